Background: an optimization exercise with open tools, aiming at small area, a short achievable clock period and few clock cycles per item. Do not read the settings as production practice. Only simulation tests tie the RTL to the original design; equivalence was not proved. Runs are listed by start time; runs that overlapped did not see each other's results, and the first one shown may already differ from the original design. Some runs may be left out. An edit can pass the tests and still lose a function that they never use.

## flow/design.v

```verilog
module cellstep_coef (
    input  wire        [7:0]  phase,
    output reg  signed [17:0] h0,
    output reg  signed [17:0] h1,
    output reg  signed [17:0] h2,
    output reg  signed [17:0] h3
);
    always @(*) begin
        case (phase)
        8'd0: begin h0 = 18'h00000; h1 = 18'h10000; h2 = 18'h00000; h3 = 18'h00000; end
        8'd1: begin h0 = 18'h3ffab; h1 = 18'h0ff80; h2 = 18'h00100; h3 = 18'h3ffd5; end
        8'd2: begin h0 = 18'h3ff57; h1 = 18'h0fefc; h2 = 18'h00202; h3 = 18'h3ffab; end
        8'd3: begin h0 = 18'h3ff04; h1 = 18'h0fe78; h2 = 18'h00304; h3 = 18'h3ff80; end
        8'd4: begin h0 = 18'h3feb3; h1 = 18'h0fdf0; h2 = 18'h00408; h3 = 18'h3ff55; end
        8'd5: begin h0 = 18'h3fe62; h1 = 18'h0fd67; h2 = 18'h0050c; h3 = 18'h3ff2b; end
        8'd6: begin h0 = 18'h3fe12; h1 = 18'h0fcdc; h2 = 18'h00612; h3 = 18'h3ff00; end
        8'd7: begin h0 = 18'h3fdc3; h1 = 18'h0fc4f; h2 = 18'h00718; h3 = 18'h3fed6; end
        8'd8: begin h0 = 18'h3fd75; h1 = 18'h0fbc1; h2 = 18'h0081f; h3 = 18'h3feab; end
        8'd9: begin h0 = 18'h3fd28; h1 = 18'h0fb31; h2 = 18'h00927; h3 = 18'h3fe80; end
        8'd10: begin h0 = 18'h3fcdc; h1 = 18'h0fa9e; h2 = 18'h00a30; h3 = 18'h3fe56; end
        8'd11: begin h0 = 18'h3fc91; h1 = 18'h0fa09; h2 = 18'h00b3a; h3 = 18'h3fe2c; end
        8'd12: begin h0 = 18'h3fc47; h1 = 18'h0f973; h2 = 18'h00c45; h3 = 18'h3fe01; end
        8'd13: begin h0 = 18'h3fbfe; h1 = 18'h0f8db; h2 = 18'h00d50; h3 = 18'h3fdd7; end
        8'd14: begin h0 = 18'h3fbb6; h1 = 18'h0f841; h2 = 18'h00e5d; h3 = 18'h3fdac; end
        8'd15: begin h0 = 18'h3fb6e; h1 = 18'h0f7a6; h2 = 18'h00f6a; h3 = 18'h3fd82; end
        8'd16: begin h0 = 18'h3fb28; h1 = 18'h0f708; h2 = 18'h01078; h3 = 18'h3fd58; end
        8'd17: begin h0 = 18'h3fae3; h1 = 18'h0f668; h2 = 18'h01187; h3 = 18'h3fd2e; end
        8'd18: begin h0 = 18'h3fa9e; h1 = 18'h0f5c7; h2 = 18'h01297; h3 = 18'h3fd04; end
        8'd19: begin h0 = 18'h3fa5b; h1 = 18'h0f524; h2 = 18'h013a7; h3 = 18'h3fcda; end
        8'd20: begin h0 = 18'h3fa18; h1 = 18'h0f480; h2 = 18'h014b8; h3 = 18'h3fcb0; end
        8'd21: begin h0 = 18'h3f9d6; h1 = 18'h0f3da; h2 = 18'h015ca; h3 = 18'h3fc86; end
        8'd22: begin h0 = 18'h3f996; h1 = 18'h0f331; h2 = 18'h016dd; h3 = 18'h3fc5c; end
        8'd23: begin h0 = 18'h3f956; h1 = 18'h0f286; h2 = 18'h017f1; h3 = 18'h3fc33; end
        8'd24: begin h0 = 18'h3f917; h1 = 18'h0f1db; h2 = 18'h01905; h3 = 18'h3fc09; end
        8'd25: begin h0 = 18'h3f8d9; h1 = 18'h0f12d; h2 = 18'h01a1a; h3 = 18'h3fbe0; end
        8'd26: begin h0 = 18'h3f89c; h1 = 18'h0f07e; h2 = 18'h01b30; h3 = 18'h3fbb6; end
        8'd27: begin h0 = 18'h3f860; h1 = 18'h0efcd; h2 = 18'h01c46; h3 = 18'h3fb8d; end
        8'd28: begin h0 = 18'h3f824; h1 = 18'h0ef1b; h2 = 18'h01d5d; h3 = 18'h3fb64; end
        8'd29: begin h0 = 18'h3f7ea; h1 = 18'h0ee66; h2 = 18'h01e75; h3 = 18'h3fb3b; end
        8'd30: begin h0 = 18'h3f7b0; h1 = 18'h0edb1; h2 = 18'h01f8d; h3 = 18'h3fb12; end
        8'd31: begin h0 = 18'h3f778; h1 = 18'h0ecf9; h2 = 18'h020a6; h3 = 18'h3fae9; end
        8'd32: begin h0 = 18'h3f740; h1 = 18'h0ec40; h2 = 18'h021c0; h3 = 18'h3fac0; end
        8'd33: begin h0 = 18'h3f709; h1 = 18'h0eb86; h2 = 18'h022da; h3 = 18'h3fa97; end
        8'd34: begin h0 = 18'h3f6d3; h1 = 18'h0eac9; h2 = 18'h023f5; h3 = 18'h3fa6f; end
        8'd35: begin h0 = 18'h3f69e; h1 = 18'h0ea0a; h2 = 18'h02511; h3 = 18'h3fa47; end
        8'd36: begin h0 = 18'h3f66a; h1 = 18'h0e94b; h2 = 18'h0262d; h3 = 18'h3fa1e; end
        8'd37: begin h0 = 18'h3f636; h1 = 18'h0e88a; h2 = 18'h0274a; h3 = 18'h3f9f6; end
        8'd38: begin h0 = 18'h3f604; h1 = 18'h0e7c7; h2 = 18'h02867; h3 = 18'h3f9ce; end
        8'd39: begin h0 = 18'h3f5d2; h1 = 18'h0e702; h2 = 18'h02985; h3 = 18'h3f9a7; end
        8'd40: begin h0 = 18'h3f5a1; h1 = 18'h0e63d; h2 = 18'h02aa3; h3 = 18'h3f97f; end
        8'd41: begin h0 = 18'h3f571; h1 = 18'h0e575; h2 = 18'h02bc2; h3 = 18'h3f958; end
        8'd42: begin h0 = 18'h3f542; h1 = 18'h0e4ad; h2 = 18'h02ce1; h3 = 18'h3f930; end
        8'd43: begin h0 = 18'h3f513; h1 = 18'h0e3e3; h2 = 18'h02e01; h3 = 18'h3f909; end
        8'd44: begin h0 = 18'h3f4e6; h1 = 18'h0e316; h2 = 18'h02f22; h3 = 18'h3f8e2; end
        8'd45: begin h0 = 18'h3f4b9; h1 = 18'h0e249; h2 = 18'h03043; h3 = 18'h3f8bb; end
        8'd46: begin h0 = 18'h3f48d; h1 = 18'h0e17a; h2 = 18'h03164; h3 = 18'h3f895; end
        8'd47: begin h0 = 18'h3f462; h1 = 18'h0e0aa; h2 = 18'h03286; h3 = 18'h3f86e; end
        8'd48: begin h0 = 18'h3f438; h1 = 18'h0dfd8; h2 = 18'h033a8; h3 = 18'h3f848; end
        8'd49: begin h0 = 18'h3f40f; h1 = 18'h0df04; h2 = 18'h034cb; h3 = 18'h3f822; end
        8'd50: begin h0 = 18'h3f3e6; h1 = 18'h0de30; h2 = 18'h035ee; h3 = 18'h3f7fc; end
        8'd51: begin h0 = 18'h3f3be; h1 = 18'h0dd5b; h2 = 18'h03711; h3 = 18'h3f7d6; end
        8'd52: begin h0 = 18'h3f397; h1 = 18'h0dc83; h2 = 18'h03835; h3 = 18'h3f7b1; end
        8'd53: begin h0 = 18'h3f371; h1 = 18'h0dba9; h2 = 18'h0395a; h3 = 18'h3f78c; end
        8'd54: begin h0 = 18'h3f34b; h1 = 18'h0dad0; h2 = 18'h03a7e; h3 = 18'h3f767; end
        8'd55: begin h0 = 18'h3f327; h1 = 18'h0d9f3; h2 = 18'h03ba4; h3 = 18'h3f742; end
        8'd56: begin h0 = 18'h3f303; h1 = 18'h0d917; h2 = 18'h03cc9; h3 = 18'h3f71d; end
        8'd57: begin h0 = 18'h3f2e0; h1 = 18'h0d838; h2 = 18'h03def; h3 = 18'h3f6f9; end
        8'd58: begin h0 = 18'h3f2be; h1 = 18'h0d759; h2 = 18'h03f15; h3 = 18'h3f6d4; end
        8'd59: begin h0 = 18'h3f29c; h1 = 18'h0d679; h2 = 18'h0403b; h3 = 18'h3f6b0; end
        8'd60: begin h0 = 18'h3f27b; h1 = 18'h0d596; h2 = 18'h04162; h3 = 18'h3f68d; end
        8'd61: begin h0 = 18'h3f25b; h1 = 18'h0d4b3; h2 = 18'h04289; h3 = 18'h3f669; end
        8'd62: begin h0 = 18'h3f23c; h1 = 18'h0d3cd; h2 = 18'h043b1; h3 = 18'h3f646; end
        8'd63: begin h0 = 18'h3f21e; h1 = 18'h0d2e7; h2 = 18'h044d8; h3 = 18'h3f623; end
        8'd64: begin h0 = 18'h3f200; h1 = 18'h0d200; h2 = 18'h04600; h3 = 18'h3f600; end
        8'd65: begin h0 = 18'h3f1e3; h1 = 18'h0d118; h2 = 18'h04728; h3 = 18'h3f5dd; end
        8'd66: begin h0 = 18'h3f1c7; h1 = 18'h0d02e; h2 = 18'h04850; h3 = 18'h3f5bb; end
        8'd67: begin h0 = 18'h3f1ab; h1 = 18'h0cf43; h2 = 18'h04979; h3 = 18'h3f599; end
        8'd68: begin h0 = 18'h3f191; h1 = 18'h0ce56; h2 = 18'h04aa2; h3 = 18'h3f577; end
        8'd69: begin h0 = 18'h3f177; h1 = 18'h0cd68; h2 = 18'h04bcb; h3 = 18'h3f556; end
        8'd70: begin h0 = 18'h3f15d; h1 = 18'h0cc7a; h2 = 18'h04cf4; h3 = 18'h3f535; end
        8'd71: begin h0 = 18'h3f145; h1 = 18'h0cb8a; h2 = 18'h04e1d; h3 = 18'h3f514; end
        8'd72: begin h0 = 18'h3f12d; h1 = 18'h0ca99; h2 = 18'h04f47; h3 = 18'h3f4f3; end
        8'd73: begin h0 = 18'h3f116; h1 = 18'h0c9a6; h2 = 18'h05071; h3 = 18'h3f4d3; end
        8'd74: begin h0 = 18'h3f100; h1 = 18'h0c8b3; h2 = 18'h0519b; h3 = 18'h3f4b2; end
        8'd75: begin h0 = 18'h3f0ea; h1 = 18'h0c7be; h2 = 18'h052c5; h3 = 18'h3f493; end
        8'd76: begin h0 = 18'h3f0d5; h1 = 18'h0c6c9; h2 = 18'h053ef; h3 = 18'h3f473; end
        8'd77: begin h0 = 18'h3f0c1; h1 = 18'h0c5d2; h2 = 18'h05519; h3 = 18'h3f454; end
        8'd78: begin h0 = 18'h3f0ad; h1 = 18'h0c4db; h2 = 18'h05643; h3 = 18'h3f435; end
        8'd79: begin h0 = 18'h3f09a; h1 = 18'h0c3e2; h2 = 18'h0576e; h3 = 18'h3f416; end
        8'd80: begin h0 = 18'h3f088; h1 = 18'h0c2e8; h2 = 18'h05898; h3 = 18'h3f3f8; end
        8'd81: begin h0 = 18'h3f077; h1 = 18'h0c1ec; h2 = 18'h059c3; h3 = 18'h3f3da; end
        8'd82: begin h0 = 18'h3f066; h1 = 18'h0c0f1; h2 = 18'h05aed; h3 = 18'h3f3bc; end
        8'd83: begin h0 = 18'h3f056; h1 = 18'h0bff3; h2 = 18'h05c18; h3 = 18'h3f39f; end
        8'd84: begin h0 = 18'h3f046; h1 = 18'h0bef6; h2 = 18'h05d42; h3 = 18'h3f382; end
        8'd85: begin h0 = 18'h3f037; h1 = 18'h0bdf7; h2 = 18'h05e6d; h3 = 18'h3f365; end
        8'd86: begin h0 = 18'h3f029; h1 = 18'h0bcf6; h2 = 18'h05f98; h3 = 18'h3f349; end
        8'd87: begin h0 = 18'h3f01c; h1 = 18'h0bbf5; h2 = 18'h060c2; h3 = 18'h3f32d; end
        8'd88: begin h0 = 18'h3f00f; h1 = 18'h0baf3; h2 = 18'h061ed; h3 = 18'h3f311; end
        8'd89: begin h0 = 18'h3f003; h1 = 18'h0b9ef; h2 = 18'h06318; h3 = 18'h3f2f6; end
        8'd90: begin h0 = 18'h3eff7; h1 = 18'h0b8ec; h2 = 18'h06442; h3 = 18'h3f2db; end
        8'd91: begin h0 = 18'h3efed; h1 = 18'h0b7e6; h2 = 18'h0656d; h3 = 18'h3f2c0; end
        8'd92: begin h0 = 18'h3efe2; h1 = 18'h0b6e1; h2 = 18'h06697; h3 = 18'h3f2a6; end
        8'd93: begin h0 = 18'h3efd9; h1 = 18'h0b5da; h2 = 18'h067c1; h3 = 18'h3f28c; end
        8'd94: begin h0 = 18'h3efd0; h1 = 18'h0b4d2; h2 = 18'h068ec; h3 = 18'h3f272; end
        8'd95: begin h0 = 18'h3efc8; h1 = 18'h0b3c9; h2 = 18'h06a16; h3 = 18'h3f259; end
        8'd96: begin h0 = 18'h3efc0; h1 = 18'h0b2c0; h2 = 18'h06b40; h3 = 18'h3f240; end
        8'd97: begin h0 = 18'h3efb9; h1 = 18'h0b1b5; h2 = 18'h06c6a; h3 = 18'h3f228; end
        8'd98: begin h0 = 18'h3efb3; h1 = 18'h0b0aa; h2 = 18'h06d94; h3 = 18'h3f20f; end
        8'd99: begin h0 = 18'h3efad; h1 = 18'h0af9e; h2 = 18'h06ebd; h3 = 18'h3f1f8; end
        8'd100: begin h0 = 18'h3efa8; h1 = 18'h0ae91; h2 = 18'h06fe7; h3 = 18'h3f1e0; end
        8'd101: begin h0 = 18'h3efa3; h1 = 18'h0ad84; h2 = 18'h07110; h3 = 18'h3f1c9; end
        8'd102: begin h0 = 18'h3ef9f; h1 = 18'h0ac75; h2 = 18'h07239; h3 = 18'h3f1b3; end
        8'd103: begin h0 = 18'h3ef9c; h1 = 18'h0ab65; h2 = 18'h07362; h3 = 18'h3f19d; end
        8'd104: begin h0 = 18'h3ef99; h1 = 18'h0aa55; h2 = 18'h0748b; h3 = 18'h3f187; end
        8'd105: begin h0 = 18'h3ef97; h1 = 18'h0a943; h2 = 18'h075b4; h3 = 18'h3f172; end
        8'd106: begin h0 = 18'h3ef95; h1 = 18'h0a832; h2 = 18'h076dc; h3 = 18'h3f15d; end
        8'd107: begin h0 = 18'h3ef94; h1 = 18'h0a720; h2 = 18'h07804; h3 = 18'h3f148; end
        8'd108: begin h0 = 18'h3ef94; h1 = 18'h0a60c; h2 = 18'h0792c; h3 = 18'h3f134; end
        8'd109: begin h0 = 18'h3ef94; h1 = 18'h0a4f9; h2 = 18'h07a53; h3 = 18'h3f120; end
        8'd110: begin h0 = 18'h3ef95; h1 = 18'h0a3e4; h2 = 18'h07b7a; h3 = 18'h3f10d; end
        8'd111: begin h0 = 18'h3ef96; h1 = 18'h0a2cf; h2 = 18'h07ca1; h3 = 18'h3f0fa; end
        8'd112: begin h0 = 18'h3ef98; h1 = 18'h0a1b8; h2 = 18'h07dc8; h3 = 18'h3f0e8; end
        8'd113: begin h0 = 18'h3ef9a; h1 = 18'h0a0a2; h2 = 18'h07eee; h3 = 18'h3f0d6; end
        8'd114: begin h0 = 18'h3ef9d; h1 = 18'h09f8a; h2 = 18'h08014; h3 = 18'h3f0c5; end
        8'd115: begin h0 = 18'h3efa1; h1 = 18'h09e72; h2 = 18'h0813a; h3 = 18'h3f0b3; end
        8'd116: begin h0 = 18'h3efa5; h1 = 18'h09d59; h2 = 18'h0825f; h3 = 18'h3f0a3; end
        8'd117: begin h0 = 18'h3efaa; h1 = 18'h09c3f; h2 = 18'h08384; h3 = 18'h3f093; end
        8'd118: begin h0 = 18'h3efaf; h1 = 18'h09b25; h2 = 18'h084a9; h3 = 18'h3f083; end
        8'd119: begin h0 = 18'h3efb5; h1 = 18'h09a0a; h2 = 18'h085cd; h3 = 18'h3f074; end
        8'd120: begin h0 = 18'h3efbb; h1 = 18'h098ef; h2 = 18'h086f1; h3 = 18'h3f065; end
        8'd121: begin h0 = 18'h3efc2; h1 = 18'h097d3; h2 = 18'h08814; h3 = 18'h3f057; end
        8'd122: begin h0 = 18'h3efc9; h1 = 18'h096b7; h2 = 18'h08937; h3 = 18'h3f049; end
        8'd123: begin h0 = 18'h3efd1; h1 = 18'h09599; h2 = 18'h08a5a; h3 = 18'h3f03c; end
        8'd124: begin h0 = 18'h3efd9; h1 = 18'h0947c; h2 = 18'h08b7c; h3 = 18'h3f02f; end
        8'd125: begin h0 = 18'h3efe2; h1 = 18'h0935e; h2 = 18'h08c9e; h3 = 18'h3f022; end
        8'd126: begin h0 = 18'h3efec; h1 = 18'h0923f; h2 = 18'h08dbf; h3 = 18'h3f016; end
        8'd127: begin h0 = 18'h3eff6; h1 = 18'h0911f; h2 = 18'h08ee0; h3 = 18'h3f00b; end
        8'd128: begin h0 = 18'h3f000; h1 = 18'h09000; h2 = 18'h09000; h3 = 18'h3f000; end
        8'd129: begin h0 = 18'h3f00b; h1 = 18'h08ee0; h2 = 18'h0911f; h3 = 18'h3eff6; end
        8'd130: begin h0 = 18'h3f016; h1 = 18'h08dbf; h2 = 18'h0923f; h3 = 18'h3efec; end
        8'd131: begin h0 = 18'h3f022; h1 = 18'h08c9e; h2 = 18'h0935e; h3 = 18'h3efe2; end
        8'd132: begin h0 = 18'h3f02f; h1 = 18'h08b7c; h2 = 18'h0947c; h3 = 18'h3efd9; end
        8'd133: begin h0 = 18'h3f03c; h1 = 18'h08a5a; h2 = 18'h09599; h3 = 18'h3efd1; end
        8'd134: begin h0 = 18'h3f049; h1 = 18'h08937; h2 = 18'h096b7; h3 = 18'h3efc9; end
        8'd135: begin h0 = 18'h3f057; h1 = 18'h08814; h2 = 18'h097d3; h3 = 18'h3efc2; end
        8'd136: begin h0 = 18'h3f065; h1 = 18'h086f1; h2 = 18'h098ef; h3 = 18'h3efbb; end
        8'd137: begin h0 = 18'h3f074; h1 = 18'h085cd; h2 = 18'h09a0a; h3 = 18'h3efb5; end
        8'd138: begin h0 = 18'h3f083; h1 = 18'h084a9; h2 = 18'h09b25; h3 = 18'h3efaf; end
        8'd139: begin h0 = 18'h3f093; h1 = 18'h08384; h2 = 18'h09c3f; h3 = 18'h3efaa; end
        8'd140: begin h0 = 18'h3f0a3; h1 = 18'h0825f; h2 = 18'h09d59; h3 = 18'h3efa5; end
        8'd141: begin h0 = 18'h3f0b3; h1 = 18'h0813a; h2 = 18'h09e72; h3 = 18'h3efa1; end
        8'd142: begin h0 = 18'h3f0c5; h1 = 18'h08014; h2 = 18'h09f8a; h3 = 18'h3ef9d; end
        8'd143: begin h0 = 18'h3f0d6; h1 = 18'h07eee; h2 = 18'h0a0a2; h3 = 18'h3ef9a; end
        8'd144: begin h0 = 18'h3f0e8; h1 = 18'h07dc8; h2 = 18'h0a1b8; h3 = 18'h3ef98; end
        8'd145: begin h0 = 18'h3f0fa; h1 = 18'h07ca1; h2 = 18'h0a2cf; h3 = 18'h3ef96; end
        8'd146: begin h0 = 18'h3f10d; h1 = 18'h07b7a; h2 = 18'h0a3e4; h3 = 18'h3ef95; end
        8'd147: begin h0 = 18'h3f120; h1 = 18'h07a53; h2 = 18'h0a4f9; h3 = 18'h3ef94; end
        8'd148: begin h0 = 18'h3f134; h1 = 18'h0792c; h2 = 18'h0a60c; h3 = 18'h3ef94; end
        8'd149: begin h0 = 18'h3f148; h1 = 18'h07804; h2 = 18'h0a720; h3 = 18'h3ef94; end
        8'd150: begin h0 = 18'h3f15d; h1 = 18'h076dc; h2 = 18'h0a832; h3 = 18'h3ef95; end
        8'd151: begin h0 = 18'h3f172; h1 = 18'h075b4; h2 = 18'h0a943; h3 = 18'h3ef97; end
        8'd152: begin h0 = 18'h3f187; h1 = 18'h0748b; h2 = 18'h0aa55; h3 = 18'h3ef99; end
        8'd153: begin h0 = 18'h3f19d; h1 = 18'h07362; h2 = 18'h0ab65; h3 = 18'h3ef9c; end
        8'd154: begin h0 = 18'h3f1b3; h1 = 18'h07239; h2 = 18'h0ac75; h3 = 18'h3ef9f; end
        8'd155: begin h0 = 18'h3f1c9; h1 = 18'h07110; h2 = 18'h0ad84; h3 = 18'h3efa3; end
        8'd156: begin h0 = 18'h3f1e0; h1 = 18'h06fe7; h2 = 18'h0ae91; h3 = 18'h3efa8; end
        8'd157: begin h0 = 18'h3f1f8; h1 = 18'h06ebd; h2 = 18'h0af9e; h3 = 18'h3efad; end
        8'd158: begin h0 = 18'h3f20f; h1 = 18'h06d94; h2 = 18'h0b0aa; h3 = 18'h3efb3; end
        8'd159: begin h0 = 18'h3f228; h1 = 18'h06c6a; h2 = 18'h0b1b5; h3 = 18'h3efb9; end
        8'd160: begin h0 = 18'h3f240; h1 = 18'h06b40; h2 = 18'h0b2c0; h3 = 18'h3efc0; end
        8'd161: begin h0 = 18'h3f259; h1 = 18'h06a16; h2 = 18'h0b3c9; h3 = 18'h3efc8; end
        8'd162: begin h0 = 18'h3f272; h1 = 18'h068ec; h2 = 18'h0b4d2; h3 = 18'h3efd0; end
        8'd163: begin h0 = 18'h3f28c; h1 = 18'h067c1; h2 = 18'h0b5da; h3 = 18'h3efd9; end
        8'd164: begin h0 = 18'h3f2a6; h1 = 18'h06697; h2 = 18'h0b6e1; h3 = 18'h3efe2; end
        8'd165: begin h0 = 18'h3f2c0; h1 = 18'h0656d; h2 = 18'h0b7e6; h3 = 18'h3efed; end
        8'd166: begin h0 = 18'h3f2db; h1 = 18'h06442; h2 = 18'h0b8ec; h3 = 18'h3eff7; end
        8'd167: begin h0 = 18'h3f2f6; h1 = 18'h06318; h2 = 18'h0b9ef; h3 = 18'h3f003; end
        8'd168: begin h0 = 18'h3f311; h1 = 18'h061ed; h2 = 18'h0baf3; h3 = 18'h3f00f; end
        8'd169: begin h0 = 18'h3f32d; h1 = 18'h060c2; h2 = 18'h0bbf5; h3 = 18'h3f01c; end
        8'd170: begin h0 = 18'h3f349; h1 = 18'h05f98; h2 = 18'h0bcf6; h3 = 18'h3f029; end
        8'd171: begin h0 = 18'h3f365; h1 = 18'h05e6d; h2 = 18'h0bdf7; h3 = 18'h3f037; end
        8'd172: begin h0 = 18'h3f382; h1 = 18'h05d42; h2 = 18'h0bef6; h3 = 18'h3f046; end
        8'd173: begin h0 = 18'h3f39f; h1 = 18'h05c18; h2 = 18'h0bff3; h3 = 18'h3f056; end
        8'd174: begin h0 = 18'h3f3bc; h1 = 18'h05aed; h2 = 18'h0c0f1; h3 = 18'h3f066; end
        8'd175: begin h0 = 18'h3f3da; h1 = 18'h059c3; h2 = 18'h0c1ec; h3 = 18'h3f077; end
        8'd176: begin h0 = 18'h3f3f8; h1 = 18'h05898; h2 = 18'h0c2e8; h3 = 18'h3f088; end
        8'd177: begin h0 = 18'h3f416; h1 = 18'h0576e; h2 = 18'h0c3e2; h3 = 18'h3f09a; end
        8'd178: begin h0 = 18'h3f435; h1 = 18'h05643; h2 = 18'h0c4db; h3 = 18'h3f0ad; end
        8'd179: begin h0 = 18'h3f454; h1 = 18'h05519; h2 = 18'h0c5d2; h3 = 18'h3f0c1; end
        8'd180: begin h0 = 18'h3f473; h1 = 18'h053ef; h2 = 18'h0c6c9; h3 = 18'h3f0d5; end
        8'd181: begin h0 = 18'h3f493; h1 = 18'h052c5; h2 = 18'h0c7be; h3 = 18'h3f0ea; end
        8'd182: begin h0 = 18'h3f4b2; h1 = 18'h0519b; h2 = 18'h0c8b3; h3 = 18'h3f100; end
        8'd183: begin h0 = 18'h3f4d3; h1 = 18'h05071; h2 = 18'h0c9a6; h3 = 18'h3f116; end
        8'd184: begin h0 = 18'h3f4f3; h1 = 18'h04f47; h2 = 18'h0ca99; h3 = 18'h3f12d; end
        8'd185: begin h0 = 18'h3f514; h1 = 18'h04e1d; h2 = 18'h0cb8a; h3 = 18'h3f145; end
        8'd186: begin h0 = 18'h3f535; h1 = 18'h04cf4; h2 = 18'h0cc7a; h3 = 18'h3f15d; end
        8'd187: begin h0 = 18'h3f556; h1 = 18'h04bcb; h2 = 18'h0cd68; h3 = 18'h3f177; end
        8'd188: begin h0 = 18'h3f577; h1 = 18'h04aa2; h2 = 18'h0ce56; h3 = 18'h3f191; end
        8'd189: begin h0 = 18'h3f599; h1 = 18'h04979; h2 = 18'h0cf43; h3 = 18'h3f1ab; end
        8'd190: begin h0 = 18'h3f5bb; h1 = 18'h04850; h2 = 18'h0d02e; h3 = 18'h3f1c7; end
        8'd191: begin h0 = 18'h3f5dd; h1 = 18'h04728; h2 = 18'h0d118; h3 = 18'h3f1e3; end
        8'd192: begin h0 = 18'h3f600; h1 = 18'h04600; h2 = 18'h0d200; h3 = 18'h3f200; end
        8'd193: begin h0 = 18'h3f623; h1 = 18'h044d8; h2 = 18'h0d2e7; h3 = 18'h3f21e; end
        8'd194: begin h0 = 18'h3f646; h1 = 18'h043b1; h2 = 18'h0d3cd; h3 = 18'h3f23c; end
        8'd195: begin h0 = 18'h3f669; h1 = 18'h04289; h2 = 18'h0d4b3; h3 = 18'h3f25b; end
        8'd196: begin h0 = 18'h3f68d; h1 = 18'h04162; h2 = 18'h0d596; h3 = 18'h3f27b; end
        8'd197: begin h0 = 18'h3f6b0; h1 = 18'h0403b; h2 = 18'h0d679; h3 = 18'h3f29c; end
        8'd198: begin h0 = 18'h3f6d4; h1 = 18'h03f15; h2 = 18'h0d759; h3 = 18'h3f2be; end
        8'd199: begin h0 = 18'h3f6f9; h1 = 18'h03def; h2 = 18'h0d838; h3 = 18'h3f2e0; end
        8'd200: begin h0 = 18'h3f71d; h1 = 18'h03cc9; h2 = 18'h0d917; h3 = 18'h3f303; end
        8'd201: begin h0 = 18'h3f742; h1 = 18'h03ba4; h2 = 18'h0d9f3; h3 = 18'h3f327; end
        8'd202: begin h0 = 18'h3f767; h1 = 18'h03a7e; h2 = 18'h0dad0; h3 = 18'h3f34b; end
        8'd203: begin h0 = 18'h3f78c; h1 = 18'h0395a; h2 = 18'h0dba9; h3 = 18'h3f371; end
        8'd204: begin h0 = 18'h3f7b1; h1 = 18'h03835; h2 = 18'h0dc83; h3 = 18'h3f397; end
        8'd205: begin h0 = 18'h3f7d6; h1 = 18'h03711; h2 = 18'h0dd5b; h3 = 18'h3f3be; end
        8'd206: begin h0 = 18'h3f7fc; h1 = 18'h035ee; h2 = 18'h0de30; h3 = 18'h3f3e6; end
        8'd207: begin h0 = 18'h3f822; h1 = 18'h034cb; h2 = 18'h0df04; h3 = 18'h3f40f; end
        8'd208: begin h0 = 18'h3f848; h1 = 18'h033a8; h2 = 18'h0dfd8; h3 = 18'h3f438; end
        8'd209: begin h0 = 18'h3f86e; h1 = 18'h03286; h2 = 18'h0e0aa; h3 = 18'h3f462; end
        8'd210: begin h0 = 18'h3f895; h1 = 18'h03164; h2 = 18'h0e17a; h3 = 18'h3f48d; end
        8'd211: begin h0 = 18'h3f8bb; h1 = 18'h03043; h2 = 18'h0e249; h3 = 18'h3f4b9; end
        8'd212: begin h0 = 18'h3f8e2; h1 = 18'h02f22; h2 = 18'h0e316; h3 = 18'h3f4e6; end
        8'd213: begin h0 = 18'h3f909; h1 = 18'h02e01; h2 = 18'h0e3e3; h3 = 18'h3f513; end
        8'd214: begin h0 = 18'h3f930; h1 = 18'h02ce1; h2 = 18'h0e4ad; h3 = 18'h3f542; end
        8'd215: begin h0 = 18'h3f958; h1 = 18'h02bc2; h2 = 18'h0e575; h3 = 18'h3f571; end
        8'd216: begin h0 = 18'h3f97f; h1 = 18'h02aa3; h2 = 18'h0e63d; h3 = 18'h3f5a1; end
        8'd217: begin h0 = 18'h3f9a7; h1 = 18'h02985; h2 = 18'h0e702; h3 = 18'h3f5d2; end
        8'd218: begin h0 = 18'h3f9ce; h1 = 18'h02867; h2 = 18'h0e7c7; h3 = 18'h3f604; end
        8'd219: begin h0 = 18'h3f9f6; h1 = 18'h0274a; h2 = 18'h0e88a; h3 = 18'h3f636; end
        8'd220: begin h0 = 18'h3fa1e; h1 = 18'h0262d; h2 = 18'h0e94b; h3 = 18'h3f66a; end
        8'd221: begin h0 = 18'h3fa47; h1 = 18'h02511; h2 = 18'h0ea0a; h3 = 18'h3f69e; end
        8'd222: begin h0 = 18'h3fa6f; h1 = 18'h023f5; h2 = 18'h0eac9; h3 = 18'h3f6d3; end
        8'd223: begin h0 = 18'h3fa97; h1 = 18'h022da; h2 = 18'h0eb86; h3 = 18'h3f709; end
        8'd224: begin h0 = 18'h3fac0; h1 = 18'h021c0; h2 = 18'h0ec40; h3 = 18'h3f740; end
        8'd225: begin h0 = 18'h3fae9; h1 = 18'h020a6; h2 = 18'h0ecf9; h3 = 18'h3f778; end
        8'd226: begin h0 = 18'h3fb12; h1 = 18'h01f8d; h2 = 18'h0edb1; h3 = 18'h3f7b0; end
        8'd227: begin h0 = 18'h3fb3b; h1 = 18'h01e75; h2 = 18'h0ee66; h3 = 18'h3f7ea; end
        8'd228: begin h0 = 18'h3fb64; h1 = 18'h01d5d; h2 = 18'h0ef1b; h3 = 18'h3f824; end
        8'd229: begin h0 = 18'h3fb8d; h1 = 18'h01c46; h2 = 18'h0efcd; h3 = 18'h3f860; end
        8'd230: begin h0 = 18'h3fbb6; h1 = 18'h01b30; h2 = 18'h0f07e; h3 = 18'h3f89c; end
        8'd231: begin h0 = 18'h3fbe0; h1 = 18'h01a1a; h2 = 18'h0f12d; h3 = 18'h3f8d9; end
        8'd232: begin h0 = 18'h3fc09; h1 = 18'h01905; h2 = 18'h0f1db; h3 = 18'h3f917; end
        8'd233: begin h0 = 18'h3fc33; h1 = 18'h017f1; h2 = 18'h0f286; h3 = 18'h3f956; end
        8'd234: begin h0 = 18'h3fc5c; h1 = 18'h016dd; h2 = 18'h0f331; h3 = 18'h3f996; end
        8'd235: begin h0 = 18'h3fc86; h1 = 18'h015ca; h2 = 18'h0f3da; h3 = 18'h3f9d6; end
        8'd236: begin h0 = 18'h3fcb0; h1 = 18'h014b8; h2 = 18'h0f480; h3 = 18'h3fa18; end
        8'd237: begin h0 = 18'h3fcda; h1 = 18'h013a7; h2 = 18'h0f524; h3 = 18'h3fa5b; end
        8'd238: begin h0 = 18'h3fd04; h1 = 18'h01297; h2 = 18'h0f5c7; h3 = 18'h3fa9e; end
        8'd239: begin h0 = 18'h3fd2e; h1 = 18'h01187; h2 = 18'h0f668; h3 = 18'h3fae3; end
        8'd240: begin h0 = 18'h3fd58; h1 = 18'h01078; h2 = 18'h0f708; h3 = 18'h3fb28; end
        8'd241: begin h0 = 18'h3fd82; h1 = 18'h00f6a; h2 = 18'h0f7a6; h3 = 18'h3fb6e; end
        8'd242: begin h0 = 18'h3fdac; h1 = 18'h00e5d; h2 = 18'h0f841; h3 = 18'h3fbb6; end
        8'd243: begin h0 = 18'h3fdd7; h1 = 18'h00d50; h2 = 18'h0f8db; h3 = 18'h3fbfe; end
        8'd244: begin h0 = 18'h3fe01; h1 = 18'h00c45; h2 = 18'h0f973; h3 = 18'h3fc47; end
        8'd245: begin h0 = 18'h3fe2c; h1 = 18'h00b3a; h2 = 18'h0fa09; h3 = 18'h3fc91; end
        8'd246: begin h0 = 18'h3fe56; h1 = 18'h00a30; h2 = 18'h0fa9e; h3 = 18'h3fcdc; end
        8'd247: begin h0 = 18'h3fe80; h1 = 18'h00927; h2 = 18'h0fb31; h3 = 18'h3fd28; end
        8'd248: begin h0 = 18'h3feab; h1 = 18'h0081f; h2 = 18'h0fbc1; h3 = 18'h3fd75; end
        8'd249: begin h0 = 18'h3fed6; h1 = 18'h00718; h2 = 18'h0fc4f; h3 = 18'h3fdc3; end
        8'd250: begin h0 = 18'h3ff00; h1 = 18'h00612; h2 = 18'h0fcdc; h3 = 18'h3fe12; end
        8'd251: begin h0 = 18'h3ff2b; h1 = 18'h0050c; h2 = 18'h0fd67; h3 = 18'h3fe62; end
        8'd252: begin h0 = 18'h3ff55; h1 = 18'h00408; h2 = 18'h0fdf0; h3 = 18'h3feb3; end
        8'd253: begin h0 = 18'h3ff80; h1 = 18'h00304; h2 = 18'h0fe78; h3 = 18'h3ff04; end
        8'd254: begin h0 = 18'h3ffab; h1 = 18'h00202; h2 = 18'h0fefc; h3 = 18'h3ff57; end
        8'd255: begin h0 = 18'h3ffd5; h1 = 18'h00100; h2 = 18'h0ff80; h3 = 18'h3ffab; end
        default: begin h0 = 18'h00000; h1 = 18'h10000; h2 = 18'h00000; h3 = 18'h00000; end
        endcase
    end
endmodule
module cellstep_div (
    input  wire               clk,
    input  wire               start,
    input  wire signed [32:0] dividend,
    input  wire        [15:0] divisor,
    output wire               busy,
    output wire signed [31:0] quotient
);
    reg [31:0] q;         
    reg [16:0] r;         
    reg [15:0] d;         
    reg        neg;
    reg [5:0]  count;
    wire [16:0] r_shift = {r[15:0], q[31]};
    wire [17:0] r_sub   = {1'b0, r_shift} - {2'b00, d};
    wire        fits    = ~r_sub[17];
    always @(posedge clk) begin
        if (start) begin
            neg   <= dividend[32];
            q     <= dividend[32] ? -dividend[31:0] : dividend[31:0];
            r     <= 17'd0;
            d     <= divisor;
            count <= 6'd32;
        end else if (count != 6'd0) begin
            r     <= fits ? r_sub[16:0] : r_shift;
            q     <= {q[30:0], fits};
            count <= count - 6'd1;
        end
    end
    assign busy     = (count != 6'd0);
    assign quotient = neg ? -q : q;
endmodule
module cellstep (
    input  wire        clk,
    input  wire        rst,
    input  wire        in_valid,
    output wire        in_ready,
    input  wire        rec_valid,
    input  wire        rec_pend,
    input  wire        rec_out,
    input  wire        hold,
    input  wire [31:0] dcur,
    input  wire [31:0] dstep,
    input  wire [31:0] gcur,
    input  wire [31:0] gstep,
    input  wire [15:0] nrem,
    input  wire [15:0] plen,
    input  wire [31:0] td,
    input  wire [31:0] tg,
    input  wire [31:0] x_m1,      
    input  wire [31:0] x_0,       
    input  wire [31:0] x_p1,      
    input  wire [31:0] x_p2,      
    output wire        out_valid,
    input  wire        out_ready,
    output wire        o_valid,
    output wire        o_pend,
    output wire [31:0] o_dcur,
    output wire [31:0] o_dstep,
    output wire [31:0] o_gcur,
    output wire [31:0] o_gstep,
    output wire [15:0] o_nrem,
    output wire [47:0] contrib
);
    localparam [15:0] OUT_RAMP = 16'd480;
    localparam [2:0] S_IDLE = 3'd0,
                     S_DIV  = 3'd1,
                     S_MUL1 = 3'd2,
                     S_MUL2 = 3'd3,
                     S_DONE = 3'd4;
    reg  [2:0]  state;
    reg         r_valid, r_pend, r_out, r_hold;
    reg  [31:0] r_dcur, r_dstep, r_gcur, r_gstep;
    reg  [15:0] r_nrem, r_plen;
    reg  signed [31:0] r_x0, r_x1, r_x2, r_x3;
    reg  signed [33:0] r_y;
    reg  signed [47:0] r_contrib;
    wire [15:0] ramp_n = r_out ? OUT_RAMP : r_plen;
    wire        div_start = (state == S_IDLE) && in_valid;
    wire        ddiv_busy, gdiv_busy;
    wire signed [31:0] dq, gq;
    wire [15:0] in_n = rec_out ? OUT_RAMP : plen;
    wire signed [32:0] in_ddiff = $signed({1'b0, td}) - $signed({1'b0, dcur});
    wire signed [32:0] in_gdiff = $signed({tg[31], tg}) - $signed({gcur[31], gcur});
    cellstep_div u_ddiv (
        .clk(clk), .start(div_start), .dividend(in_ddiff), .divisor(in_n),
        .busy(ddiv_busy), .quotient(dq));
    cellstep_div u_gdiv (
        .clk(clk), .start(div_start), .dividend(in_gdiff), .divisor(in_n),
        .busy(gdiv_busy), .quotient(gq));
    wire [11:0] k     = r_dcur[31:20];
    wire [7:0]  phase = r_dcur[19:12];
    wire signed [17:0] h0, h1, h2, h3;
    cellstep_coef u_coef (.phase(phase), .h0(h0), .h1(h1), .h2(h2), .h3(h3));
    wire signed [31:0] xa = (k == 12'd0) ? r_x1 : r_x0;
    wire signed [51:0] acc = xa   * h0 + r_x1 * h1
                           + r_x2 * h2 + r_x3 * h3;
    wire signed [33:0] y   = acc[49:16];           
    wire signed [65:0] prod = r_y * $signed(r_gcur);
    wire signed [37:0] c31  = prod[65:28];          
    always @(posedge clk) begin
        if (rst) begin
            state <= S_IDLE;
        end else begin
            case (state)
            S_IDLE:
                if (in_valid) begin
                    r_valid <= rec_valid;
                    r_pend  <= rec_pend;
                    r_out   <= rec_out;
                    r_hold  <= hold;
                    r_dcur  <= dcur;
                    r_dstep <= dstep;
                    r_gcur  <= gcur;
                    r_gstep <= gstep;
                    r_nrem  <= nrem;
                    r_plen  <= plen;
                    r_x0    <= x_m1;
                    r_x1    <= x_0;
                    r_x2    <= x_p1;
                    r_x3    <= x_p2;
                    state   <= (rec_valid && rec_pend) ? S_DIV : S_MUL1;
                end
            S_DIV:
                if (!ddiv_busy && !gdiv_busy) begin
                    r_dstep <= (r_out || r_hold) ? 32'd0 : dq;
                    r_gstep <= gq;
                    r_nrem  <= ramp_n;
                    r_pend  <= 1'b0;
                    state   <= S_MUL1;
                end
            S_MUL1: begin
                if (r_valid && r_hold)
                    r_dstep <= 32'd0;                   
                r_y   <= y;
                state <= S_MUL2;
            end
            S_MUL2: begin
                if (r_valid) begin
                    r_contrib <= {{10{c31[37]}}, c31};
                    if (r_nrem != 16'd0) begin
                        r_dcur <= r_dcur + r_dstep;
                        r_gcur <= r_gcur + r_gstep;
                        r_nrem <= r_nrem - 16'd1;
                        if (r_nrem == 16'd1 && r_out)
                            r_valid <= 1'b0;           
                    end
                end else begin
                    r_contrib <= 48'd0;
                end
                state <= S_DONE;
            end
            S_DONE:
                if (out_ready)
                    state <= S_IDLE;
            default:
                state <= S_IDLE;
            endcase
        end
    end
    assign in_ready  = (state == S_IDLE);
    assign out_valid = (state == S_DONE);
    assign o_valid   = r_valid;
    assign o_pend    = r_pend;
    assign o_dcur    = r_dcur;
    assign o_dstep   = r_dstep;
    assign o_gcur    = r_gcur;
    assign o_gstep   = r_gstep;
    assign o_nrem    = r_nrem;
    assign contrib   = r_contrib;
endmodule
```

## flow/run.sh

```bash
#!/bin/bash
# synth_recipe.tcl (not shown) runs the flow's synth.tcl, then flattens the netlist and writes it again
# the make line also repeats each setting of config.mk as NAME=value (left out here)
make -C /OpenROAD-flow-scripts/flow DESIGN_CONFIG=/design/flow/config.mk WORK_HOME=/design/flow/orfs CLKGATE_MAP_FILE= SYNTH_SCRIPT=/design/flow/synth_recipe.tcl finish
```

## flow/config.mk

```make
export PLATFORM = sky130hd
export DESIGN_NAME = cellstep
export DESIGN_NICKNAME = cellstep
export VERILOG_FILES = /design/flow/design.v
export SDC_FILE = /design/flow/constraint.sdc
export NUM_CORES = 4
export LEC_CHECK = 0
export CAP_MARGIN = 20
export CORE_MARGIN = 2
export CORE_UTILIZATION = 40
export SLEW_MARGIN = 20
export SYNTH_MEMORY_MAX_BITS = 32768
```

## flow/constraint.sdc

```tcl
create_clock -name core_clock -period 12.0 [get_ports {clk}]
set_input_delay 2.4000 -clock core_clock [delete_from_list [all_inputs] [get_ports {clk}]]
set_output_delay 2.4000 -clock core_clock [all_outputs]
set_load 0.01 [all_outputs]
```

==> run summary, run 1 <==
Derived from the worst setup path, the maximum achievable clock frequency is 86.3 MHz. After layout, the worst path uses 96.6% of the clock period. After synthesis, the largest family of logic cells by area is adder cells.

The final routed wire length divided by cell count came out at 27.4 um. The most common library cell in the layout ignoring fill and taps is inv_1. The share of the yosys chip area belonging to registers came out at 10.2%. The overall fraction of global-route tracks in use is 31.6%. After Yosys synthesis, and, or, nand and nor cells account for 14.7% of the synthesized area. The worst hold slack came out at 0.484 ns. The endpoint arrival time on the critical path came out at 12.12 ns.

The number of DRC markers in iteration 0 is 11600. The actual transition at the worst max-transition pin came out at 1.39 ns. Setup total negative slack on the finished layout was measured at 0 ns. The clock slew at the register clock pins of the worst setup and hold paths is 0.06 ns.

The number of buffers created by CTS came out at 83. The final net count came out at 21700. The worst setup path is launched from a flip-flop. The post-placement setup slack came out at 0.477 ns. Summing the areas of all compound-gate instances in the mapped netlist gives 8.48% of the synthesized area. The number of post-CTS setup repair buffers is 0.

The remaining global-route overflow is 0. The mapped netlist covers 0.153 sq mm. Between clock sinks in the finished design, the worst skew comes to 0.119 ns.

For this run, design rule violations remaining after detail routing come to 0. A synthesized cell averages 9.04 sq um. The worst slew slack as a fraction of its limit came out at 7.04%.

The most prevalent standard cell on the critical path is fa_1. STA classifies the critical path endpoint as a flip-flop. The maximum clock path buffer count came out at 4. The adder and majority cell fraction of the synthesized area is 51.8%. The number of clock sinks seen by CTS came out at 553.

The number of global-route vias before repair came out at 128000. The number of iterations in the first detailed-routing pass is 6. The area of the core came out at 0.381 sq mm. The worst register-to-register path has a depth of 33. The relative area change from synthesis to final layout is 9.87%. STA puts the critical path data required time at 12.53 ns.

Multiplexer cells account for 0.653% of the synthesized area. The max-cap violation count came out at 0. The flop-to-flop setup slack is 0.41 ns. The cell depth of the worst min-delay path is 2. The total number of placement rows is 227. The x dimension of the die is 622 um.

The worst path needs 11.59 ns of the cycle, external delays included. The startpoint-to-endpoint class of the critical path is flip-flop to flip-flop. The fraction of layout cells with a size suffix above 1 is 4.53%.

The maximum number of pins on one net before global-route repair is 107. The capture endpoint of the worst hold path is u_gdiv.count[2]. For this configuration, the core starts out at a cell density of 40.1%.

The number of slew-limit violations in the final report came out at 0. The count of state elements after synthesis came out at 553. The deepest level of the CTS H-tree is 3. The share of synthesized registers carrying an async set or reset is 0%. Yosys printed 3 warnings. The startpoint of the worst hold path is u_gdiv.count[2]. The wire length reported by the detailed router came out at 609000 um.

Along the worst path, the maximum fanout reaches 26. The final RePlAce weighted congestion is 1.06. The post-detailed-route count of antenna-violating nets came out at 0. The terminus of the critical flop-to-flop path is r_y[31]. The post-DP HPWL came out at 502000 um. The worst min-delay path category is flip-flop to flip-flop. The cell count after placement is 22100.

The total die area came out at 0.387 sq mm. Yosys mapped a number of flops with a built-in enable equal to 446. The count of final setup violators is 0. The routed via count came out at 123000. The I/O pin count is 556. The count of port buffers added during placement is 555.

After detailed routing, the number of vias per cell comes to 5.52. The overall die height came out at 622 um. The gate count after technology mapping came out at 16900. The post-layout instance count excluding filler cells came out at 22200. The largest incremental delay on the critical path is 0.70 ns. In the layout the commonest cells are inv_1 (3880), fa_1 (3483), nand2_1 (2395), and2_1 (1197), ha_1 (755). In this run the critical register-to-register path is launched from r_dcur[24]. The post-synthesis share of cell area spent on xor and xnor gates is 2.26%. The count of final hold-check violations came out at 0. The global-route wire length before repair came out at 891000 um. The root buffer cell is clkbuf_16. Among all stages on the critical path, the largest delay is contributed by nor4_1. Setup repair after global routing left no endpoint under its margin. The initial antenna violation count came out at 99. The CTS tree is done. The final worst slack is 0.410 ns. In the synthesized netlist the dominant register cell turns out to be edfxtp_1. The number of distinct standard cells referenced by the synthesized netlist is 110.

The flow ran to the end and the layout has no timing, DRC or antenna violations. The clock insertion delay at the later pin of the skew report is 0.90 ns.
-- routing by layer --
layer	GRT usage (%)	vias up	wire, um
li1	-	51600	-
met1	42.6	63900	249000
met2	47.4	5816	264000
met3	8.53	1328	62500
met4	14.3	54	32900
met5	0.185	-	567
-- logic make-up after synthesis --
family | count (synthesis)
buffers and inverters | 4815
AND/OR/NAND/NOR | 4791
adder cells (fa/ha/maj) | 4246
AO/OA/AOI/OAI | 2028
flip-flops | 553
XOR/XNOR | 395
multiplexers | 92
-- cells in the mapped netlist, drive strengths merged, types with 26 or more instances --
master | n | area (sq um)
a211oi | 79 | 621
fa | 3483 | 69700
mux2 | 42 | 473
and3 | 27 | 169
a221oi | 48 | 420
o221ai | 26 | 228
o22ai | 47 | 294
ha | 761 | 9520
o311ai | 36 | 323
mux2i | 48 | 480
edfxtp | 446 | 13400
o211ai | 87 | 658
a311oi | 45 | 400
a21o | 95 | 714
nor2 | 553 | 2090
nand4 | 32 | 200
o21a | 54 | 407
buf | 168 | 787
o31ai | 59 | 443
a31oi | 93 | 582
and2 | 1198 | 7490
dfxtp | 107 | 2140
nand3 | 143 | 716
inv | 3887 | 14600
nor2b | 52 | 333
o21ai | 579 | 2900
xor2 | 174 | 1520
nor4 | 40 | 287
a21oi | 517 | 2590
nand2 | 2397 | 9000
xnor2 | 221 | 1940
o41ai | 27 | 270
or3 | 35 | 229
a2111oi | 26 | 240
nand2b | 94 | 588
nor3 | 145 | 742
clkbuf | 757 | 2840
-- through the flow --
stage,cell area (sq um),util (%)
finish,168000,44.0
global placement,165000,43.3
global route,168000,44.0
CTS,168000,44.0
floorplan,153000,-
detailed placement,165000,43.3
-- layout make-up --
type                    instances  area, sq um
diodes                         45          113
clock buffers                  96         2190
clock inverters                50          573
fillers                     37500       213000
inverters                    3890        14600
multi-input cells           11600       119000
flip-flops and latches        553        15500
well taps                    5038         6300
repair buffers               1019         9140
-- state kept, by name, indices dropped and copies added, names as in the netlist, 17 cells and up --
register / cells
h1: 17
r_contrib: 38
r_dcur: 32
r_dstep: 32
r_gcur: 32
r_gstep: 32
r_x0: 32
r_x1: 32
r_x2: 32
r_x3: 32
r_y: 34
u_ddiv.q: 32
u_gdiv.q: 32
-- critical path: cells and delay by family (launching register included) --
kind	cells	cell delay [ns]
buf+inv	7	1.08
mux	1	0.46
simple gates	4	1.54
flops	1	0.41
fa+ha+maj	11	5.19
compound gates	10	2.45
-- worst max path at each step --
stage / end / slack [ns] / startpoint
6_report: r_y[31] / 0.41 / r_dcur[24]
5_1_grt: r_y[31] / 0.03 / r_dcur[28]
4_1_cts: r_y[31] / 0.39 / r_dcur[24]
3_5_place_dp: r_y[31] / 0.48 / r_dcur[24]
3_3_place_gp: r_y[31] / 0.60 / r_dcur[24]
2_1_floorplan: h1[9] / 1.52 / in_valid
-- what timing repair did --
item / in CTS / in global routing
hold buffers: 0 / 0
resized for setup: 0 / 0
setup endpoints to repair: 0 / 1
hold endpoints to repair: 0 / 0
Testbench counts, summed over its fixed seeds: cycles 28,638, items 4,800.
Power of run 1 is left out: the tool's default activity adds up to more than one toggle a clock period on the data nets, which glitch-free logic cannot reach.
--- run 2: outline of the changes from run 1 ---
flow/design.v: 440 -> 4444 lines; modules unchanged: 1
  cellstep_div: edited, 32 -> 63 lines
  cellstep_div_steps: new, 29 lines
  cellstep: edited, 139 -> 4083 lines, shown in part
==> module cellstep_div as of run 2 <==
module cellstep_div (
    input  wire        clk,
    input  wire        rst,
    input  wire        start,
    input  wire        consume,
    input  wire [31:0] adiv,      
    input  wire [31:0] gdiv,      
    input  wire [15:0] n,
    input  wire [17:0] n3,        
    output wire        idle,
    output reg         done,
    output wire [31:0] qd,
    output wire [31:0] qg
);
    reg        busy;
    reg [2:0]  cnt;
    reg [31:0] ad, ag;
    reg [15:0] rd, rg;
    reg [15:0] nr;
    reg [17:0] n3r;
    wire [31:0] a_d = start ? {adiv[27:0], 4'd0} : ad;
    wire [31:0] a_g = start ? {gdiv[27:0], 4'd0} : ag;
    wire [15:0] r_d = start ? {12'd0, adiv[31:28]} : rd;
    wire [15:0] r_g = start ? {12'd0, gdiv[31:28]} : rg;
    wire [15:0] nn  = start ? n : nr;
    wire [17:0] nn3 = start ? n3 : n3r;
    wire [31:0] a_d2, a_g2;
    wire [15:0] r_d2, r_g2;
    cellstep_div_steps u_sd (.a(a_d), .r(r_d), .n(nn), .n3(nn3), .a_o(a_d2), .r_o(r_d2));
    cellstep_div_steps u_sg (.a(a_g), .r(r_g), .n(nn), .n3(nn3), .a_o(a_g2), .r_o(r_g2));
    always @(posedge clk) begin
        if (rst) begin
            busy <= 1'b0;
            done <= 1'b0;
        end else if (start) begin
            busy <= 1'b1;
        end else if (busy) begin
            if (cnt == 3'd6) begin
                busy <= 1'b0;
                done <= 1'b1;
            end
        end else if (consume) begin
            done <= 1'b0;
        end
        if (start)
            cnt <= 3'd1;
        else if (busy)
            cnt <= cnt + 3'd1;
        if (start || busy) begin
            ad <= a_d2;
            ag <= a_g2;
            rd <= r_d2;
            rg <= r_g2;
        end
        if (start) begin
            nr  <= n;
            n3r <= n3;
        end
    end
    assign idle = ~busy & ~done;
    assign qd = ad;
    assign qg = ag;
endmodule
==> module cellstep_div_steps as of run 2 <==
module cellstep_div_steps (
    input  wire [31:0] a,
    input  wire [15:0] r,
    input  wire [15:0] n,
    input  wire [17:0] n3,
    output wire [31:0] a_o,
    output wire [15:0] r_o
);
    wire [31:0] as [0:2];
    wire [15:0] rs [0:2];
    assign as[0] = a;
    assign rs[0] = r;
    genvar i;
    generate
        for (i = 0; i < 2; i = i + 1) begin : g_step
            wire [17:0] rp = {rs[i], as[i][31:30]};
            wire [18:0] t1 = {1'b0, rp} - {3'b000, n};
            wire [18:0] t2 = {1'b0, rp} - {2'b00, n, 1'b0};
            wire [18:0] t3 = {1'b0, rp} - {1'b0, n3};
            wire ge1 = ~t1[18];
            wire ge2 = ~t2[18];
            wire ge3 = ~t3[18];
            assign rs[i+1] = ge3 ? t3[15:0] : ge2 ? t2[15:0] : ge1 ? t1[15:0] : rp[15:0];
            assign as[i+1] = {as[i][29:0], ge2, ge3 | (ge1 & ~ge2)};
        end
    endgenerate
    assign a_o = as[2];
    assign r_o = rs[2];
endmodule
==> module cellstep, changes in run 2, first 44 of 4155 lines <==
@@ -31,109 +31,4053 @@
     output wire [47:0] contrib
 );
     localparam [15:0] OUT_RAMP = 16'd480;
-    localparam [2:0] S_IDLE = 3'd0,
-                     S_DIV  = 3'd1,
-                     S_MUL1 = 3'd2,
-                     S_MUL2 = 3'd3,
-                     S_DONE = 3'd4;
-    reg  [2:0]  state;
-    reg         r_valid, r_pend, r_out, r_hold;
-    reg  [31:0] r_dcur, r_dstep, r_gcur, r_gstep;
-    reg  [15:0] r_nrem, r_plen;
-    reg  signed [31:0] r_x0, r_x1, r_x2, r_x3;
-    reg  signed [33:0] r_y;
-    reg  signed [47:0] r_contrib;
-    wire [15:0] ramp_n = r_out ? OUT_RAMP : r_plen;
-    wire        div_start = (state == S_IDLE) && in_valid;
-    wire        ddiv_busy, gdiv_busy;
-    wire signed [31:0] dq, gq;
-    wire [15:0] in_n = rec_out ? OUT_RAMP : plen;
-    wire signed [32:0] in_ddiff = $signed({1'b0, td}) - $signed({1'b0, dcur});
-    wire signed [32:0] in_gdiff = $signed({tg[31], tg}) - $signed({gcur[31], gcur});
-    cellstep_div u_ddiv (
-        .clk(clk), .start(div_start), .dividend(in_ddiff), .divisor(in_n),
-        .busy(ddiv_busy), .quotient(dq));
-    cellstep_div u_gdiv (
-        .clk(clk), .start(div_start), .dividend(in_gdiff), .divisor(in_n),
-        .busy(gdiv_busy), .quotient(gq));
-    wire [11:0] k     = r_dcur[31:20];
-    wire [7:0]  phase = r_dcur[19:12];
+    reg  v0, v1, v2, vo;
+    reg  pd0, pd1, pd2;
+    wire div_idle, div_done;
+    reg  st0;                        
+    wire ok0    = ~pd0 | st0 | div_idle;
+    wire ok2    = ~pd2 | div_done;
+    wire ld_out = ~vo | out_ready;
+    wire mv2    = v2 & ok2 & ld_out;
+    wire ld2    = ~v2 | mv2;
+    wire mv1    = v1 & ld2;
+    wire ld1    = ~v1 | mv1;
+    wire mv0    = v0 & ok0 & ld1;
+    wire ld0    = ~v0 | mv0;
--- a/flow/config.mk
+++ b/flow/config.mk
@@ -5,8 +5,10 @@
 export SDC_FILE = /design/flow/constraint.sdc
 export NUM_CORES = 4
 export LEC_CHECK = 0
+export ABC_CLOCK_PERIOD_IN_PS = 4000
 export CAP_MARGIN = 20
 export CORE_MARGIN = 2
 export CORE_UTILIZATION = 40
+export SETUP_SLACK_MARGIN = 5
 export SLEW_MARGIN = 20
 export SYNTH_MEMORY_MAX_BITS = 32768
==> run 2 against run 1 <==
Compared with the run above: critical path type is now input port to flip-flop; global-route usage down 1.8 points; design area shrank 9.7%; critical path depth is 19 lower; still clean; synthesized cell count shrank 21%; die area fell by 14%; clock skew shrank 0.013 ns; worst hold slack lost 0.13 ns; non-clock buffer count up 43; area after synthesis shrank 14%; worst setup slack better by 4.5 ns; register-to-register slack improved by 4.6 ns.
==> run summary, run 2 <==
The flow ran to the end and the layout has no timing, DRC or antenna violations. The clock insertion delay at the later pin of the skew report came to 0.89 ns (about the same). The final critical-path share of the clock period was 59.5% (-37 points).

The initial antenna violation count is 57 (-42%). The number of cells traversed by the worst register-to-register path is 22 (-33%). The clock slew at the register clock pins of the worst setup and hold paths came out at 0.05 ns (about the same).

The critical path in this run is classified as input port to flip-flop. The remaining global-route overflow is 0 (unchanged). STA classifies the critical path startpoint as an input port. The startpoint identified for the worst hold timing path is gcur0[20]. The number of flip-flops in the largest register was 64 (+68%). The gate count after technology mapping is 13400 (-21%).

The number of buffers inserted for hold repair after clock tree synthesis came out at 0 (unchanged). The number of buffers created by CTS was 158 (+90%). The most common cell in the synthesized netlist is edfxtp_1. The I/O pin count came out at 556 (unchanged).

The share of Yosys cell area claimed by the top area cell type is 28.4% (-17 points). The final net count came to 16000 (-26%). The x dimension of the die was 579 um (-7.0%). Ranked by total cell area, the synthesized netlist is headed by edfxtp_1 (28%), fa_1 (18%), xor2_1 (7.4%).

The endpoint arrival time on the critical path was 7.71 ns (-4.41 ns). Setup repair after global routing could not meet its margin everywhere. The worst slew slack as a fraction of its limit is 18.1% (+11 points). The number of slew-limit violations in the final report came to 0 (unchanged). The average vias per placed instance is 6.02 (+9.2%).

The total of warnings raised by yosys came out at 4 (+1). The count of final setup violators is 0 (unchanged). The number of buffers and inverters on the critical path came to 5 (-2). The remaining design rule violation count is 0 (unchanged). By count the netlist is led by edfxtp_1 (1250), inv_1 (1178), fa_1 (1174), xor2_1 (1118), clkbuf_1 (803). The final RePlAce weighted congestion is 1.05 (-1.2%). The final total negative setup slack came to 0 ns (unchanged). The wire length reported by the detailed router came to 515000 um (-16%). The worst min-delay path category is flip-flop to flip-flop. The maximum clock skew at final layout came out at 0.105 ns (-0.0133 ns). The area of the core was 0.328 sq mm (-14%).

The count of port buffers added during placement came to 555 (unchanged). The number of DRC markers in iteration 0 came to 12900 (+11%). The fraction of layout cells with a size suffix above 1 came out at 8.87% (+4.3 points). The most common library cell in the layout ignoring fill and taps is edfxtp_1. The slowest stage of the critical path is the a211oi_1 cell. The tree is rooted in a clkbuf_16. The top cell types in the final layout, fill and taps aside, are edfxtp_1 (1250), inv_1 (1148), fa_1 (1134), xor2_1 (1104), nand2_1 (760).

The worst endpoint required time came out at 12.57 ns (+0.04 ns). The largest incremental delay on the critical path came to 0.78 ns (+0.08 ns). The minimum period implied by the final worst setup slack came out at 7.13 ns (-4.46 ns). The final routed wire length divided by cell count is 28.3 um (+3.4%). The routed via count came out at 109000 (-11%). The global-route wire length before repair came out at 739000 um (-17%). The flop-to-flop setup slack came out at 5.03 ns (+4.62 ns). The maximum number of pins on one net before global-route repair came out at 158 (+48%). The overall fraction of global-route tracks in use came out at 29.7% (-1.8 points). The max-cap violation count came out at 0 (unchanged). The capture endpoint of the worst hold path is gcur1[20]. The register containing the most flip-flops in the final layout is t2a2.

The maximum clock path buffer count came out at 4 (unchanged). The overall die height came out at 579 um (-7.0%). The highest achievable clock rate is 140 MHz (+62%). The share of synthesized registers carrying an async set or reset came out at 0% (unchanged). The total number of placement rows came to 210 (-7.5%). The number of filler instances in the final layout is 30900 (-17%). The actual transition at the worst max-transition pin came out at 1.23 ns (-0.157 ns). The post-DP HPWL is 367000 um (-27%). The post-detailed-route count of antenna-violating nets came out at 0 (unchanged). The worst setup path is captured at a flip-flop. In this run the critical register-to-register path is captured at t2a2[26]. The family with the most delay on the worst path is buffers and inverters. The average footprint of a synthesized cell is 9.83 sq um (+8.7%). The deepest level of the CTS H-tree came to 4 (+1). The number of distinct standard cells referenced by the synthesized netlist came out at 105 (-4.5%). The number of iterations in the first detailed-routing pass came to 8 (+2). The critical-path maximum fanout came out at 27 (+3.8%).

The total die area came to 0.335 sq mm (-14%). The cell depth of the worst min-delay path came to 0 (-2). The count of state elements after synthesis is 1294 (+130%). The number of clock sinks seen by CTS is 1294 (+130%). The cell area after technology mapping is 0.132 sq mm (-14%). TritonCTS built the clock tree.

The startpoint identified for the worst register-to-register timing path is t1b1[16]. The number of synthesized flops with an enable pin was 1250 (+180%). The number of global-route vias before repair is 107000 (-16%).

For this run, the leading register cell type out of synthesis is edfxtp_1. The signal on the critical path passes through clkdlybuf4s50_1, buf_4, inv_1, ha_1, ha_1, inv_1, nor2_1, buf_4, o21ai_0, nand4b_1, o22ai_1, a211oi_1, or3b_2, o21ai_0. The count of final hold-check violations is 0 (unchanged).

In the final layout, the registers with the most flip-flops are t2a2 x64, t2b2 x63. The share of the yosys chip area belonging to registers is 29.1% (+19 points). Of all cell types, the one taking the most synthesized area is edfxtp_1.

The starting density of the core came to 40.3% (+0.19 points). From synthesis to final layout, the design area changed by 14.8%.
## run 2: what timing repair did
| action | in CTS | in global routing |
|---|---|---|
| pin swaps | 113 | 166 |
| setup endpoints to repair | 88 | 105 |
| resized for setup | 237 | 222 |
| cloned | 20 | 11 |
| setup buffers | 93 | 87 |
## run 2: area by class of cell
class	instances	area (sq um)	share of cell area (%)
multi-input combinational	9978	87600	57.7
sequential	1294	38400	25.3
timing repair buffer	1062	10400	6.83
tap	4346	5440	3.59
inverter	1189	4480	2.95
clock buffer	187	4190	2.76
clock inverter	96	1100	0.727
antenna	26	65.1	0.0429
timing repair inverter	1	5.00	0.00330
## run 2: kinds of logic after synthesis
| family | count (synthesis) | share of synthesized area (%) |
|---|---|---|
| xor+xnor | 1751 | 11.6 |
| compound gates | 3540 | 17.6 |
| other cells | 1 | 0.00284 |
| simple gates | 2601 | 9.27 |
| fa+ha+maj | 1911 | 24.8 |
| buf+inv | 2177 | 6.26 |
| mux | 165 | 1.35 |
| flops | 1294 | 29.1 |
## run 2: stage by stage
step | worst slack (ns) | cell area (sq um) | std cells | hold slack (ns) | util [%]
2_1_floorplan | 1.10 | 132000 | 13400 | 0.400 | -
3_3_place_gp | 2.56 | 142000 | 17700 | 0.400 | 43.3
3_5_place_dp | 2.45 | 142000 | 17700 | 0.405 | 43.3
4_1_cts | 4.97 | 150000 | 18100 | 0.349 | 45.6
5_1_grt | 4.82 | 152000 | 18200 | 0.359 | 46.2
6_report | 4.87 | 152000 | 18200 | 0.351 | 46.2
## run 2: how the worst max path moves through the flow
stage	from	to	slack [ns]	cells past startpoint
3_3_place_gp	v0	u_div.rd[15]	2.56	28
3_5_place_dp	v0	u_div.rd[11]	2.45	28
4_1_cts	t1b1[4]	t2a2[32]	4.97	21
6_report	dcur[12]	b2two1[2]	4.87	14
5_1_grt	t1b1[4]	t2a2[39]	4.82	24
2_1_floorplan	out_ready	dcur2[0]	1.10	4
## run 2: worst reg2reg max path, delay by kind of cell (launching register included)
| kind | cells | cell delay [ns] |
|---|---|---|
| XOR/XNOR | 1 | 0.24 |
| flip-flops | 1 | 0.42 |
| buffers and inverters | 4 | 0.51 |
| AO/OA/AOI/OAI | 8 | 1.63 |
| AND/OR/NAND/NOR | 2 | 0.44 |
| adder cells (fa/ha/maj) | 7 | 3.43 |
## run 2: routing by layer
layer	part of all wire, %	wire length (um)	GRT usage (%)	vias up
met1	40	208000	39.3	53800
li1	-	-	-	47800
met4	5.5	28100	14.2	30
met2	42	217000	43.8	6487
met3	12	61700	9.75	1381
met5	0.095	490	0.298	-
Testbench counts for the RTL of run 2, summed over its fixed seeds: cycles 6,301, items 4,800.
Power of run 2 is left out for the same reason.
==> run 3, diff against run 2 <==
--- a/flow/config.mk
+++ b/flow/config.mk
@@ -9,6 +9,5 @@
 export CAP_MARGIN = 20
 export CORE_MARGIN = 2
 export CORE_UTILIZATION = 40
-export SETUP_SLACK_MARGIN = 5
 export SLEW_MARGIN = 20
 export SYNTH_MEMORY_MAX_BITS = 32768
==> run 3 against run 2 <==
Compared with the run above: worst hold slack got worse by 0.018 ns; synthesized cell count unchanged; global-route usage about the same; routed wire length decreased by 1.3%; final cell count decreased by 1.1%; via count decreased by 1.0%; sequential share of layout area increased by 0.70 points; first-iteration DRC count decreased by 1.2%; non-clock buffer count decreased by 190; highest routed layer unchanged.
==> run summary, run 3 <==
The critical-path maximum fanout is 65 (+140%). The most numerous cell type found on the critical path is mux2i_1. The cell area after technology mapping came out at 0.132 sq mm (unchanged).

The max-cap violation count came out at 0 (unchanged). The initial antenna violation count came out at 52 (-8.8%). Of all cell types, the one taking the most synthesized area is edfxtp_1.

The clock insertion delay at the later pin of the skew report came out at 0.89 ns (about the same). The final RePlAce weighted congestion came out at 1.03 (-1.2%). Setup repair after global routing left no endpoint under its margin. The setup path with the least slack is of type flip-flop to flip-flop. The gate count after technology mapping is 13400 (unchanged). The final net count was 15800 (-1.2%).

The most used flip-flop cell after synthesis is edfxtp_1. The post-layout instance count excluding filler cells came out at 18000 (-1.1%). The routed via count is 108000 (-1.0%). The highest achievable clock rate is 108 MHz (-23%). The fraction of layout cells with a size suffix above 1 came out at 5.66% (-3.2 points). The count of final hold-check violations is 0 (unchanged). The number of distinct standard cells referenced by the synthesized netlist came to 105 (unchanged). The count of port buffers added during placement came to 555 (unchanged). The number of slew-limit violations in the final report is 0 (unchanged).

Among all cell types in the netlist, the one instantiated most often is edfxtp_1. The flow ran to the end and the layout has no timing, DRC or antenna violations. The endpoint arrival time on the critical path is 9.92 ns (+2.21 ns). The actual transition at the worst max-transition pin was 1.30 ns (+0.0681 ns).

The count of final setup violators is 0 (unchanged). The number of buffers inserted for hold repair after clock tree synthesis is 0 (unchanged). The post-DP HPWL is 370000 um (+0.81%). The post-detailed-route count of antenna-violating nets was 0 (unchanged). The remaining global-route overflow is 0 (unchanged). The library cell used most frequently in the layout, excluding fill and tap cells, is edfxtp_1.

The commonest cells after synthesis are edfxtp_1 (1250), inv_1 (1178), fa_1 (1174), xor2_1 (1118), clkbuf_1 (803). The wire length reported by the detailed router came out at 508000 um (-1.3%). The tree is rooted in a clkbuf_16. More flip-flops sit in one register than any other, and that register is t2a2.

The final critical-path share of the clock period is 77.1% (+18 points). The largest incremental delay on the critical path is 0.64 ns (-0.14 ns). The number of filler instances in the final layout came to 31300 (+1.0%). The maximum clock path buffer count is 4 (unchanged). The count of cells resized by post-cts repair is 0 (-100%).

The maximum clock skew at final layout came to 0.0919 ns (-0.0135 ns). The final routed wire length divided by cell count came out at 28.3 um (-0.16%). The number of post-CTS setup repair buffers is 0 (-100%). The clock slew at the register clock pins of the worst setup and hold paths came out at 0.07 ns (+0.02 ns). Ranked by total cell area, the synthesized netlist is headed by edfxtp_1 (28%), fa_1 (18%), xor2_1 (7.4%).

The worst setup path is captured at a flip-flop. The share of the yosys chip area belonging to registers came to 29.1% (unchanged). The number of global-route vias before repair is 106000 (-0.86%). The library cells used most frequently in the layout, excluding fill and tap cells, are edfxtp_1 (1250), inv_1 (1174), fa_1 (1174), xor2_1 (1108), nand2_1 (772).

The average vias per placed instance is 6.03 (+0.12%). The total die area is 0.335 sq mm (unchanged). The worst slew slack as a fraction of its limit came out at 12.9% (-5.2 points).

The number of clock sinks seen by CTS is 1294 (unchanged). The worst setup path is launched from a flip-flop. The share of synthesized registers carrying an async set or reset was 0% (unchanged). The cell depth of the worst min-delay path is 0 (unchanged). The number of synthesized flops with an enable pin came to 1250 (unchanged). The maximum number of pins on one net before global-route repair came out at 146 (-7.6%). The total number of placement rows came out at 210 (unchanged). The overall die height is 579 um (unchanged). The I/O pin count came out at 556 (unchanged).

The starting density of the core is 40.3% (unchanged). The cell count after placement came to 17700 (+0.074%). Compared with the post-synthesis result, the final layout area differs by 11.7%. The number of buffers created by CTS is 158 (unchanged). In the final layout, the registers with the most flip-flops are t2a2 x64, t2b2 x63. Among all stages on the critical path, the largest delay is contributed by nand2_4. The total of warnings raised by yosys came to 4 (unchanged). The average footprint of a synthesized cell is 9.83 sq um (unchanged). The area of the core was 0.328 sq mm (unchanged). The count of state elements after synthesis came to 1294 (unchanged).

The overall fraction of global-route tracks in use came out at 29.7% (about the same). The number of flip-flops in the largest register is 64 (unchanged). The worst endpoint required time came to 12.67 ns (+0.10 ns). The number of cells traversed by the worst register-to-register path came out at 26 (+18%). The deepest level of the CTS H-tree is 4 (unchanged). The x dimension of the die is 579 um (unchanged). The number of DRC markers in iteration 0 came to 12700 (-1.2%).

The minimum period implied by the final worst setup slack is 9.25 ns (+2.11 ns). The share of Yosys cell area claimed by the top area cell type came to 28.4% (unchanged). The global-route wire length before repair is 738000 um (-0.13%).

The final total negative setup slack was 0 ns (unchanged). TritonCTS built the clock tree. The remaining design rule violation count came to 0 (unchanged). The number of iterations in the first detailed-routing pass is 7 (-1). The tightest min-delay check is of the flip-flop to flip-flop type.
## run 3: cell types whose count changed in the layout (fill, tap and decap cells not counted), sizes merged
cell,before,now
diode,26,24
o21ai,611,610
buf,493,322
bufbuf,8,0
nand2,808,802
clkbuf,199,184
clkinvlp,17,8
a31o,14,13
bufinv,14,22
## run 3: worst max-delay path: cells and delay by family (launching register included)
kind,cells,cell delay (ns)
AOI/OAI and AO/OA,13,3.26
adders and majority gates,2,0.72
muxes,4,1.49
DFF,1,0.54
and+or+nand+nor,5,2.15
buffers and inverters,2,0.87
## run 3: path summary, 6_finish.rpt
| path | start | slack [ns] | to |
|---|---|---|---|
| worst max-delay path | u_div.busy | 2.75 | u_div.rg[1] |
| worst min-delay path | dstep1[12] | 0.33 | dstep2[12] |
| worst max register to register | u_div.busy | 2.75 | u_div.rg[1] |
| worst min register to register | dstep1[12] | 0.33 | dstep2[12] |
## run 3: metal layers
metal / track usage, % / share of wire, %
met1: 39.9 / 41
met4: 13.1 / 5.2
met2: 44.3 / 43
met5: 0.0993 / 0.050
met3: 8.91 / 12
## run 3: per-stage QoR
step	hold slack, ns	instance area [sq um]	utilization [%]	setup WS, ns
finish	0.333	148000	45.0	2.75
global route	0.330	148000	45.0	1.97
floorplan	0.400	132000	-	0.612
detailed placement	0.405	142000	43.3	2.77
CTS	0.316	147000	45.0	2.70
global placement	0.400	142000	43.3	2.79
## run 3: area by class of cell
type | count | area (sq um) | share of cell area (%)
repair buffers | 872 | 8000 | 5.42
inverters | 1189 | 4480 | 3.03
clock buffers | 183 | 4120 | 2.79
clock inverters | 96 | 1190 | 0.807
flip-flops and latches | 1294 | 38400 | 26.0
well taps | 4346 | 5440 | 3.69
multi-input cells | 9970 | 85800 | 58.2
diodes | 24 | 60.1 | 0.0407
## run 3: cell families after synthesis
family	Yosys count	share of synthesized area [%]
flops	1294	29.1
simple gates	2601	9.27
compound gates	3540	17.6
xor+xnor	1751	11.6
buf+inv	2177	6.26
fa+ha+maj	1911	24.8
mux	165	1.35
other cells	1	0.00284
Power of run 3 is left out for the same reason.
==> run 4, diff against run 3 <==
--- a/flow/design.v
+++ b/flow/design.v
@@ -274,6 +274,9 @@
     input  wire        consume,
     input  wire [31:0] adiv,      
     input  wire [31:0] gdiv,      
+    input  wire [15:0] rdiv,      
+    input  wire [15:0] rgdiv,
+    input  wire [2:0]  c,         
     input  wire [15:0] n,
     input  wire [17:0] n3,        
     output wire        idle,
@@ -281,16 +284,16 @@
     output wire [31:0] qd,
     output wire [31:0] qg
 );
-    reg        busy;
+    reg        busy, zero;
     reg [2:0]  cnt;
     reg [31:0] ad, ag;
     reg [15:0] rd, rg;
     reg [15:0] nr;
     reg [17:0] n3r;
-    wire [31:0] a_d = start ? {adiv[27:0], 4'd0} : ad;
-    wire [31:0] a_g = start ? {gdiv[27:0], 4'd0} : ag;
-    wire [15:0] r_d = start ? {12'd0, adiv[31:28]} : rd;
-    wire [15:0] r_g = start ? {12'd0, gdiv[31:28]} : rg;
+    wire [31:0] a_d = start ? adiv : ad;
+    wire [31:0] a_g = start ? gdiv : ag;
+    wire [15:0] r_d = start ? rdiv : rd;
+    wire [15:0] r_g = start ? rgdiv : rg;
     wire [15:0] nn  = start ? n : nr;
     wire [17:0] nn3 = start ? n3 : n3r;
     wire [31:0] a_d2, a_g2;
@@ -302,19 +305,22 @@
             busy <= 1'b0;
             done <= 1'b0;
         end else if (start) begin
-            busy <= 1'b1;
+            busy <= (c > 3'd1);
+            done <= (c <= 3'd1);
         end else if (busy) begin
-            if (cnt == 3'd6) begin
+            if (cnt == 3'd1) begin
                 busy <= 1'b0;
                 done <= 1'b1;
             end
         end else if (consume) begin
             done <= 1'b0;
         end
-        if (start)
-            cnt <= 3'd1;
-        else if (busy)
-            cnt <= cnt + 3'd1;
+        if (start) begin
+            cnt  <= c - 3'd1;
+            zero <= (c == 3'd0);
+        end else if (busy) begin
+            cnt <= cnt - 3'd1;
+        end
         if (start || busy) begin
             ad <= a_d2;
             ag <= a_g2;
@@ -327,8 +333,8 @@
         end
     end
     assign idle = ~busy & ~done;
-    assign qd = ad;
-    assign qg = ag;
+    assign qd = zero ? 32'd0 : ad;
+    assign qg = zero ? 32'd0 : ag;
 endmodule
 module cellstep_div_steps (
     input  wire [31:0] a,
@@ -420,6 +426,44 @@
     wire [32:0] in_gd2 = {gcur[31], gcur} - {tg[31], tg};
     wire        in_gneg = in_gd1[32];
     wire [31:0] in_gabs = in_gneg ? in_gd2[31:0] : in_gd1[31:0];
+    wire [7:0] in_okd, in_okg, in_ok;
+    genvar gk;
+    generate
+        for (gk = 0; gk < 8; gk = gk + 1) begin : g_ok
+            if (4*gk + 16 <= 31) begin : g_hi
+                assign in_okd[gk] = (in_dabs[31:4*gk+16] == 0) && (in_dabs[4*gk+15:4*gk] < in_n);
+                assign in_okg[gk] = (in_gabs[31:4*gk+16] == 0) && (in_gabs[4*gk+15:4*gk] < in_n);
+            end else begin : g_lo
+                assign in_okd[gk] = ({{(4*gk-16){1'b0}}, in_dabs[31:4*gk]} < in_n);
+                assign in_okg[gk] = ({{(4*gk-16){1'b0}}, in_gabs[31:4*gk]} < in_n);
+            end
+        end
+    endgenerate
+    assign in_ok = ((in_okd | {8{rec_out | hold}}) & in_okg) | 8'h80;
+    wire [7:0]  in_sel = in_ok & ~{in_ok[6:0], 1'b0};    
+    reg  [2:0]  in_c;
+    reg  [31:0] in_da, in_ga;
+    reg  [15:0] in_dr, in_gr;
+    reg  [31:0] in_tdr, in_tgr;
+    integer ik;
+    always @(*) begin
+        in_c  = 3'd0;
+        in_tdr = 32'd0;
+        in_tgr = 32'd0;
+        in_da = 32'd0;
+        in_ga = 32'd0;
+        in_dr = {16{in_sel[0]}} & in_dabs[15:0];
+        in_gr = {16{in_sel[0]}} & in_gabs[15:0];
+        for (ik = 1; ik < 8; ik = ik + 1) begin
+            in_c  = in_c  | ({3{in_sel[ik]}} & ik[2:0]);
+            in_da = in_da | ({32{in_sel[ik]}} & (in_dabs << (32 - 4*ik)));
+            in_ga = in_ga | ({32{in_sel[ik]}} & (in_gabs << (32 - 4*ik)));
+            in_tdr = in_dabs >> (4*ik);
+            in_tgr = in_gabs >> (4*ik);
+            in_dr = in_dr | ({16{in_sel[ik]}} & in_tdr[15:0]);
+            in_gr = in_gr | ({16{in_sel[ik]}} & in_tgr[15:0]);
+        end
+    end
     wire        in_k0 = (dcur[31:20] == 12'd0);
     wire [32:0] in_d0 = in_k0 ? 33'd0 : ({x_m1[31], x_m1} - {x_0[31], x_0});
     wire [32:0] in_d2 = {x_p1[31], x_p1} - {x_0[31], x_0};
@@ -455,6 +499,8 @@
     reg [15:0] nrem0, n0;
     reg [17:0] n3_0;
     reg [31:0] dabs0, gabs0;
+    reg [15:0] dr0, gr0;
+    reg [2:0]  c0;
     reg        dneg0, gneg0;
     reg [31:0] x1_1;
     reg [32:0] d01, d21, d31;
@@ -482,9 +528,12 @@
             nrem0  <= nrem;
             n0     <= in_n;
             n3_0   <= in_n3;
-            dabs0  <= in_dabs;
+            dabs0  <= in_da;
+            dr0    <= in_dr;
+            c0     <= in_c;
             dneg0  <= in_dneg;
-            gabs0  <= in_gabs;
+            gabs0  <= in_ga;
+            gr0    <= in_gr;
             gneg0  <= in_gneg;
             x1_1   <= x_0;
             d01    <= in_d0;
@@ -4407,7 +4456,8 @@
     cellstep_div u_div (
         .clk(clk), .rst(rst),
         .start(div_start), .consume(mv2 & pd2),
-        .adiv(dabs0), .gdiv(gabs0), .n(n0), .n3(n3_0),
+        .adiv(dabs0), .gdiv(gabs0), .rdiv(dr0), .rgdiv(gr0), .c(c0),
+        .n(n0), .n3(n3_0),
         .idle(div_idle), .done(div_done), .qd(qd), .qg(qg));
     wire [63:0] prod2 = t2a2 + t2b2;
     wire [31:0] qds   = dneg2 ? 32'd0 - qd : qd;
--- a/flow/config.mk
+++ b/flow/config.mk
@@ -9,5 +9,6 @@
 export CAP_MARGIN = 20
 export CORE_MARGIN = 2
 export CORE_UTILIZATION = 40
+export SETUP_SLACK_MARGIN = 5
 export SLEW_MARGIN = 20
 export SYNTH_MEMORY_MAX_BITS = 32768
==> run 4 against run 3 <==
Compared with the run above: clock skew fell by 0.016 ns; routed wire length grew 17%; sequential cell count grew 28; die area grew 5.8%; fmax increased by 24%; design area up 14%; area after synthesis increased by 5.8%; global-route usage rose by 2.4 points; final cell count increased by 11%; critical path depth is 2 higher; worst setup slack better by 1.8 ns; highest routed layer unchanged.
==> run summary, run 4 <==
The run finished with no timing, DRC or antenna violations. The minimum period implied by the final worst setup slack came out at 7.47 ns (-1.78 ns). The maximum clock skew at final layout was 0.0755 ns (-0.0164 ns). The post-detailed-route count of antenna-violating nets was 0 (unchanged). Among all flip-flop cells after synthesis, the most frequent one is edfxtp_1. The number of buffers created by CTS came out at 162 (+2.5%). The largest incremental delay on the critical path was 0.56 ns (-0.08 ns). The endpoint class of the critical path is a flip-flop.

The final RePlAce weighted congestion came out at 1.02 (-1.3%). The total die area is 0.354 sq mm (+5.8%). The cell area after technology mapping came out at 0.140 sq mm (+5.8%).

The maximum number of pins on one net before global-route repair is 148 (+1.4%). The I/O pin count is 556 (unchanged). The fraction of layout cells with a size suffix above 1 is 15.2% (+9.6 points). The count of port buffers added during placement is 555 (unchanged). The number of distinct standard cells referenced by the synthesized netlist came out at 116 (+10%).

Setup repair after global routing could not meet its margin everywhere. The number of global-route vias before repair is 119000 (+12%). The critical path is of the flip-flop to flip-flop type.

The share of the yosys chip area belonging to registers is 28.1% (-0.98 points). The wire length reported by the detailed router came out at 593000 um (+17%). The worst hold path begins at gcur0[18].

The initial antenna violation count is 77 (+48%). The number of slew-limit violations in the final report came out at 0 (unchanged). The number of clock sinks seen by CTS came out at 1322 (+2.2%).

The endpoint arrival time on the critical path is 8.07 ns (-1.85 ns). The remaining global-route overflow came out at 0 (unchanged). The number of iterations in the first detailed-routing pass is 11 (+4).

STA classifies the critical path startpoint as a flip-flop. The average footprint of a synthesized cell came out at 9.72 sq um (-1.1%). The worst endpoint required time is 12.59 ns (-0.08 ns).

The x dimension of the die came out at 595 um (+2.9%). Yosys attributes the largest share of cell area to edfxtp_1 (28%), fa_1 (17%), ha_1 (8.3%). The share of Yosys cell area claimed by the top area cell type was 27.5% (-0.90 points). The number of synthesized flops with an enable pin came to 1281 (+2.5%). The final total negative setup slack is 0 ns (unchanged). The worst hold path belongs to the class flip-flop to flip-flop. The flop-to-flop setup slack is 4.53 ns (+1.78 ns). The commonest cells after synthesis are inv_1 (1287), edfxtp_1 (1281), fa_1 (1174), xor2_1 (1068), nand2_1 (984).

The cell depth of the worst min-delay path is 0 (unchanged). The post-DP HPWL came to 415000 um (+12%). The area of the core came out at 0.349 sq mm (+6.3%). In this design, the critical path's most frequently occurring cell is fa_2. By instance count, the leading cell after synthesis is inv_1. The terminus of the critical flop-to-flop path is t2a2[39]. The starting density of the core is 40.1% (-0.18 points). The count of final hold-check violations came to 0 (unchanged). The synthesized design spends more area on one cell type than any other, namely edfxtp_1. The overall die height came to 595 um (+2.9%). The final net count came to 17500 (+11%).

The actual transition at the worst max-transition pin came out at 1.26 ns (-0.0374 ns). The count of state elements after synthesis is 1322 (+2.2%). TritonCTS built the clock tree. The number of cells traversed by the worst register-to-register path is 28 (+7.7%).

The global-route wire length before repair came out at 844000 um (+14%). The clock slew at the register clock pins of the worst setup and hold paths came to 0.06 ns (about the same). The average vias per placed instance is 6.19 (+2.6%). Leaving out fill and tap cells, the most frequent cell in the layout is edfxtp_1. Broken down by cell family, the worst path's largest delay share belongs to adder cells.

The worst register-to-register path begins at t1a1[6]. The number of buffers and inverters on the critical path is 7 (+5). The deepest level of the CTS H-tree is 4 (unchanged). The register with the most flip-flops in the final layout is t2a2. Leaving out fill and tap cells, the most frequent cells in the layout are edfxtp_1 (1281), inv_1 (1215), fa_1 (1080), xor2_1 (1036), nand2_1 (925). The share of synthesized registers carrying an async set or reset came out at 0% (unchanged).

The max-cap violation count came out at 0 (unchanged). The slowest stage cell on the critical path is fa_2. The highest achievable clock rate came out at 134 MHz (+24%). The relative area change from synthesis to final layout came out at 20.7%. The remaining design rule violation count came out at 0 (unchanged). The routed via count came out at 123000 (+13%).

The root buffer cell chosen for the clock tree is clkbuf_16. The worst slew slack as a fraction of its limit came to 16.0% (+3.1 points). The final critical-path share of the clock period was 62.3% (-15 points). The worst hold path terminates at gcur1[18]. The gate count after technology mapping came to 14400 (+7.0%). The clock insertion delay at the later pin of the skew report is 0.92 ns (+0.03 ns). The number of buffers inserted for hold repair after clock tree synthesis came out at 0 (unchanged). The count of final setup violators is 0 (unchanged). The largest registers in the layout are t2a2 x64, t2b2 x63. The number of DRC markers in iteration 0 is 16200 (+27%). The total number of placement rows came out at 217 (+3.3%).

The total of warnings raised by yosys came out at 4 (unchanged). The maximum clock path buffer count came out at 4 (unchanged). The number of flip-flops in the largest register came out at 64 (unchanged). The overall fraction of global-route tracks in use came to 32.2% (+2.4 points).

The final routed wire length divided by cell count is 29.9 um (+5.7%). The critical-path maximum fanout was 6 (-91%).
run 4: cell families (layout without fill, tap and decap cells):
group,after synthesis,in the layout,share of synthesized area (%)
buffers and inverters,2330,3131,6.38
muxes,176,176,1.31
and+or+nand+nor,2807,2814,9.44
other,1,77,0.00268
AOI/OAI and AO/OA,3921,3924,18.8
adders and majority gates,2104,2104,25.1
xor gates and xnor gates,1725,1725,10.8
DFF,1322,1322,28.1
run 4: worst reg2reg max path: cells and delay by family, from the launching register on:
kind	cells	cell delay [ns]
flops	1	0.41
buf+inv	7	0.73
fa+ha+maj	7	3.26
simple gates	2	0.27
compound gates	10	2.13
xor+xnor	2	0.37
run 4: final cells by class:
type	count	area [sq um]
timing repair inverter	3	23.8
inverter	1296	4960
sequential	1322	39300
tap	4599	5750
timing repair buffer	1540	15000
clock buffer	191	4230
antenna	75	188
clock inverter	101	1090
fill	32300	180000
multi-input combinational	10700	98200
run 4: worst max-delay path by stage:
| stage | startpoint | depth (start not counted) | endpoint | slack (ns) |
|---|---|---|---|---|
| 2_1_floorplan | out_ready | 4 | dcur2[0] | 1.10 |
| 3_3_place_gp | tg[28] | 22 | gr0[3] | 1.18 |
| 3_5_place_dp | tg[28] | 22 | gabs0[28] | 1.06 |
| 4_1_cts | t1b1[7] | 24 | t2a2[34] | 4.35 |
| 5_1_grt | t1a1[4] | 28 | t2a2[39] | 4.28 |
| 6_report | t1a1[6] | 28 | t2a2[39] | 4.53 |
run 4: timing repair:
item | 4_1_cts | 5_1_grt
gates resized for setup | 1191 | 585
pin swaps | 476 | 349
cloned | 40 | 13
endpoints found under the hold margin | 0 | 0
endpoints found under the setup margin | 215 | 199
setup buffers | 396 | 163
run 4: per-stage QoR:
step | setup WS, ns | hold WS [ns] | cell area, sq um | utilization, % | cells
CTS | 4.35 | 0.336 | 164000 | 47.1 | 19600
floorplan | 1.10 | 0.400 | 140000 | - | 14400
detailed placement | 1.06 | 0.405 | 150000 | 43.2 | 18900
finish | 4.53 | 0.362 | 169000 | 48.4 | 19900
global placement | 1.18 | 0.400 | 150000 | 43.2 | 18900
global route | 4.28 | 0.369 | 169000 | 48.4 | 19900
run 4: metal layers:
metal / up-vias / part of all wire, % / track usage [%]
li1: 52500 / - / -
met1: 60800 / 40 / 43.3
met2: 8032 / 42 / 46.8
met3: 1658 / 13 / 9.79
met4: 28 / 5.8 / 15.6
met5: - / 0.030 / 0
Testbench counts for the RTL of run 4, summed over its fixed seeds: cycles 5,778, items 4,800.
Power of run 4 is left out for the same reason.
==> run 5, diff against run 4 <==
==> flow/flow/run.sh (new file) <==
#!/bin/bash
set -euo pipefail
bash standard.sh SETUP_SLACK_MARGIN=7 finish > flow_standard.log 2>&1
==> flow/standard.sh (new file) <==
#!/bin/bash
# synth_recipe.tcl (not shown) runs the flow's synth.tcl, then flattens the netlist and writes it again
# the make line also repeats each setting of config.mk as NAME=value (left out here)
make -C /OpenROAD-flow-scripts/flow DESIGN_CONFIG=/design/flow/config.mk WORK_HOME=/design/flow/orfs CLKGATE_MAP_FILE= SYNTH_SCRIPT=/design/flow/synth_recipe.tcl "${@:-finish}"
removed: flow/run.sh
==> run 5 against run 4 <==
Compared with the run above: fmax shrank 0.77%; register-to-register slack better by 0.03 ns; critical path depth rose by 3; worst setup slack worse by 0.058 ns; synthesized cell count is the same; non-clock buffer count increased by 491; count of clock-buffer cells in the layout is the same; final cell count grew 2.4%; sequential cell count stayed put.
==> run summary, run 5 <==
The share of the synthesized area in compound gates (AO/OA/AOI/OAI) came to 18.8% (unchanged). The final net count is 18000 (+2.8%). The max-cap violation count is 0 (unchanged). The area of the core came out at 0.349 sq mm (unchanged).

The post-synthesis share of cell area spent on xor and xnor gates came out at 10.8% (unchanged). The final routed wire length divided by cell count came out at 30.3 um (+1.4%). The run finished with no timing, DRC or antenna violations. The final total negative setup slack came out at 0 ns (unchanged).

The worst endpoint required time came out at 12.66 ns (+0.07 ns). The terminus of the critical flop-to-flop path is t2a2[38]. The total met3 wirelength after detailed routing is 81000 um (+9.0%).

The share of Yosys cell area claimed by the top area cell type is 27.5% (unchanged). The final critical-path share of the clock period came out at 62.8% (+0.48 points). The number of distinct standard cells referenced by the synthesized netlist is 116 (unchanged). The I/O pin count is 556 (unchanged).

The most used flip-flop cell after synthesis is edfxtp_1. The largest registers in the layout are t2a2 x64, t2b2 x63. The worst register-to-register path begins at t1a1[6].

The number of buffers inserted for hold repair after clock tree synthesis came out at 0 (unchanged). The number of global-route vias before repair is 123000 (+3.1%). Counting flops per register, the top entry is t2a2. The area used by sequential logic in the layout is 0.0393 sq mm (unchanged). The actual transition at the worst max-transition pin came out at 1.09 ns (-0.173 ns). The average footprint of a synthesized cell is 9.72 sq um (unchanged).

The number of buffers created by CTS is 162 (unchanged). The largest individual stage delay along the critical path comes from the cell fa_2. The minimum period implied by the final worst setup slack is 7.53 ns (+0.0577 ns). The post-DP HPWL came out at 415000 um (unchanged).

The area of combinational cells with multiple inputs came out at 0.102 sq mm (+3.9%). The worst hold slack was 0.356 ns (-0.00587 ns). The library cell used most frequently in the layout, excluding fill and tap cells, is edfxtp_1. The cell area after technology mapping was 0.140 sq mm (unchanged).

The highest layer touched by signal routing is met5. The average vias per placed instance is 6.23 (+0.68%). The total number of placement rows is 217 (unchanged). The endpoint arrival time on the critical path is 8.19 ns (+0.12 ns). The global-route wire length before repair is 871000 um (+3.2%). The maximum clock skew at final layout came to 0.0808 ns (+0.00533 ns).

The count of port buffers added during placement came out at 555 (unchanged). STA classifies the critical path startpoint as an input port. In this run the clock root is driven by a clkbuf_16. The count of state elements after synthesis is 1322 (unchanged). The final RePlAce weighted congestion came out at 1.02 (unchanged). The final instance area is 0.179 sq mm (+6.0%). The number of filler instances in the final layout came out at 31200 (-3.4%). The overall die height came out at 595 um (unchanged). The met2 wirelength from detailed routing is 256000 um (+2.6%). The share of the yosys chip area belonging to registers came to 28.1% (unchanged). After synthesis, the largest family of logic cells by area is adder cells.

In the synthesized netlist, the cells that appear most often are inv_1 (1287), edfxtp_1 (1281), fa_1 (1174), xor2_1 (1068), nand2_1 (984). The flop-to-flop setup slack came out at 4.56 ns (+0.03 ns). The proportion of synthesized area in mux cells is 1.31% (unchanged). The deepest level of the CTS H-tree came out at 4 (unchanged).

The total of warnings raised by yosys is 4 (unchanged). The CTS tree is done. The worst setup path is captured at a flip-flop. The critical path in this run is classified as input port to flip-flop.

The remaining design rule violation count was 0 (unchanged). Tracing the worst setup path back leads to its startpoint at td[0]. The placed cell area came out at 0.150 sq mm (unchanged). The share of synthesized registers carrying an async set or reset came to 0% (unchanged).

The critical-path maximum fanout is 6 (unchanged). inv_1 is the most common cell in the netlist. The clock slew at the register clock pins of the worst setup and hold paths came out at 0.06 ns (about the same). The x dimension of the die is 595 um (unchanged). The routed via count was 127000 (+3.1%).

The overall fraction of global-route tracks in use is 33.3% (+1.2 points). The post-detailed-route count of antenna-violating nets is 0 (unchanged). The number of DRC markers in iteration 0 is 16700 (+3.0%). The remaining global-route overflow came to 0 (unchanged).

The largest incremental delay on the critical path came out at 0.37 ns (-0.19 ns). The cell taking the most area after synthesis is edfxtp_1. The adder and majority cell fraction of the synthesized area was 25.1% (unchanged). The sum of routed wire segments on met1 is 236000 um (+0.45%). The highest achievable clock rate is 133 MHz (-0.77%). The starting density of the core came to 40.1% (unchanged). The count of final setup violators came out at 0 (unchanged). The total die area is 0.354 sq mm (unchanged).

The number of flip-flops in the largest register is 64 (unchanged). The maximum clock path buffer count came out at 4 (unchanged). The wire length reported by the detailed router was 616000 um (+3.9%). The number of cells traversed by the worst register-to-register path came out at 26 (-7.1%). Leaving out fill and tap cells, the most frequent cells in the layout are edfxtp_1 (1281), inv_1 (1152), xor2_1 (1011), buf_4 (949), fa_1 (927).

The number of slew-limit violations in the final report is 0 (unchanged). The number of iterations in the first detailed-routing pass is 9 (-2). The worst slew slack as a fraction of its limit was 27.4% (+11 points). Setup repair after global routing could not meet its margin everywhere. The fraction of layout cells with a size suffix above 1 is 22.8% (+7.6 points).

The initial antenna violation count is 85 (+10%). The number of clock sinks seen by CTS came to 1322 (unchanged). The maximum number of pins on one net before global-route repair is 138 (-6.8%). The relative area change from synthesis to final layout came out at 28.0%. The clock insertion delay at the later pin of the skew report came out at 0.93 ns (about the same). The worst min-delay path category is flip-flop to flip-flop. The number of synthesized flops with an enable pin is 1281 (unchanged).

The final core utilization is 51.3% (+2.9 points). The post-synthesis simple-gate area fraction is 9.44% (unchanged). The count of final hold-check violations came out at 0 (unchanged). The gate count after technology mapping came to 14400 (unchanged). Sorting the synthesized cells by area gives the leading types as edfxtp_1 (28%), fa_1 (17%), ha_1 (8.3%).

The critical path ends at gr0[7].
## run 5: cell counts after synthesis
No cell type changed its count.
## run 5: worst min-delay path by stage
stage	from	endpoint	slack [ns]	cells past startpoint
finish	gcur0[18]	gcur1[18]	0.36	0
CTS	gcur0[17]	gcur1[17]	0.34	0
global placement	gcur0[13]	gcur1[13]	0.40	0
detailed placement	dcur0[27]	dcur1[27]	0.40	0
floorplan	dcur0[0]	dcur1[0]	0.40	0
global route	gcur0[14]	gcur1[14]	0.36	0
## run 5: kinds of logic after synthesis
kind of cell,Yosys count
buf+inv,2330
xor+xnor,1725
flops,1322
compound gates,3921
other cells,1
fa+ha+maj,2104
mux,176
simple gates,2807
## run 5: cell type report
type	count	share of cell area, %
multi-input combinational	10700	57.0
clock buffer	191	2.36
antenna	68	0.0951
timing repair inverter	4	0.0161
inverter	1296	2.79
clock inverter	101	0.607
sequential	1322	22.0
timing repair buffer	2031	11.9
tap	4599	3.22
## run 5: timing repair
action / in CTS / in global routing
cloned: 72 / 13
setup endpoints to repair: 1252 / 460
resized for setup: 2213 / 994
pin swaps: 821 / 723
setup buffers: 745 / 274
## run 5: stage by stage
stage / instances / setup WS (ns)
6_report: 20400 / 4.47
5_1_grt: 20300 / 4.29
4_1_cts: 20000 / 4.40
3_5_place_dp: 18900 / 1.06
3_3_place_gp: 18900 / 1.18
2_1_floorplan: 14400 / 1.10
## run 5: layer usage
layer  track usage (%)  up-vias
met5                 0        -
met4              18.1       46
met3              10.6     2072
met2              48.4     8830
met1              43.9    62400
li1                  -    53500
## run 5: critical path: cells and delay by family
kind,cells,cell delay [ns]
adders and majority gates,3,0.71
buffers and inverters,8,0.84
AOI/OAI and AO/OA,14,3.14
and+or+nand+nor,5,0.86
xor gates and xnor gates,1,0.21
Power of run 5 is left out for the same reason.
==> run 6, diff against run 5 <==
--- a/flow/design.v
+++ b/flow/design.v
@@ -274,8 +274,8 @@
     input  wire        consume,
     input  wire [31:0] adiv,      
     input  wire [31:0] gdiv,      
-    input  wire [15:0] rdiv,      
-    input  wire [15:0] rgdiv,
+    input  wire [11:0] rdiv,      
+    input  wire [11:0] rgdiv,
     input  wire [2:0]  c,         
     input  wire [15:0] n,
     input  wire [17:0] n3,        
@@ -284,7 +284,7 @@
     output wire [31:0] qd,
     output wire [31:0] qg
 );
-    reg        busy, zero;
+    reg        busy;
     reg [2:0]  cnt;
     reg [31:0] ad, ag;
     reg [15:0] rd, rg;
@@ -292,8 +292,8 @@
     reg [17:0] n3r;
     wire [31:0] a_d = start ? adiv : ad;
     wire [31:0] a_g = start ? gdiv : ag;
-    wire [15:0] r_d = start ? rdiv : rd;
-    wire [15:0] r_g = start ? rgdiv : rg;
+    wire [15:0] r_d = start ? {4'd0, rdiv} : rd;
+    wire [15:0] r_g = start ? {4'd0, rgdiv} : rg;
     wire [15:0] nn  = start ? n : nr;
     wire [17:0] nn3 = start ? n3 : n3r;
     wire [31:0] a_d2, a_g2;
@@ -305,8 +305,7 @@
             busy <= 1'b0;
             done <= 1'b0;
         end else if (start) begin
-            busy <= (c > 3'd1);
-            done <= (c <= 3'd1);
+            busy <= 1'b1;
         end else if (busy) begin
             if (cnt == 3'd1) begin
                 busy <= 1'b0;
@@ -315,12 +314,10 @@
         end else if (consume) begin
             done <= 1'b0;
         end
-        if (start) begin
-            cnt  <= c - 3'd1;
-            zero <= (c == 3'd0);
-        end else if (busy) begin
+        if (start)
+            cnt <= c - 3'd1;
+        else if (busy)
             cnt <= cnt - 3'd1;
-        end
         if (start || busy) begin
             ad <= a_d2;
             ag <= a_g2;
@@ -333,8 +330,8 @@
         end
     end
     assign idle = ~busy & ~done;
-    assign qd = zero ? 32'd0 : ad;
-    assign qg = zero ? 32'd0 : ag;
+    assign qd = ad;
+    assign qg = ag;
 endmodule
 module cellstep_div_steps (
     input  wire [31:0] a,
@@ -426,44 +423,13 @@
     wire [32:0] in_gd2 = {gcur[31], gcur} - {tg[31], tg};
     wire        in_gneg = in_gd1[32];
     wire [31:0] in_gabs = in_gneg ? in_gd2[31:0] : in_gd1[31:0];
-    wire [7:0] in_okd, in_okg, in_ok;
-    genvar gk;
-    generate
-        for (gk = 0; gk < 8; gk = gk + 1) begin : g_ok
-            if (4*gk + 16 <= 31) begin : g_hi
-                assign in_okd[gk] = (in_dabs[31:4*gk+16] == 0) && (in_dabs[4*gk+15:4*gk] < in_n);
-                assign in_okg[gk] = (in_gabs[31:4*gk+16] == 0) && (in_gabs[4*gk+15:4*gk] < in_n);
-            end else begin : g_lo
-                assign in_okd[gk] = ({{(4*gk-16){1'b0}}, in_dabs[31:4*gk]} < in_n);
-                assign in_okg[gk] = ({{(4*gk-16){1'b0}}, in_gabs[31:4*gk]} < in_n);
-            end
-        end
-    endgenerate
-    assign in_ok = ((in_okd | {8{rec_out | hold}}) & in_okg) | 8'h80;
-    wire [7:0]  in_sel = in_ok & ~{in_ok[6:0], 1'b0};    
-    reg  [2:0]  in_c;
-    reg  [31:0] in_da, in_ga;
-    reg  [15:0] in_dr, in_gr;
-    reg  [31:0] in_tdr, in_tgr;
-    integer ik;
-    always @(*) begin
-        in_c  = 3'd0;
-        in_tdr = 32'd0;
-        in_tgr = 32'd0;
-        in_da = 32'd0;
-        in_ga = 32'd0;
-        in_dr = {16{in_sel[0]}} & in_dabs[15:0];
-        in_gr = {16{in_sel[0]}} & in_gabs[15:0];
-        for (ik = 1; ik < 8; ik = ik + 1) begin
-            in_c  = in_c  | ({3{in_sel[ik]}} & ik[2:0]);
-            in_da = in_da | ({32{in_sel[ik]}} & (in_dabs << (32 - 4*ik)));
-            in_ga = in_ga | ({32{in_sel[ik]}} & (in_gabs << (32 - 4*ik)));
-            in_tdr = in_dabs >> (4*ik);
-            in_tgr = in_gabs >> (4*ik);
-            in_dr = in_dr | ({16{in_sel[ik]}} & in_tdr[15:0]);
-            in_gr = in_gr | ({16{in_sel[ik]}} & in_tgr[15:0]);
-        end
-    end
+    wire        in_n12 = (in_n[15:12] != 4'd0);
+    wire        in_n8  = (in_n[15:8] != 8'd0);
+    wire [2:0]  in_c   = in_n12 ? 3'd5 : in_n8 ? 3'd6 : 3'd7;
+    wire [31:0] in_da  = in_n12 ? {in_dabs[19:0], 12'd0} : in_n8 ? {in_dabs[23:0], 8'd0} : {in_dabs[27:0], 4'd0};
+    wire [31:0] in_ga  = in_n12 ? {in_gabs[19:0], 12'd0} : in_n8 ? {in_gabs[23:0], 8'd0} : {in_gabs[27:0], 4'd0};
+    wire [11:0] in_dr  = in_n12 ? in_dabs[31:20] : in_n8 ? {4'd0, in_dabs[31:24]} : {8'd0, in_dabs[31:28]};
+    wire [11:0] in_gr  = in_n12 ? in_gabs[31:20] : in_n8 ? {4'd0, in_gabs[31:24]} : {8'd0, in_gabs[31:28]};
     wire        in_k0 = (dcur[31:20] == 12'd0);
     wire [32:0] in_d0 = in_k0 ? 33'd0 : ({x_m1[31], x_m1} - {x_0[31], x_0});
     wire [32:0] in_d2 = {x_p1[31], x_p1} - {x_0[31], x_0};
@@ -499,7 +465,7 @@
     reg [15:0] nrem0, n0;
     reg [17:0] n3_0;
     reg [31:0] dabs0, gabs0;
-    reg [15:0] dr0, gr0;
+    reg [11:0] dr0, gr0;
     reg [2:0]  c0;
     reg        dneg0, gneg0;
     reg [31:0] x1_1;
==> flow/run.sh (new file) <==
#!/bin/bash
# synth_recipe.tcl (not shown) runs the flow's synth.tcl, then flattens the netlist and writes it again
# the make line also repeats each setting of config.mk as NAME=value (left out here)
make -C /OpenROAD-flow-scripts/flow DESIGN_CONFIG=/design/flow/config.mk WORK_HOME=/design/flow/orfs CLKGATE_MAP_FILE= SYNTH_SCRIPT=/design/flow/synth_recipe.tcl finish
removed: flow/flow/run.sh
removed: flow/standard.sh
==> run 6 against run 5 <==
Compared with the run above: register-to-register slack improved by 0.13 ns; count of clock-buffer cells in the layout down 6; first-iteration DRC count decreased by 14%; non-clock buffer count is 926 lower; die area down 4.7%; routed wire length fell by 13%; worst setup slack better by 0.22 ns.
==> run summary, run 6 <==
The run finished with no timing, DRC or antenna violations. The share of Yosys cell area claimed by the top area cell type came out at 28.7% (+1.1 points). The overall die height is 581 um (-2.4%). The maximum number of pins on one net before global-route repair came out at 148 (+7.2%).

The count of final setup violators was 0 (unchanged). The total of warnings raised by yosys came out at 4 (unchanged). The count of port buffers added during placement is 555 (unchanged). Yosys attributes the largest share of cell area to edfxtp_1 (29%), fa_1 (18%), xor2_1 (7.2%). The most used flip-flop cell after synthesis is edfxtp_1. The flop-to-flop setup slack is 4.69 ns (+0.13 ns). Leaving out fill and tap cells, the most frequent cells in the layout are edfxtp_1 (1271), inv_1 (1173), fa_1 (1107), xor2_1 (1079), nand2_1 (865). The x dimension of the die was 581 um (-2.4%). The count of final hold-check violations was 0 (unchanged). The library cell used most frequently in the layout, excluding fill and tap cells, is edfxtp_1. The number of clock sinks seen by CTS came out at 1312 (-0.76%). The commonest cells after synthesis are edfxtp_1 (1271), inv_1 (1201), fa_1 (1174), xor2_1 (1091), nand2_1 (915). The remaining global-route overflow is 0 (unchanged).

The final RePlAce weighted congestion came out at 1.01 (-0.75%). The cell taking the most area after synthesis is edfxtp_1. The total die area came to 0.337 sq mm (-4.7%).

In this run the critical register-to-register path is launched from t1a1[2]. The final total negative setup slack is 0 ns (unchanged). The worst endpoint required time came to 12.59 ns (-0.07 ns). The critical path is of the flip-flop to flip-flop type. The number of cells on the critical path is 26 (-16%). The number of DRC markers in iteration 0 came out at 14400 (-14%). The routed via count is 112000 (-12%). The final routed wire length divided by cell count was 29.2 um (-3.5%). The final worst slack is 4.69 ns (+0.217 ns). The number of buffers created by CTS is 160 (-1.2%). The worst setup path is launched from a flip-flop. The number of slew-limit violations in the final report came out at 0 (unchanged).

The average footprint of a synthesized cell is 9.78 sq um (+0.70%). The critical-path maximum fanout is 7 (+1). The deepest level of the CTS H-tree was 4 (unchanged). The cell area after technology mapping came out at 0.133 sq mm (-4.7%). The number of buffers inserted for hold repair after clock tree synthesis came to 0 (unchanged). The post-layout instance count excluding filler cells is 18400 (-9.5%). The number of synthesized flops with an enable pin is 1271 (-0.78%).

The endpoint arrival time on the critical path came out at 7.90 ns (-0.29 ns). The worst slew slack as a fraction of its limit is 17.2% (-10 points). The maximum clock path buffer count is 4 (unchanged).

The maximum clock skew at final layout came out at 0.0956 ns (+0.0148 ns). The highest achievable clock rate was 137 MHz (+3.0%). On the critical path the largest part of the delay comes from adder cells. The number of global-route vias before repair came to 108000 (-12%). The gate count after technology mapping is 13600 (-5.4%).

The minimum period implied by the final worst setup slack was 7.31 ns (-0.217 ns). The CTS tree is done. Yosys instantiated no cell more often than edfxtp_1. The post-placement setup slack came out at 2.41 ns (+1.35 ns). The share of the yosys chip area belonging to registers is 29.3% (+1.2 points). The area of the core is 0.331 sq mm (-5.1%). The worst min-delay path category is flip-flop to flip-flop. The total number of placement rows came out at 211 (-2.8%). The starting density of the core is 40.3% (+0.16 points).

The number of iterations in the first detailed-routing pass is 9 (unchanged). The number of cells traversed by the worst register-to-register path is 26 (unchanged). The share of synthesized registers carrying an async set or reset came out at 0% (unchanged). More flip-flops sit in one register than any other, and that register is t2a2. The average vias per placed instance came out at 6.09 (-2.2%).

The global-route wire length before repair was 768000 um (-12%). In the final layout, the registers with the most flip-flops are t2a2 x64, t2b2 x63. The terminus of the critical flop-to-flop path is t2a2[39]. The initial antenna violation count is 103 (+21%). The number of buffers and inverters on the critical path came out at 5 (-3). The endpoint class of the critical path is a flip-flop. The worst hold slack came out at 0.340 ns (-0.0154 ns). The number of distinct standard cells referenced by the synthesized netlist came to 106 (-8.6%). The actual transition at the worst max-transition pin came to 1.24 ns (+0.155 ns). The final critical-path share of the clock period is 61.0% (-1.8 points).

The clock slew at the register clock pins of the worst setup and hold paths was 0.07 ns (about the same). The I/O pin count is 556 (unchanged). The number of flip-flops in the largest register came out at 64 (unchanged). The worst setup path startpoint is t1a1[2]. The post-DP HPWL was 375000 um (-9.5%). The wire length reported by the detailed router is 538000 um (-13%). The relative area change from synthesis to final layout came out at 15.6%. The overall fraction of global-route tracks in use was 30.8% (-2.5 points).

In this run the worst setup path terminates at t2a2[39]. The max-cap violation count was 0 (unchanged). The post-detailed-route count of antenna-violating nets came out at 0 (unchanged). The root buffer cell is clkbuf_16. Setup repair after global routing could not meet its margin everywhere. The clock insertion delay at the later pin of the skew report came out at 0.90 ns (-0.03 ns). The final net count came to 16100 (-10%). The count of state elements after synthesis came to 1312 (-0.76%).

The cell count after placement is 17800 (-5.7%). The largest incremental delay on the critical path is 0.56 ns (+0.19 ns). On the critical path, the stage with the largest delay is an instance of fa_1. The remaining design rule violation count came out at 0 (unchanged). The fraction of layout cells with a size suffix above 1 is 9.66% (-13 points).
[run 6: cell families after synthesis]
group,after synthesis,share of synthesized area [%]
flip-flops,1312,29.3
AO/OA/AOI/OAI,3625,18.0
XOR/XNOR,1757,11.6
buffers and inverters,2225,6.36
multiplexers,133,1.04
AND/OR/NAND/NOR,2642,9.19
adder cells (fa/ha/maj),1914,24.6
other,1,0.00282
[run 6: how the worst min path moves through the flow]
| stage | start | to | cells after the start |
|---|---|---|---|
| 5_1_grt | gcur0[9] | gcur1[9] | 0 |
| 3_5_place_dp | dcur0[31] | dcur1[31] | 0 |
| 6_report | gcur0[9] | gcur1[9] | 0 |
| 4_1_cts | gcur0[9] | gcur1[9] | 0 |
| 2_1_floorplan | dcur0[0] | dcur1[0] | 0 |
| 3_3_place_gp | dcur1[31] | dcur2[31] | 0 |
[run 6: through the flow]
step           utilization [%]  instance area [sq um]
2_1_floorplan                -                 133000
3_3_place_gp              43.2                 143000
3_5_place_dp              43.2                 143000
4_1_cts                   45.8                 152000
5_1_grt                   46.5                 154000
6_report                  46.5                 154000
[run 6: metal layers]
layer | global-route usage [%] | share of wire [%]
met1 | 40.8 | 39
met4 | 15.4 | 5.6
met5 | 0.340 | 0.074
met3 | 10.1 | 13
met2 | 44.9 | 42
[run 6: cell type report]
cell class              count  area, sq um
inverters                1213         4580
fillers                 31200       177000
clock inverters           100         1230
multi-input cells       10100        88400
repair buffers           1105        11100
diodes                     54          135
repair inverters            1         5.00
flip-flops and latches   1312        39000
clock buffers             185         4120
well taps                4366         5460
[run 6: repair_timing]
| action | CTS | global route |
|---|---|---|
| setup buffers | 115 | 105 |
| endpoints found under the setup margin | 134 | 138 |
| gates resized for setup | 327 | 281 |
| cloned | 29 | 8 |
| pin swaps | 207 | 192 |
Testbench counts for the RTL of run 6, summed over its fixed seeds: cycles 6,030, items 4,800.
Power of run 6 is left out for the same reason.
==> run 7, diff against run 6 <==
--- a/flow/config.mk
+++ b/flow/config.mk
@@ -6,9 +6,9 @@
 export NUM_CORES = 4
 export LEC_CHECK = 0
 export ABC_CLOCK_PERIOD_IN_PS = 4000
-export CAP_MARGIN = 20
+export CAP_MARGIN = 0
 export CORE_MARGIN = 2
 export CORE_UTILIZATION = 40
 export SETUP_SLACK_MARGIN = 5
-export SLEW_MARGIN = 20
+export SLEW_MARGIN = 0
 export SYNTH_MEMORY_MAX_BITS = 32768
==> run 7 against run 6 <==
Compared with the run above: critical path depth did not move; largest cell class unchanged; area after synthesis did not move; highest routed layer unchanged; still clean; routed wire length barely moved; critical endpoint unchanged; final cell count barely moved.
==> run summary, run 7 <==
The most critical setup path has its startpoint at t1a1[2]. The share of the yosys chip area belonging to registers came out at 29.3% (unchanged). The number of DRC markers in iteration 0 came out at 14400 (+0.028%). The max-cap violation count is 0 (unchanged). The final net count is 16100 (-0.012%). The number of flip-flops in the largest register is 64 (unchanged). The largest incremental delay on the critical path is 0.56 ns (about the same). The average vias per placed instance was 6.09 (about the same).

The minimum period implied by the final worst setup slack is 7.34 ns (+0.0259 ns). The count of port buffers added during placement is 555 (unchanged). The gate count after technology mapping is 13600 (unchanged). The number of buffers and inverters on the critical path came out at 5 (unchanged). TritonCTS built the clock tree. The total of warnings raised by yosys is 4 (unchanged). The count of state elements after synthesis came out at 1312 (unchanged). The I/O pin count is 556 (unchanged). The starting density of the core is 40.3% (unchanged).

The number of global-route vias before repair was 108000 (unchanged). The remaining design rule violation count is 0 (unchanged). The clock slew at the register clock pins of the worst setup and hold paths came to 0.07 ns (about the same).

The sort of element at the start of the critical path is a flip-flop. The largest registers in the layout are t2a2 x64, t2b2 x63. The overall die height is 581 um (unchanged). The share of synthesized registers carrying an async set or reset came out at 0% (unchanged). The endpoint arrival time on the critical path is 7.92 ns (+0.02 ns). The highest achievable clock rate came to 136 MHz (-0.35%). The cell area after technology mapping came out at 0.133 sq mm (unchanged). The overall fraction of global-route tracks in use is 30.8% (unchanged). The flow ran to the end and the layout has no timing, DRC or antenna violations. The actual transition at the worst max-transition pin is 1.40 ns (+0.158 ns). The post-detailed-route count of antenna-violating nets came out at 0 (unchanged). The share of Yosys cell area claimed by the top area cell type came to 28.7% (unchanged).

The worst hold path terminates at gcur1[9]. The most common library cell in the layout ignoring fill and taps is edfxtp_1. The cell taking the most area after synthesis is edfxtp_1. The final critical-path share of the clock period is 61.2% (+0.22 points). The wire length reported by the detailed router is 538000 um (about the same). The cell depth of the worst min-delay path is 0 (unchanged).

The routed via count was 112000 (+0.025%). The total die area came to 0.337 sq mm (unchanged). By instance count, the leading cell after synthesis is edfxtp_1. The number of slew-limit violations in the final report is 0 (unchanged). The largest individual stage delay along the critical path comes from the cell fa_1.

The final RePlAce weighted congestion came out at 1.01 (unchanged). The top cell types in the final layout, fill and taps aside, are edfxtp_1 (1271), inv_1 (1173), fa_1 (1107), xor2_1 (1079), nand2_1 (865). The clock insertion delay at the later pin of the skew report came to 0.90 ns (about the same).

The deepest level of the CTS H-tree is 4 (unchanged). The number of iterations in the first detailed-routing pass came out at 9 (unchanged). Grouping stages by cell kind, the critical path spends the most delay in adder cells.

STA classifies the critical path endpoint as a flip-flop. In this run the critical register-to-register path is captured at t2a2[39]. The startpoint identified for the worst hold timing path is gcur0[9]. The total number of placement rows came to 211 (unchanged). The setup path with the least slack is of type flip-flop to flip-flop. The average footprint of a synthesized cell is 9.78 sq um (unchanged). In the post-synthesis netlist, the biggest area contributors are edfxtp_1 (29%), fa_1 (18%), xor2_1 (7.2%). The worst endpoint required time came out at 12.58 ns (about the same). The number of synthesized flops with an enable pin came out at 1271 (unchanged). The critical-path maximum fanout is 7 (unchanged). The maximum number of pins on one net before global-route repair is 148 (unchanged). The post-DP HPWL came to 375000 um (unchanged).

The remaining global-route overflow is 0 (unchanged). The x dimension of the die is 581 um (unchanged). The register containing the most flip-flops in the final layout is t2a2.

The maximum clock path buffer count is 4 (unchanged). The number of buffers created by CTS is 160 (unchanged). The area of the core is 0.331 sq mm (unchanged). The worst reg2reg path startpoint is t1a1[2]. The worst slew slack as a fraction of its limit is 6.72% (-11 points).

The fraction of layout cells with a size suffix above 1 is 9.64% (-0.020 points). Ranked by instance count, the synthesized netlist is headed by edfxtp_1 (1271), inv_1 (1201), fa_1 (1174), xor2_1 (1091), nand2_1 (915). The count of final setup violators came out at 0 (unchanged). The final routed wire length divided by cell count came to 29.2 um (about the same). The number of clock sinks seen by CTS came out at 1312 (unchanged).

The count of final hold-check violations is 0 (unchanged). The initial antenna violation count is 103 (unchanged). The flop-to-flop setup slack came out at 4.66 ns (-0.03 ns).

The root buffer cell is clkbuf_16. The path class of the tightest hold or removal check is flip-flop to flip-flop. The global-route wire length before repair is 768000 um (unchanged). For this run, the leading register cell type out of synthesis is edfxtp_1.

The relative area change from synthesis to final layout was 15.6% (about the same). Setup repair after global routing could not meet its margin everywhere. The final total negative setup slack came out at 0 ns (unchanged).

The number of distinct standard cells referenced by the synthesized netlist is 106 (unchanged). The maximum clock skew at final layout came out at 0.101 ns (+0.00507 ns). The number of cells traversed by the worst register-to-register path came out at 26 (unchanged).
[run 7: routing by layer]
layer / vias up / part of all wire (%) / global-route usage, %
met5: - / 0.063 / 0.340
met4: 42 / 5.7 / 15.4
met3: 1615 / 13 / 10.1
met2: 7398 / 42 / 44.9
met1: 54900 / 39 / 40.8
li1: 48300 / - / -
[run 7: per-stage QoR]
stage               hold WS, ns  setup WS, ns  utilization [%]  std cells  area [sq um]
floorplan                 0.400          1.10                -      13600        133000
global placement          0.400          2.40             43.2      17800        143000
detailed placement        0.405          2.41             43.2      17800        143000
CTS                       0.330          4.73             45.8      18300        152000
global route              0.326          4.52             46.5      18400        154000
finish                    0.334          4.66             46.5      18400        154000
[run 7: cells by family (layout without fill, tap and decap cells)]
family	count (synthesis)	count (layout)	synth area share, %
AOI/OAI and AO/OA	3625	3626	18.0
and+or+nand+nor	2642	2651	9.19
buffers and inverters	2225	2602	6.36
adders and majority gates	1914	1914	24.6
xor gates and xnor gates	1757	1757	11.6
DFF	1312	1312	29.3
muxes	133	133	1.04
other	1	62	0.00282
[run 7: layout make-up]
class	count	area, sq um
sequential	1312	39000
timing repair buffer	1103	11000
inverter	1213	4580
tap	4366	5460
multi-input combinational	10100	88400
clock buffer	185	4120
antenna	60	150
timing repair inverter	1	5.00
clock inverter	100	1230
fill	31200	177000
[run 7: worst reg2reg max path: stages, from the launching register on]
cell	delay, ns
edfxtp_1	0.41
ha_4	0.30
nand4_1	0.12
a211oi_2	0.30
a311oi_2	0.06
buf_4	0.16
o2111ai_4	0.22
a41oi_4	0.17
o21bai_4	0.18
a311oi_4	0.14
o31ai_4	0.48
a21oi_2	0.15
o31a_1	0.36
buf_6	0.14
nand2b_4	0.08
xnor2_4	0.13
buf_12	0.18
buf_12	0.14
a21oi_2	0.04
xnor2_1	0.24
fa_1	0.48
fa_1	0.53
fa_2	0.46
fa_1	0.56
inv_2	0.04
fa_2	0.54
fa_2	0.46
[run 7: how the worst max path moves through the flow]
stage	slack (ns)	depth (start not counted)	endpoint
final	4.66	26	t2a2[39]
after global placement	2.40	33	u_div.rg[15]
after detailed placement	2.41	30	u_div.rd[15]
after global routing	4.52	26	t2a2[39]
after floorplan	1.10	4	dcur2[0]
after CTS	4.73	27	t2a2[37]
[run 7: timing repair]
item,in CTS,in global routing
cloned,29,8
gates resized for setup,327,281
hold buffers,0,0
setup buffers,115,105
endpoints found under the setup margin,134,138
pin swaps,207,192
Power of run 7 is left out for the same reason.
==> run 8, diff against run 7 <==
==> flow/flow/run.sh (new file) <==
#!/bin/bash
# The standard layout (standard.sh, unchanged synthesis and steps),
# with the port buffers that buffer_ports inserts made plain buf_1 cells
# instead of the delay buffer it picks by default.
set -euo pipefail
bash standard.sh "BUFFER_PORTS_ARGS=-buffer_cell sky130_fd_sc_hd__buf_1" finish > flow_standard.log 2>&1
==> flow/standard.sh (new file) <==
#!/bin/bash
# synth_recipe.tcl (not shown) runs the flow's synth.tcl, then flattens the netlist and writes it again
# the make line also repeats each setting of config.mk as NAME=value (left out here)
make -C /OpenROAD-flow-scripts/flow DESIGN_CONFIG=/design/flow/config.mk WORK_HOME=/design/flow/orfs CLKGATE_MAP_FILE= SYNTH_SCRIPT=/design/flow/synth_recipe.tcl "${@:-finish}"
--- a/flow/config.mk
+++ b/flow/config.mk
@@ -6,9 +6,9 @@
 export NUM_CORES = 4
 export LEC_CHECK = 0
 export ABC_CLOCK_PERIOD_IN_PS = 4000
-export CAP_MARGIN = 0
+export CAP_MARGIN = 20
 export CORE_MARGIN = 2
 export CORE_UTILIZATION = 40
 export SETUP_SLACK_MARGIN = 5
-export SLEW_MARGIN = 0
+export SLEW_MARGIN = 20
 export SYNTH_MEMORY_MAX_BITS = 32768
removed: flow/run.sh
==> run 8 against run 7 <==
Compared with the run above: non-clock buffer count is 17 lower; via count fell by 0.37%; highest routed layer unchanged; still clean; critical endpoint unchanged; global-route usage decreased by 0.36 points; critical path type unchanged.
==> run summary, run 8 <==
The run finished with no timing, DRC or antenna violations. The relative area change from synthesis to final layout is 12.5%. The number of buffers created by CTS is 162 (+1.3%). The number of global-route vias before repair is 108000 (-0.48%). The total die area came out at 0.337 sq mm (unchanged). The remaining global-route overflow came to 0 (unchanged). The global-route wire length before repair is 760000 um (-0.98%).

The number of buffers inserted for hold repair after clock tree synthesis came out at 0 (unchanged). The cell taking the most area after synthesis is edfxtp_1. In the post-synthesis netlist, the cell with the most instances is edfxtp_1. The number of slew-limit violations in the final report is 0 (unchanged). The max-cap violation count is 0 (unchanged). The worst setup path is of the flip-flop to flip-flop kind.

The largest incremental delay on the critical path is 0.56 ns (about the same). The number of iterations in the first detailed-routing pass is 9 (unchanged). The overall fraction of global-route tracks in use is 30.5% (-0.36 points). The number of distinct standard cells referenced by the synthesized netlist is 106 (unchanged). The count of port buffers added during placement is 555 (unchanged). The I/O pin count came to 556 (unchanged). The number of clock sinks seen by CTS is 1312 (unchanged). The maximum clock skew at final layout came out at 0.0839 ns (-0.0168 ns).

By count the netlist is led by edfxtp_1 (1271), inv_1 (1201), fa_1 (1174), xor2_1 (1091), nand2_1 (915). The number of synthesized flops with an enable pin came out at 1271 (unchanged). The tree is rooted in a clkbuf_16. For this run, the leading register cell type out of synthesis is edfxtp_1. By area the synthesized netlist is led by edfxtp_1 (29%), fa_1 (18%), xor2_1 (7.2%).

The minimum period implied by the final worst setup slack is 7.46 ns (+0.122 ns). The top cell types in the final layout, fill and taps aside, are edfxtp_1 (1271), inv_1 (1169), fa_1 (1109), xor2_1 (1077), nand2_1 (865). The starting density of the core is 40.3% (unchanged). TritonCTS built the clock tree. The average vias per placed instance is 6.08 (-0.25%). The clock slew at the register clock pins of the worst setup and hold paths is 0.07 ns (about the same).

The routed via count came out at 112000 (-0.37%). The actual transition at the worst max-transition pin was 1.26 ns (-0.140 ns). The deepest level of the CTS H-tree was 4 (unchanged). The area of the core came out at 0.331 sq mm (unchanged). Setup repair after global routing could not meet its margin everywhere. The worst slew slack as a fraction of its limit came out at 15.2% (+8.5 points). The share of the yosys chip area belonging to registers came out at 29.3% (unchanged).

The highest achievable clock rate is 134 MHz (-1.6%). The fraction of layout cells with a size suffix above 1 came out at 9.25% (-0.38 points). The wire length reported by the detailed router was 533000 um (-0.96%).

The share of synthesized registers carrying an async set or reset is 0% (unchanged). The share of Yosys cell area claimed by the top area cell type was 28.7% (unchanged). The final net count came out at 16100 (-0.093%).

The final critical-path share of the clock period came out at 62.2% (+1.0 points). The maximum number of pins on one net before global-route repair is 155 (+4.7%). The largest registers in the layout are t2a2 x64, t2b2 x63. The average footprint of a synthesized cell is 9.78 sq um (unchanged).

The endpoint class of the critical path is a flip-flop. The count of final setup violators is 0 (unchanged). The endpoint arrival time on the critical path was 8.06 ns (+0.14 ns).

The worst setup path is launched from a flip-flop. The cell area after technology mapping came to 0.133 sq mm (unchanged). The most common library cell in the layout ignoring fill and taps is edfxtp_1. The register containing the most flip-flops in the final layout is t2a2. The total number of placement rows came out at 211 (unchanged). The count of state elements after synthesis is 1312 (unchanged). The x dimension of the die is 581 um (unchanged). The number of DRC markers in iteration 0 is 14800 (+2.7%). The count of final hold-check violations is 0 (unchanged). The clock insertion delay at the later pin of the skew report came out at 0.93 ns (+0.03 ns). The most prevalent standard cell on the critical path is fa_2. The maximum clock path buffer count is 4 (unchanged).

The initial antenna violation count is 100 (-2.9%). The post-detailed-route count of antenna-violating nets came out at 0 (unchanged). The final routed wire length divided by cell count was 29.0 um (-0.85%). The final RePlAce weighted congestion is 1.03 (+1.7%). The worst min-delay path category is flip-flop to flip-flop. The post-DP HPWL is 373000 um (-0.78%). The overall die height came out at 581 um (unchanged). The number of flip-flops in the largest register came out at 64 (unchanged). The critical-path maximum fanout came out at 6 (-1). On the critical path, the stage with the largest delay is an instance of fa_2. The worst endpoint required time came out at 12.60 ns (+0.02 ns). The remaining design rule violation count is 0 (unchanged). The final total negative setup slack is 0 ns (unchanged).

The gate count after technology mapping was 13600 (unchanged). The total of warnings raised by yosys is 4 (unchanged).
run 8: final cells by class:
class / instances / area [sq um]
antenna: 54 / 135
clock buffer: 182 / 4150
clock inverter: 105 / 1090
fill: 31500 / 181000
inverter: 1213 / 4570
multi-input combinational: 10100 / 88200
sequential: 1312 / 39000
tap: 4366 / 5460
timing repair buffer: 1086 / 7160
timing repair inverter: 2 / 15.0
run 8: cells by family (layout without fill, tap and decap cells):
logic type | count (synthesis) | in the layout | share of synthesized area [%]
other | 1 | 56 | 0.00282
adders and majority gates | 1914 | 1914 | 24.6
muxes | 133 | 133 | 1.04
DFF | 1312 | 1312 | 29.3
buffers and inverters | 2225 | 2588 | 6.36
AOI/OAI and AO/OA | 3625 | 3626 | 18.0
xor gates and xnor gates | 1757 | 1757 | 11.6
and+or+nand+nor | 2642 | 2650 | 9.19
run 8: path summary, 6_finish.rpt:
path | startpoint | end | slack [ns] | cells after the start
setup / recovery | t1b1[2] | t2a2[39] | 4.54 | 30
hold / removal | gcur0[2] | gcur1[2] | 0.39 | 0
setup reg to reg | t1b1[2] | t2a2[39] | 4.54 | 30
hold reg to reg | gcur0[2] | gcur1[2] | 0.39 | 0
run 8: repair_timing:
item                                    4_1_cts  5_1_grt
setup buffers                               115       97
pin swaps                                   143      221
cloned                                       28        3
endpoints found under the setup margin      139      136
resized for setup                           279      299
run 8: routing by layer:
layer / routed length, um / up-vias / global-route usage (%)
li1: - / 48300 / -
met1: 213000 / 54900 / 40.9
met2: 224000 / 7136 / 44.4
met3: 65600 / 1524 / 9.32
met4: 29400 / 48 / 15.0
met5: 626 / - / 0.227
run 8: stage by stage:
| step | util, % | worst slack [ns] | hold slack (ns) | std cells | area, sq um |
|---|---|---|---|---|---|
| finish | 45.3 | 4.54 | 0.394 | 18400 | 150000 |
| global route | 45.3 | 4.32 | 0.404 | 18400 | 150000 |
| CTS | 44.6 | 4.56 | 0.393 | 18200 | 147000 |
| detailed placement | 42.2 | 2.24 | 0.405 | 17800 | 140000 |
| floorplan | - | 1.10 | 0.400 | 13600 | 133000 |
| global placement | 42.2 | 2.29 | 0.401 | 17800 | 140000 |
run 8: worst max-delay path: cells and delay by family, from the launching register on:
kind            cells  cell delay (ns)
flops               1             0.37
simple gates        1             0.13
compound gates     11             1.94
fa+ha+maj           7             3.31
xor+xnor            1             0.19
buf+inv            10             1.19
Power of run 8 is left out for the same reason.
==> run 9, diff against run 8 <==
--- a/flow/design.v
+++ b/flow/design.v
@@ -282,7 +282,10 @@
     output wire        idle,
     output reg         done,
     output wire [31:0] qd,
-    output wire [31:0] qg
+    output wire [31:0] qg,
+    output wire [15:0] remd,      
+    output wire [15:0] remg,
+    output wire [15:0] nout
 );
     reg        busy;
     reg [2:0]  cnt;
@@ -332,6 +335,9 @@
     assign idle = ~busy & ~done;
     assign qd = ad;
     assign qg = ag;
+    assign remd = rd;
+    assign remg = rg;
+    assign nout = nr;
 endmodule
 module cellstep_div_steps (
     input  wire [31:0] a,
@@ -416,13 +422,11 @@
     wire [15:0] in_n  = rec_out ? OUT_RAMP : plen;
     wire [17:0] in_n3 = {2'b00, in_n} + {1'b0, in_n, 1'b0};
     wire [32:0] in_dd1 = {1'b0, td} - {1'b0, dcur};
-    wire [31:0] in_dd2 = dcur - td;
     wire        in_dneg = in_dd1[32];
-    wire [31:0] in_dabs = in_dneg ? in_dd2 : in_dd1[31:0];
+    wire [31:0] in_dabs = in_dd1[31:0] ^ {32{in_dneg}};
     wire [32:0] in_gd1 = {tg[31], tg} - {gcur[31], gcur};
-    wire [32:0] in_gd2 = {gcur[31], gcur} - {tg[31], tg};
     wire        in_gneg = in_gd1[32];
-    wire [31:0] in_gabs = in_gneg ? in_gd2[31:0] : in_gd1[31:0];
+    wire [31:0] in_gabs = in_gd1[31:0] ^ {32{in_gneg}};
     wire        in_n12 = (in_n[15:12] != 4'd0);
     wire        in_n8  = (in_n[15:8] != 8'd0);
     wire [2:0]  in_c   = in_n12 ? 3'd5 : in_n8 ? 3'd6 : 3'd7;
@@ -4419,16 +4423,28 @@
         end
     end
     wire [31:0] qd, qg;
+    wire [15:0] rem_d, rem_g, div_n;
     cellstep_div u_div (
         .clk(clk), .rst(rst),
         .start(div_start), .consume(mv2 & pd2),
         .adiv(dabs0), .gdiv(gabs0), .rdiv(dr0), .rgdiv(gr0), .c(c0),
         .n(n0), .n3(n3_0),
-        .idle(div_idle), .done(div_done), .qd(qd), .qg(qg));
+        .idle(div_idle), .done(div_done), .qd(qd), .qg(qg),
+        .remd(rem_d), .remg(rem_g), .nout(div_n));
     wire [63:0] prod2 = t2a2 + t2b2;
-    wire [31:0] qds   = dneg2 ? 32'd0 - qd : qd;
-    wire [31:0] ds2   = pd2 ? (zd2 ? 32'd0 : qds) : dstep2;
-    wire [31:0] gs2   = pd2 ? (gneg2 ? 32'd0 - qg : qg) : gstep2;
+    wire        dfix  = dneg2 & (rem_d == div_n - 16'd1);
+    wire        gfix  = gneg2 & (rem_g == div_n - 16'd1);
+    wire [31:0] dqx   = qd ^ {32{dneg2}};
+    wire [31:0] gqx   = qg ^ {32{gneg2}};
+    wire        dci   = dneg2 & ~dfix;
+    wire        gci   = gneg2 & ~gfix;
+    wire        dadd  = step2 & ~zd2;
+    wire [31:0] ds2   = pd2 ? (zd2 ? 32'd0 : dqx + {31'd0, dci}) : dstep2;
+    wire [31:0] gs2   = pd2 ? gqx + {31'd0, gci} : gstep2;
+    wire [31:0] dadn  = pd2 ? ({32{dadd}} & dqx) : ({32{step2}} & dstep2);
+    wire [31:0] gadn  = pd2 ? ({32{step2}} & gqx) : ({32{step2}} & gstep2);
+    wire        dcin  = pd2 & dadd & dci;
+    wire        gcin  = pd2 & step2 & gci;
     reg        r_valid, r_pend;
     reg [31:0] r_dcur, r_dstep, r_gcur, r_gstep;
     reg [15:0] r_nrem;
@@ -4443,8 +4459,8 @@
             r_pend    <= opend2;
             r_dstep   <= ds2;
             r_gstep   <= gs2;
-            r_dcur    <= dcur2 + (step2 ? ds2 : 32'd0);
-            r_gcur    <= gcur2 + (step2 ? gs2 : 32'd0);
+            r_dcur    <= dcur2 + dadn + {31'd0, dcin};
+            r_gcur    <= gcur2 + gadn + {31'd0, gcin};
             r_nrem    <= onrem2;
             r_contrib <= {{12{prod2[63]}}, prod2[63:28]};
         end
==> flow/run.sh (new file) <==
#!/bin/bash
# synth_recipe.tcl (not shown) runs the flow's synth.tcl, then flattens the netlist and writes it again
# the make line also repeats each setting of config.mk as NAME=value (left out here)
make -C /OpenROAD-flow-scripts/flow DESIGN_CONFIG=/design/flow/config.mk WORK_HOME=/design/flow/orfs CLKGATE_MAP_FILE= SYNTH_SCRIPT=/design/flow/synth_recipe.tcl finish
removed: flow/flow/run.sh
removed: flow/standard.sh
==> run 9 against run 8 <==
Compared with the run above: sequential cell count stayed put; worst hold slack worse by 0.031 ns; still clean on timing, DRC and antenna; die area is 0.39% lower; register-to-register slack better by 0.48 ns; critical path depth is 16 lower; critical path type is now input port to flip-flop; final cell count is 1.2% lower; count of clock-buffer cells in the layout is 3 higher; highest routed layer unchanged; routed wire length is 4.1% lower.
==> run summary, run 9 <==
In this run the worst setup path begins at dcur[12]. The most common cell in the synthesized netlist is edfxtp_1. The critical path is of the input port to flip-flop type. The overall fraction of global-route tracks in use came out at 29.2% (-1.2 points).

The post-detailed-route count of antenna-violating nets is 0 (unchanged). After synthesis, the largest family of logic cells by area is adder cells. The number of iterations in the first detailed-routing pass is 10 (+1). The minimum period implied by the final worst setup slack came out at 7.15 ns (-0.318 ns). The final critical-path share of the clock period came to 59.5% (-2.6 points). Yosys attributes the largest share of cell area to edfxtp_1 (29%), fa_1 (18%), xor2_1 (6.9%). The clock slew at the register clock pins of the worst setup and hold paths is 0.06 ns (about the same).

STA classifies the critical path endpoint as a flip-flop. The x dimension of the die came out at 580 um (-0.19%). The number of global-route vias before repair came to 106000 (-1.6%).

The worst slew slack as a fraction of its limit is 12.9% (-2.3 points). The actual transition at the worst max-transition pin is 1.27 ns (+0.0152 ns). The count of port buffers added during placement came out at 555 (unchanged). The final routed wire length divided by cell count came out at 28.1 um (-2.9%). The share of the synthesized area in compound gates (AO/OA/AOI/OAI) came out at 17.5% (-0.50 points).

The register containing the most flip-flops in the final layout is t2a2. The area used by sequential logic in the layout is 0.0390 sq mm (about the same). The number of flip-flops in the largest register came out at 64 (unchanged). The largest registers in the layout are t2a2 x64, t2b2 x63. The initial antenna violation count came out at 24 (-76%). The worst endpoint required time came to 12.59 ns (about the same). The remaining global-route overflow came to 0 (unchanged). The number of buffers inserted for hold repair after clock tree synthesis is 0 (unchanged).

The commonest cells after synthesis are edfxtp_1 (1271), fa_1 (1174), inv_1 (1081), xor2_1 (1051), nand2_1 (911). The endpoint arrival time on the critical path is 7.73 ns (-0.33 ns). The highest achievable clock rate is 140 MHz (+4.4%). The count of state elements after synthesis is 1312 (unchanged). The max-cap violation count came out at 0 (unchanged).

STA classifies the critical path startpoint as an input port. The fraction of layout cells with a size suffix above 1 came out at 9.17% (-0.085 points). TritonCTS built the clock tree. Clock tree synthesis selected as its root buffer the cell clkbuf_16. The final net count came out at 15900 (-1.5%).

The starting density of the core is 40.2% (-0.093 points). The final total negative setup slack is 0 ns (unchanged). The most used flip-flop cell after synthesis is edfxtp_1. The number of DRC markers in iteration 0 was 13800 (-7.1%). The deepest level of the CTS H-tree came to 4 (unchanged). The run finished with no timing, DRC or antenna violations. The post-synthesis share of cell area spent on xor and xnor gates came to 12.7% (+1.1 points).

The number of buffers created by CTS is 159 (-1.9%). The maximum number of pins on one net before global-route repair came to 175 (+13%). The most common library cell in the layout ignoring fill and taps is edfxtp_1. The routed via count came out at 110000 (-1.9%).

The number of synthesized flops with an enable pin is 1271 (unchanged). The total of warnings raised by yosys is 4 (unchanged). The final RePlAce weighted congestion is 1.02 (-1.1%). The proportion of synthesized area in mux cells was 1.31% (+0.28 points). The critical-path maximum fanout is 15 (+9). The relative area change from synthesis to final layout came out at 15.0%. Setup repair after global routing could not meet its margin everywhere.

The adder and majority cell fraction of the synthesized area came to 24.1% (-0.48 points). The global-route wire length before repair is 737000 um (-3.1%). The maximum clock path buffer count was 4 (unchanged).

The count of final hold-check violations came out at 0 (unchanged). The count of final setup violators came out at 0 (unchanged). The number of filler instances in the final layout is 31000 (-1.6%). The average footprint of a synthesized cell is 9.85 sq um (+0.72%). The clock insertion delay at the later pin of the skew report is 0.90 ns (-0.03 ns). The total die area is 0.336 sq mm (-0.39%). The gate count after technology mapping is 13500 (-1.1%). The total number of placement rows came to 211 (unchanged). The worst reg2reg path startpoint is t1b1[12]. The share of synthesized registers carrying an async set or reset is 0% (unchanged). The library cells used most frequently in the layout, excluding fill and tap cells, are edfxtp_1 (1271), fa_1 (1145), inv_1 (1059), xor2_1 (1037), nand2_1 (866). In this run the most critical hold path is launched from gstep1[23].

The area of the core is 0.330 sq mm (-0.16%). The number of distinct standard cells referenced by the synthesized netlist came out at 115 (+8.5%). Summed over all instances, the cell type with the most area after synthesis is edfxtp_1. The number of clock sinks seen by CTS came out at 1312 (unchanged). The post-DP HPWL came to 360000 um (-3.4%). The number of slew-limit violations in the final report came out at 0 (unchanged). The share of Yosys cell area claimed by the top area cell type came out at 28.8% (+0.11 points). The remaining design rule violation count is 0 (unchanged). The wire length reported by the detailed router came out at 511000 um (-4.1%). The tightest min-delay check is of the flip-flop to flip-flop type. The overall die height was 580 um (-0.19%). The average vias per placed instance is 6.04 (-0.66%).

The area of combinational cells with multiple inputs is 0.0882 sq mm (about the same). The cell area after technology mapping came out at 0.133 sq mm (-0.39%). The I/O pin count is 556 (unchanged). The maximum clock skew at final layout came out at 0.102 ns (+0.0178 ns). The post-synthesis simple-gate area fraction is 8.96% (-0.23 points). The share of the yosys chip area belonging to registers came to 29.4% (+0.11 points).
==> run 9: changes by cell type after synthesis, moves of 54 or more <==
cell | before | now
xnor2_1 | 666 | 867
inv_1 | 1201 | 1081
a21o_1 | 228 | 153
and2_1 | 204 | 141
ha_1 | 735 | 678
nand2b_1 | 100 | 154
==> run 9: metal layers <==
metal / vias to the layer above / wire [um] / track usage (%)
met1: 53700 / 207000 / 39.6
met2: 6977 / 213000 / 42.4
met3: 1384 / 62300 / 9.06
li1: 47600 / - / -
met5: - / 319 / 0
met4: 22 / 28800 / 13.9
==> run 9: layout make-up <==
type,count,area share (%)
multi-input combinational,10100,57.8
sequential,1312,25.6
timing repair buffer,1044,6.76
tap,4366,3.58
clock buffer,185,2.73
inverter,1097,2.72
clock inverter,103,0.772
antenna,12,0.0197
timing repair inverter,2,0.00656
==> run 9: logic make-up (layout without fill, tap and decap cells) <==
kind of cell,count (synthesis),count (layout)
compound gates,3530,3533
simple gates,2577,2583
buf+inv,2104,2431
xor+xnor,1919,1919
fa+ha+maj,1852,1852
flops,1312,1312
mux,164,164
other cells,1,14
==> run 9: final timing paths <==
kind / slack [ns] / depth (start not counted) / endpoint
setup / recovery: 4.85 / 14 / b0two1[3]
hold reg to reg: 0.36 / 0 / gstep2[23]
setup reg to reg: 5.02 / 24 / t2a2[37]
hold / removal: 0.36 / 0 / gstep2[23]
==> run 9: through the flow <==
step / cells / instance area (sq um) / worst slack [ns] / hold WS (ns) / utilization, %
2_1_floorplan: 13500 / 133000 / 1.10 / 0.400 / -
3_3_place_gp: 17700 / 142000 / 2.48 / 0.400 / 43.1
3_5_place_dp: 17700 / 142000 / 2.52 / 0.405 / 43.1
4_1_cts: 18100 / 150000 / 4.95 / 0.337 / 45.4
5_1_grt: 18200 / 152000 / 4.75 / 0.353 / 46.2
6_report: 18200 / 152000 / 4.85 / 0.363 / 46.2
==> run 9: critical path, stage by stage <==
cell and delay, ns:
clkdlybuf4s50_1 0.57, clkinv_1 0.45, buf_4 0.39, ha_1 0.46, nand2_1 0.60, nand2_1 0.42
nor2_1 0.56, a21o_1 0.14, a211oi_1 0.09, a21oi_1 0.16, o221ai_1 0.28, a21oi_1 0.71
inv_1 0.20, a31o_2 0.27
==> run 9: repair_timing <==
| item | CTS | global route |
|---|---|---|
| endpoints found under the setup margin | 161 | 99 |
| pin swaps | 84 | 203 |
| resized for setup | 243 | 305 |
| setup buffers | 78 | 85 |
| cloned | 26 | 13 |
Testbench counts for the RTL of run 9, summed over its fixed seeds: cycles 6,030, items 4,800.
Power of run 9 is left out for the same reason.
==> run 10, diff against run 9 <==
--- a/flow/design.v
+++ b/flow/design.v
@@ -282,10 +282,7 @@
     output wire        idle,
     output reg         done,
     output wire [31:0] qd,
-    output wire [31:0] qg,
-    output wire [15:0] remd,      
-    output wire [15:0] remg,
-    output wire [15:0] nout
+    output wire [31:0] qg
 );
     reg        busy;
     reg [2:0]  cnt;
@@ -335,9 +332,6 @@
     assign idle = ~busy & ~done;
     assign qd = ad;
     assign qg = ag;
-    assign remd = rd;
-    assign remg = rg;
-    assign nout = nr;
 endmodule
 module cellstep_div_steps (
     input  wire [31:0] a,
@@ -401,32 +395,33 @@
     output wire [47:0] contrib
 );
     localparam [15:0] OUT_RAMP = 16'd480;
-    reg  v0, v1, v2, vo;
+    reg  v0, v1, v2;
     reg  pd0, pd1, pd2;
     wire div_idle, div_done;
     reg  st0;                        
     wire ok0    = ~pd0 | st0 | div_idle;
-    wire ok2    = ~pd2 | div_done;
-    wire ld_out = ~vo | out_ready;
-    wire mv2    = v2 & ok2 & ld_out;
+    wire ok2    = ~pd2 | div_done;   
+    wire mv2    = v2 & ok2 & out_ready;
     wire ld2    = ~v2 | mv2;
     wire mv1    = v1 & ld2;
     wire ld1    = ~v1 | mv1;
     wire mv0    = v0 & ok0 & ld1;
     wire ld0    = ~v0 | mv0;
     wire div_start = v0 & pd0 & ~st0 & div_idle;
-    wire rdy_a = ~v0 | (ok0 & (~v1 | ~v2 | (ok2 & ~vo)));
-    wire rdy_b = v0 & ok0 & v1 & v2 & ok2 & vo;
+    wire rdy_a = ~v0 | (ok0 & (~v1 | ~v2));
+    wire rdy_b = ok0 & ok2;
     assign in_ready  = rdy_a | (rdy_b & out_ready);
-    assign out_valid = vo;
+    assign out_valid = v2 & ok2;
     wire [15:0] in_n  = rec_out ? OUT_RAMP : plen;
     wire [17:0] in_n3 = {2'b00, in_n} + {1'b0, in_n, 1'b0};
     wire [32:0] in_dd1 = {1'b0, td} - {1'b0, dcur};
+    wire [31:0] in_dd2 = dcur - td;
     wire        in_dneg = in_dd1[32];
-    wire [31:0] in_dabs = in_dd1[31:0] ^ {32{in_dneg}};
+    wire [31:0] in_dabs = in_dneg ? in_dd2 : in_dd1[31:0];
     wire [32:0] in_gd1 = {tg[31], tg} - {gcur[31], gcur};
+    wire [32:0] in_gd2 = {gcur[31], gcur} - {tg[31], tg};
     wire        in_gneg = in_gd1[32];
-    wire [31:0] in_gabs = in_gd1[31:0] ^ {32{in_gneg}};
+    wire [31:0] in_gabs = in_gneg ? in_gd2[31:0] : in_gd1[31:0];
     wire        in_n12 = (in_n[15:12] != 4'd0);
     wire        in_n8  = (in_n[15:8] != 8'd0);
     wire [2:0]  in_c   = in_n12 ? 3'd5 : in_n8 ? 3'd6 : 3'd7;
@@ -4413,9 +4408,9 @@
             gneg2   <= gneg1;
             ovalid2 <= ovalid1;
             opend2  <= opend1;
-            dcur2   <= dcur1;
+            dcur2   <= (step1 & ~pd1) ? dcur1 + dstep1 : dcur1;
             dstep2  <= dstep1;
-            gcur2   <= gcur1;
+            gcur2   <= (step1 & ~pd1) ? gcur1 + gstep1 : gcur1;
             gstep2  <= gstep1;
             onrem2  <= onrem1;
             t2a2    <= t2a;
@@ -4423,54 +4418,26 @@
         end
     end
     wire [31:0] qd, qg;
-    wire [15:0] rem_d, rem_g, div_n;
     cellstep_div u_div (
         .clk(clk), .rst(rst),
         .start(div_start), .consume(mv2 & pd2),
         .adiv(dabs0), .gdiv(gabs0), .rdiv(dr0), .rgdiv(gr0), .c(c0),
         .n(n0), .n3(n3_0),
-        .idle(div_idle), .done(div_done), .qd(qd), .qg(qg),
-        .remd(rem_d), .remg(rem_g), .nout(div_n));
+        .idle(div_idle), .done(div_done), .qd(qd), .qg(qg));
     wire [63:0] prod2 = t2a2 + t2b2;
-    wire        dfix  = dneg2 & (rem_d == div_n - 16'd1);
-    wire        gfix  = gneg2 & (rem_g == div_n - 16'd1);
-    wire [31:0] dqx   = qd ^ {32{dneg2}};
-    wire [31:0] gqx   = qg ^ {32{gneg2}};
-    wire        dci   = dneg2 & ~dfix;
-    wire        gci   = gneg2 & ~gfix;
-    wire        dadd  = step2 & ~zd2;
-    wire [31:0] ds2   = pd2 ? (zd2 ? 32'd0 : dqx + {31'd0, dci}) : dstep2;
-    wire [31:0] gs2   = pd2 ? gqx + {31'd0, gci} : gstep2;
-    wire [31:0] dadn  = pd2 ? ({32{dadd}} & dqx) : ({32{step2}} & dstep2);
-    wire [31:0] gadn  = pd2 ? ({32{step2}} & gqx) : ({32{step2}} & gstep2);
-    wire        dcin  = pd2 & dadd & dci;
-    wire        gcin  = pd2 & step2 & gci;
-    reg        r_valid, r_pend;
-    reg [31:0] r_dcur, r_dstep, r_gcur, r_gstep;
-    reg [15:0] r_nrem;
-    reg [47:0] r_contrib;
-    always @(posedge clk) begin
-        if (rst)
-            vo <= 1'b0;
-        else if (ld_out)
-            vo <= mv2;
-        if (ld_out) begin
-            r_valid   <= ovalid2;
-            r_pend    <= opend2;
-            r_dstep   <= ds2;
-            r_gstep   <= gs2;
-            r_dcur    <= dcur2 + dadn + {31'd0, dcin};
-            r_gcur    <= gcur2 + gadn + {31'd0, gcin};
-            r_nrem    <= onrem2;
-            r_contrib <= {{12{prod2[63]}}, prod2[63:28]};
-        end
-    end
-    assign o_valid = r_valid;
-    assign o_pend  = r_pend;
-    assign o_dcur  = r_dcur;
-    assign o_dstep = r_dstep;
-    assign o_gcur  = r_gcur;
-    assign o_gstep = r_gstep;
-    assign o_nrem  = r_nrem;
-    assign contrib = r_contrib;
+    wire        dadd  = step2 & ~zd2;               
+    wire [31:0] qds   = dneg2 ? 32'd0 - qd : qd;
+    wire [31:0] qgs   = gneg2 ? 32'd0 - qg : qg;
+    wire        dcin  = dadd & dneg2;
+    wire        gcin  = step2 & gneg2;
+    wire [31:0] pdcur = dcur2 + (({32{dadd}} & qd) ^ {32{dcin}}) + {31'd0, dcin};
+    wire [31:0] pgcur = gcur2 + (({32{step2}} & qg) ^ {32{gcin}}) + {31'd0, gcin};
+    assign o_valid = ovalid2;
+    assign o_pend  = opend2;
+    assign o_dcur  = pd2 ? pdcur : dcur2;
+    assign o_dstep = pd2 ? (zd2 ? 32'd0 : qds) : dstep2;
+    assign o_gcur  = pd2 ? pgcur : gcur2;
+    assign o_gstep = pd2 ? qgs : gstep2;
+    assign o_nrem  = onrem2;
+    assign contrib = {{12{prod2[63]}}, prod2[63:28]};
 endmodule
==> flow/flow/run.sh (new file) <==
#!/bin/bash
# The standard layout (standard.sh, unchanged synthesis and steps),
# with the port buffers that buffer_ports inserts made plain buf_1 cells
# instead of the delay buffer it picks by default.
set -euo pipefail
bash standard.sh "BUFFER_PORTS_ARGS=-buffer_cell sky130_fd_sc_hd__buf_1" finish > flow_standard.log 2>&1
==> flow/standard.sh (new file) <==
#!/bin/bash
# synth_recipe.tcl (not shown) runs the flow's synth.tcl, then flattens the netlist and writes it again
# the make line also repeats each setting of config.mk as NAME=value (left out here)
make -C /OpenROAD-flow-scripts/flow DESIGN_CONFIG=/design/flow/config.mk WORK_HOME=/design/flow/orfs CLKGATE_MAP_FILE= SYNTH_SCRIPT=/design/flow/synth_recipe.tcl "${@:-finish}"
removed: flow/run.sh
==> run 10 against run 9 <==
Compared with the run above: critical path type is now flip-flop to output pin; non-clock buffer count grew 68; sequential cell count is 183 lower; via count up 5.2%; area after synthesis is 0.29% higher; still clean on timing, DRC and antenna.
==> run summary, run 10 <==
The share of the synthesized area in compound gates (AO/OA/AOI/OAI) is 19.0% (+1.5 points). The number of global-route vias before repair came out at 111000 (+5.0%). The final core utilization came out at 45.3% (-0.89 points). The routed via count is 115000 (+5.2%). The maximum clock skew at final layout is 0.0884 ns (-0.0132 ns). The overall die height is 581 um (+0.14%). The count of port buffers added during placement came to 555 (unchanged). The I/O pin count is 556 (unchanged). The number of flip-flops in the largest register is 64 (unchanged). The top cell types in the final layout, fill and taps aside, are inv_1 (1209), fa_1 (1155), xor2_1 (1140), edfxtp_1 (1089), nand2_1 (967). The starting density of the core came to 40.2% (+0.083 points). The highest achievable clock rate is 137 MHz (-1.9%). The post-synthesis share of cell area spent on xor and xnor gates came to 12.4% (-0.32 points). The average vias per placed instance was 6.10 (+0.96%). The proportion of synthesized area in mux cells is 1.99% (+0.67 points). The CTS tree is done. The number of distinct standard cells referenced by the synthesized netlist was 104 (-9.6%). The clock insertion delay at the later pin of the skew report came out at 0.89 ns (about the same). The count of state elements after synthesis came out at 1129 (-14%). The commonest cells after synthesis are inv_1 (1222), fa_1 (1176), xor2_1 (1156), edfxtp_1 (1089), nand2_1 (1003). The worst endpoint required time is 9.60 ns (-2.99 ns). The deepest level of the CTS H-tree is 4 (unchanged). The gate count after technology mapping came to 14200 (+5.5%). The overall fraction of global-route tracks in use is 30.4% (+1.1 points). The placed cell area came out at 0.139 sq mm (-2.2%).

The adder and majority cell fraction of the synthesized area is 25.2% (+1.1 points). The final routed wire length divided by cell count came out at 28.2 um (+0.29%). The most used flip-flop cell after synthesis is edfxtp_1. The maximum clock path buffer count is 4 (unchanged).

The endpoint arrival time on the critical path came out at 4.89 ns (-2.84 ns). The minimum period implied by the final worst setup slack came to 7.29 ns (+0.140 ns). The fraction of layout cells with a size suffix above 1 is 9.46% (+0.29 points).

The global-route wire length before repair came to 767000 um (+4.1%). The post-synthesis simple-gate area fraction was 9.63% (+0.67 points). The average footprint of a synthesized cell is 9.37 sq um (-4.9%). The post-placement setup slack is 2.86 ns (+0.340 ns). The maximum number of pins on one net before global-route repair came out at 170 (-2.9%).

The remaining design rule violation count is 0 (unchanged). The max-cap violation count is 0 (unchanged). In this run the worst hold path is classified as flip-flop to flip-flop. Ranked by flip-flop count, first place goes to t2a2.

The number of clock sinks seen by CTS was 1129 (-14%). The number of filler instances in the final layout is 31800 (+2.6%). The largest registers in the layout are t2a2 x64, t2b2 x63.

The count of final hold-check violations came out at 0 (unchanged). The worst setup path is of the flip-flop to output pin kind. The share of synthesized registers carrying an async set or reset came to 0% (unchanged). The final total negative setup slack came out at 0 ns (unchanged). The remaining global-route overflow is 0 (unchanged). Relative to the synthesized area, the layout overhead comes to 12.5%. The area of the core came out at 0.331 sq mm (about the same). The number of buffers created by CTS is 146 (-8.2%). The x dimension of the die is 581 um (+0.14%).

The final net count is 16700 (+5.5%). The total die area came to 0.337 sq mm (+0.28%). The wire length reported by the detailed router is 534000 um (+4.5%). The final critical-path share of the clock period came out at 60.7% (+1.2 points).

The post-detailed-route count of antenna-violating nets came out at 0 (unchanged). The sort of element at the start of the critical path is a flip-flop. The most common library cell in the layout ignoring fill and taps is inv_1.

The final worst slack came to 4.71 ns (-0.140 ns). The share of the yosys chip area belonging to registers is 25.2% (-4.2 points). The actual transition at the worst max-transition pin came out at 1.34 ns (+0.0663 ns). The flow ran to the end and the layout has no timing, DRC or antenna violations.

The initial antenna violation count is 92 (+280%). By area, the combinational part of the netlist is dominated by adder cells. By area the synthesized netlist is led by edfxtp_1 (25%), fa_1 (18%), xor2_1 (7.6%).

The synthesized design spends more area on one cell type than any other, namely edfxtp_1. The worst setup path is captured at an output pin. The root buffer cell is clkbuf_16. The number of iterations in the first detailed-routing pass came out at 7 (-3). The post-DP HPWL came to 385000 um (+7.1%). The cell area after technology mapping is 0.133 sq mm (+0.29%). The final RePlAce weighted congestion is 1.05 (+3.6%). The final instance area was 0.150 sq mm (-1.9%).

The worst slew slack as a fraction of its limit came out at 10.7% (-2.2 points). The number of slew-limit violations in the final report came to 0 (unchanged). The count of final setup violators is 0 (unchanged).

The critical-path maximum fanout is 3 (-12). The number of buffers inserted for hold repair after clock tree synthesis came out at 0 (unchanged). inv_1 is the most common cell in the netlist. The number of DRC markers in iteration 0 came out at 14200 (+3.2%).

The total number of placement rows is 211 (unchanged). Setup repair after global routing could not meet its margin everywhere. The clock slew at the register clock pins of the worst setup and hold paths is 0.06 ns (about the same). The share of Yosys cell area claimed by the top area cell type came out at 24.6% (-4.2 points).

The number of synthesized flops with an enable pin was 1089 (-14%). The total of warnings raised by yosys came out at 4 (unchanged).
-- run 10: cell count changes in the layout (fill, tap and decap cells not counted), moves of 59 or more --
cell / before / now
clkdlybuf4s50_1: 549 / 0
buf_1: 0 / 517
edfxtp_1: 1271 / 1089
xnor2_1: 844 / 689
inv_1: 1059 / 1209
a21oi_1: 601 / 748
ha_1: 649 / 764
xor2_1: 1037 / 1140
nand2_1: 866 / 967
o21ai_0: 588 / 670
a21o_1: 152 / 219
a22oi_1: 724 / 788
nor2_1: 677 / 736
-- run 10: cell families after synthesis --
| logic type | Yosys count |
|---|---|
| adder cells (fa/ha/maj) | 1977 |
| XOR/XNOR | 1877 |
| multiplexers | 246 |
| other | 1 |
| AO/OA/AOI/OAI | 3891 |
| buffers and inverters | 2285 |
| AND/OR/NAND/NOR | 2792 |
| flip-flops | 1129 |
-- run 10: cell type report --
type	count	area [sq um]	share of cell area (%)
Clock buffer	168	3810	2.54
Inverter	1235	4650	3.11
Sequential cell	1129	33500	22.4
Tap cell	4366	5460	3.65
Clock inverter	91	1020	0.679
Antenna cell	49	123	0.0819
Timing Repair Buffer	1112	7640	5.10
Multi-Input combinational cell	10800	93500	62.4
-- run 10: worst paths after layout --
path         slack [ns]        start  cells past startpoint          end
min reg2reg        0.35    gcur0[24]                      0    gcur1[24]
max reg2reg        5.02      t1b1[6]                     25     t2a2[33]
max                4.71  u_div.ag[1]                     12  o_gstep[29]
min                0.35    gcur0[24]                      0    gcur1[24]
-- run 10: what timing repair did --
action,in CTS,in global routing
pin swaps,91,206
cloned,20,13
endpoints found under the setup margin,202,143
setup buffers,95,112
resized for setup,293,377
-- run 10: routing by layer --
layer	wire length [um]	vias to the layer above	GRT usage, %
met3	68000	1477	9.76
met5	446	-	0.539
met1	215000	56500	41.1
li1	-	50200	-
met4	28600	56	14.4
met2	222000	7250	43.7
-- run 10: per-stage QoR --
| stage | instances | hold slack [ns] |
|---|---|---|
| after floorplan | 14200 | 0.400 |
| after global placement | 18400 | 0.401 |
| after detailed placement | 18400 | 0.405 |
| after CTS | 18800 | 0.356 |
| after global routing | 18900 | 0.378 |
| final | 18900 | 0.351 |
-- run 10: worst max-delay path: stages (launching register included) --
cell and delay, ns:
edfxtp_1 0.47, or3_4 0.41, or3_4 0.34, or4_4 0.43, or4_4 0.46, nor4_4 0.19, nand2_1 0.11, or4_4 0.44
or3_4 0.39, o41ai_4 0.25, xor2_1 0.26, a21oi_1 0.10, buf_2 0.17
Testbench counts for the RTL of run 10, summed over its fixed seeds: cycles 6,022, items 4,800.
Power of run 10 is left out for the same reason.
==> run 11, diff against run 10 <==
==> flow/design.v: back to that of run 9 <==
--- a/flow/config.mk
+++ b/flow/config.mk
@@ -9,6 +9,7 @@
 export CAP_MARGIN = 20
 export CORE_MARGIN = 2
 export CORE_UTILIZATION = 40
+export CTS_CLUSTER_SIZE = 24
 export SETUP_SLACK_MARGIN = 5
 export SLEW_MARGIN = 20
 export SYNTH_MEMORY_MAX_BITS = 32768
==> run 11 against run 10 <==
Compared with the run above: still clean on timing, DRC and antenna; core utilization decreased by 0.36 points; clock skew is 0.014 ns lower; design area decreased by 0.87%; sequential cell count is 183 higher; first-iteration DRC count decreased by 3.8%; fmax rose by 4.4%.
==> run summary, run 11 <==
The run finished with no timing, DRC or antenna violations. The starting density of the core came to 40.2% (-0.083 points). By area the synthesized netlist is led by edfxtp_1 (29%), fa_1 (18%), xor2_1 (6.9%). The critical-path maximum fanout came out at 5 (+2). The average vias per placed instance was 6.04 (-0.89%).

The sort of element at the start of the critical path is a flip-flop. The wire length reported by the detailed router came out at 508000 um (-4.9%). The routed via count is 110000 (-5.0%). The max-cap violation count is 0 (unchanged).

The maximum number of pins on one net before global-route repair is 158 (-7.1%). The count of final setup violators came out at 0 (unchanged). The overall die height came to 580 um (-0.14%). Counting flops per register, the top entry is t2a2.

In the post-synthesis netlist, the cell with the most instances is edfxtp_1. The worst slew slack as a fraction of its limit was 17.1% (+6.4 points). The final net count came out at 15900 (-5.3%). The I/O pin count came out at 556 (unchanged).

Counting instances in the post-synthesis netlist gives the leading cell types as edfxtp_1 (1271), fa_1 (1174), inv_1 (1081), xor2_1 (1051), nand2_1 (911). By area, the combinational part of the netlist is dominated by adder cells. The highest achievable clock rate is 143 MHz (+4.4%). The deepest level of the CTS H-tree came out at 4 (unchanged). The overall fraction of global-route tracks in use is 29.0% (-1.4 points). The clock slew at the register clock pins of the worst setup and hold paths is 0.06 ns (about the same). The final instance area was 0.148 sq mm (-0.87%). The share of the yosys chip area belonging to registers came out at 29.4% (+4.2 points). The remaining design rule violation count came to 0 (unchanged). The post-detailed-route count of antenna-violating nets came out at 0 (unchanged). The final routed wire length divided by cell count came out at 28.0 um (-0.84%). The minimum period implied by the final worst setup slack came out at 6.98 ns (-0.308 ns).

The number of buffers inserted for hold repair after clock tree synthesis is 0 (unchanged). The number of filler instances in the final layout is 31400 (-1.1%). The final total negative setup slack came to 0 ns (unchanged).

The relative area change from synthesis to final layout came out at 11.9%. The global-route wire length before repair is 732000 um (-4.6%). The worst setup path is captured at a flip-flop. The startpoint-to-endpoint class of the critical path is flip-flop to flip-flop. The count of final hold-check violations is 0 (unchanged). Leaving out fill and tap cells, the most frequent cell in the layout is edfxtp_1. The number of flip-flops in the largest register came out at 64 (unchanged). The adder and majority cell fraction of the synthesized area was 24.1% (-1.1 points).

The library cells used most frequently in the layout, excluding fill and tap cells, are edfxtp_1 (1271), fa_1 (1155), inv_1 (1065), xor2_1 (1038), nand2_1 (870). The cell area after technology mapping came out at 0.133 sq mm (-0.29%). The tightest min-delay check is of the flip-flop to flip-flop type.

In this design, the largest share of critical-path delay is due to adder cells. The final RePlAce weighted congestion came out at 1.03 (-2.7%). The x dimension of the die is 580 um (-0.14%). The final core utilization came out at 44.9% (-0.36 points). The number of global-route vias before repair came out at 105000 (-5.4%).

The post-DP HPWL came out at 360000 um (-6.6%). The number of DRC markers in iteration 0 came out at 13700 (-3.8%). In this design, the critical path's most frequently occurring cell is fa_1. The post-synthesis share of cell area spent on xor and xnor gates was 12.7% (+0.32 points). The fraction of layout cells with a size suffix above 1 came out at 8.58% (-0.88 points). The average footprint of a synthesized cell came out at 9.85 sq um (+5.2%). The number of slew-limit violations in the final report is 0 (unchanged). The actual transition at the worst max-transition pin came to 1.24 ns (-0.0962 ns). The maximum clock path buffer count was 4 (unchanged). The worst endpoint required time is 12.56 ns (+2.96 ns). The signal on the critical path passes through ha_4, a211oi_2, and3_4, nand3_2, and4_4, o211ai_4, a21oi_4, or4b_4, a41oi_4, o21bai_4, xnor2_4, buf_12, buf_12, o22ai_2, xor2_1, fa_1, fa_1, fa_1, fa_1, inv_1, fa_2, fa_2.

The cell taking the most area after synthesis is edfxtp_1. The largest incremental delay on the critical path came out at 0.57 ns (+0.10 ns). Setup repair after global routing could not meet its margin everywhere. The number of distinct standard cells referenced by the synthesized netlist is 115 (+11%).

The initial antenna violation count is 34 (-63%). The count of state elements after synthesis is 1312 (+16%). The endpoint arrival time on the critical path is 7.54 ns (+2.65 ns).

The total die area came out at 0.336 sq mm (-0.28%). In the final layout, the registers with the most flip-flops are t2a2 x64, t2b2 x63. The clock insertion delay at the later pin of the skew report is 0.90 ns (about the same). The total of warnings raised by yosys was 4 (unchanged). The post-synthesis simple-gate area fraction came out at 8.96% (-0.67 points). The count of port buffers added during placement is 555 (unchanged). The number of iterations in the first detailed-routing pass is 9 (+2).

The root buffer cell is clkbuf_16. Among all flip-flop cells after synthesis, the most frequent one is edfxtp_1. The largest individual stage delay along the critical path comes from the cell fa_2. The share of Yosys cell area claimed by the top area cell type is 28.8% (+4.2 points).

The area of the core is 0.330 sq mm (about the same). The number of buffers and inverters on the critical path is 3 (+2). The proportion of synthesized area in mux cells came out at 1.31% (-0.67 points). The number of clock sinks seen by CTS was 1312 (+16%).

The gate count after technology mapping is 13500 (-5.2%). The number of buffers created by CTS is 161 (+10%). The share of the synthesized area in compound gates (AO/OA/AOI/OAI) came to 17.5% (-1.5 points). The placed cell area was 0.139 sq mm (-0.18%). The final critical-path share of the clock period was 58.1% (-2.6 points). TritonCTS built the clock tree.

The total number of placement rows came out at 211 (unchanged). The number of synthesized flops with an enable pin is 1271 (+17%). The share of synthesized registers carrying an async set or reset came to 0% (unchanged).

The remaining global-route overflow came out at 0 (unchanged). The maximum clock skew at final layout is 0.0745 ns (-0.0140 ns).
==> run 11: changes by cell type after synthesis, sizes merged, moves of 57 or more <==
cell	delta
edfxtp	+182
xnor2	+147
a21oi	-145
inv	-142
ha	-123
xor2	-105
nand2	-92
a22oi	-78
o21ai	-76
a21o	-66
nor2	-66
clkbuf	-59
o22ai	+57
==> run 11: cell families after synthesis <==
family | count (synthesis)
compound gates | 3530
xor+xnor | 1919
fa+ha+maj | 1852
buf+inv | 2104
flops | 1312
mux | 164
other cells | 1
simple gates | 2577
==> run 11: area by class of cell <==
type / count / area, sq um / share of cell area (%)
multi-input cells: 10100 / 87600 / 59.0
flip-flops and latches: 1312 / 39000 / 26.3
repair buffers: 1028 / 6610 / 4.46
well taps: 4366 / 5460 / 3.68
clock buffers: 185 / 4190 / 2.83
inverters: 1097 / 4140 / 2.79
clock inverters: 103 / 1320 / 0.890
diodes: 15 / 37.5 / 0.0253
repair inverters: 1 / 5.00 / 0.00337
==> run 11: stage by stage <==
stage | cells | hold WS, ns | setup slack [ns]
global route | 18100 | 0.371 | 4.84
floorplan | 13500 | 0.400 | 1.10
global placement | 17700 | 0.401 | 2.46
finish | 18200 | 0.371 | 5.02
detailed placement | 17700 | 0.405 | 2.44
CTS | 18000 | 0.370 | 4.94
==> run 11: repair_timing <==
action | CTS | global route
cloned | 15 | 15
pin swaps | 60 | 158
setup buffers | 61 | 83
gates resized for setup | 183 | 246
setup endpoints to repair | 92 | 77
==> run 11: path summary, 6_finish.rpt <==
path / from / end / slack (ns) / cells past startpoint
max: t1a1[12] / t2a2[36] / 5.02 / 22
min: dneg1 / dneg2 / 0.37 / 0
max reg2reg: t1a1[12] / t2a2[36] / 5.02 / 22
min reg2reg: dneg1 / dneg2 / 0.37 / 0
==> run 11: worst reg2reg max path: stages (launching register included) <==
cell and delay (ns):
edfxtp_1 0.41, ha_4 0.28, a211oi_2 0.20, and3_4 0.24, nand3_2 0.12, and4_4 0.21
o211ai_4 0.21, a21oi_4 0.11, or4b_4 0.56, a41oi_4 0.20, o21bai_4 0.13, xnor2_4 0.15
buf_12 0.14, buf_12 0.15, o22ai_2 0.20, xor2_1 0.21, fa_1 0.47, fa_1 0.56
fa_1 0.45, fa_1 0.55, inv_1 0.05, fa_2 0.57, fa_2 0.55
==> run 11: per-layer routing <==
metal / routed length [um] / global-route usage [%]
met1: 205000 / 39.0
met2: 213000 / 42.2
met3: 62100 / 9.18
met4: 27800 / 13.6
met5: 150 / 0
Testbench counts for the RTL of run 11, summed over its fixed seeds: cycles 6,030, items 4,800.
Power of run 11 is left out for the same reason.
==> run 12, diff against run 11 <==
--- a/flow/design.v
+++ b/flow/design.v
@@ -285,7 +285,7 @@
     output wire [31:0] qg,
     output wire [15:0] remd,      
     output wire [15:0] remg,
-    output wire [15:0] nout
+    output wire [15:0] nm1        
 );
     reg        busy;
     reg [2:0]  cnt;
@@ -293,6 +293,7 @@
     reg [15:0] rd, rg;
     reg [15:0] nr;
     reg [17:0] n3r;
+    reg [15:0] nm1r;
     wire [31:0] a_d = start ? adiv : ad;
     wire [31:0] a_g = start ? gdiv : ag;
     wire [15:0] r_d = start ? {4'd0, rdiv} : rd;
@@ -328,8 +329,9 @@
             rg <= r_g2;
         end
         if (start) begin
-            nr  <= n;
-            n3r <= n3;
+            nr   <= n;
+            n3r  <= n3;
+            nm1r <= n - 16'd1;
         end
     end
     assign idle = ~busy & ~done;
@@ -337,7 +339,7 @@
     assign qg = ag;
     assign remd = rd;
     assign remg = rg;
-    assign nout = nr;
+    assign nm1  = nm1r;
 endmodule
 module cellstep_div_steps (
     input  wire [31:0] a,
@@ -401,24 +403,23 @@
     output wire [47:0] contrib
 );
     localparam [15:0] OUT_RAMP = 16'd480;
-    reg  v0, v1, v2, vo;
+    reg  v0, v1, v2;
     reg  pd0, pd1, pd2;
     wire div_idle, div_done;
     reg  st0;                        
     wire ok0    = ~pd0 | st0 | div_idle;
-    wire ok2    = ~pd2 | div_done;
-    wire ld_out = ~vo | out_ready;
-    wire mv2    = v2 & ok2 & ld_out;
+    wire ok2    = ~pd2 | div_done;   
+    wire mv2    = v2 & ok2 & out_ready;
     wire ld2    = ~v2 | mv2;
     wire mv1    = v1 & ld2;
     wire ld1    = ~v1 | mv1;
     wire mv0    = v0 & ok0 & ld1;
     wire ld0    = ~v0 | mv0;
     wire div_start = v0 & pd0 & ~st0 & div_idle;
-    wire rdy_a = ~v0 | (ok0 & (~v1 | ~v2 | (ok2 & ~vo)));
-    wire rdy_b = v0 & ok0 & v1 & v2 & ok2 & vo;
+    wire rdy_a = ~v0 | (ok0 & (~v1 | ~v2));
+    wire rdy_b = ok0 & ok2;
     assign in_ready  = rdy_a | (rdy_b & out_ready);
-    assign out_valid = vo;
+    assign out_valid = v2 & ok2;
     wire [15:0] in_n  = rec_out ? OUT_RAMP : plen;
     wire [17:0] in_n3 = {2'b00, in_n} + {1'b0, in_n, 1'b0};
     wire [32:0] in_dd1 = {1'b0, td} - {1'b0, dcur};
@@ -4413,9 +4414,9 @@
             gneg2   <= gneg1;
             ovalid2 <= ovalid1;
             opend2  <= opend1;
-            dcur2   <= dcur1;
+            dcur2   <= (step1 & ~pd1) ? dcur1 + dstep1 : dcur1;
             dstep2  <= dstep1;
-            gcur2   <= gcur1;
+            gcur2   <= (step1 & ~pd1) ? gcur1 + gstep1 : gcur1;
             gstep2  <= gstep1;
             onrem2  <= onrem1;
             t2a2    <= t2a;
@@ -4423,54 +4424,32 @@
         end
     end
     wire [31:0] qd, qg;
-    wire [15:0] rem_d, rem_g, div_n;
+    wire [15:0] rem_d, rem_g, div_nm1;
     cellstep_div u_div (
         .clk(clk), .rst(rst),
         .start(div_start), .consume(mv2 & pd2),
         .adiv(dabs0), .gdiv(gabs0), .rdiv(dr0), .rgdiv(gr0), .c(c0),
         .n(n0), .n3(n3_0),
         .idle(div_idle), .done(div_done), .qd(qd), .qg(qg),
-        .remd(rem_d), .remg(rem_g), .nout(div_n));
+        .remd(rem_d), .remg(rem_g), .nm1(div_nm1));
     wire [63:0] prod2 = t2a2 + t2b2;
-    wire        dfix  = dneg2 & (rem_d == div_n - 16'd1);
-    wire        gfix  = gneg2 & (rem_g == div_n - 16'd1);
+    wire        dadd  = step2 & ~zd2;               
+    wire        dfix  = dneg2 & (rem_d == div_nm1);
+    wire        gfix  = gneg2 & (rem_g == div_nm1);
     wire [31:0] dqx   = qd ^ {32{dneg2}};
     wire [31:0] gqx   = qg ^ {32{gneg2}};
     wire        dci   = dneg2 & ~dfix;
     wire        gci   = gneg2 & ~gfix;
-    wire        dadd  = step2 & ~zd2;
-    wire [31:0] ds2   = pd2 ? (zd2 ? 32'd0 : dqx + {31'd0, dci}) : dstep2;
-    wire [31:0] gs2   = pd2 ? gqx + {31'd0, gci} : gstep2;
-    wire [31:0] dadn  = pd2 ? ({32{dadd}} & dqx) : ({32{step2}} & dstep2);
-    wire [31:0] gadn  = pd2 ? ({32{step2}} & gqx) : ({32{step2}} & gstep2);
-    wire        dcin  = pd2 & dadd & dci;
-    wire        gcin  = pd2 & step2 & gci;
-    reg        r_valid, r_pend;
-    reg [31:0] r_dcur, r_dstep, r_gcur, r_gstep;
-    reg [15:0] r_nrem;
-    reg [47:0] r_contrib;
-    always @(posedge clk) begin
-        if (rst)
-            vo <= 1'b0;
-        else if (ld_out)
-            vo <= mv2;
-        if (ld_out) begin
-            r_valid   <= ovalid2;
-            r_pend    <= opend2;
-            r_dstep   <= ds2;
-            r_gstep   <= gs2;
-            r_dcur    <= dcur2 + dadn + {31'd0, dcin};
-            r_gcur    <= gcur2 + gadn + {31'd0, gcin};
-            r_nrem    <= onrem2;
-            r_contrib <= {{12{prod2[63]}}, prod2[63:28]};
-        end
-    end
-    assign o_valid = r_valid;
-    assign o_pend  = r_pend;
-    assign o_dcur  = r_dcur;
-    assign o_dstep = r_dstep;
-    assign o_gcur  = r_gcur;
-    assign o_gstep = r_gstep;
-    assign o_nrem  = r_nrem;
-    assign contrib = r_contrib;
+    wire [31:0] qds   = dqx + {31'd0, dci};
+    wire [31:0] qgs   = gqx + {31'd0, gci};
+    wire [31:0] pdcur = dcur2 + ({32{dadd}} & dqx) + {31'd0, dadd & dci};
+    wire [31:0] pgcur = gcur2 + ({32{step2}} & gqx) + {31'd0, step2 & gci};
+    assign o_valid = ovalid2;
+    assign o_pend  = opend2;
+    assign o_dcur  = pd2 ? pdcur : dcur2;
+    assign o_dstep = pd2 ? (zd2 ? 32'd0 : qds) : dstep2;
+    assign o_gcur  = pd2 ? pgcur : gcur2;
+    assign o_gstep = pd2 ? qgs : gstep2;
+    assign o_nrem  = onrem2;
+    assign contrib = {{12{prod2[63]}}, prod2[63:28]};
 endmodule
==> run 12 against run 11 <==
Compared with the run above: sequential share of layout area down 3.7 points; worst hold slack better by 0.029 ns; via count up 2.5%; register-to-register slack worse by 0.21 ns; still clean; critical endpoint is now o_dcur[30]; die area down 0.80%; synthesized cell count up 2.8%; critical path depth down 1; clock skew down 0.012 ns.
==> run summary, run 12 <==
The run finished with no timing, DRC or antenna violations. The worst endpoint required time came out at 9.60 ns (-2.96 ns). The fraction of layout cells with a size suffix above 1 is 11.7% (+3.1 points).

The largest registers in the layout are t2a2 x64, t2b2 x63. The share of synthesized registers carrying an async set or reset came out at 0% (unchanged). The average vias per placed instance came to 6.04 (about the same). The max-cap violation count came out at 0 (unchanged). The number of distinct standard cells referenced by the synthesized netlist is 111 (-3.5%). The endpoint arrival time on the critical path came out at 5.61 ns (-1.93 ns).

The actual transition at the worst max-transition pin is 1.37 ns (+0.123 ns). The area of the core came out at 0.327 sq mm (-0.87%). In the layout the commonest cells are fa_1 (1121), edfxtp_1 (1105), xor2_1 (1096), inv_1 (1084), nand2_1 (943). The remaining design rule violation count was 0 (unchanged). The routed via count came out at 112000 (+2.5%). The maximum number of pins on one net before global-route repair is 152 (-3.8%). The count of state elements after synthesis is 1145 (-13%). The final routed wire length divided by cell count came to 28.0 um (+0.18%). The initial antenna violation count is 39 (+15%). The startpoint-to-endpoint class of the critical path is flip-flop to output pin. The final total negative setup slack came out at 0 ns (unchanged). The total number of placement rows was 210 (-0.47%). The final RePlAce weighted congestion is 1.04 (+1.1%).

STA classifies the critical path startpoint as a flip-flop. The worst min-delay path category is flip-flop to flip-flop. The count of final setup violators was 0 (unchanged).

The count of final hold-check violations is 0 (unchanged). The root buffer cell chosen for the clock tree is clkbuf_16. The slowest stage of the critical path is the edfxtp_1 cell. The number of synthesized flops with an enable pin was 1105 (-13%). The number of buffers created by CTS came to 149 (-7.5%).

The starting density of the core came out at 40.2% (about the same). The endpoint class of the critical path is an output pin. The number of cells traversed by the worst register-to-register path came to 27 (+23%). Traced cell by cell, the critical path runs through buf_4, xnor2_1, nand4_1, o31a_1, nand2_1, fa_2, inv_2, fa_2, a21o_1, a21o_1, a21boi_2, o21ai_2, or4_4, a31oi_4, o311ai_4, a31oi_2, o21bai_1, a21oi_1, xnor2_1, mux2_2, clkbuf_2. The cell taking the most area after synthesis is edfxtp_1.

The I/O pin count is 556 (unchanged). The worst hold path begins at onrem1[1]. The share of the yosys chip area belonging to registers is 25.8% (-3.6 points).

The overall die height is 578 um (-0.40%). The number of clock sinks seen by CTS is 1145 (-13%). The cell depth of the worst min-delay path is 0 (unchanged). The library cell used most frequently in the layout, excluding fill and tap cells, is fa_1. The share of Yosys cell area claimed by the top area cell type is 25.2% (-3.6 points). Relative to the synthesized area, the layout overhead comes to 14.2%. The critical-path maximum fanout is 5 (unchanged). The total die area is 0.334 sq mm (-0.80%). By count the netlist is led by fa_1 (1176), inv_1 (1125), xor2_1 (1124), edfxtp_1 (1105), nand2_1 (984).

The global-route wire length before repair came out at 747000 um (+2.1%). The path with the worst hold slack has its endpoint at onrem2[1]. After synthesis, the cell types taking the most area are edfxtp_1 (25%), fa_1 (18%), xor2_1 (7.5%). In this run the critical register-to-register path is captured at t2a2[34]. Ranked by flip-flop count, first place goes to t2a2. The clock insertion delay at the later pin of the skew report came out at 0.87 ns (-0.03 ns). The overall fraction of global-route tracks in use came out at 30.1% (+1.1 points). The average footprint of a synthesized cell is 9.51 sq um (-3.5%). The gate count after technology mapping came out at 13800 (+2.8%). The post-DP HPWL is 368000 um (+2.2%). The most used flip-flop cell after synthesis is edfxtp_1. The post-detailed-route count of antenna-violating nets came out at 0 (unchanged). The remaining global-route overflow is 0 (unchanged). The number of slew-limit violations in the final report is 0 (unchanged). The flop-to-flop setup slack came out at 4.81 ns (-0.21 ns). The deepest level of the CTS H-tree is 4 (unchanged). The number of flip-flops in the largest register came out at 64 (unchanged). The maximum clock skew at final layout was 0.0621 ns (-0.0124 ns). The number of global-route vias before repair is 108000 (+2.2%). By instance count, the leading cell after synthesis is fa_1. Setup repair after global routing could not meet its margin everywhere. The worst register-to-register path begins at t1a1[1]. The highest achievable clock rate is 125 MHz (-13%). The number of DRC markers in iteration 0 is 13900 (+1.5%). The worst slew slack as a fraction of its limit is 8.56% (-8.5 points). The number of iterations in the first detailed-routing pass is 7 (-2). The maximum clock path buffer count is 4 (unchanged).

The x dimension of the die came out at 578 um (-0.40%). The clock slew at the register clock pins of the worst setup and hold paths came to 0.06 ns (about the same). The final net count is 16400 (+3.5%). The largest incremental delay on the critical path was 0.52 ns (-0.05 ns). TritonCTS built the clock tree.

The cell area after technology mapping is 0.132 sq mm (-0.80%). The total of warnings raised by yosys came out at 4 (unchanged). The minimum period implied by the final worst setup slack came out at 8.01 ns (+1.04 ns).

The count of port buffers added during placement came out at 555 (unchanged). The wire length reported by the detailed router came out at 522000 um (+2.7%). The final critical-path share of the clock period came out at 66.8% (+8.6 points).
-- run 12: what timing repair did --
| action | in CTS | in global routing |
|---|---|---|
| hold buffers | 0 | 0 |
| resized for setup | 430 | 548 |
| setup buffers | 147 | 163 |
| endpoints found under the hold margin | 0 | 0 |
| cloned | 20 | 13 |
| setup endpoints to repair | 217 | 183 |
| pin swaps | 201 | 267 |
-- run 12: final cells by class --
type | instances | area (sq um)
antenna | 22 | 55.1
clock buffer | 168 | 3830
clock inverter | 93 | 885
fill | 31000 | 177000
inverter | 1139 | 4320
multi-input combinational | 10500 | 93100
sequential | 1145 | 34000
tap | 4346 | 5440
timing repair buffer | 1187 | 8520
timing repair inverter | 2 | 17.5
-- run 12: worst max-delay path by stage --
stage,from,to,cells past startpoint
detailed placement,pd0,u_div.rd[9],32
CTS,u_div.nm1r[6],o_dcur[30],21
finish,u_div.nm1r[11],o_dcur[30],21
global placement,pd0,u_div.rd[9],32
global route,u_div.nm1r[6],o_dcur[30],21
floorplan,out_ready,in_ready,4
-- run 12: kinds of logic after synthesis --
group | after synthesis | share of synthesized area, %
AOI/OAI and AO/OA | 3631 | 18.1
xor gates and xnor gates | 2002 | 13.3
adders and majority gates | 1916 | 24.9
buffers and inverters | 2177 | 6.30
DFF | 1145 | 25.8
muxes | 237 | 1.96
other | 1 | 0.00285
and+or+nand+nor | 2721 | 9.53
-- run 12: per-stage QoR --
step	utilization, %	setup WS [ns]	hold WS (ns)	cells	area [sq um]
4_1_cts	44.6	3.97	0.399	18400	146000
5_1_grt	45.9	3.82	0.414	18600	150000
3_5_place_dp	42.1	2.75	0.405	18000	138000
2_1_floorplan	-	4.64	0.400	13800	132000
6_report	45.9	3.99	0.399	18600	150000
3_3_place_gp	42.1	2.77	0.401	18000	138000
-- run 12: routing by layer --
metal	vias up	part of all wire, %	GRT usage [%]
met5	-	0.022	0.241
met4	22	6.1	15.3
met3	1399	12	9.35
met2	6862	42	43.8
met1	55100	40	40.2
li1	49100	-	-
-- run 12: worst max-delay path, delay by kind of cell, from the launching register on --
family,cells,cell delay [ns]
AOI/OAI and AO/OA,10,2.02
and+or+nand+nor,3,0.72
adders and majority gates,2,0.59
DFF,1,0.52
buffers and inverters,3,0.37
xor gates and xnor gates,2,0.29
muxes,1,0.28
Testbench counts for the RTL of run 12, summed over its fixed seeds: cycles 6,022, items 4,800.
Power of run 12 is left out for the same reason.
==> run 13, diff against run 12 <==
==> flow/design.v: back to that of run 9 <==
--- a/flow/config.mk
+++ b/flow/config.mk
@@ -8,7 +8,7 @@
 export ABC_CLOCK_PERIOD_IN_PS = 4000
 export CAP_MARGIN = 20
 export CORE_MARGIN = 2
-export CORE_UTILIZATION = 40
+export CORE_UTILIZATION = 50
 export CTS_CLUSTER_SIZE = 24
 export SETUP_SLACK_MARGIN = 5
 export SLEW_MARGIN = 20
==> run 13 against run 12 <==
Compared with the run above: clock skew increased by 0.012 ns; register-to-register slack improved by 0.24 ns; worst setup slack improved by 1.1 ns; die area decreased by 19%; global-route usage increased by 7.3 points.
==> run summary, run 13 <==
The gate count after technology mapping is 13500 (-2.7%). The cell taking the most area after synthesis is edfxtp_1. The endpoint class of the critical path is a flip-flop. The most common library cell in the layout ignoring fill and taps is edfxtp_1.

Setup repair after global routing could not meet its margin everywhere. The share of synthesized registers carrying an async set or reset came out at 0% (unchanged). The max-cap violation count is 0 (unchanged). The remaining design rule violation count was 0 (unchanged).

The overall fraction of global-route tracks in use came out at 37.4% (+7.3 points). The number of distinct standard cells referenced by the synthesized netlist is 115 (+3.6%). The minimum period implied by the final worst setup slack is 6.95 ns (-1.06 ns). The number of buffers created by CTS came out at 155 (+4.0%). The number of slew-limit violations in the final report came out at 0 (unchanged). The maximum number of pins on one net before global-route repair is 131 (-14%). The overall die height was 519 um (-10%). The total die area is 0.269 sq mm (-19%). The I/O pin count came out at 556 (unchanged). The routed via count is 112000 (-0.58%). The average vias per placed instance is 6.45 (+6.7%). The x dimension of the die came to 519 um (-10%). The maximum clock skew at final layout came to 0.0737 ns (+0.0116 ns).

The cell area after technology mapping came out at 0.133 sq mm (+0.81%). The post-DP HPWL is 373000 um (+1.4%). The share of the yosys chip area belonging to registers came out at 29.4% (+3.6 points). The area of the core is 0.264 sq mm (-19%). The CTS tree is done.

The number of synthesized flops with an enable pin is 1271 (+15%). The starting density of the core came out at 50.2% (+10 points). The final worst slack came out at 5.05 ns (+1.06 ns).

The final RePlAce weighted congestion came out at 0.979 (-5.6%). The largest registers in the layout are t2a2 x64, t2b2 x63. The initial antenna violation count is 34 (-13%). The fraction of layout cells with a size suffix above 1 came out at 8.61% (-3.1 points). The remaining global-route overflow came to 0 (unchanged). The number of clock sinks seen by CTS is 1312 (+15%). The worst setup path is launched from a flip-flop.

The final net count came out at 15900 (-3.3%). The total number of placement rows came to 189 (-10%). The wire length reported by the detailed router was 521000 um (-0.17%). The critical-path maximum fanout came out at 9 (+4). The count of state elements after synthesis is 1312 (+15%). In the layout the commonest cells are edfxtp_1 (1271), fa_1 (1153), inv_1 (1062), xor2_1 (1038), nand2_1 (885). Counting instances in the post-synthesis netlist gives the leading cell types as edfxtp_1 (1271), fa_1 (1174), inv_1 (1081), xor2_1 (1051), nand2_1 (911). The count of final setup violators came out at 0 (unchanged). The share of Yosys cell area claimed by the top area cell type is 28.8% (+3.6 points). The number of DRC markers in iteration 0 is 14800 (+6.6%). The placed cell area is 0.138 sq mm (+0.20%). The number of buffers inserted for hold repair after clock tree synthesis is 0 (unchanged). After synthesis, the cell types taking the most area are edfxtp_1 (29%), fa_1 (18%), xor2_1 (6.9%). edfxtp_1 is the most common cell in the netlist. The highest achievable clock rate is 144 MHz (+15%). The final instance area came out at 0.147 sq mm (-2.1%). The post-detailed-route count of antenna-violating nets was 0 (unchanged).

The worst slew slack as a fraction of its limit came out at 12.7% (+4.2 points). The actual transition at the worst max-transition pin came out at 1.30 ns (-0.0716 ns). The number of iterations in the first detailed-routing pass came to 9 (+2). The startpoint-to-endpoint class of the critical path is flip-flop to flip-flop. The number of flip-flops in the largest register came out at 64 (unchanged). The worst endpoint required time is 12.57 ns (+2.97 ns).

The number of filler instances in the final layout came to 23500 (-24%). The endpoint arrival time on the critical path is 7.52 ns (+1.91 ns). The most used flip-flop cell after synthesis is edfxtp_1. The count of final hold-check violations is 0 (unchanged).

The count of port buffers added during placement came to 555 (unchanged). The root buffer cell is clkbuf_16. The number of global-route vias before repair came out at 110000 (+2.3%).

The global-route wire length before repair came out at 753000 um (+0.80%). The final routed wire length divided by cell count is 30.0 um (+7.2%). The flow ran to the end and the layout has no timing, DRC or antenna violations. The final total negative setup slack is 0 ns (unchanged). The deepest level of the CTS H-tree came out at 4 (unchanged). The register with the most flip-flops in the final layout is t2a2. The total of warnings raised by yosys was 4 (unchanged). The post-placement setup slack was 2.67 ns (-0.0824 ns). The relative area change from synthesis to final layout came out at 10.9%.

The final critical-path share of the clock period is 57.9% (-8.8 points). The average footprint of a synthesized cell was 9.85 sq um (+3.6%). The clock insertion delay at the later pin of the skew report came out at 0.87 ns (about the same). The tightest min-delay check is of the flip-flop to flip-flop type. The maximum clock path buffer count is 4 (unchanged). The clock slew at the register clock pins of the worst setup and hold paths came out at 0.06 ns (about the same).
run 13: logic make-up (layout without fill, tap and decap cells):
group | Yosys count | in the layout | synth area share, %
multiplexers | 164 | 164 | 1.31
flip-flops | 1312 | 1312 | 29.4
adder cells (fa/ha/maj) | 1852 | 1852 | 24.1
buffers and inverters | 2104 | 2416 | 6.06
XOR/XNOR | 1919 | 1919 | 12.7
AO/OA/AOI/OAI | 3530 | 3532 | 17.5
other | 1 | 26 | 0.00283
AND/OR/NAND/NOR | 2577 | 2583 | 8.96
run 13: path summary, 6_finish.rpt:
check,startpoint,end,slack (ns),cells after the start
min reg2reg,dcur0[31],dcur1[31],0.38,0
min,dcur0[31],dcur1[31],0.38,0
max,t1b1[12],t2a2[37],5.05,24
max reg2reg,t1b1[12],t2a2[37],5.05,24
run 13: repair_timing:
item / in CTS / in global routing
resized for setup: 226 / 218
setup endpoints to repair: 96 / 82
hold endpoints to repair: 0 / 0
setup buffers: 61 / 69
pin swaps: 82 / 157
cloned: 17 / 13
run 13: worst max-delay path: stages (launching register included):
cell and delay [ns]:
edfxtp_1 0.41, ha_4 0.28, a211oi_2 0.23, and3_4 0.25, nand3_4 0.08, and4_4 0.23, o211ai_4 0.23, a21oi_4 0.12
or4b_4 0.56, a41oi_4 0.20, buf_6 0.13, buf_6 0.10, xnor2_4 0.12, buf_12 0.18, buf_12 0.14, o22ai_1 0.09
xnor2_1 0.18, fa_1 0.51, inv_2 0.06, fa_1 0.54, fa_2 0.46, fa_1 0.52, inv_1 0.05, fa_1 0.52
fa_1 0.45
run 13: metrics by stage:
| step | hold WS, ns | cells | utilization (%) |
|---|---|---|---|
| detailed placement | 0.405 | 16900 | 52.3 |
| global placement | 0.401 | 16900 | 52.2 |
| finish | 0.378 | 17300 | 55.6 |
| global route | 0.390 | 17300 | 55.6 |
| CTS | 0.383 | 17200 | 54.9 |
| floorplan | 0.400 | 13500 | - |
run 13: area by class of cell:
cell class	instances	area (sq um)	area share [%]
clock buffer	178	4020	2.73
clock inverter	99	1060	0.720
timing repair buffer	1042	6700	4.55
tap	3533	4420	3.00
antenna	24	60.1	0.0408
sequential	1312	39000	26.5
multi-input combinational	10100	87700	59.6
inverter	1097	4140	2.81
run 13: layer usage:
layer / track usage (%) / share of wire [%]
met1: 49.8 / 39
met2: 56.9 / 44
met3: 10.5 / 12
met4: 16.5 / 5.4
met5: 0 / 0.027
Testbench counts for the RTL of run 13, summed over its fixed seeds: cycles 6,030, items 4,800.
Power of run 13 is left out for the same reason.
==> run 14, diff against run 13 <==
==> flow/flow/run.sh (replaced) <==
#!/bin/bash
# The standard layout (standard.sh, unchanged synthesis and steps),
# with the port buffers that buffer_ports inserts made plain buf_1 cells
# instead of the delay buffer it picks by default, and timing repair
# aiming a little further below the clock period (SETUP_SLACK_MARGIN).
set -euo pipefail
bash standard.sh "BUFFER_PORTS_ARGS=-buffer_cell sky130_fd_sc_hd__buf_1" SETUP_SLACK_MARGIN=5.6 finish > flow_standard.log 2>&1
--- a/flow/config.mk
+++ b/flow/config.mk
@@ -8,7 +8,7 @@
 export ABC_CLOCK_PERIOD_IN_PS = 4000
 export CAP_MARGIN = 20
 export CORE_MARGIN = 2
-export CORE_UTILIZATION = 50
+export CORE_UTILIZATION = 40
 export CTS_CLUSTER_SIZE = 24
 export SETUP_SLACK_MARGIN = 5
 export SLEW_MARGIN = 20
==> run 14 against run 13 <==
Compared with the run above: routed wire length decreased by 1.1%; sequential cell count unchanged; worst setup slack improved by 0.00050 ns; fmax about the same; final cell count increased by 5.7%; highest routed layer unchanged.
==> run summary, run 14 <==
The area of combinational cells with multiple inputs is 0.0894 sq mm (+1.9%). The proportion of synthesized area in mux cells came out at 1.31% (unchanged). The average footprint of a synthesized cell came out at 9.85 sq um (unchanged). The post-detailed-route count of antenna-violating nets is 0 (unchanged).

The share of Yosys cell area claimed by the top area cell type is 28.8% (unchanged). The final worst slack is 5.05 ns (+0.000500 ns). The number of filler instances in the final layout came out at 31000 (+32%).

The count of state elements after synthesis is 1312 (unchanged). Counting flops per register, the top entry is t2a2. The number of distinct standard cells referenced by the synthesized netlist is 115 (unchanged).

The share of the synthesized area in compound gates (AO/OA/AOI/OAI) came to 17.5% (unchanged). Setup repair after global routing could not meet its margin everywhere. The relative area change from synthesis to final layout came out at 14.7%.

The number of flip-flops in the largest register came out at 64 (unchanged). The worst endpoint required time came out at 12.56 ns (about the same). The number of buffers created by CTS is 161 (+3.9%). The area used by sequential logic in the layout is 0.0390 sq mm (about the same). The most used flip-flop cell after synthesis is edfxtp_1.

The wire length reported by the detailed router came out at 515000 um (-1.1%). The number of buffers inserted for hold repair after clock tree synthesis came to 0 (unchanged). The global-route wire length before repair is 743000 um (-1.4%). The maximum clock skew at final layout came out at 0.0795 ns (+0.00585 ns). The critical path starts at t1a1[12]. The adder and majority cell fraction of the synthesized area is 24.1% (unchanged).

The post-placement setup slack is 2.44 ns (-0.223 ns). The worst slew slack as a fraction of its limit is 13.5% (+0.78 points). The startpoint of the worst hold path is dneg1.

The post-DP HPWL is 360000 um (-3.5%). The startpoint-to-endpoint class of the critical path is flip-flop to flip-flop. The final net count came out at 16000 (+1.0%). STA classifies the critical path startpoint as a flip-flop.

The gate count after technology mapping is 13500 (unchanged). The worst hold slack is 0.375 ns (-0.00257 ns). The minimum period implied by the final worst setup slack came out at 6.95 ns (-0.000500 ns). In this run the worst hold path is classified as flip-flop to flip-flop.

The share of the yosys chip area belonging to registers came out at 29.4% (unchanged). In the layout the commonest cells are edfxtp_1 (1271), fa_1 (1089), inv_1 (1034), xor2_1 (1031), nand2_1 (861). The highest achievable clock rate came out at 144 MHz (about the same). The run finished with no timing, DRC or antenna violations.

The root buffer cell is clkbuf_16. The starting density of the core is 40.2% (-10 points). The remaining design rule violation count is 0 (unchanged). The number of DRC markers in iteration 0 is 14100 (-4.6%). The share of synthesized registers carrying an async set or reset came to 0% (unchanged). The total number of placement rows is 211 (+12%). The largest incremental delay on the critical path is 0.60 ns (+0.04 ns). The cell area after technology mapping came out at 0.133 sq mm (unchanged). The count of final setup violators came to 0 (unchanged). The average vias per placed instance is 6.04 (-6.3%). The maximum clock path buffer count came out at 4 (unchanged). The final total negative setup slack is 0 ns (unchanged). The flop-to-flop setup slack is 5.05 ns (about the same). The number of cells traversed by the worst register-to-register path came out at 22 (-8.3%). After synthesis, the largest family of logic cells by area is adder cells.

By count the netlist is led by edfxtp_1 (1271), fa_1 (1174), inv_1 (1081), xor2_1 (1051), nand2_1 (911). Of all cell types, the one taking the most synthesized area is edfxtp_1. The actual transition at the worst max-transition pin is 1.29 ns (-0.00263 ns). The count of port buffers added during placement is 555 (unchanged).

The total die area is 0.336 sq mm (+25%). The number of global-route vias before repair was 107000 (-3.2%). The signal on the critical path passes through ha_4, a211oi_2, and3_4, a21oi_4, and4_4, o211ai_4, a21oi_4, or4b_4, a41oi_4, buf_6, xnor2_4, buf_12, buf_12, o22ai_4, xnor2_2, fa_2, fa_1, fa_1, fa_1, inv_2, fa_2, fa_2. The clock insertion delay at the later pin of the skew report came to 0.90 ns (+0.03 ns).

The overall die height came to 580 um (+12%). The x dimension of the die came out at 580 um (+12%). The final routed wire length divided by cell count was 28.1 um (-6.4%).

The overall fraction of global-route tracks in use came out at 29.5% (-7.9 points). The terminus of the critical flop-to-flop path is t2a2[36]. The number of clock sinks seen by CTS came out at 1312 (unchanged). The routed via count came out at 111000 (-0.94%). The fraction of layout cells with a size suffix above 1 is 11.8% (+3.2 points). The post-synthesis share of cell area spent on xor and xnor gates came out at 12.7% (unchanged).

The final RePlAce weighted congestion came out at 1.03 (+4.7%). The most frequent cell after synthesis is edfxtp_1. TritonCTS built the clock tree.

The remaining global-route overflow is 0 (unchanged). The total of warnings raised by yosys came out at 4 (unchanged). The number of synthesized flops with an enable pin came out at 1271 (unchanged).

The worst register-to-register path begins at t1a1[12]. The initial antenna violation count is 34 (unchanged). The area of the core is 0.330 sq mm (+25%).

In the post-synthesis netlist, the biggest area contributors are edfxtp_1 (29%), fa_1 (18%), xor2_1 (6.9%). The final critical-path share of the clock period came out at 57.9% (about the same). STA classifies the critical path endpoint as a flip-flop. In the final layout, the registers with the most flip-flops are t2a2 x64, t2b2 x63. The critical-path maximum fanout was 6 (-3). The count of final hold-check violations is 0 (unchanged). The I/O pin count came out at 556 (unchanged). The post-synthesis simple-gate area fraction is 8.96% (unchanged). The maximum number of pins on one net before global-route repair is 158 (+21%).

The library cell used most frequently in the layout, excluding fill and tap cells, is edfxtp_1. The number of slew-limit violations in the final report was 0 (unchanged). The number of iterations in the first detailed-routing pass was 12 (+3). The clock slew at the register clock pins of the worst setup and hold paths is 0.06 ns (about the same). In this run the worst setup path terminates at t2a2[36]. The max-cap violation count came out at 0 (unchanged). Among all stages on the critical path, the largest delay is contributed by fa_2. The endpoint arrival time on the critical path is 7.51 ns (about the same).

The deepest level of the CTS H-tree came out at 4 (unchanged).
==> run 14: worst max-delay path, delay by kind of cell, from the launching register on <==
kind	cells	cell delay, ns
AO/OA/AOI/OAI	6	0.92
XOR/XNOR	2	0.32
adder cells (fa/ha/maj)	7	3.44
buffers and inverters	4	0.53
flip-flops	1	0.42
AND/OR/NAND/NOR	3	1.04
==> run 14: logic make-up after synthesis <==
group                      count (synthesis)
muxes                                    164
xor gates and xnor gates                1919
AOI/OAI and AO/OA                       3530
adders and majority gates               1852
other                                      1
and+or+nand+nor                         2577
DFF                                     1312
buffers and inverters                   2104
==> run 14: metal layers <==
| layer | vias to the layer above | track usage (%) | share of wire [%] |
|---|---|---|---|
| met4 | 24 | 14.0 | 5.7 |
| li1 | 47900 | - | - |
| met2 | 6904 | 42.9 | 42 |
| met1 | 54400 | 39.6 | 40 |
| met5 | - | 0 | 0.030 |
| met3 | 1461 | 9.52 | 13 |
==> run 14: worst min-delay path by stage <==
stage	endpoint	slack [ns]	cells past startpoint
after floorplan	dcur1[0]	0.40	0
final	dneg2	0.38	0
after global routing	dstep2[28]	0.37	0
after detailed placement	dcur1[24]	0.40	0
after global placement	gstep2[27]	0.40	0
after CTS	dstep2[28]	0.37	0
==> run 14: cell type report <==
type / instances / area share [%]
diodes: 13 / 0.0214
clock buffers: 185 / 2.76
clock inverters: 103 / 0.868
inverters: 1097 / 2.72
multi-input cells: 10100 / 58.8
flip-flops and latches: 1312 / 25.6
well taps: 4366 / 3.59
repair buffers: 1200 / 5.65
repair inverters: 1 / 0.00329
==> run 14: per-stage QoR <==
stage	instances	util, %	cell area (sq um)
after floorplan	13500	-	133000
after global placement	17700	42.1	139000
after detailed placement	17700	42.1	139000
after CTS	18200	45.3	149000
after global routing	18300	46.1	152000
final	18300	46.1	152000
==> run 14: repair_timing <==
action / in CTS / in global routing
setup buffers: 198 / 110
resized for setup: 580 / 318
cloned: 33 / 9
pin swaps: 318 / 260
endpoints found under the setup margin: 264 / 162
Power of run 14 is left out for the same reason.

re-timing with driven ports:
The flow's constraints put no driver on any port. The routed layouts listed below were extracted and timed again, unchanged, in two steps.
Step 1, drivers: a clkbuf_16 drives clk and a buf_2 each remaining input, both assumed.
Step 2 adds t to the input delays and takes it off the output delays; t is the mean of the earliest and latest rising clock arrival at the registers after step 1. Input paths then give back, and output paths get back, about the clock's delay inside the block.
Slacks: no drivers / after step 1 / after step 2; pairs: no drivers / after step 1.
run | t (ns) | slack for setup (ns) | latest minus earliest clock arrival (ns) | worst slew at a driven data input, ns | cell pins on the clock port's net
run 1 | 0.972 | 0.410 / 0.410 / 0.410 | 0.122 / 0.123 | 0.31 | 1
run 2 | 0.941 | 4.866 / 4.945 / 4.004 | 0.106 / 0.106 | 0.28 | 1
run 3 | 0.945 | 2.751 / 2.751 / 2.751 | 0.098 / 0.098 | 0.29 | 1
run 4 | 0.994 | 4.526 / 4.518 / 3.524 | 0.076 / 0.077 | 0.26 | 1
run 5 | 0.997 | 4.468 / 4.447 / 3.450 | 0.082 / 0.082 | 0.27 | 1
run 6 | 0.951 | 4.685 / 4.685 / 4.111 | 0.098 / 0.099 | 0.29 | 1
run 7 | 0.949 | 4.659 / 4.659 / 4.169 | 0.103 / 0.103 | 0.29 | 1
run 8 | 0.986 | 4.537 / 4.537 / 4.078 | 0.089 / 0.089 | 0.31 | 1
run 9 | 0.944 | 4.855 / 4.890 / 3.946 | 0.106 / 0.106 | 0.24 | 1
run 10 | 0.956 | 4.715 / 4.605 / 4.229 | 0.097 / 0.097 | 0.27 | 1
run 11 | 0.957 | 5.023 / 5.023 / 4.175 | 0.086 / 0.086 | 0.29 | 1
run 12 | 0.931 | 3.988 / 3.893 / 4.288 | 0.063 / 0.063 | 0.32 | 1
run 13 | 0.954 | 5.048 / 5.048 / 4.264 | 0.086 / 0.086 | 0.22 | 1
run 14 | 0.955 | 5.049 / 5.049 / 4.527 | 0.090 / 0.089 | 0.29 | 1
After both steps every run listed still meets setup and hold. The setup slack of run 5, which loses most, moves by -0.021 ns with the drivers and by -1.018 ns with both steps.
